What follows belongs to an exercise in optimizing a design on an open flow for small area, a short achievable clock period and few clock cycles per item; a production flow would make more cautious choices. Where RTL was checked, it was by simulation tests only, not by an equivalence proof against the original. Order is by start time. A run may have started before the one above it ended, and the first run may already hold edits. The series may have gaps, and a smaller design here may also do less where the tests do not look. No functional check of the RTL was part of runs 1 to 18, 27 to 29, 32 and 36. Power figures rest on the tool's default switching activity, not on a simulated workload.

==> design.v <==
module rec_check (
    input  wire         clk,
    input  wire         rst,           
    input  wire         in_valid,
    output wire         in_ready,
    input  wire [31:0]  in_data,
    output reg          out_valid,
    input  wire         out_ready,
    output reg  [7:0]   out_status,
    output reg  [31:0]  out_detail,
    output reg  [15:0]  out_seq,
    output reg  [9:0]   out_chan,
    output reg  [5:0]   out_act,
    input  wire         seqchk,        
    input  wire         expseq_wr,     
    input  wire [15:0]  expseq_din,
    input  wire [15:0]  shim_en,       
    input  wire [15:0]  shim_hard,     
    input  wire [15:0]  shim_soft,     
    input  wire [15:0]  shim_time,     
    input  wire [15:0]  shim_angle,    
    input  wire [15:0]  shim_pos,      
    input  wire [127:0] sincos
);
    localparam [7:0] ST_ACCEPTED = 8'h00;
    localparam [7:0] ST_BAD      = 8'h04;
    localparam [7:0] ST_CRC      = 8'h05;
    localparam [7:0] ST_BOUNDS   = 8'h09;
    localparam [1:0] S_RECV  = 2'd0;
    localparam [1:0] S_CHECK = 2'd1;
    localparam [1:0] S_OUT   = 2'd2;
    function [31:0] crc_word(input [31:0] c, input [31:0] d);
        integer i;
        reg [31:0] r;
        begin
            r = c;
            for (i = 0; i < 32; i = i + 1)
                r = (r >> 1) ^ ((r[0] ^ d[i]) ? 32'h82F6_3B78 : 32'h0);
            crc_word = r;
        end
    endfunction
    reg [1:0]  state;
    reg [2:0]  wcnt;
    reg [31:0] w [0:7];
    reg [31:0] crc;
    reg [15:0] expseq;
    assign in_ready = (state == S_RECV);
    wire [31:0] w0 = w[0];
    wire [31:0] w1 = w[1];
    wire [63:0] target = {w[3], w[2]};
    wire [31:0] f16 = w[4];            
    wire [31:0] f20 = w[5];            
    wire [31:0] param = w[6];
    wire [31:0] crc_rx = w[7];
    wire [3:0]  ver    = w0[31:28];
    wire [1:0]  cls    = w0[27:26];
    wire [1:0]  dom    = w0[25:24];
    wire [7:0]  src    = w0[23:16];
    wire [15:0] seq    = w0[15:0];
    wire [9:0]  chan   = w1[31:22];
    wire [5:0]  act    = w1[21:16];
    wire [15:0] flags  = w1[15:0];
    wire [31:0] crc_calc = crc ^ 32'hFFFF_FFFF;
    localparam [2:0] K_ZERO = 3'd0;    
    localparam [2:0] K_WIN  = 3'd1;    
    localparam [2:0] K_REQ  = 3'd2;    
    localparam [2:0] K_ANY  = 3'd3;    
    localparam [2:0] K_EDGE = 3'd4;    
    localparam [2:0] K_EV   = 3'd5;    
    reg        shape_ok;
    reg [2:0]  k16, k20, kpar;
    reg        is_hs;
    reg        shim_ok;
    integer    sn;
    always @(*) begin
        is_hs = (cls == 2'b00) || (cls == 2'b10);
        shape_ok = 1'b1;
        k16 = K_ZERO; k20 = K_ZERO; kpar = K_ZERO;
        sn = act[3:0];
        shim_ok = shim_en[sn] &&
                  ((cls == 2'b00 && shim_hard[sn]) || (cls == 2'b10 && shim_soft[sn])) &&
                  ((dom == 2'b00 && shim_time[sn]) || (dom == 2'b01 && shim_angle[sn]) ||
                   (dom == 2'b10 && shim_pos[sn]));
        case (act)
            6'h01, 6'h02, 6'h03: begin
                k16 = K_WIN; k20 = K_ZERO; kpar = K_ZERO;
            end
            6'h04, 6'h05: begin
                if (dom == 2'b00) begin
                    k16 = K_WIN; k20 = K_ZERO; kpar = K_REQ;
                end else begin
                    k16 = K_ANY; k20 = K_REQ; kpar = K_ANY;
                    shape_ok = is_hs;
                end
            end
            6'h06: begin
                k16 = K_WIN; k20 = K_REQ; kpar = K_EDGE;
            end
            6'h07: begin
                k16 = K_WIN; k20 = K_ZERO; kpar = K_EV;
            end
            6'h08: begin
                k16 = K_REQ; k20 = K_ZERO; kpar = K_REQ;
                shape_ok = is_hs && (dom == 2'b01 || dom == 2'b10);
            end
            6'h09: begin
                k16 = K_ZERO; k20 = K_ZERO; kpar = K_ZERO;
                shape_ok = is_hs;
            end
            6'h20, 6'h21, 6'h22, 6'h23, 6'h24, 6'h25, 6'h26, 6'h27,
            6'h28, 6'h29, 6'h2A, 6'h2B, 6'h2C, 6'h2D, 6'h2E, 6'h2F: begin
                k16 = K_ANY; k20 = K_ANY; kpar = K_ANY;
                shape_ok = shim_ok;
            end
            6'h3F: begin
                k16 = K_ZERO; k20 = K_ZERO; kpar = K_REQ;
                shape_ok = (dom == 2'b00) && (cls == 2'b10);
            end
            default: shape_ok = 1'b0;
        endcase
    end
    function field_bad(input [2:0] kind, input [31:0] v, input is_window);
        begin
            case (kind)
                K_ZERO:  field_bad = (v != 32'd0);
                K_WIN:   field_bad = (v != 32'd0) && !is_window;
                K_EDGE:  field_bad = (v[1:0] == 2'b00) || (v[31:2] != 30'd0);
                K_EV:    field_bad = (v[31:6] != 26'd0);
                default: field_bad = 1'b0;
            endcase
        end
    endfunction
    reg step2_bad;
    always @(*) begin
        step2_bad = 1'b0;
        if (ver != 4'd1 || cls == 2'b11 || dom == 2'b11)
            step2_bad = 1'b1;
        if (flags[15:5] != 11'd0)
            step2_bad = 1'b1;
        if (flags[1:0] == 2'b11 || (flags[1:0] != 2'b00 && dom != 2'b10))
            step2_bad = 1'b1;
        if ((dom == 2'b00 && src != 8'd0) ||
            (dom == 2'b01 && src >= 8'd16) ||
            (dom == 2'b10 && src >= 8'd128))
            step2_bad = 1'b1;
        if (dom == 2'b01 && target[63:32] != 32'd0)
            step2_bad = 1'b1;
        if (dom == 2'b10 && target[63:44] != 20'd0)
            step2_bad = 1'b1;
        if (cls == 2'b01 && (dom != 2'b00 || act < 6'h01 || act > 6'h07))
            step2_bad = 1'b1;
        if (!shape_ok)
            step2_bad = 1'b1;
        if (act == 6'h3F && target != 64'd0)
            step2_bad = 1'b1;
        if (field_bad(k16, f16, cls == 2'b01) ||
            field_bad(k20, f20, cls == 2'b01) ||
            field_bad(kpar, param, cls == 2'b01))
            step2_bad = 1'b1;
    end
    wire step3_bad = seqchk && (seq != expseq);
    reg        step4_bad;
    reg [31:0] step4_off;
    always @(*) begin
        step4_bad = 1'b1;
        if (k16 == K_REQ && f16 == 32'd0)
            step4_off = 32'd16;
        else if (k20 == K_REQ && f20 == 32'd0)
            step4_off = 32'd20;
        else if (kpar == K_REQ && param == 32'd0)
            step4_off = 32'd24;
        else if ((act == 6'h04 || act == 6'h05) && dom != 2'b00 && f16 > f20)
            step4_off = 32'd16;
        else if (dom == 2'b10 && target[43:32] != 12'd0 && !sincos[src[6:0]])
            step4_off = 32'd12;
        else begin
            step4_bad = 1'b0;
            step4_off = 32'd0;
        end
    end
    reg [7:0]  res_status;
    reg [31:0] res_detail;
    always @(*) begin
        if (crc_calc != crc_rx) begin
            res_status = ST_CRC;
            res_detail = crc_calc;
        end else if (step2_bad) begin
            res_status = ST_BAD;
            res_detail = 32'h2000_0000;
        end else if (step3_bad) begin
            res_status = ST_BAD;
            res_detail = {16'h3000, expseq};
        end else if (step4_bad) begin
            res_status = ST_BOUNDS;
            res_detail = step4_off;
        end else begin
            res_status = ST_ACCEPTED;
            res_detail = 32'd0;
        end
    end
    always @(posedge clk) begin
        if (rst) begin
            state      <= S_RECV;
            wcnt       <= 3'd0;
            crc        <= 32'hFFFF_FFFF;
            expseq     <= 16'd0;
            out_valid  <= 1'b0;
            out_status <= 8'd0;
            out_detail <= 32'd0;
            out_seq    <= 16'd0;
            out_chan   <= 10'd0;
            out_act    <= 6'd0;
        end else begin
            if (expseq_wr)
                expseq <= expseq_din;
            case (state)
                S_RECV: begin
                    if (in_valid) begin
                        w[wcnt] <= in_data;
                        if (wcnt != 3'd7)
                            crc <= crc_word(crc, in_data);
                        wcnt <= wcnt + 3'd1;
                        if (wcnt == 3'd7)
                            state <= S_CHECK;
                    end
                end
                S_CHECK: begin
                    out_valid  <= 1'b1;
                    out_status <= res_status;
                    out_detail <= res_detail;
                    out_seq    <= seq;
                    out_chan   <= chan;
                    out_act    <= act;
                    if (seqchk && res_status != ST_CRC)
                        expseq <= seq + 16'd1;
                    crc   <= 32'hFFFF_FFFF;
                    state <= S_OUT;
                end
                default: begin
                    if (out_ready) begin
                        out_valid <= 1'b0;
                        state     <= S_RECV;
                    end
                end
            endcase
        end
    end
endmodule
==> run.sh <==
#!/bin/bash
# synth_recipe.tcl (not shown) runs the flow's synth.tcl, then flattens the netlist and writes it again
# the make line also repeats each setting of config.mk as NAME=value (left out here)
make -C /OpenROAD-flow-scripts/flow DESIGN_CONFIG=/design/flow/config.mk WORK_HOME=/design/flow/orfs CLKGATE_MAP_FILE= SYNTH_SCRIPT=/design/flow/synth_recipe.tcl finish
==> config.mk <==
export PLATFORM = sky130hd
export DESIGN_NAME = rec_check
export DESIGN_NICKNAME = rec_check
export VERILOG_FILES = /design/flow/design.v
export SDC_FILE = /design/flow/constraint.sdc
export NUM_CORES = 4
export LEC_CHECK = 0
export CAP_MARGIN = 20
export CORE_MARGIN = 2
export CORE_UTILIZATION = 40
export SLEW_MARGIN = 20
==> constraint.sdc <==
create_clock -name core_clock -period 6.0 [get_ports {clk}]
set_input_delay 1.2000 -clock core_clock [delete_from_list [all_inputs] [get_ports {clk}]]
set_output_delay 1.2000 -clock core_clock [all_outputs]
set_load 0.01 [all_outputs]
==> results of run 1 <==
[metrics by stage]
stage               setup TNS (ns)  utilization [%]  std cells  cell area, sq um
floorplan                        0                -       1625             20650
global route                     0            53.48       2825             27380
finish                           0            53.48       2825             27380
detailed placement          -2.124            50.90       2754             26060
CTS                              0            53.46       2825             27370
global placement           -0.9119            50.90       2754             26060
[routing by layer]
layer / vias to the layer above / GRT usage (%) / wire [microns]
met3: 91 / 2.928 / 3510
met5: - / 0 / 0
met2: 540 / 45.52 / 34770
li1: 6904 / - / -
met1: 7414 / 30.40 / 26690
met4: 0 / 8.831 / 2437
[cell families after synthesis]
family	count (synthesis)	synth area share, %
simple gates	425	9.786
xor+xnor	389	23.09
flops	374	48.55
compound gates	197	5.851
buf+inv	121	2.328
mux	75	8.009
fa+ha+maj	39	2.365
other cells	1	0.01817
[final cells by class]
| cell class | instances | area share, % |
|---|---|---|
| multi-input combinational | 1130 | 37.28 |
| tap | 680 | 3.107 |
| timing repair buffer | 527 | 17.64 |
| sequential | 374 | 36.59 |
| inverter | 43 | 0.5895 |
| clock buffer | 53 | 4.021 |
| clock inverter | 18 | 0.7677 |
[worst paths after layout]
check         startpoint           to  slack, ns  depth (start not counted)
max           in_data[7]       crc[3]       0.34                         14
min reg2reg  out_seq[14]  out_seq[14]       0.45                          2
max reg2reg       crc[7]       crc[3]       0.93                         13
min          out_seq[14]  out_seq[14]       0.45                          2
[flip-flops by register name, summed over array words and instances (netlist names)]
| register | flops |
|---|---|
| w | 253 |
| out_seq | 16 |
| out_act | 6 |
| crc | 32 |
| out_status | 3 |
| out_detail | 32 |
| out_chan | 10 |
| wcnt | 3 |
| expseq | 16 |
| state | 2 |
| out_valid | 1 |
[timing repair]
action / 4_1_cts / 5_1_grt
resized for setup: 0 / 1
hold buffers: 0 / 0
endpoints found under the setup margin: 0 / 1
[synthesized netlist by cell type (47+ instances only)]
library cell | n | area (sq um)
a211oi_1 | 48 | 360.4
a21oi_1 | 73 | 365.4
clkbuf_1 | 59 | 221.5
dfxtp_1 | 121 | 2422
edfxtp_1 | 253 | 7597
mux4_2 | 72 | 1622
nand2_1 | 103 | 386.6
nor2_1 | 140 | 525.5
nor4_1 | 62 | 387.9
xnor2_1 | 218 | 1909
xnor3_1 | 47 | 1059
xor2_1 | 69 | 604.3
[worst max-delay path: cells and delay by family]
family	cells	cell delay (ns)
simple gates	1	0.11
buf+inv	1	0.46
xor+xnor	11	4.22
compound gates	1	0.08
==> reports/qor.txt, run 1 <==
Status = finished clean
Core area = 51,200 sq um
Crit path DAT = 6.08 ns
Via count = 14,949
Worst hold slack = 0.4537 ns
Fin. Hold Viols = 0
Most frequent cells in the layout = clkdlybuf4s50_1, edfxtp_1, xnor2_1, buf_4, nor2_1
Post-synth EDFFs = 253
Post-DP HPWL = 51,720 microns
Largest fanout on the critical path = 4
Clock Latency Late Sink = 0.54 ns
Clk_skew = 0.02193 ns
Worst path cell trace = clkdlybuf4s50_1, xnor2_1, xor3_2, xnor3_2, xnor2_2, xor3_2, xor3_2, xnor3_2, xnor3_2, xnor3_2, xnor3_2, xnor3_1, nor2_1, o21ai_1
H-Tree Depth = 2
RSZ-0062 raised after global routing = no
DRT Pass-1 Iters = 5
Cell mode on critical path = xnor3_2
Number of global-route vias before repair = 15,203
Syn avg cell area = 12.73 sq um
Critical Path Source Type = primary input
Setup Fix Bufs, Post-CTS = 0
ANT nets after route = 0
Worst Tran Pin Value = 1.106 ns
CTS tree = done
Initial antenna violation count = 0
Die area = 53,420 sq um
Max-slew violations = 0
Area of the multi-input gates = 10,210 sq um
Ys async rst share = 0%
Clk sinks = 374
Synth Register Bits = 374
I/O pin total = 352
Routability Congestion = 0.8823
Tcrit/Tclk final = 94.27%
Fillers = 4,347
Largest net degree at the start of global routing = 78
Mapped cell area = 20,640 sq um
Setup CP Type = primary input to flip-flop
Port buffer count = 346
Sequential share of the synthesized area = 48.55%
Area occupied by registers = 10,020 sq um
Setup WS pre-CTS = -0.2109 ns
Row cnt = 83
Slew margin rel. = 26.27%
Critical path's slowest cell = xnor2_1
Reg clk slew, reported paths = 0.06 ns
Final wirelength = 67,400 microns
DRC viols = 0
Root Buffer = clkbuf_16
Worst setup EP type = flip-flop
P&R area growth vs syn = 32.69%
Deepest clock path buffer count = 3
Max Cap Viol = 0
Max frequency = 0.1768 GHz
Layout cell share with drive strength beyond 1 = 17.86%
WP data required = 6.42 ns
Yosys warnings = 1
Die Width = 231.1 microns
Ant. Diodes = 0
WL/cell = 23.86 microns
First-pass GRT wire length = 98,680 microns
Cells after Synth = 1,621
Fin worst setup slack = 0.3439 ns
Crit path time final = 5.656 ns
Final net count = 2,432
Hold Crit Class = flip-flop to flip-flop
Die H = 231.1 microns
Starting Density = 40.31%
Slowest Stage Delay on Critical Path = 0.49 ns
TritonCTS buffer count = 39
Commonest non-fill, non-tap cell in the layout = clkdlybuf4s50_1
Initial drt markers = 1,045
Final setup vio count = 0
GRT Residual Overflow = 0
Via density = 5.292
Main synth FF type = edfxtp_1
Total Routing Usage GR = 24.97%
Synth cell types = 57
Power of run 1 is left out: the tool's default activity adds up to more than one toggle a clock period on the data nets, which glitch-free logic cannot reach.
==> run 2: changes to the inputs <==
==> design.v (replaced) <==
module rec_check (
    input  wire         clk,
    input  wire         rst,           
    input  wire         in_valid,
    output wire         in_ready,
    input  wire [31:0]  in_data,
    output reg          out_valid,
    input  wire         out_ready,
    output wire [7:0]   out_status,
    output wire [31:0]  out_detail,
    output reg  [15:0]  out_seq,
    output reg  [9:0]   out_chan,
    output reg  [5:0]   out_act,
    input  wire         seqchk,        
    input  wire         expseq_wr,     
    input  wire [15:0]  expseq_din,
    input  wire [15:0]  shim_en,       
    input  wire [15:0]  shim_hard,     
    input  wire [15:0]  shim_soft,     
    input  wire [15:0]  shim_time,     
    input  wire [15:0]  shim_angle,    
    input  wire [15:0]  shim_pos,      
    input  wire [127:0] sincos
);
    function [31:0] crc_step(input [31:0] x);
        integer i;
        reg [31:0] r;
        begin
            r = x;
            for (i = 0; i < 32; i = i + 1)
                r = (r >> 1) ^ (r[0] ? 32'h82F6_3B78 : 32'h0);
            crc_step = r;
        end
    endfunction
    reg  [2:0]  wcnt;
    reg  [31:0] crc;           
    reg  [31:0] prev;          
    reg  [15:0] expseq;
    reg  [1:0]  cls, dom;
    reg         sc;            
    reg         bad2;          
    reg  [2:0]  off;           
    reg         crcbad;
    reg         seqbad;
    wire take = in_valid && in_ready;
    assign in_ready = !out_valid || out_ready;
    wire w0 = (wcnt == 3'd0);
    wire w1 = (wcnt == 3'd1);
    wire w2 = (wcnt == 3'd2);
    wire w3 = (wcnt == 3'd3);
    wire w4 = (wcnt == 3'd4);
    wire w5 = (wcnt == 3'd5);
    wire w6 = (wcnt == 3'd6);
    wire w7 = (wcnt == 3'd7);
    wire [31:0] d = in_data;
    wire        dnz = (d != 32'd0);
    wire [31:0] crc_x = d ^ (crc | {32{w0}});
    wire [31:0] crc_n = crc_step(crc_x);
    wire [1:0] cls_i = d[27:26];
    wire [1:0] dom_i = d[25:24];
    wire [7:0] src_i = d[23:16];
    wire chk0 = (d[31:28] != 4'd1) || (cls_i == 2'b11) || (dom_i == 2'b11) ||
                (dom_i == 2'b00 && src_i != 8'd0) ||
                (dom_i == 2'b01 && src_i[7:4] != 4'd0) ||
                (dom_i == 2'b10 && src_i[7]);
    wire [5:0] act_i = d[21:16];
    wire hs   = !cls[0];                        
    wire tdom = (dom == 2'b00);
    wire [3:0] sn = act_i[3:0];
    wire [15:0] shim_v = shim_en &
                         ((cls[1] ? shim_soft : shim_hard)) &
                         (dom[1] ? shim_pos : (dom[0] ? shim_angle : shim_time));
    wire shim_ok = shim_v[sn];
    reg shape_ok;
    always @(*) begin
        case (act_i)
            6'h01, 6'h02, 6'h03, 6'h06, 6'h07: shape_ok = 1'b1;
            6'h04, 6'h05: shape_ok = tdom || hs;
            6'h08: shape_ok = hs && !tdom;
            6'h09: shape_ok = hs;
            6'h20, 6'h21, 6'h22, 6'h23, 6'h24, 6'h25, 6'h26, 6'h27,
            6'h28, 6'h29, 6'h2A, 6'h2B, 6'h2C, 6'h2D, 6'h2E, 6'h2F:
                shape_ok = shim_ok;
            6'h3F: shape_ok = tdom && cls == 2'b10;
            default: shape_ok = 1'b0;
        endcase
    end
    wire win_bad = (cls == 2'b01) && (!tdom || act_i == 6'd0 || act_i > 6'h07);
    wire chk1 = (d[15:5] != 11'd0) || (d[1:0] == 2'b11) ||
                (d[1:0] != 2'b00 && dom != 2'b10) || !shape_ok || win_bad;
    wire [5:0] act = out_act;
    wire a3f   = (act == 6'h3F);
    wire a45   = (act[5:1] == 5'b00010);
    wire a45x  = a45 && !tdom;                  
    wire a06   = (act == 6'h06);
    wire a07   = (act == 6'h07);
    wire a08   = (act == 6'h08);
    wire shim  = (act[5:4] == 2'b10);
    wire p0    = (act[5:2] == 4'd0) || (act == 6'h09);    
    wire win   = (cls == 2'b01);
    wire chk2 = a3f && dnz;
    wire chk3 = (dom == 2'b01 && dnz) || (dom == 2'b10 && d[31:12] != 20'd0) || (a3f && dnz);
    wire chk4 = dnz && !win && !(a08 || a45x || shim);
    wire chk5 = dnz && !(a45x || a06 || shim);
    wire chk6 = (p0 && dnz) ||
                (a06 && (d[1:0] == 2'b00 || d[31:2] != 30'd0)) ||
                (a07 && d[31:6] != 26'd0);
    reg chk;
    always @(*) begin
        case (wcnt)
            3'd0: chk = chk0;
            3'd1: chk = bad2 || chk1;
            3'd2: chk = bad2 || chk2;
            3'd3: chk = bad2 || chk3;
            3'd4: chk = bad2 || chk4;
            3'd5: chk = bad2 || chk5;
            3'd6: chk = bad2 || chk6;
            default: chk = bad2;
        endcase
    end
    wire m12  = (dom == 2'b10) && (d[11:0] != 12'd0) && !sc;
    wire f16z = a08 && !dnz;
    wire f20z = (a45x || a06) && !dnz;
    wire gt   = a45x && (prev > d);
    wire parz = ((a45 && tdom) || a08 || a3f) && !dnz;
    reg [2:0] off_n;
    always @(*) begin
        off_n = off;
        if (w3)
            off_n = m12 ? 3'b011 : 3'b000;
        else if (!off[2]) begin
            if (w4 && f16z)      off_n = 3'b100;
            else if (w5 && f20z) off_n = 3'b101;
            else if (w5 && gt)   off_n = 3'b100;
            else if (w6 && parz) off_n = 3'b110;
        end
    end
    wire st_bad = !crcbad && (bad2 || seqbad);
    wire st_bnd = !crcbad && !bad2 && !seqbad && (off != 3'b000);
    assign out_status = {4'b0000, st_bnd, crcbad || st_bad, 1'b0, crcbad || st_bnd};
    wire sel_seq = !crcbad && !bad2 && seqbad;
    assign out_detail[31:30] = crcbad ? ~crc[31:30] : 2'b00;
    assign out_detail[29]    = crcbad ? ~crc[29] : (bad2 || seqbad);
    assign out_detail[28]    = crcbad ? ~crc[28] : sel_seq;
    assign out_detail[27:16] = crcbad ? ~crc[27:16] : 12'd0;
    assign out_detail[15:5]  = crcbad ? ~crc[15:5] : (sel_seq ? expseq[15:5] : 11'd0);
    assign out_detail[4:2]   = crcbad ? ~crc[4:2] : (sel_seq ? expseq[4:2] : (st_bnd ? off : 3'd0));
    assign out_detail[1:0]   = crcbad ? ~crc[1:0] : (sel_seq ? expseq[1:0] : 2'd0);
    always @(posedge clk) begin
        if (rst) begin
            wcnt      <= 3'd0;
            out_valid <= 1'b0;
            expseq    <= 16'd0;
        end else begin
            if (take) begin
                wcnt <= wcnt + 3'd1;
                if (w7)
                    out_valid <= 1'b1;
            end
            if (out_valid && out_ready) begin
                if (!take || !w7)
                    out_valid <= 1'b0;
                if (seqchk && !crcbad)
                    expseq <= out_seq + 16'd1;
            end
            if (expseq_wr)
                expseq <= expseq_din;
        end
    end
    always @(posedge clk) begin
        seqbad <= seqchk && (out_seq != expseq);
        if (take) begin
            prev <= d;
            bad2 <= chk;
            off  <= off_n;
            if (!w7)
                crc <= crc_n;
            else
                crcbad <= !(&crc_x);
            if (w0) begin
                out_seq <= d[15:0];
                cls     <= cls_i;
                dom     <= dom_i;
                sc      <= sincos[src_i[6:0]];
            end
            if (w1) begin
                out_chan <= d[31:22];
                out_act  <= act_i;
            end
        end
    end
endmodule
==> reports/qor.txt, run 2 <==
Worst setup EP type = flip-flop
Ys async rst share = 0%
Die H = 184.9 microns
Synth top area cells = edfxtp_1, xnor2_1, mux4_2
TritonCTS buffer count = 17
Clk sinks = 127
Most common cell in the netlist = xnor2_1
Top cell type's share of synthesized area = 24.31%
Total Routing Usage GR = 29.13%
Synth area leader = edfxtp_1
Final wirelength = 49,090 microns
R2R depth = 16
H-Tree Depth = 4
Post-synth EDFFs = 106
Cells after Synth = 1,243
CP startpoint = in_data[2]
Worst reg2reg startpoint = wcnt[0]
Die area = 34,200 sq um
DRT Pass-1 Iters = 5
Crit path DAT = 5.79 ns
Reg clk slew, reported paths = 0.07 ns
Setup slack, reg-to-reg = 0.41 ns
Crit path time final = 5.635 ns
Deepest clock path buffer count = 2
Row cnt = 66
Starting Density = 40.45%
Syn avg cell area = 10.54 sq um
Worst hold slack = 0.5302 ns
Slew margin rel. = 28.39%
Most frequent cells in the layout = clkdlybuf4s50_1, xnor2_1, edfxtp_1, nor2_1, buf_4
Post-DP HPWL = 40,470 microns
Worst Tran Pin Value = 1.073 ns
Clk_skew = 0.01381 ns
CTS tree = done
Setup WS pre-CTS = -0.03071 ns
CTS resizes = 0
RSZ-0062 raised after global routing = no
Port buffer count = 346
Final core occ = 55.83%
Main synth FF type = edfxtp_1
Setup Fix Bufs, Post-CTS = 0
Mapped cell area = 13,100 sq um
DP Cell Count = 2,060
I/O pin total = 352
Number of global-route vias before repair = 11,264
WP data required = 6.15 ns
Sequential share of the synthesized area = 27.52%
Worst Setup EP = crc[3]
First-pass GRT wire length = 72,710 microns
Max-slew violations = 0
Synth Register Bits = 127
Reg-to-Reg End = crc[3]
Die Width = 184.9 microns
Clock Latency Late Sink = 0.42 ns
Fin. Hold Viols = 0
DRC viols = 0
Via density = 5.277
GRT Residual Overflow = 0
Commonest cells in the netlist = xnor2_1, edfxtp_1, nor2_1, xor2_1, a21oi_1
Commonest non-fill, non-tap cell in the layout = clkdlybuf4s50_1
Finished Layout Cells = 2,094
WL/cell = 23.44 microns
Max Cap Viol = 0
P&R area growth vs syn = 38.02%
Yosys warnings = 1
Critical Path Source Type = primary input
Max frequency = 0.1775 GHz
Synth cell types = 61
Initial antenna violation count = 0
Final setup vio count = 0
Hold Crit Class = flip-flop to flip-flop
Largest fanout on the critical path = 5
Status = finished clean
Regs by FF count = crc: 32 flops, prev: 32 flops
Fin worst setup slack = 0.3655 ns
Routability Congestion = 0.9311
Setup CP Type = primary input to flip-flop
Via count = 11,050
# hold bufs at CTS = 0
Core area = 32,370 sq um
Largest net degree at the start of global routing = 43
Initial drt markers = 960
Layout cell share with drive strength beyond 1 = 15.14%
Root Buffer = clkbuf_16
Final net count = 1,955
ANT nets after route = 0
Tcrit/Tclk final = 93.91%
[run 2: cell types whose count changed after synthesis, sizes merged, moves of 16 or more]
cell	previous run	this run
edfxtp	253	106
nor2	140	111
nor4	62	9
dfxtp	121	21
xnor3	62	40
mux2i	2	20
mux2	1	17
mux4	72	43
nand2	103	56
xnor2	242	282
a211oi	48	17
nand4	20	43
[run 2: worst min path at each step]
stage	to	slack, ns	cells after the start	startpoint
after global placement	wcnt[1]	0.51	2	wcnt[1]
after detailed placement	wcnt[1]	0.52	2	wcnt[1]
final	wcnt[1]	0.53	2	wcnt[1]
after floorplan	wcnt[1]	0.48	2	wcnt[1]
after CTS	wcnt[1]	0.53	2	wcnt[1]
after global routing	wcnt[1]	0.55	2	wcnt[1]
[run 2: logic make-up after synthesis]
family                   Yosys count  share of synthesized area, %
AND/OR/NAND/NOR                  296                         10.73
adder cells (fa/ha/maj)           39                         3.726
multiplexers                      80                         10.39
flip-flops                       127                         27.52
buffers and inverters            117                         3.851
other                              1                       0.02864
AO/OA/AOI/OAI                    171                         7.768
XOR/XNOR                         412                         35.99
[run 2: stage by stage]
step / TNS [ns] / area (sq um)
after floorplan: 0 / 13110
after global placement: 0 / 17510
after detailed placement: -0.09874 / 17510
after CTS: 0 / 18050
after global routing: 0 / 18070
final: 0 / 18070
[run 2: worst max-delay path, stage by stage]
cell             delay (ns)
clkdlybuf4s50_1        0.61
xnor2_1                0.36
xnor2_1                0.20
xnor2_2                0.37
xnor3_2                0.59
xnor2_1                0.38
xnor3_1                0.39
xnor3_2                0.25
xnor3_1                0.47
xnor2_4                0.39
xor2_4                 0.16
xnor2_1                0.29
xnor2_1                0.11
[run 2: layer usage]
metal	track usage, %	up-vias	share of wire (%)
met5	0	-	0
met4	6.254	0	1.8
met3	4.581	42	6.7
met2	50.34	488	49
met1	38.51	5316	43
li1	-	5204	-
[run 2: layout make-up]
class | instances | area, sq um
clock inverters | 14 | 106.4
flip-flops and latches | 127 | 3603
multi-input cells | 1003 | 9014
repair buffers | 442 | 4189
clock buffers | 18 | 429.2
inverters | 47 | 176.4
fillers | 2872 | 14300
diodes | 1 | 2.502
well taps | 442 | 553.0
Power of run 2 is left out for the same reason.
==> run 3: changes to the inputs <==
--- a/config.mk
+++ b/config.mk
@@ -5,7 +5,9 @@
 export SDC_FILE = /design/flow/constraint.sdc
 export NUM_CORES = 4
 export LEC_CHECK = 0
+export ABC_CLOCK_PERIOD_IN_PS = 2500
 export CAP_MARGIN = 20
 export CORE_MARGIN = 2
 export CORE_UTILIZATION = 40
+export SETUP_SLACK_MARGIN = 3.2
 export SLEW_MARGIN = 20
==> reports/qor.txt, run 3 <==
Status = finished clean
Initial antenna violation count = 3
Critical Path Source Type = primary input
H-Tree Depth = 4
I/O pin total = 352
Synth cell types = 61
Synth Register Bits = 127
Initial drt markers = 1,007
Post-DP HPWL = 39,380 microns
Setup CP Type = primary input to flip-flop
Layout cell share with drive strength beyond 1 = 37.27%
Via count = 12,246
Die area = 34,200 sq um
Clock Latency Late Sink = 0.43 ns
Post-synth EDFFs = 106
Fin. Hold Viols = 0
Synth top area cells = edfxtp_1, xnor2_1, mux4_2
DRC viols = 0
Yosys warnings = 1
Routability Congestion = 0.9079
Reg clk slew, reported paths = 0.06 ns
R2R depth = 19
Crit path DAT = 5.20 ns
Final setup vio count = 0
WL/cell = 23.93 microns
Cells after Synth = 1,243
Core area = 32,370 sq um
Port buffer count = 346
Setup slack, reg-to-reg = 1.05 ns
Most frequent cells in the layout = xnor2_1, clkdlybuf4s50_1, buf_4, edfxtp_1, dlygate4sd2_1
Die H = 184.9 microns
P&R area growth vs syn = 67.80%
Starting Density = 40.45%
Commonest cells in the netlist = xnor2_1, edfxtp_1, nor2_1, xor2_1, a21oi_1
Max frequency = 0.1986 GHz
Root Buffer = clkbuf_16
Hold Crit Class = flip-flop to flip-flop
Area after DPL = 17,840 sq um
CTS tree = done
Synth area leader = edfxtp_1
Met1 wire length = 22,080 microns
Ys async rst share = 0%
Reg-to-Reg End = crc[7]
WP data required = 6.17 ns
Number of global-route vias before repair = 12,187
Worst Setup EP = crc[7]
TritonCTS buffer count = 17
Top cell type's share of synthesized area = 24.31%
Max-slew violations = 0
Metal2 WL = 26,750 microns
Row cnt = 66
Commonest non-fill, non-tap cell in the layout = xnor2_1
Clk_skew = 0.01306 ns
Max Cap Viol = 0
First-pass GRT wire length = 77,840 microns
CP startpoint = in_data[2]
RSZ-0062 raised after global routing = yes
Mapped cell area = 13,100 sq um
Final wirelength = 54,390 microns
Tcrit/Tclk final = 83.90%
Crit path time final = 5.034 ns
Clk sinks = 127
Worst Tran Pin Value = 0.9972 ns
WL met3 = 4033 microns
Total Routing Usage GR = 31.17%
Syn avg cell area = 10.54 sq um
Sequential share of the synthesized area = 27.52%
Design Area, Final = 21,970 sq um
Regs by FF count = crc: 32 flops, prev: 32 flops
Slew margin rel. = 33.36%
Most common cell in the netlist = xnor2_1
Fillers = 2,461
Worst reg2reg startpoint = wcnt[1]
Worst setup EP type = flip-flop
Largest fanout on the critical path = 6
Largest net degree at the start of global routing = 41
Final net count = 2,131
GRT Residual Overflow = 0
Via density = 5.388
ANT nets after route = 0
Top Metal Used = met5
# hold bufs at CTS = 0
Die Width = 184.9 microns
DRT Pass-1 Iters = 5
Deepest clock path buffer count = 2
Main synth FF type = edfxtp_1
[run 3: cell type report]
class | instances | area [sq um] | share of cell area, %
tap | 442 | 553.0 | 2.517
multi-input combinational | 1003 | 10830 | 49.31
timing repair buffer | 618 | 6125 | 27.87
clock inverter | 15 | 219.0 | 0.9965
clock buffer | 17 | 425.4 | 1.936
sequential | 127 | 3612 | 16.44
antenna | 4 | 10.01 | 0.04555
inverter | 47 | 195.2 | 0.8883
[run 3: critical path, cell delays in order]
cell and delay (ns):
buf_6 0.10, buf_12 0.13, buf_12 0.13, xnor2_4 0.14, xnor2_2 0.23, buf_4 0.17, xnor3_2 0.41, xor3_2 0.46
buf_6 0.16, xor2_4 0.16, xnor2_4 0.24, xnor2_4 0.17, buf_12 0.13, xor3_2 0.53, xnor2_4 0.33, xnor2_2 0.14
xnor2_1 0.24, xnor2_1 0.11
[run 3: what timing repair did]
item / in CTS / in global routing
resized for setup: 560 / 163
pin swaps: 121 / 64
setup endpoints to repair: 143 / 88
cloned: 11 / 0
setup buffers: 130 / 57
[run 3: per-layer routing]
layer	track usage, %	vias up
met4	7.841	2
met2	53.15	561
li1	-	5564
met1	41.42	6026
met5	0	-
met3	4.915	93
[run 3: how the worst min path moves through the flow]
| stage | endpoint | startpoint | slack, ns | depth (start not counted) |
|---|---|---|---|---|
| global route | out_valid | out_valid | 0.57 | 2 |
| CTS | out_valid | out_valid | 0.55 | 2 |
| floorplan | wcnt[1] | wcnt[1] | 0.48 | 2 |
| finish | out_valid | out_valid | 0.54 | 2 |
| detailed placement | wcnt[1] | wcnt[1] | 0.53 | 2 |
| global placement | wcnt[1] | wcnt[1] | 0.51 | 2 |
[run 3: cell families after synthesis]
logic type | share of synthesized area, %
multiplexers | 10.39
AO/OA/AOI/OAI | 7.768
adder cells (fa/ha/maj) | 3.726
AND/OR/NAND/NOR | 10.73
XOR/XNOR | 35.99
flip-flops | 27.52
other | 0.02864
buffers and inverters | 3.851
[run 3: metrics by stage]
step / utilization [%] / cells / setup slack (ns) / hold WS [ns] / setup TNS (ns)
finish: 67.88 / 2273 / 0.9659 / 0.5437 / 0
global route: 67.86 / 2271 / 0.8869 / 0.5736 / 0
CTS: 64.19 / 2212 / 1.080 / 0.5509 / 0
detailed placement: 55.12 / 2039 / -0.002574 / 0.5280 / -0.002574
global placement: 55.12 / 2039 / 0.02663 / 0.5088 / 0
floorplan: - / 1247 / 0.9691 / 0.4815 / 0
Power of run 3 is left out for the same reason.
==> run 4: changes to the inputs <==
--- a/config.mk
+++ b/config.mk
@@ -9,5 +9,4 @@
 export CAP_MARGIN = 20
 export CORE_MARGIN = 2
 export CORE_UTILIZATION = 40
-export SETUP_SLACK_MARGIN = 3.2
 export SLEW_MARGIN = 20
==> reports/qor.txt, run 4 <==
ANT nets after route = 0
Fin. Hold Viols = 0
Routability Congestion = 0.9311
Main combinational cell family by area after synthesis = XOR/XNOR gates
Sequential share of the synthesized area = 27.52%
Post-DP HPWL = 40,470 microns
Via count = 11,050
H-Tree Depth = 4
Regs by FF count = crc: 32 flops, prev: 32 flops
Final setup vio count = 0
Worst path cell trace = clkdlybuf4s50_1, xnor2_1, xnor2_1, xnor2_2, xnor3_2, xnor2_1, xnor3_1, xnor3_2, xnor3_1, xnor2_4, xor2_4, xnor2_1, xnor2_1
First-pass GRT wire length = 72,710 microns
Tcrit/Tclk final = 93.91%
Xor/xnor share of the synthesized area = 35.99%
Critical path's slowest cell = clkdlybuf4s50_1
Compound-Gate Fraction of Synth Area = 7.768%
Initial drt markers = 960
Final net count = 1,955
Max Cap Viol = 0
Setup Fix Bufs, Post-CTS = 0
CP Buf/Inv Count = 1
Total Routing Usage GR = 29.13%
Post-synth EDFFs = 106
Final wirelength = 49,090 microns
WL/cell = 23.44 microns
Fin worst setup slack = 0.3655 ns
Simple-Gate Fraction of Synth Area = 10.73%
Mux share of post-synthesis cell area = 10.39%
Top cell type's share of synthesized area = 24.31%
DRT Pass-1 Iters = 5
Row cnt = 66
Die Width = 184.9 microns
Adder-cell area share of the yosys netlist = 3.726%
Slew margin rel. = 28.39%
DRC viols = 0
Reg clk slew, reported paths = 0.07 ns
Core area = 32,370 sq um
Worst setup EP type = flip-flop
Die H = 184.9 microns
Critical path's top delay family = XOR/XNOR gates
I/O pin total = 352
Crit path time final = 5.635 ns
Critical Path Source Type = primary input
CTS tree = done
Cell mode on critical path = xnor2_1
Most frequent cells in the layout = clkdlybuf4s50_1, xnor2_1, edfxtp_1, nor2_1, buf_4
Max frequency = 0.1775 GHz
Synth cell types = 61
Yosys warnings = 1
Synth Register Bits = 127
# hold bufs at CTS = 0
Layout cell share with drive strength beyond 1 = 15.14%
P&R area growth vs syn = 38.02%
Mapped cell area = 13,100 sq um
Clk sinks = 127
Setup CP Type = primary input to flip-flop
WP data required = 6.15 ns
Via density = 5.277
CTS resizes = 0
RSZ-0062 raised after global routing = no
Port buffer count = 346
Setup WS pre-CTS = -0.03071 ns
Deepest clock path buffer count = 2
Max-slew violations = 0
Clock Latency Late Sink = 0.42 ns
Synth area leader = edfxtp_1
Main synth FF type = edfxtp_1
Hold Crit Class = flip-flop to flip-flop
Root Buffer = clkbuf_16
Die area = 34,200 sq um
Initial antenna violation count = 0
TritonCTS buffer count = 17
Clk_skew = 0.01381 ns
Synth top area cells = edfxtp_1, xnor2_1, mux4_2
Status = finished clean
Crit path DAT = 5.79 ns
GRT Residual Overflow = 0
Number of global-route vias before repair = 11,264
Cells after Synth = 1,243
Slowest Stage Delay on Critical Path = 0.61 ns
Most common cell in the netlist = xnor2_1
Commonest cells in the netlist = xnor2_1, edfxtp_1, nor2_1, xor2_1, a21oi_1
Syn avg cell area = 10.54 sq um
Largest fanout on the critical path = 5
Worst Tran Pin Value = 1.073 ns
Largest net degree at the start of global routing = 43
Commonest non-fill, non-tap cell in the layout = clkdlybuf4s50_1
Ys async rst share = 0%
Starting Density = 40.45%
==> run 4: cell counts after synthesis <==
No cell type changed its count.
==> run 4: routing by layer <==
| layer | share of wire (%) | global-route usage [%] |
|---|---|---|
| met1 | 43 | 38.51 |
| met5 | 0 | 0 |
| met2 | 49 | 50.34 |
| met4 | 1.8 | 6.254 |
| met3 | 6.7 | 4.581 |
==> run 4: final timing paths <==
check	from	endpoint	slack (ns)	cells after the start
max reg2reg	wcnt[0]	crc[3]	0.41	16
min reg2reg	wcnt[1]	wcnt[1]	0.53	2
min	wcnt[1]	wcnt[1]	0.53	2
max	in_data[2]	crc[3]	0.37	13
==> run 4: area by class of cell <==
cell class	instances	area [sq um]
fill	2872	14300
antenna	1	2.502
clock inverter	14	106.4
multi-input combinational	1003	9014
inverter	47	176.4
clock buffer	18	429.2
tap	442	553.0
timing repair buffer	442	4189
sequential	127	3603
==> run 4: per-stage QoR <==
stage / setup TNS [ns] / std cells / cell area (sq um) / util [%] / hold slack [ns]
2_1_floorplan: 0 / 1247 / 13110 / - / 0.4815
3_3_place_gp: 0 / 2060 / 17510 / 54.10 / 0.5125
3_5_place_dp: -0.09874 / 2060 / 17510 / 54.10 / 0.5196
4_1_cts: 0 / 2092 / 18050 / 55.75 / 0.5307
5_1_grt: 0 / 2093 / 18070 / 55.82 / 0.5492
6_report: 0 / 2094 / 18070 / 55.83 / 0.5302
==> run 4: worst min-delay path, stage by stage, from the launching register on <==
cell and delay (ns):
dfxtp_1 0.35, nand2_1 0.07, a21oi_1 0.06
==> run 4: cell families (layout without fill, tap and decap cells) <==
| group | Yosys count | in the layout |
|---|---|---|
| flip-flops | 127 | 127 |
| multiplexers | 80 | 80 |
| AND/OR/NAND/NOR | 296 | 296 |
| AO/OA/AOI/OAI | 171 | 171 |
| buffers and inverters | 117 | 521 |
| XOR/XNOR | 412 | 412 |
| adder cells (fa/ha/maj) | 39 | 39 |
| other | 1 | 6 |
Power of run 4 is left out for the same reason.
==> run 5: changes to the inputs <==
--- a/design.v
+++ b/design.v
@@ -22,16 +22,6 @@
     input  wire [15:0]  shim_pos,      
     input  wire [127:0] sincos
 );
-    function [31:0] crc_step(input [31:0] x);
-        integer i;
-        reg [31:0] r;
-        begin
-            r = x;
-            for (i = 0; i < 32; i = i + 1)
-                r = (r >> 1) ^ (r[0] ? 32'h82F6_3B78 : 32'h0);
-            crc_step = r;
-        end
-    endfunction
     reg  [2:0]  wcnt;
     reg  [31:0] crc;           
     reg  [31:0] prev;          
@@ -55,7 +45,258 @@
     wire [31:0] d = in_data;
     wire        dnz = (d != 32'd0);
     wire [31:0] crc_x = d ^ (crc | {32{w0}});
-    wire [31:0] crc_n = crc_step(crc_x);
+    wire [31:0] x = crc_x;
+    wire [31:0] fx;
+    wire cx32 = x[6] ^ x[15];
+    wire cx33 = x[0] ^ x[23];
+    wire cx34 = x[1] ^ x[20];
+    wire cx35 = x[2] ^ x[25];
+    wire cx36 = x[10] ^ x[26];
+    wire cx37 = x[4] ^ x[13];
+    wire cx38 = x[21] ^ x[22];
+    wire cx39 = x[8] ^ x[17];
+    wire cx40 = x[7] ^ x[16];
+    wire cx41 = x[5] ^ x[14];
+    wire cx42 = x[3] ^ x[28];
+    wire cx43 = x[9] ^ x[27];
+    wire cx44 = x[30] ^ x[31];
+    wire cx45 = x[19] ^ cx33;
+    wire cx46 = x[11] ^ x[29];
+    wire cx47 = x[12] ^ x[18];
+    wire cx48 = x[24] ^ cx38;
+    wire cx49 = cx34 ^ cx41;
+    wire cx50 = cx32 ^ cx35;
+    wire cx51 = x[28] ^ cx36;
+    wire cx52 = x[26] ^ cx37;
+    wire cx53 = cx39 ^ cx42;
+    wire cx54 = x[29] ^ cx40;
+    wire cx55 = x[5] ^ x[12];
+    wire cx56 = x[10] ^ x[11];
+    wire cx57 = x[30] ^ cx46;
+    wire cx58 = x[18] ^ cx43;
+    wire cx59 = x[3] ^ cx35;
+    wire cx60 = x[31] ^ cx32;
+    wire cx61 = x[7] ^ cx47;
+    wire cx62 = cx34 ^ cx56;
+    wire cx63 = x[23] ^ cx50;
+    wire cx64 = x[8] ^ cx45;
+    wire cx65 = x[21] ^ x[24];
+    wire cx66 = x[1] ^ x[9];
+    wire cx67 = x[6] ^ x[27];
+    wire cx68 = x[22] ^ x[25];
+    wire cx69 = x[19] ^ cx42;
+    wire cx70 = cx43 ^ cx44;
+    wire cx71 = x[3] ^ cx36;
+    wire cx72 = x[14] ^ cx37;
+    wire cx73 = x[9] ^ cx49;
+    wire cx74 = x[4] ^ cx45;
+    wire cx75 = cx36 ^ cx54;
+    wire cx76 = x[16] ^ cx63;
+    wire cx77 = x[20] ^ x[23];
+    wire cx78 = x[4] ^ x[24];
+    wire cx79 = x[21] ^ x[31];
+    wire cx80 = x[17] ^ cx47;
+    wire cx81 = cx38 ^ cx39;
+    wire cx82 = x[2] ^ cx40;
+    wire cx83 = x[6] ^ cx40;
+    wire cx84 = x[2] ^ cx32;
+    wire cx85 = x[25] ^ cx43;
+    wire cx86 = x[13] ^ cx46;
+    wire cx87 = x[12] ^ cx44;
+    wire cx88 = x[15] ^ cx33;
+    wire cx89 = cx35 ^ cx44;
+    wire cx90 = x[27] ^ cx68;
+    wire cx91 = cx48 ^ cx82;
+    wire cx92 = cx53 ^ cx83;
+    wire cx93 = x[27] ^ cx53;
+    wire cx94 = x[30] ^ cx52;
+    wire cx95 = cx37 ^ cx59;
+    wire cx96 = x[29] ^ cx51;
+    wire cx97 = x[17] ^ cx60;
+    wire cx98 = cx44 ^ cx51;
+    wire cx99 = cx39 ^ cx48;
+    wire cx100 = cx41 ^ cx61;
+    wire cx101 = cx39 ^ cx70;
+    wire cx102 = cx61 ^ cx69;
+    wire cx103 = cx49 ^ cx57;
+    wire cx104 = cx64 ^ cx72;
+    wire cx105 = cx60 ^ cx64;
+    wire cy0 = x[11] ^ x[26];
+    wire cy1 = x[28] ^ cx40;
+    wire cy2 = cx43 ^ cx78;
+    wire cy3 = cy0 ^ cx49;
+    wire cy4 = cy1 ^ cy2;
+    wire cy5 = cx63 ^ cy3;
+    wire cy6 = cy4 ^ cy5;
+    assign fx[0] = cy6;
+    wire cy7 = cx55 ^ cx65;
+    wire cy8 = cx50 ^ cy7;
+    wire cy9 = cx75 ^ cx93;
+    wire cy10 = cy8 ^ cy9;
+    assign fx[1] = cy10;
+    wire cy11 = cx68 ^ cx52;
+    wire cy12 = cx57 ^ cx58;
+    wire cy13 = cx92 ^ cy11;
+    wire cy14 = cy12 ^ cy13;
+    assign fx[2] = cy14;
+    wire cy15 = cx100 ^ cx101;
+    wire cy16 = cx74 ^ cx96;
+    wire cy17 = cy15 ^ cy16;
+    assign fx[3] = cy17;
+    wire cy18 = x[18] ^ cx89;
+    wire cy19 = cx75 ^ cy18;
+    wire cy20 = cx104 ^ cy19;
+    assign fx[4] = cy20;
+    wire cy21 = cx89 ^ cx74;
+    wire cy22 = cx92 ^ cy21;
+    assign fx[5] = cy22;
+    wire cy23 = x[14] ^ x[18];
+    wire cy24 = x[31] ^ cx46;
+    wire cy25 = cy23 ^ cy24;
+    wire cy26 = cx93 ^ cy25;
+    wire cy27 = cx76 ^ cy26;
+    assign fx[6] = cy27;
+    wire cy28 = cx67 ^ cx45;
+    wire cy29 = cx59 ^ cx80;
+    wire cy30 = cx103 ^ cy28;
+    wire cy31 = cy29 ^ cy30;
+    assign fx[7] = cy31;
+    wire cy32 = cx34 ^ cx44;
+    wire cy33 = cx65 ^ cx52;
+    wire cy34 = cx84 ^ cy32;
+    wire cy35 = cx102 ^ cy33;
+    wire cy36 = cy34 ^ cy35;
+    assign fx[8] = cy36;
+    wire cy37 = x[26] ^ cx42;
+    wire cy38 = cx66 ^ cx48;
+    wire cy39 = cx86 ^ cy37;
+    wire cy40 = cy38 ^ cy39;
+    wire cy41 = cx105 ^ cy40;
+    assign fx[9] = cy41;
+    wire cy42 = x[22] ^ cx32;
+    wire cy43 = cx55 ^ cx51;
+    wire cy44 = cx57 ^ cy42;
+    wire cy45 = cy43 ^ cy44;
+    assign fx[10] = cy45;
+    wire cy46 = cx33 ^ cx40;
+    wire cy47 = cx67 ^ cx86;
+    wire cy48 = cx87 ^ cy46;
+    wire cy49 = cy47 ^ cy48;
+    assign fx[11] = cy49;
+    wire cy50 = x[11] ^ x[20];
+    wire cy51 = cx55 ^ cy50;
+    wire cy52 = cx52 ^ cy51;
+    wire cy53 = cx101 ^ cy52;
+    wire cy54 = cx76 ^ cy53;
+    assign fx[12] = cy54;
+    wire cy55 = cx79 ^ cx62;
+    wire cy56 = cx80 ^ cx88;
+    wire cy57 = cx95 ^ cy55;
+    wire cy58 = cy56 ^ cy57;
+    assign fx[13] = cy58;
+    wire cy59 = x[13] ^ cx32;
+    wire cy60 = cx38 ^ cx77;
+    wire cy61 = cx85 ^ cy59;
+    wire cy62 = cy60 ^ cx102;
+    wire cy63 = cy61 ^ cy62;
+    assign fx[14] = cy63;
+    wire cy64 = x[20] ^ cx48;
+    wire cy65 = cx51 ^ cx54;
+    wire cy66 = cy64 ^ cy65;
+    wire cy67 = cx104 ^ cy66;
+    assign fx[15] = cy67;
+    wire cy68 = cx85 ^ cx88;
+    wire cy69 = cx103 ^ cx99;
+    wire cy70 = cy68 ^ cy69;
+    assign fx[16] = cy70;
+    wire cy71 = cx47 ^ cx66;
+    wire cy72 = cx48 ^ cy71;
+    wire cy73 = cx98 ^ cy72;
+    wire cy74 = cx76 ^ cy73;
+    assign fx[17] = cy74;
+    wire cy75 = x[0] ^ x[10];
+    wire cy76 = x[22] ^ x[29];
+    wire cy77 = cx37 ^ cy75;
+    wire cy78 = cy76 ^ cx69;
+    wire cy79 = cy77 ^ cx73;
+    wire cy80 = cx97 ^ cy78;
+    wire cy81 = cy79 ^ cy80;
+    assign fx[18] = cy81;
+    wire cy82 = x[25] ^ x[30];
+    wire cy83 = cx65 ^ cy82;
+    wire cy84 = cx58 ^ cy83;
+    wire cy85 = cx96 ^ cy84;
+    assign fx[19] = cy85;
+    wire cy86 = x[19] ^ cx46;
+    wire cy87 = cx90 ^ cy86;
+    wire cy88 = cx98 ^ cy87;
+    assign fx[20] = cy88;
+    wire cy89 = cx41 ^ cx66;
+    wire cy90 = cx78 ^ cx50;
+    wire cy91 = cx54 ^ cx87;
+    wire cy92 = cy89 ^ cy90;
+    wire cy93 = cy91 ^ cy92;
+    assign fx[21] = cy93;
+    wire cy94 = x[24] ^ cx33;
+    wire cy95 = cx53 ^ cx62;
+    wire cy96 = cx70 ^ cx72;
+    wire cy97 = cy94 ^ cy95;
+    wire cy98 = cy96 ^ cy97;
+    assign fx[22] = cy98;
+    wire cy99 = cx47 ^ cx67;
+    wire cy100 = cx77 ^ cx79;
+    wire cy101 = cy100 ^ cy99;
+    wire cy102 = cx75 ^ cy101;
+    assign fx[23] = cy102;
+    wire cy103 = x[16] ^ cx45;
+    wire cy104 = cx50 ^ cx81;
+    wire cy105 = cx73 ^ cx94;
+    wire cy106 = cy103 ^ cy104;
+    wire cy107 = cy105 ^ cy106;
+    assign fx[24] = cy107;
+    wire cy108 = x[23] ^ cx49;
+    wire cy109 = cx58 ^ cx71;
+    wire cy110 = cx91 ^ cx97;
+    wire cy111 = cy108 ^ cy109;
+    wire cy112 = cy110 ^ cy111;
+    assign fx[25] = cy112;
+    wire cy113 = x[0] ^ x[18];
+    wire cy114 = x[19] ^ cy113;
+    wire cy115 = cx71 ^ cx81;
+    wire cy116 = cy114 ^ cx73;
+    wire cy117 = cy115 ^ cy116;
+    assign fx[26] = cy117;
+    wire cy118 = cx38 ^ cx58;
+    wire cy119 = cx62 ^ cx84;
+    wire cy120 = cx74 ^ cy118;
+    wire cy121 = cy119 ^ cy120;
+    assign fx[27] = cy121;
+    wire cy122 = cx42 ^ cx55;
+    wire cy123 = cx45 ^ cx62;
+    wire cy124 = cy122 ^ cx91;
+    wire cy125 = cy123 ^ cy124;
+    assign fx[28] = cy125;
+    wire cy126 = x[12] ^ x[23];
+    wire cy127 = x[6] ^ cx34;
+    wire cy128 = cx46 ^ cy126;
+    wire cy129 = cy127 ^ cy128;
+    wire cy130 = cx95 ^ cx99;
+    wire cy131 = cy129 ^ cy130;
+    assign fx[29] = cy131;
+    wire cy132 = x[9] ^ cx33;
+    wire cy133 = cx48 ^ cx59;
+    wire cy134 = cy132 ^ cx100;
+    wire cy135 = cx94 ^ cy133;
+    wire cy136 = cy134 ^ cy135;
+    assign fx[30] = cy136;
+    wire cy137 = x[1] ^ x[24];
+    wire cy138 = cx37 ^ cx41;
+    wire cy139 = cy137 ^ cx71;
+    wire cy140 = cx90 ^ cy138;
+    wire cy141 = cy139 ^ cy140;
+    wire cy142 = cx105 ^ cy141;
+    assign fx[31] = cy142;
+    wire [31:0] crc_n = fx;
     wire [1:0] cls_i = d[27:26];
     wire [1:0] dom_i = d[25:24];
     wire [7:0] src_i = d[23:16];
--- a/config.mk
+++ b/config.mk
@@ -5,7 +5,6 @@
 export SDC_FILE = /design/flow/constraint.sdc
 export NUM_CORES = 4
 export LEC_CHECK = 0
-export ABC_CLOCK_PERIOD_IN_PS = 2500
 export CAP_MARGIN = 20
 export CORE_MARGIN = 2
 export CORE_UTILIZATION = 40
==> reports/qor.txt, run 5 <==
Psw = 3.532 mW
Met1 usage = 38.91%
Final net count = 1,727
First-pass GRT wire length = 61,920 microns
Clk sinks = 127
TritonCTS buffer count = 17
Hold Crit Class = flip-flop to flip-flop
Layout cell share with drive strength beyond 1 = 11.97%
Number of global-route vias before repair = 9,859
Worst setup EP type = flip-flop
Synth area leader = edfxtp_1
Setup TNS = 0 ns
Syn avg cell area = 10.58 sq um
Synth top area cells = edfxtp_1, xnor2_1, mux4_2
Via density = 5.327
ANT nets after route = 0
Max Cap Viol = 0
Reg clk slew, reported paths = 0.06 ns
Hold Startpoint = wcnt[1]
Starting Density = 40.34%
Port buffer count = 346
Most frequent cells in the layout = clkdlybuf4s50_1, xnor2_1, edfxtp_1, nor2_1, xor2_1
Logic pwr share = 66.4%
WP data required = 6.08 ns
Commonest non-fill, non-tap cell in the layout = clkdlybuf4s50_1
Deepest clock path buffer count = 2
Row cnt = 62
I/O pin total = 352
Ys async rst share = 0%
Regs by FF count = crc: 32 flops, prev: 32 flops
Slew margin rel. = 32.34%
Via count = 9,610
Crit path time final = 4.157 ns
Post-DP HPWL = 32,280 microns
Mapped cell area = 11,480 sq um
Largest net degree at the start of global routing = 39
Final wirelength = 40,730 microns
Initial antenna violation count = 0
Post-synth EDFFs = 106
Most common cell in the netlist = xnor2_1
Leak = 5.661 nW
Die area = 30,080 sq um
Root Buffer = clkbuf_16
Max frequency = 0.2406 GHz
Max-slew violations = 0
Synth cell types = 65
CTS resizes = 0
Met2 Track Usage GR = 44.20%
P_int = 4.986 mW
Yosys warnings = 1
Grt peak-use layer = met2
Maximum vdd drop = 0.0007090 V
Main synth FF type = edfxtp_1
Top cell type's share of synthesized area = 27.72%
Fin. Hold Viols = 0
Worst Tran Pin Value = 1.015 ns
Core area = 28,470 sq um
Routability Congestion = 0.9413
Die H = 173.4 microns
Synth Register Bits = 127
Tcrit/Tclk final = 69.28%
Commonest cells in the netlist = xnor2_1, edfxtp_1, nor2_1, xor2_1, nand2_1
Sw frac = 41.46%
Cells after Synth = 1,086
Largest fanout on the critical path = 12
Final setup vio count = 0
Sequential share of the synthesized area = 31.38%
# hold bufs at CTS = 0
WL/cell = 22.57 microns
Crit path DAT = 4.24 ns
Worst reg2reg startpoint = wcnt[0]
Grt met3 use = 4.079%
Setup Fix Bufs, Post-CTS = 0
Setup WS pre-CTS = 1.421 ns
Status = finished clean
P&R area growth vs syn = 38.11%
PwrDens = 537.0 nW/um^2
Setup CP Type = primary input to flip-flop
Total Routing Usage GR = 27.22%
Clock Latency Late Sink = 0.43 ns
Clk pwr share = 12.8%
Clk_skew = 0.01370 ns
GRT Residual Overflow = 0
Seq pwr share = 20.9%
CP startpoint = in_data[21]
RSZ-0062 raised after global routing = no
Die Width = 173.4 microns
DRC viols = 0
CTS tree = done
Initial drt markers = 819
Ant. Diodes = 0
DRT Pass-1 Iters = 7
H-Tree Depth = 4
Critical Path Source Type = primary input
Fin worst setup slack = 1.843 ns
Fillers = 2,556
[run 5: critical path, cell delays in order]
cell,delay [ns]
clkdlybuf4s50_1,0.93
inv_1,0.26
ha_1,0.37
nand4_1,0.10
nor4_1,0.57
o21ai_0,0.18
a21o_1,0.24
a221oi_1,0.39
[run 5: kinds of logic (layout without fill, tap and decap cells)]
| logic type | count (synthesis) | in the layout | synth area share, % |
|---|---|---|---|
| other | 1 | 5 | 0.03265 |
| DFF | 127 | 127 | 31.38 |
| muxes | 78 | 78 | 11.47 |
| and+or+nand+nor | 281 | 281 | 12.09 |
| xor gates and xnor gates | 292 | 292 | 27.52 |
| buffers and inverters | 105 | 435 | 4.009 |
| adders and majority gates | 42 | 42 | 4.576 |
| AOI/OAI and AO/OA | 160 | 160 | 8.923 |
[run 5: final timing paths]
path	endpoint	slack, ns	cells after the start
max reg2reg	crc[9]	1.99	11
min reg2reg	wcnt[1]	0.55	2
min	wcnt[1]	0.55	2
max	off[1]	1.84	8
[run 5: power groups by stage]
stage                     logic [mW]  clock network [mW]  registers [mW]
final                           5.65                1.09            1.78
after global routing            6.08                1.14            1.80
after CTS                       5.65                1.10            1.78
after detailed placement        5.59                   0            1.79
after global placement          5.61                   0            1.79
after floorplan                 4.45                   0            1.66
[run 5: area by class of cell]
type | instances | area (sq um) | area share, %
Multi-Input combinational cell | 858 | 7440 | 46.90
Inverter | 44 | 165.2 | 1.041
Clock buffer | 24 | 566.8 | 3.573
Sequential cell | 127 | 3603 | 22.72
Clock inverter | 8 | 60.06 | 0.3786
Timing Repair Buffer | 359 | 3546 | 22.36
Tap cell | 384 | 480.5 | 3.029
[run 5: through the flow]
step | cells | cell area [sq um] | utilization, % | hold WS, ns | power (mW)
2_1_floorplan | 1090 | 11500 | - | 0.4969 | 6.110
3_3_place_gp | 1772 | 15240 | 53.52 | 0.5212 | 7.404
3_5_place_dp | 1772 | 15240 | 53.52 | 0.5389 | 7.386
4_1_cts | 1804 | 15870 | 55.73 | 0.5485 | 8.523
5_1_grt | 1804 | 15860 | 55.71 | 0.5811 | 9.014
6_report | 1804 | 15860 | 55.71 | 0.5469 | 8.518
[run 5: routing by layer]
layer / routed length [microns] / up-vias / part of all wire [%]
li1: - / 4522 / -
met1: 18840 / 4720 / 46
met2: 19410 / 334 / 48
met3: 2003 / 34 / 4.9
met4: 467 / 0 / 1.1
met5: 0 / - / 0
==> run 6: changes to the inputs <==
==> flow/run.sh (new file) <==
#!/bin/bash
set -euo pipefail
export BUFFER_PORTS_ARGS="-buffer_cell sky130_fd_sc_hd__buf_1"
bash standard.sh > standard.log 2>&1
==> standard.sh (new file) <==
#!/bin/bash
# synth_recipe.tcl (not shown) runs the flow's synth.tcl, then flattens the netlist and writes it again
# the make line also repeats each setting of config.mk as NAME=value (left out here)
make -C /OpenROAD-flow-scripts/flow DESIGN_CONFIG=/design/flow/config.mk WORK_HOME=/design/flow/orfs CLKGATE_MAP_FILE= SYNTH_SCRIPT=/design/flow/synth_recipe.tcl "${@:-finish}"
removed: run.sh
==> reports/qor.txt, run 6 <==
Final net count = 1,726
Largest fanout on the critical path = 37
GRT Residual Overflow = 0
Setup WS pre-CTS = 1.847 ns
Max-slew violations = 0
Max Cap Viol = 0
Area of the multi-input gates = 7440 sq um
H-Tree Depth = 4
TritonCTS buffer count = 17
Clk_skew = 0.01360 ns
Metal2 WL = 17,900 microns
R2R depth = 11
Most common cell in the netlist = xnor2_1
Synth top area cells = edfxtp_1, xnor2_1, mux4_2
Number of global-route vias before repair = 9,623
Core area = 28,470 sq um
Setup CP Type = flip-flop to flip-flop
Die Width = 173.4 microns
Port buffer count = 346
Met1 wire length = 18,120 microns
Max frequency = 0.2534 GHz
Clock Latency Late Sink = 0.43 ns
Mapped cell area = 11,480 sq um
Leak = 4.731 nW
WL/cell = 21.74 microns
Worst setup EP type = flip-flop
Synth area leader = edfxtp_1
Via count = 9,733
Row cnt = 62
Worst Tran Pin Value = 1.080 ns
Ys async rst share = 0%
Setup Fix Bufs, Post-CTS = 0
# hold bufs at CTS = 0
Regs by FF count = crc: 32 flops, prev: 32 flops
Power after layout = 8.434 mW
Fin worst setup slack = 2.054 ns
Logic pwr share = 66.1%
Status = finished clean
I/O pin total = 352
DRC viols = 0
Die H = 173.4 microns
Deepest clock path buffer count = 2
PwrDens = 615.2 nW/um^2
Top Metal Used = met4
Commonest non-fill, non-tap cell in the layout = buf_1
Fillers = 2,736
Area occupied by registers = 3603 sq um
Main synth FF type = edfxtp_1
CTS tree = done
Worst path cell trace = inv_1, ha_1, nor2b_4, buf_4, nor2_2, xnor2_2, xnor2_4, xor2_4, xor2_2, xnor3_1, xnor2_1
WL met3 = 2301 microns
Hold Crit Class = flip-flop to flip-flop
Hold Crit Depth = 2
Setup TNS = 0 ns
Setup slack, reg-to-reg = 2.05 ns
Slew margin rel. = 27.98%
First-pass GRT wire length = 59,170 microns
Initial antenna violation count = 1
CTS resizes = 0
Psw = 3.601 mW
Largest net degree at the start of global routing = 40
Most frequent cells in the layout = buf_1, xnor2_1, edfxtp_1, nor2_1, xor2_1
Finished Layout Cells = 1,804
Synth Register Bits = 127
Synth cell types = 65
Design Area, Final = 13,710 sq um
Maximum vdd drop = 0.0004504 V
Fin. Hold Viols = 0
Syn avg cell area = 10.58 sq um
Top cell type's share of synthesized area = 27.72%
Via density = 5.395
Area after DPL = 13,070 sq um
WP data required = 6.17 ns
Die area = 30,080 sq um
Total Routing Usage GR = 25.91%
Critical path's top delay family = XOR/XNOR gates
Reg clk slew, reported paths = 0.07 ns
Cells after Synth = 1,086
Slowest Stage Delay on Critical Path = 0.52 ns
Clk sinks = 127
Sw frac = 42.69%
Final core occ = 48.16%
Sequential share of the synthesized area = 31.38%
Root Buffer = clkbuf_16
DP Cell Count = 1,770
Clk pwr share = 13.0%
Worst hold slack = 0.5543 ns
Layout cell share with drive strength beyond 1 = 11.84%
Yosys warnings = 1
Final setup vio count = 0
Reg-to-Reg End = crc[17]
Post-DP HPWL = 31,200 microns
WP depth = 11
Final wirelength = 39,220 microns
ANT nets after route = 0
CP Buf/Inv Count = 2
Routability Congestion = 0.9510
Initial drt markers = 877
Post-synth EDFFs = 106
P&R area growth vs syn = 19.38%
Commonest cells in the netlist = xnor2_1, edfxtp_1, nor2_1, xor2_1, nand2_1
Crit path DAT = 4.12 ns
Tcrit/Tclk final = 65.77%
Critical Path Source Type = flip-flop
Worst reg2reg startpoint = wcnt[0]
RSZ-0062 raised after global routing = no
DRT Pass-1 Iters = 5
Seq pwr share = 21.0%
Crit path time final = 3.946 ns
Hold Startpoint = wcnt[1]
Starting Density = 40.34%
Critical path's slowest cell = buf_4
Hold Path End = wcnt[1]
P_int = 4.834 mW
## run 6: cell count changes in the layout (fill, tap and decap cells not counted), sizes merged
cell           delta
clkinv            -2
diode             +1
clkdlybuf4s50   -343
clkbuf            -1
inv               +4
buf             +341
## run 6: worst max-delay path by stage
stage / to / from / slack, ns
2_1_floorplan: sc / in_data[16] / 2.43
6_report: crc[17] / wcnt[0] / 2.05
5_1_grt: crc[17] / wcnt[0] / 1.78
4_1_cts: crc[17] / wcnt[0] / 2.04
3_3_place_gp: bad2 / in_data[17] / 1.94
3_5_place_dp: bad2 / in_data[17] / 1.85
## run 6: layer usage
metal  GRT usage (%)  vias to the layer above
li1                -                     4532
met1           37.21                     4728
met5               0                        -
met4           7.133                        0
met2           40.82                      413
met3           3.772                       60
## run 6: layout make-up
type | instances | share of cell area (%)
multi-input combinational | 858 | 54.26
sequential | 127 | 26.28
timing repair buffer | 358 | 10.20
clock buffer | 22 | 3.933
tap | 384 | 3.504
inverter | 44 | 1.205
clock inverter | 10 | 0.5932
antenna | 1 | 0.01825
## run 6: power by group through the flow
stage / logic [mW] / registers, mW / clock network, mW
3_3_place_gp: 5.49 / 1.78 / 0
5_1_grt: 6.00 / 1.79 / 1.14
6_report: 5.57 / 1.77 / 1.09
3_5_place_dp: 5.51 / 1.78 / 0
2_1_floorplan: 4.45 / 1.66 / 0
4_1_cts: 5.58 / 1.76 / 1.10
## run 6: logic make-up after synthesis
family / after synthesis / synth area share, %
simple gates: 281 / 12.09
flops: 127 / 31.38
fa+ha+maj: 42 / 4.576
mux: 78 / 11.47
buf+inv: 105 / 4.009
other cells: 1 / 0.03265
xor+xnor: 292 / 27.52
compound gates: 160 / 8.923
## run 6: worst min-delay path: cells and delay by family, from the launching register on
kind / cells / cell delay (ns)
compound gates: 1 / 0.06
flops: 1 / 0.37
simple gates: 1 / 0.08
==> run 7: changes to the inputs <==
--- a/design.v
+++ b/design.v
@@ -23,6 +23,7 @@
     input  wire [127:0] sincos
 );
     reg  [2:0]  wcnt;
+    reg         first;         
     reg  [31:0] crc;           
     reg  [31:0] prev;          
     reg  [15:0] expseq;
@@ -44,7 +45,7 @@
     wire w7 = (wcnt == 3'd7);
     wire [31:0] d = in_data;
     wire        dnz = (d != 32'd0);
-    wire [31:0] crc_x = d ^ (crc | {32{w0}});
+    wire [31:0] crc_x = d ^ (crc | {32{first}});
     wire [31:0] x = crc_x;
     wire [31:0] fx;
     wire cx32 = x[6] ^ x[15];
@@ -305,16 +306,27 @@
                 (dom_i == 2'b01 && src_i[7:4] != 4'd0) ||
                 (dom_i == 2'b10 && src_i[7]);
     wire [5:0] act_i = d[21:16];
-    wire hs   = !cls[0];                        
-    wire tdom = (dom == 2'b00);
-    wire [3:0] sn = act_i[3:0];
+    wire chk1 = (d[15:5] != 11'd0) || (d[1:0] == 2'b11) ||
+                (d[1:0] != 2'b00 && dom != 2'b10);
+    wire [5:0] act = out_act;
+    wire hs    = !cls[0];                       
+    wire tdom  = (dom == 2'b00);
+    wire a3f   = (act == 6'h3F);
+    wire a45   = (act[5:1] == 5'b00010);
+    wire a45x  = a45 && !tdom;                  
+    wire a06   = (act == 6'h06);
+    wire a07   = (act == 6'h07);
+    wire a08   = (act == 6'h08);
+    wire shim  = (act[5:4] == 2'b10);
+    wire p0    = (act[5:2] == 4'd0) || (act == 6'h09);    
+    wire win   = (cls == 2'b01);
     wire [15:0] shim_v = shim_en &
                          ((cls[1] ? shim_soft : shim_hard)) &
                          (dom[1] ? shim_pos : (dom[0] ? shim_angle : shim_time));
-    wire shim_ok = shim_v[sn];
+    wire shim_ok = shim_v[act[3:0]];
     reg shape_ok;
     always @(*) begin
-        case (act_i)
+        case (act)
             6'h01, 6'h02, 6'h03, 6'h06, 6'h07: shape_ok = 1'b1;
             6'h04, 6'h05: shape_ok = tdom || hs;
             6'h08: shape_ok = hs && !tdom;
@@ -326,20 +338,8 @@
             default: shape_ok = 1'b0;
         endcase
     end
-    wire win_bad = (cls == 2'b01) && (!tdom || act_i == 6'd0 || act_i > 6'h07);
-    wire chk1 = (d[15:5] != 11'd0) || (d[1:0] == 2'b11) ||
-                (d[1:0] != 2'b00 && dom != 2'b10) || !shape_ok || win_bad;
-    wire [5:0] act = out_act;
-    wire a3f   = (act == 6'h3F);
-    wire a45   = (act[5:1] == 5'b00010);
-    wire a45x  = a45 && !tdom;                  
-    wire a06   = (act == 6'h06);
-    wire a07   = (act == 6'h07);
-    wire a08   = (act == 6'h08);
-    wire shim  = (act[5:4] == 2'b10);
-    wire p0    = (act[5:2] == 4'd0) || (act == 6'h09);    
-    wire win   = (cls == 2'b01);
-    wire chk2 = a3f && dnz;
+    wire win_bad = win && (!tdom || act == 6'd0 || act > 6'h07);
+    wire chk2 = (a3f && dnz) || !shape_ok || win_bad;
     wire chk3 = (dom == 2'b01 && dnz) || (dom == 2'b10 && d[31:12] != 20'd0) || (a3f && dnz);
     wire chk4 = dnz && !win && !(a08 || a45x || shim);
     wire chk5 = dnz && !(a45x || a06 || shim);
@@ -390,11 +390,13 @@
     always @(posedge clk) begin
         if (rst) begin
             wcnt      <= 3'd0;
+            first     <= 1'b1;
             out_valid <= 1'b0;
             expseq    <= 16'd0;
         end else begin
             if (take) begin
-                wcnt <= wcnt + 3'd1;
+                wcnt  <= wcnt + 3'd1;
+                first <= w7;
                 if (w7)
                     out_valid <= 1'b1;
             end
==> reports/qor.txt, run 7 <==
Status = finished clean
Worst path cell trace = buf_2, buf_4, mux4_2, mux4_2, mux4_2, nand2_1, nand2_1
Via count = 9,672
Leak = 4.778 nW
Starting Density = 40.66%
Hold Startpoint = wcnt[1]
Root Buffer = clkbuf_16
Initial drt markers = 782
Post-synth EDFFs = 106
WP depth = 7
Clk sinks = 128
Worst setup EP type = flip-flop
Commonest cells in the netlist = xnor2_1, edfxtp_1, nor2_1, xor2_1, a21oi_1
Final setup vio count = 0
Commonest non-fill, non-tap cell in the layout = buf_1
WP data required = 6.19 ns
WL/cell = 20.41 microns
Hold Crit Class = flip-flop to flip-flop
I/O pin total = 352
Synth cell types = 63
Tcrit/Tclk final = 61.60%
Yosys warnings = 1
Setup Fix Bufs, Post-CTS = 0
Row cnt = 62
TritonCTS buffer count = 17
Main synth FF type = edfxtp_1
Final core occ = 48.05%
Crit path DAT = 3.88 ns
Clock Latency Late Sink = 0.44 ns
Final wirelength = 37,060 microns
Regs by FF count = crc: 32 flops, prev: 32 flops
Cell mode on critical path = mux4_2
Layout cell share with drive strength beyond 1 = 11.59%
Clk_skew = 0.01270 ns
Fin. Hold Viols = 0
Initial antenna violation count = 0
Mapped cell area = 11,700 sq um
Crit path time final = 3.696 ns
Largest net degree at the start of global routing = 41
Ant. Diodes = 0
Via density = 5.326
Final net count = 1,739
Die H = 175.0 microns
Synth top area cells = edfxtp_1, xnor2_1, mux4_2
Reg clk slew, reported paths = 0.06 ns
R2R depth = 10
Worst Tran Pin Value = 1.106 ns
Port buffer count = 346
Critical path's top delay family = multiplexers
Slew margin rel. = 26.28%
Finished Layout Cells = 1,816
Syn avg cell area = 10.54 sq um
Largest fanout on the critical path = 32
Slowest Stage Delay on Critical Path = 0.72 ns
Die Width = 175.0 microns
DP Cell Count = 1,782
Die area = 30,640 sq um
RSZ-0062 raised after global routing = no
DRT Pass-1 Iters = 5
Synth Register Bits = 128
PwrDens = 494.1 nW/um^2
Maximum vdd drop = 0.0002678 V
Cells after Synth = 1,110
Top cell type's share of synthesized area = 27.20%
Ys async rst share = 0%
Number of global-route vias before repair = 9,607
GRT Residual Overflow = 0
# hold bufs at CTS = 0
ANT nets after route = 0
Setup TNS = 0 ns
CP startpoint = in_data[16]
Max Cap Viol = 0
Worst reg2reg startpoint = first
CP Buf/Inv Count = 2
Post-DP HPWL = 29,120 microns
Critical path's slowest cell = buf_2
Total Routing Usage GR = 24.31%
Hold Crit Depth = 2
Sequential share of the synthesized area = 30.97%
H-Tree Depth = 4
Max-slew violations = 0
Max frequency = 0.2706 GHz
CTS resizes = 0
DRC viols = 0
Critical Path Source Type = primary input
Core area = 28,780 sq um
Most frequent cells in the layout = buf_1, xnor2_1, edfxtp_1, nor2_1, xor2_1
Most common cell in the netlist = xnor2_1
Synth area leader = edfxtp_1
CTS tree = done
P&R area growth vs syn = 18.19%
Deepest clock path buffer count = 2
First-pass GRT wire length = 56,430 microns
Setup CP Type = primary input to flip-flop
Routability Congestion = 0.9500
## run 7: cell types whose count changed after synthesis, moves of 7 or more
cell     change
a22oi_1      +7
mux2_2       -7
mux2i_1      +7
nand4_1      -7
nor4b_1      +7
o21ai_0      +7
## run 7: stage by stage
step	power (mW)	worst slack (ns)	hold WS [ns]	area, sq um
floorplan	4.888	2.547	0.4969	11720
global placement	5.734	1.752	0.5163	13210
detailed placement	5.736	1.731	0.5462	13210
CTS	6.823	2.192	0.5558	13800
global route	7.176	2.079	0.5796	13830
finish	6.834	2.304	0.5490	13830
## run 7: routing by layer
layer	track usage [%]	part of all wire (%)
met2	40.12	48
met1	32.80	44
met4	7.396	2.3
met5	0	0
met3	3.960	6.2
## run 7: worst paths after layout
kind,slack [ns],endpoint
worst min-delay path,0.55,wcnt[1]
worst max register to register,2.47,crcbad
worst max-delay path,2.30,sc
worst min register to register,0.55,wcnt[1]
## run 7: cells by family after synthesis
kind of cell | synth area share (%)
compound gates | 9.271
xor+xnor | 27.73
fa+ha+maj | 4.491
buf+inv | 4.320
flops | 30.97
mux | 11.18
other cells | 0.03205
simple gates | 12.01
## run 7: worst register-to-register path: stages (launching register included)
cell	delay [ns]
dfxtp_2	0.82
buf_4	0.49
nor2_4	0.09
xnor2_2	0.37
ha_1	0.22
and3_1	0.14
nand3_1	0.07
nor4_1	0.60
nand4_1	0.17
nor2_1	0.17
nand4_1	0.12
## run 7: final cells by class
type / count / area [sq um]
inverter: 44 / 165.2
clock inverter: 12 / 87.58
multi-input combinational: 873 / 7590
clock buffer: 20 / 500.5
fill: 2776 / 14950
tap: 384 / 480.5
sequential: 128 / 3625
timing repair buffer: 355 / 1381
## run 7: power breakdown
group | internal, mW | switching, mW
Combinational | 1.97 | 2.11
Sequential | 1.44 | 0.266
Clock | 0.609 | 0.439
Total | 4.02 | 2.81
==> run 8: changes to the inputs <==
--- a/config.mk
+++ b/config.mk
@@ -8,4 +8,5 @@
 export CAP_MARGIN = 20
 export CORE_MARGIN = 2
 export CORE_UTILIZATION = 40
+export SETUP_SLACK_MARGIN = 2.8
 export SLEW_MARGIN = 20
==> reports/qor.txt, run 8 <==
Compound-Gate Fraction of Synth Area = 9.271%
Number of global-route vias before repair = 9,829
GRT Residual Overflow = 0
Syn avg cell area = 10.54 sq um
Simple-Gate Fraction of Synth Area = 12.01%
Commonest cells in the netlist = xnor2_1, edfxtp_1, nor2_1, xor2_1, a21oi_1
DP Cell Count = 1,784
Reg clk slew, reported paths = 0.06 ns
Maximum vdd drop = 0.0003079 V
Deepest clock path buffer count = 2
Setup slack, reg-to-reg = 2.92 ns
Ys async rst share = 0%
Total Routing Usage GR = 23.82%
DRC viols = 0
H-Tree Depth = 4
Initial antenna violation count = 1
Yosys warnings = 1
Worst hold slack = 0.5447 ns
Initial drt markers = 848
Main combinational cell family by area after synthesis = XOR/XNOR gates
Layout cell share with drive strength beyond 1 = 13.87%
Synth area leader = edfxtp_1
Fillers = 2,723
Mapped cell area = 11,700 sq um
Worst setup EP type = flip-flop
Starting Density = 40.66%
Cells after Synth = 1,110
Clock Latency Late Sink = 0.42 ns
Synth top area cells = edfxtp_1, xnor2_1, mux4_2
Via count = 9,864
Max Cap Viol = 0
Row cnt = 62
Crit path time final = 3.153 ns
WL/cell = 20.33 microns
Synth cell types = 63
Setup TNS = 0 ns
PwrDens = 487.2 nW/um^2
Final core occ = 48.70%
Root Buffer = clkbuf_16
Fin worst setup slack = 2.847 ns
TritonCTS buffer count = 17
Commonest non-fill, non-tap cell in the layout = buf_1
Critical Path Source Type = primary input
Status = finished clean
Regs by FF count = crc: 32 flops, prev: 32 flops
Power after layout = 6.828 mW
Sequential share of the synthesized area = 30.97%
Xor/xnor share of the synthesized area = 27.73%
Largest net degree at the start of global routing = 42
Crit path DAT = 3.30 ns
Core area = 28,780 sq um
Setup CP Type = primary input to flip-flop
P&R area growth vs syn = 19.77%
Design Area, Final = 14,010 sq um
Fin. Hold Viols = 0
Main synth FF type = edfxtp_1
Final setup vio count = 0
Slew margin rel. = 29.21%
Routability Congestion = 0.9248
Synth Register Bits = 128
Hold Crit Class = flip-flop to flip-flop
Most common cell in the netlist = xnor2_1
WP data required = 6.15 ns
Final net count = 1,749
Mux share of post-synthesis cell area = 11.18%
Finished Layout Cells = 1,826
Worst Tran Pin Value = 1.062 ns
I/O pin total = 352
Die Width = 175.0 microns
Tcrit/Tclk final = 52.54%
Adder-cell area share of the yosys netlist = 4.491%
Clk sinks = 128
Post-synth EDFFs = 106
Die H = 175.0 microns
ANT nets after route = 0
Top cell type's share of synthesized area = 27.20%
Largest fanout on the critical path = 7
Die area = 30,640 sq um
Area after DPL = 13,230 sq um
CTS tree = done
Port buffer count = 346
Post-DP HPWL = 28,880 microns
Via density = 5.402
Clk_skew = 0.01124 ns
DRT Pass-1 Iters = 5
First-pass GRT wire length = 56,010 microns
Most frequent cells in the layout = buf_1, xnor2_1, edfxtp_1, nor2_1, xor2_1
# hold bufs at CTS = 0
Final wirelength = 37,120 microns
Leak = 4.874 nW
RSZ-0062 raised after global routing = yes
Ant. Diodes = 0
Max frequency = 0.3172 GHz
Setup WS pre-CTS = 1.791 ns
Max-slew violations = 0
==> run 8: cell counts after synthesis <==
Identical to the previous run, type by type.
==> run 8: path summary, 6_finish.rpt <==
kind | cells past startpoint | start | to
hold reg to reg | 2 | wcnt[1] | wcnt[1]
setup / recovery | 8 | in_data[20] | crc[22]
hold / removal | 2 | wcnt[1] | wcnt[1]
setup reg to reg | 8 | first | crc[22]
==> run 8: cell families after synthesis <==
family | after synthesis
buf+inv | 113
compound gates | 172
mux | 78
xor+xnor | 298
simple gates | 278
other cells | 1
flops | 128
fa+ha+maj | 42
==> run 8: critical path: stages <==
cell,delay [ns]
buf_1,0.07
buf_4,0.17
xnor2_2,0.61
xnor2_4,0.26
xor2_2,0.39
xnor2_1,0.14
xnor2_1,0.31
xnor2_1,0.14
==> run 8: metal layers <==
layer  wire [microns]  global-route usage, %  up-vias
met3             2474                  3.764       81
met5                0                      0        -
met4             1202                  8.681        0
li1                 -                      -     4595
met1            16100                  32.70     4752
met2            17340                  38.04      436
==> run 8: what timing repair did <==
| item | 4_1_cts | 5_1_grt |
|---|---|---|
| setup buffers | 4 | 5 |
| pin swaps | 1 | 1 |
| setup endpoints to repair | 75 | 54 |
| gates cloned | 0 | 1 |
| gates resized for setup | 17 | 27 |
==> run 8: power breakdown <==
group          switching (mW)  internal, mW
combinational            2.16          2.00
sequential              0.261          1.44
clock                   0.424         0.542
total                    2.85          3.98
==> run 8: area by class of cell <==
| class | count | area, sq um | share of cell area (%) |
|---|---|---|---|
| clock buffer | 19 | 437.9 | 3.125 |
| clock inverter | 13 | 103.9 | 0.7410 |
| inverter | 44 | 171.4 | 1.223 |
| multi-input combinational | 873 | 7685 | 54.83 |
| sequential | 128 | 3627 | 25.88 |
| tap | 384 | 480.5 | 3.428 |
| timing repair buffer | 364 | 1501 | 10.71 |
| timing repair inverter | 1 | 7.507 | 0.05357 |
==> run 9: changes to the inputs <==
--- a/config.mk
+++ b/config.mk
@@ -8,5 +8,5 @@
 export CAP_MARGIN = 20
 export CORE_MARGIN = 2
 export CORE_UTILIZATION = 40
-export SETUP_SLACK_MARGIN = 2.8
+export SETUP_SLACK_MARGIN = 3.6
 export SLEW_MARGIN = 20
==> reports/qor.txt, run 9 <==
H-Tree Depth = 4
Crit path DAT = 1.75 ns
Initial antenna violation count = 1
Final wirelength = 47,970 microns
Largest net degree at the start of global routing = 42
Via count = 11,220
Hold Startpoint = wcnt[1]
Layout cell share with drive strength beyond 1 = 37.76%
Fillers = 2,102
Mapped cell area = 11,700 sq um
Starting Density = 40.66%
Fin. Hold Viols = 0
Total Routing Usage GR = 28.77%
Synth area leader = edfxtp_1
Die area = 30,640 sq um
Initial drt markers = 1,034
Port buffer count = 346
Status = finished clean
Setup CP Type = flip-flop to primary output
Top cell type's share of synthesized area = 27.20%
Clock Latency Late Sink = 0.43 ns
CP Buf/Inv Count = 2
Clk_skew = 0.01128 ns
ANT nets after route = 0
Area of the multi-input gates = 9812 sq um
Post-DP HPWL = 28,790 microns
Crit path time final = 2.946 ns
Synth top area cells = edfxtp_1, xnor2_1, mux4_2
DRC viols = 0
Synth cell types = 63
Reg clk slew, reported paths = 0.06 ns
Via density = 5.560
Max-slew violations = 0
Regs by FF count = crc: 32 flops, prev: 32 flops
Core area = 28,780 sq um
Worst Tran Pin Value = 1.016 ns
Row cnt = 62
First-pass GRT wire length = 66,080 microns
PwrDens = 571.5 nW/um^2
Final setup vio count = 0
Design Area, Final = 18,750 sq um
CP startpoint = bad2
Syn avg cell area = 10.54 sq um
Die H = 175.0 microns
Largest fanout on the critical path = 11
Cells after Synth = 1,110
Deepest clock path buffer count = 2
Slowest Stage Delay on Critical Path = 0.42 ns
Worst setup EP type = primary output
# hold bufs at CTS = 0
GRT Residual Overflow = 0
Leak = 7.114 nW
Area after DPL = 13,570 sq um
Commonest non-fill, non-tap cell in the layout = buf_1
Worst path cell trace = or2_4, nor2_4, buf_12, nand2_1, o21ai_0, buf_2
Final net count = 1,941
Critical path's top delay family = simple AND/OR/NAND/NOR gates
DRT Pass-1 Iters = 6
WP data required = 4.80 ns
Ys async rst share = 0%
Synth Register Bits = 128
Hold Crit Class = flip-flop to flip-flop
Post-synth EDFFs = 106
Ant. Diodes = 0
Main synth FF type = edfxtp_1
Maximum vdd drop = 0.0003752 V
TritonCTS buffer count = 17
RSZ-0062 raised after global routing = yes
WL/cell = 23.77 microns
Commonest cells in the netlist = xnor2_1, edfxtp_1, nor2_1, xor2_1, a21oi_1
Yosys warnings = 1
Critical path's slowest cell = edfxtp_1
Routability Congestion = 0.9494
Critical Path Source Type = flip-flop
CTS tree = done
Area occupied by registers = 3627 sq um
Sequential share of the synthesized area = 30.97%
I/O pin total = 352
Setup TNS = 0 ns
P&R area growth vs syn = 60.23%
Tcrit/Tclk final = 49.10%
Root Buffer = clkbuf_16
Most frequent cells in the layout = buf_1, buf_4, edfxtp_1, nor2_1, xnor2_1
Max Cap Viol = 0
Worst reg2reg startpoint = cls[1]
Slew margin rel. = 32.25%
Clk sinks = 128
Most common cell in the netlist = xnor2_1
Die Width = 175.0 microns
Max frequency = 0.3395 GHz
Number of global-route vias before repair = 10,953
## run 9: per-stage QoR
| stage | std cells | setup slack (ns) | power (mW) | util (%) | hold slack (ns) |
|---|---|---|---|---|---|
| after global placement | 1781 | 2.078 | 5.880 | 47.16 | 0.5283 |
| after global routing | 2018 | 2.964 | 11.03 | 65.15 | 0.5817 |
| final | 2018 | 3.054 | 10.71 | 65.15 | 0.5529 |
| after floorplan | 1114 | 2.790 | 5.025 | - | 0.4969 |
| after detailed placement | 1781 | 2.045 | 5.883 | 47.16 | 0.5368 |
| after CTS | 1965 | 3.015 | 8.747 | 60.11 | 0.5476 |
## run 9: tightest hold or removal path, cell delays in order, from the launching register on
cell	delay, ns
dfxtp_1	0.37
nand2_1	0.08
a21oi_1	0.06
## run 9: cell families (layout without fill, tap and decap cells)
kind of cell / after synthesis / after routing / synth area share [%]
xor+xnor: 298 / 298 / 27.73
flops: 128 / 128 / 30.97
fa+ha+maj: 42 / 42 / 4.491
buf+inv: 113 / 632 / 4.320
compound gates: 172 / 172 / 9.271
mux: 78 / 78 / 11.18
other cells: 1 / 5 / 0.03205
simple gates: 278 / 279 / 12.01
## run 9: timing repair
action	CTS	global route
setup endpoints to repair	96	111
pin swaps	133	108
gates resized for setup	334	159
setup buffers	147	51
gates cloned	5	2
## run 9: worst paths after layout
check | end | slack (ns) | depth (start not counted)
worst max-delay path | out_detail[11] | 3.05 | 6
worst min-delay path | wcnt[1] | 0.55 | 2
worst min register to register | wcnt[1] | 0.55 | 2
worst max register to register | bad2 | 3.34 | 10
## run 9: power breakdown
group | total [mW] | leakage [nW] | internal, mW | switching, mW
registers | 1.72 | 1.19 | 1.44 | 0.281
clock network | 1.06 | 0.298 | 0.609 | 0.449
logic | 7.94 | 5.62 | 4.22 | 3.72
total | 10.7 | 7.11 | 6.27 | 4.45
## run 9: area by class of cell
cell class,instances,share of cell area (%)
Clock buffer,20,2.669
Clock inverter,12,0.4805
Inverter,44,1.068
Multi-Input combinational cell,874,52.33
Sequential cell,128,19.35
Tap cell,384,2.563
Timing Repair Buffer,555,21.50
Timing Repair inverter,1,0.04004
## run 9: layer usage
| metal | global-route usage, % | routed length (microns) | up-vias |
|---|---|---|---|
| met5 | 0 | 14 | - |
| met4 | 12.36 | 2597 | 2 |
| met3 | 4.460 | 3270 | 156 |
| met2 | 48.12 | 23430 | 590 |
| met1 | 37.03 | 18660 | 5486 |
| li1 | - | - | 4986 |
==> run 10: changes to the inputs <==
--- a/config.mk
+++ b/config.mk
@@ -8,5 +8,5 @@
 export CAP_MARGIN = 20
 export CORE_MARGIN = 2
 export CORE_UTILIZATION = 40
-export SETUP_SLACK_MARGIN = 3.6
+export SETUP_SLACK_MARGIN = 3.3
 export SLEW_MARGIN = 20
==> reports/qor.txt, run 10 <==
Status = finished clean
Tcrit/Tclk final = 50.11%
Hold Crit Class = flip-flop to flip-flop
WL/cell = 20.84 microns
Commonest cells in the netlist = xnor2_1, edfxtp_1, nor2_1, xor2_1, a21oi_1
Initial antenna violation count = 1
DRC viols = 0
Final wirelength = 39,850 microns
Routability Congestion = 0.9152
Core area = 28,780 sq um
Worst setup EP type = primary output
Setup TNS = 0 ns
Largest net degree at the start of global routing = 42
Total Routing Usage GR = 25.32%
Cells after Synth = 1,110
Row cnt = 62
Clk_skew = 0.008180 ns
Root Buffer = clkbuf_16
Post-DP HPWL = 29,020 microns
Regs by FF count = crc: 32 flops, prev: 32 flops
Clk sinks = 128
Die Width = 175.0 microns
Sequential share of the synthesized area = 30.97%
Maximum vdd drop = 0.0003147 V
Setup CP Type = flip-flop to primary output
Layout cell share with drive strength beyond 1 = 29.34%
Hold Startpoint = wcnt[1]
Via density = 5.344
Number of global-route vias before repair = 10,131
Deepest clock path buffer count = 2
Mapped cell area = 11,700 sq um
Critical Path Source Type = flip-flop
First-pass GRT wire length = 59,210 microns
Crit path time final = 3.007 ns
I/O pin total = 352
Worst hold slack = 0.5681 ns
Worst Tran Pin Value = 1.043 ns
Final net count = 1,834
Synth Register Bits = 128
Max-slew violations = 0
Max frequency = 0.3326 GHz
Main synth FF type = edfxtp_1
Clock Latency Late Sink = 0.43 ns
Top cell type's share of synthesized area = 27.20%
P&R area growth vs syn = 41.09%
Slew margin rel. = 30.47%
ANT nets after route = 0
Post-synth EDFFs = 106
PwrDens = 476.4 nW/um^2
Die H = 175.0 microns
Ys async rst share = 0%
CP startpoint = crcbad
Port buffer count = 346
RSZ-0062 raised after global routing = yes
Most frequent cells in the layout = buf_1, xnor2_1, edfxtp_1, nor2_1, buf_4
GRT Residual Overflow = 0
Reg clk slew, reported paths = 0.06 ns
Final setup vio count = 0
Most common cell in the netlist = xnor2_1
Yosys warnings = 1
Initial drt markers = 729
Commonest non-fill, non-tap cell in the layout = buf_1
CTS tree = done
Leak = 6.075 nW
Synth top area cells = edfxtp_1, xnor2_1, mux4_2
H-Tree Depth = 4
TritonCTS buffer count = 17
Crit path DAT = 1.81 ns
WP data required = 4.80 ns
Die area = 30,640 sq um
DRT Pass-1 Iters = 5
Via count = 10,217
Starting Density = 40.66%
Syn avg cell area = 10.54 sq um
Fin. Hold Viols = 0
Synth cell types = 63
Worst reg2reg startpoint = crcbad
Max Cap Viol = 0
Fillers = 2,441
Synth area leader = edfxtp_1
Largest fanout on the critical path = 6
[run 10: changes by cell type in the layout (fill, tap and decap cells not counted), moves of 9 or more]
cell     previous run  this run
nor2_1             93        83
buf_4             119        66
xnor2_2            63        27
xor2_1             34        46
nand2_1            42        33
xnor2_4            73        42
xor2_4             27         8
buf_12             44        18
buf_6              63        40
nor2_4             12        24
xnor2_1            91       158
[run 10: kinds of logic after synthesis]
family	count (synthesis)	synth area share, %
AOI/OAI and AO/OA	172	9.271
xor gates and xnor gates	298	27.73
adders and majority gates	42	4.491
buffers and inverters	113	4.320
DFF	128	30.97
muxes	78	11.18
other	1	0.03205
and+or+nand+nor	278	12.01
[run 10: per-layer routing]
metal	track usage (%)	part of all wire, %
met1	34.41	44
met2	41.55	48
met3	3.547	5.2
met4	8.507	2.5
met5	0	0
[run 10: worst paths after layout]
check	to	slack, ns	cells past startpoint
setup / recovery	out_detail[7]	2.99	7
hold / removal	wcnt[1]	0.57	2
setup reg to reg	expseq[1]	3.37	10
hold reg to reg	wcnt[1]	0.57	2
[run 10: worst max-delay path, cell delays in order, from the launching register on]
cell and delay (ns):
edfxtp_1 0.43, or2_4 0.27, nor2_4 0.14, buf_6 0.12, buf_12 0.11, nand2_2 0.06
o21ai_2 0.08, buf_2 0.16
[run 10: repair_timing]
item	4_1_cts	5_1_grt
setup buffers	67	24
gates resized for setup	186	149
pin swaps	30	55
endpoints found under the hold margin	0	0
cloned	5	2
setup endpoints to repair	113	103
hold buffers	0	0
[run 10: power by group]
group          leakage [nW]  total (mW)  switching (mW)  internal, mW
clock                 0.315        1.09           0.422         0.665
combinational          4.57        5.05            2.50          2.54
sequential             1.19        1.73           0.295          1.44
total                  6.08        7.87            3.22          4.65
[run 10: layout make-up]
type                       count  area (sq um)  share of cell area [%]
antenna                        1         2.502                 0.01516
inverter                      44         197.7                   1.197
clock inverter                 8         55.05                  0.3335
timing repair buffer         449          2810                   17.02
sequential                   128          3625                   21.96
multi-input combinational    873          8765                   53.09
timing repair inverter         1         7.507                 0.04547
clock buffer                  24         566.8                   3.433
tap                          384         480.5                   2.910
[run 10: metrics by stage]
step           area (sq um)  setup slack [ns]  std cells  power [mW]  util [%]
2_1_floorplan         12230             2.790       1114       5.000         -
5_1_grt               16510             2.962       1912       8.226     57.36
3_3_place_gp          13500             1.932       1781       5.870     46.92
3_5_place_dp          13500             1.897       1781       5.883     46.92
6_report              16510             2.993       1912       7.866     57.36
4_1_cts               15570             2.969       1885       7.473     54.09
==> run 11: changes to the inputs <==
--- a/design.v
+++ b/design.v
@@ -320,10 +320,10 @@
     wire shim  = (act[5:4] == 2'b10);
     wire p0    = (act[5:2] == 4'd0) || (act == 6'h09);    
     wire win   = (cls == 2'b01);
-    wire [15:0] shim_v = shim_en &
-                         ((cls[1] ? shim_soft : shim_hard)) &
-                         (dom[1] ? shim_pos : (dom[0] ? shim_angle : shim_time));
-    wire shim_ok = shim_v[act[3:0]];
+    wire [3:0] sn = act[3:0];
+    wire shim_ok = shim_en[sn] &
+                   (cls[1] ? shim_soft[sn] : shim_hard[sn]) &
+                   (dom[1] ? shim_pos[sn] : (dom[0] ? shim_angle[sn] : shim_time[sn]));
     reg shape_ok;
     always @(*) begin
         case (act)
@@ -362,7 +362,13 @@
     wire m12  = (dom == 2'b10) && (d[11:0] != 12'd0) && !sc;
     wire f16z = a08 && !dnz;
     wire f20z = (a45x || a06) && !dnz;
-    wire gt   = a45x && (prev > d);
+    wire [32:0] gt_c;
+    assign gt_c[0] = 1'b0;
+    genvar gi;
+    generate for (gi = 0; gi < 32; gi = gi + 1) begin : g_gt
+        assign gt_c[gi+1] = (prev[gi] & ~d[gi]) | ((prev[gi] | ~d[gi]) & gt_c[gi]);
+    end endgenerate
+    wire gt   = a45x && gt_c[32];
     wire parz = ((a45 && tdom) || a08 || a3f) && !dnz;
     reg [2:0] off_n;
     always @(*) begin
--- a/config.mk
+++ b/config.mk
@@ -8,5 +8,5 @@
 export CAP_MARGIN = 20
 export CORE_MARGIN = 2
 export CORE_UTILIZATION = 40
-export SETUP_SLACK_MARGIN = 3.3
+export SETUP_SLACK_MARGIN = 2.8
 export SLEW_MARGIN = 20
==> reports/qor.txt, run 11 <==
TritonCTS buffer count = 17
Initial drt markers = 812
P&R area growth vs syn = 21.78%
Setup CP Type = primary input to flip-flop
Regs by FF count = crc: 32 flops, prev: 32 flops
Maximum vdd drop = 0.0003256 V
Slowest Stage Delay on Critical Path = 0.51 ns
Synth Register Bits = 128
Reg clk slew, reported paths = 0.06 ns
Routability Congestion = 0.9531
Hold Crit Class = flip-flop to flip-flop
Ant. Diodes = 0
Die area = 29,610 sq um
Syn avg cell area = 10.20 sq um
Tcrit/Tclk final = 55.10%
# hold bufs at CTS = 0
Top cell type's share of synthesized area = 28.17%
Port buffer count = 346
Post-synth EDFFs = 106
Starting Density = 40.68%
RSZ-0062 raised after global routing = yes
PwrDens = 493.0 nW/um^2
Max frequency = 0.3025 GHz
Max-slew violations = 0
Worst setup EP type = flip-flop
Most common cell in the netlist = xnor2_1
Clk sinks = 128
Most frequent cells in the layout = buf_1, xnor2_1, edfxtp_1, nor2_1, xor2_1
First-pass GRT wire length = 55,520 microns
Die H = 172.1 microns
Via count = 9,782
Deepest clock path buffer count = 2
Clock Latency Late Sink = 0.43 ns
Crit path DAT = 3.45 ns
Fin. Hold Viols = 0
Via density = 5.390
Root Buffer = clkbuf_16
Worst Tran Pin Value = 1.037 ns
Commonest cells in the netlist = xnor2_1, edfxtp_1, nor2_1, xor2_1, nand2_1
Post-DP HPWL = 29,260 microns
Max Cap Viol = 0
Critical Path Source Type = primary input
Final net count = 1,711
CP Buf/Inv Count = 1
Initial antenna violation count = 0
Layout cell share with drive strength beyond 1 = 14.06%
Ys async rst share = 0%
Critical path's slowest cell = xnor2_2
Main synth FF type = edfxtp_1
GRT Residual Overflow = 0
Critical path's top delay family = XOR/XNOR gates
Yosys warnings = 1
Worst path cell trace = buf_1, xnor2_2, xnor2_2, xnor2_2, xor2_2, xnor3_1, xnor2_1
ANT nets after route = 0
CTS tree = done
DRC viols = 0
Largest net degree at the start of global routing = 41
Synth area leader = edfxtp_1
Core area = 27,780 sq um
Mapped cell area = 11,300 sq um
Largest fanout on the critical path = 8
Clk_skew = 0.01342 ns
Cells after Synth = 1,108
Crit path time final = 3.306 ns
Final core occ = 49.54%
Sequential share of the synthesized area = 32.06%
DRT Pass-1 Iters = 5
Number of global-route vias before repair = 9,463
Total Routing Usage GR = 25.08%
Synth top area cells = edfxtp_1, xnor2_1, mux4_2
I/O pin total = 352
Synth cell types = 71
Setup TNS = 0 ns
Slew margin rel. = 30.88%
Fin worst setup slack = 2.694 ns
Row cnt = 61
Final setup vio count = 0
Die Width = 172.1 microns
Leak = 4.675 nW
Setup WS pre-CTS = 1.822 ns
Status = finished clean
WP data required = 6.15 ns
Final wirelength = 37,480 microns
WL/cell = 20.65 microns
Commonest non-fill, non-tap cell in the layout = buf_1
Cell mode on critical path = xnor2_2
H-Tree Depth = 4
[run 11: cell count changes in the layout (fill, tap and decap cells not counted), sizes merged, moves of 7 or more]
cell and delta:
xnor2 -9, nand4 -12, a21o -12, buf -83
nand2 +15, o22ai +16, o21ai -14, o221ai +7
a31oi +8, ha -33, inv +9, nand3 -8
a311oi +7
[run 11: final timing paths]
kind	from	endpoint	slack, ns	cells after the start
max	in_data[5]	crc[25]	2.69	7
min	wcnt[1]	wcnt[1]	0.52	2
max reg2reg	first	crc[25]	2.93	8
min reg2reg	wcnt[1]	wcnt[1]	0.52	2
[run 11: logic make-up after synthesis]
group / count (synthesis) / share of synthesized area (%)
xor gates and xnor gates: 295 / 27.28
muxes: 82 / 11.56
AOI/OAI and AO/OA: 192 / 11.27
DFF: 128 / 32.06
buffers and inverters: 124 / 4.805
other: 1 / 0.03318
and+or+nand+nor: 271 / 11.46
adders and majority gates: 15 / 1.528
[run 11: stage by stage]
stage | hold WS [ns] | cell area (sq um) | std cells | power [mW]
detailed placement | 0.5108 | 12830 | 1772 | 5.708
global placement | 0.5074 | 12830 | 1772 | 5.680
floorplan | 0.4812 | 11370 | 1112 | 4.796
global route | 0.5447 | 13760 | 1815 | 7.165
CTS | 0.5177 | 13590 | 1809 | 6.743
finish | 0.5208 | 13760 | 1815 | 6.784
[run 11: layout make-up]
cell class              instances  area [sq um]
flip-flops and latches        128          3627
multi-input cells             860          7380
well taps                     378         473.0
clock buffers                  19         455.4
repair buffers                366          1530
inverters                      50         192.7
fillers                      2679         14020
clock inverters                13         96.34
repair inverters                1         7.507
[run 11: timing repair]
item | in CTS | in global routing
cloned | 1 | 1
setup buffers | 4 | 5
endpoints found under the setup margin | 59 | 44
pin swaps | 3 | 6
resized for setup | 33 | 22
[run 11: where the power goes]
part	leakage, nW	switching (mW)	internal, mW
Sequential	1.20	0.243	1.44
Clock	0.283	0.427	0.561
Combinational	3.19	2.15	1.97
Total	4.67	2.82	3.97
[run 11: metal layers]
layer | GRT usage [%] | routed length [microns]
met5 | 0 | 0
met4 | 7.563 | 870
met3 | 3.502 | 2023
met2 | 41.64 | 18000
met1 | 34.07 | 16590
[run 11: worst min-delay path, cell delays in order (launching register included)]
cell	delay, ns
dfxtp_1	0.35
nand2_1	0.07
a21oi_1	0.05
==> run 12: changes to the inputs <==
--- a/config.mk
+++ b/config.mk
@@ -7,6 +7,6 @@
 export LEC_CHECK = 0
 export CAP_MARGIN = 20
 export CORE_MARGIN = 2
-export CORE_UTILIZATION = 40
+export CORE_UTILIZATION = 65
 export SETUP_SLACK_MARGIN = 2.8
 export SLEW_MARGIN = 20
==> reports/qor.txt, run 12 <==
WP data required = 6.13 ns
Via density = 6.166
Final core occ = 79.37%
Reg clk slew, reported paths = 0.05 ns
Total Routing Usage GR = 38.51%
Root Buffer = clkbuf_16
Top cell type's share of synthesized area = 28.17%
Crit path DAT = 3.34 ns
Tcrit/Tclk final = 53.55%
Area occupied by registers = 3627 sq um
Regs by FF count = crc: 32 flops, prev: 32 flops
Row cnt = 48
Die Width = 135.9 microns
I/O pin total = 352
Max frequency = 0.3112 GHz
H-Tree Depth = 4
Setup CP Type = primary input to flip-flop
Setup TNS = 0 ns
Most frequent cells in the layout = buf_1, xnor2_1, edfxtp_1, nor2_1, xor2_1
Hold Crit Depth = 2
Clock Latency Late Sink = 0.43 ns
Fin worst setup slack = 2.787 ns
Setup WS pre-CTS = 1.887 ns
Crit path time final = 3.213 ns
Layout cell share with drive strength beyond 1 = 13.56%
Hold Crit Class = flip-flop to flip-flop
Reg-to-Reg End = crc[2]
RSZ-0062 raised after global routing = yes
Area of the multi-input gates = 7383 sq um
Max-slew violations = 0
Post-synth EDFFs = 106
Worst Tran Pin Value = 1.099 ns
P&R area growth vs syn = 20.22%
Slew margin rel. = 26.71%
Initial drt markers = 1,053
Routability Congestion = 0.9984
Post-DP HPWL = 27,010 microns
Commonest cells in the netlist = xnor2_1, edfxtp_1, nor2_1, xor2_1, nand2_1
Hold Startpoint = wcnt[1]
Initial antenna violation count = 1
Synth area leader = edfxtp_1
WL/cell = 21.34 microns
Status = finished clean
# hold bufs at CTS = 0
Commonest non-fill, non-tap cell in the layout = buf_1
Final wirelength = 35,370 microns
DRT Pass-1 Iters = 6
Fin. Hold Viols = 0
Mapped cell area = 11,300 sq um
Number of global-route vias before repair = 9,915
Die H = 135.9 microns
Leak = 4.647 nW
DRC viols = 0
Final net count = 1,705
Fillers = 1,192
GRT Residual Overflow = 0
Port buffer count = 346
Synth cell types = 71
Cells after Synth = 1,108
Yosys warnings = 1
Core area = 17,120 sq um
Synth Register Bits = 128
Syn avg cell area = 10.20 sq um
ANT nets after route = 0
Synth top area cells = edfxtp_1, xnor2_1, mux4_2
PwrDens = 502.3 nW/um^2
Main synth FF type = edfxtp_1
Starting Density = 66.02%
Deepest clock path buffer count = 2
Largest fanout on the critical path = 5
Via count = 10,217
First-pass GRT wire length = 53,390 microns
Critical Path Source Type = primary input
Clk_skew = 0.01135 ns
R2R depth = 8
Hold Path End = wcnt[1]
Largest net degree at the start of global routing = 41
CTS tree = done
Design Area, Final = 13,590 sq um
Setup slack, reg-to-reg = 2.91 ns
TritonCTS buffer count = 17
Die area = 18,460 sq um
Maximum vdd drop = 0.0005837 V
Most common cell in the netlist = xnor2_1
Final setup vio count = 0
Worst reg2reg startpoint = first
Sequential share of the synthesized area = 32.06%
Clk sinks = 128
Area after DPL = 12,630 sq um
Worst setup EP type = flip-flop
Ys async rst share = 0%
Max Cap Viol = 0
==> run 12: where the power goes <==
group | internal, mW | switching [mW] | leakage (nW)
clock network | 0.695 | 0.409 | 0.286
logic | 1.96 | 2.09 | 3.16
registers | 1.44 | 0.228 | 1.20
total | 4.10 | 2.73 | 4.65
==> run 12: how the worst max path moves through the flow <==
stage           startpoint       endpoint  slack [ns]  cells past startpoint
4_1_cts             crcbad  out_detail[1]        2.71                      3
3_5_place_dp   in_data[17]           bad2        1.89                      8
5_1_grt        in_data[22]           bad2        2.71                      8
6_report       in_data[30]         crcbad        2.79                      7
2_1_floorplan  in_data[22]           bad2        2.59                      8
3_3_place_gp   in_data[17]         off[0]        1.94                      8
==> run 12: layout make-up <==
cell class | instances | share of cell area [%]
Timing Repair inverter | 1 | 0.05526
Clock buffer | 19 | 3.187
Sequential cell | 128 | 26.70
Tap cell | 225 | 2.072
Timing Repair Buffer | 360 | 10.83
Clock inverter | 13 | 1.363
Multi-Input combinational cell | 860 | 54.35
Inverter | 50 | 1.428
Antenna cell | 1 | 0.01842
==> run 12: logic make-up after synthesis <==
family                     Yosys count  share of synthesized area, %
xor gates and xnor gates           295                         27.28
and+or+nand+nor                    271                         11.46
AOI/OAI and AO/OA                  192                         11.27
DFF                                128                         32.06
buffers and inverters              124                         4.805
muxes                               82                         11.56
adders and majority gates           15                         1.528
other                                1                       0.03318
==> run 12: repair_timing <==
item	4_1_cts	5_1_grt
resized for setup	31	31
setup endpoints to repair	62	84
pin swaps	0	8
gates cloned	0	1
setup buffers	0	6
==> run 12: critical path: stages <==
cell     delay, ns
buf_1         0.24
xnor2_2       0.45
ha_2          0.26
nand3_1       0.07
or3_1         0.39
nor4_1        0.56
nand4_1       0.18
==> run 12: through the flow <==
step	hold WS, ns	power, mW	instances
floorplan	0.4812	4.796	1112
global placement	0.5097	5.548	1617
detailed placement	0.5171	5.604	1617
CTS	0.5267	6.746	1649
global route	0.5585	7.144	1657
finish	0.5192	6.824	1657
==> run 12: metal layers <==
layer | part of all wire (%) | global-route usage [%] | vias to the layer above
met5 | 0 | 0 | -
met3 | 9.8 | 6.040 | 117
met4 | 5.2 | 19.97 | 0
li1 | - | - | 4598
met1 | 37 | 48.75 | 4853
met2 | 48 | 64.09 | 649
==> run 13: changes to the inputs <==
--- a/design.v
+++ b/design.v
@@ -24,7 +24,7 @@
 );
     reg  [2:0]  wcnt;
     reg         first;         
-    reg  [31:0] crc;           
+    reg  [31:0] cx;            
     reg  [31:0] prev;          
     reg  [15:0] expseq;
     reg  [1:0]  cls, dom;
@@ -32,7 +32,9 @@
     reg         bad2;          
     reg  [2:0]  off;           
     reg         crcbad;
-    reg         seqbad;
+    reg         r_bad;         
+    reg         r_seq;         
+    reg         r_bnd;         
     wire take = in_valid && in_ready;
     assign in_ready = !out_valid || out_ready;
     wire w0 = (wcnt == 3'd0);
@@ -45,8 +47,7 @@
     wire w7 = (wcnt == 3'd7);
     wire [31:0] d = in_data;
     wire        dnz = (d != 32'd0);
-    wire [31:0] crc_x = d ^ (crc | {32{first}});
-    wire [31:0] x = crc_x;
+    wire [31:0] x = cx;
     wire [31:0] fx;
     wire cx32 = x[6] ^ x[15];
     wire cx33 = x[0] ^ x[23];
@@ -297,7 +298,7 @@
     wire cy141 = cy139 ^ cy140;
     wire cy142 = cx105 ^ cy141;
     assign fx[31] = cy142;
-    wire [31:0] crc_n = fx;
+    wire [31:0] cx_n = d ^ (fx | {32{first}});
     wire [1:0] cls_i = d[27:26];
     wire [1:0] dom_i = d[25:24];
     wire [7:0] src_i = d[23:16];
@@ -305,6 +306,25 @@
                 (dom_i == 2'b00 && src_i != 8'd0) ||
                 (dom_i == 2'b01 && src_i[7:4] != 4'd0) ||
                 (dom_i == 2'b10 && src_i[7]);
+    wire [3:0] sq0 = {src_i[1:0] == 2'd3, src_i[1:0] == 2'd2, src_i[1:0] == 2'd1, src_i[1:0] == 2'd0};
+    wire [3:0] sq1 = {src_i[3:2] == 2'd3, src_i[3:2] == 2'd2, src_i[3:2] == 2'd1, src_i[3:2] == 2'd0};
+    wire [3:0] sq2 = {src_i[5:4] == 2'd3, src_i[5:4] == 2'd2, src_i[5:4] == 2'd1, src_i[5:4] == 2'd0};
+    wire [31:0] sl1;
+    wire [7:0]  sl2;
+    wire [1:0]  sl3;
+    genvar sci;
+    generate
+        for (sci = 0; sci < 32; sci = sci + 1) begin : g_sl1
+            assign sl1[sci] = |(sincos[4*sci +: 4] & sq0);
+        end
+        for (sci = 0; sci < 8; sci = sci + 1) begin : g_sl2
+            assign sl2[sci] = |(sl1[4*sci +: 4] & sq1);
+        end
+        for (sci = 0; sci < 2; sci = sci + 1) begin : g_sl3
+            assign sl3[sci] = |(sl2[4*sci +: 4] & sq2);
+        end
+    endgenerate
+    wire sc_i = src_i[6] ? sl3[1] : sl3[0];
     wire [5:0] act_i = d[21:16];
     wire chk1 = (d[15:5] != 11'd0) || (d[1:0] == 2'b11) ||
                 (d[1:0] != 2'b00 && dom != 2'b10);
@@ -382,17 +402,16 @@
             else if (w6 && parz) off_n = 3'b110;
         end
     end
-    wire st_bad = !crcbad && (bad2 || seqbad);
-    wire st_bnd = !crcbad && !bad2 && !seqbad && (off != 3'b000);
-    assign out_status = {4'b0000, st_bnd, crcbad || st_bad, 1'b0, crcbad || st_bnd};
-    wire sel_seq = !crcbad && !bad2 && seqbad;
-    assign out_detail[31:30] = crcbad ? ~crc[31:30] : 2'b00;
-    assign out_detail[29]    = crcbad ? ~crc[29] : (bad2 || seqbad);
-    assign out_detail[28]    = crcbad ? ~crc[28] : sel_seq;
-    assign out_detail[27:16] = crcbad ? ~crc[27:16] : 12'd0;
-    assign out_detail[15:5]  = crcbad ? ~crc[15:5] : (sel_seq ? expseq[15:5] : 11'd0);
-    assign out_detail[4:2]   = crcbad ? ~crc[4:2] : (sel_seq ? expseq[4:2] : (st_bnd ? off : 3'd0));
-    assign out_detail[1:0]   = crcbad ? ~crc[1:0] : (sel_seq ? expseq[1:0] : 2'd0);
+    wire seq_ne = seqchk && (out_seq != expseq);
+    wire [31:0] crc_calc = ~(cx ^ prev);        
+    assign out_status = {4'b0000, !crcbad && r_bnd, crcbad || r_bad, 1'b0, crcbad || r_bnd};
+    assign out_detail[31:30] = crcbad ? crc_calc[31:30] : 2'b00;
+    assign out_detail[29]    = crcbad ? crc_calc[29] : r_bad;
+    assign out_detail[28]    = crcbad ? crc_calc[28] : r_seq;
+    assign out_detail[27:16] = crcbad ? crc_calc[27:16] : 12'd0;
+    assign out_detail[15:5]  = crcbad ? crc_calc[15:5] : (r_seq ? expseq[15:5] : 11'd0);
+    assign out_detail[4:2]   = crcbad ? crc_calc[4:2] : (r_seq ? expseq[4:2] : (r_bnd ? off : 3'd0));
+    assign out_detail[1:0]   = crcbad ? crc_calc[1:0] : (r_seq ? expseq[1:0] : 2'd0);
     always @(posedge clk) begin
         if (rst) begin
             wcnt      <= 3'd0;
@@ -417,20 +436,21 @@
         end
     end
     always @(posedge clk) begin
-        seqbad <= seqchk && (out_seq != expseq);
+        r_bad <= bad2 || seq_ne;
+        r_seq <= !bad2 && seq_ne;
+        r_bnd <= !bad2 && !seq_ne && (off != 3'b000);
         if (take) begin
             prev <= d;
             bad2 <= chk;
             off  <= off_n;
-            if (!w7)
-                crc <= crc_n;
-            else
-                crcbad <= !(&crc_x);
+            cx   <= cx_n;
+            if (w7)
+                crcbad <= !(&cx_n);
             if (w0) begin
                 out_seq <= d[15:0];
                 cls     <= cls_i;
                 dom     <= dom_i;
-                sc      <= sincos[src_i[6:0]];
+                sc      <= sc_i;
             end
             if (w1) begin
                 out_chan <= d[31:22];
--- a/config.mk
+++ b/config.mk
@@ -7,6 +7,6 @@
 export LEC_CHECK = 0
 export CAP_MARGIN = 20
 export CORE_MARGIN = 2
-export CORE_UTILIZATION = 65
+export CORE_UTILIZATION = 40
 export SETUP_SLACK_MARGIN = 2.8
 export SLEW_MARGIN = 20
==> reports/qor.txt, run 13 <==
Die area = 29,830 sq um
Commonest cells in the netlist = xnor2_1, nor2_1, edfxtp_1, xor2_1, nand2_1
Synth Register Bits = 130
Die H = 172.7 microns
Die Width = 172.7 microns
Critical path's top delay family = XOR/XNOR gates
First-pass GRT wire length = 60,890 microns
Commonest non-fill, non-tap cell in the layout = buf_1
Hold Crit Depth = 1
CP Buf/Inv Count = 1
Layout cell share with drive strength beyond 1 = 18.96%
Worst setup EP type = flip-flop
Hold Crit Class = flip-flop to flip-flop
DRT Pass-1 Iters = 5
Clk sinks = 130
Synth cell types = 69
Fin worst setup slack = 2.383 ns
Final net count = 1,728
Main synth FF type = edfxtp_1
Slowest Stage Delay on Critical Path = 0.54 ns
Max-slew violations = 0
Largest fanout on the critical path = 5
Setup CP Type = flip-flop to flip-flop
Routability Congestion = 1.018
CTS tree = done
Xor/xnor share of the synthesized area = 27.44%
Initial drt markers = 775
Top cell type's share of synthesized area = 27.96%
Adder-cell area share of the yosys netlist = 2.088%
Sequential share of the synthesized area = 32.18%
WP depth = 10
Final setup vio count = 0
Cells after Synth = 1,060
Compound-Gate Fraction of Synth Area = 8.044%
Clock Latency Late Sink = 0.43 ns
Critical path's slowest cell = or4_1
Cell mode on critical path = xnor2_1
Row cnt = 61
Mux share of post-synthesis cell area = 14.11%
Number of global-route vias before repair = 9,929
Port buffer count = 346
ANT nets after route = 0
Starting Density = 40.76%
RSZ-0062 raised after global routing = yes
Setup TNS = 0 ns
DRC viols = 0
Slew margin rel. = 51.03%
Synth area leader = edfxtp_1
Most common cell in the netlist = xnor2_1
Core area = 27,930 sq um
GRT Residual Overflow = 0
Status = finished clean
Clk_skew = 0.009948 ns
# hold bufs at CTS = 0
Total Routing Usage GR = 27.16%
WL/cell = 22.21 microns
Most frequent cells in the layout = buf_1, xnor2_1, nor2_1, edfxtp_1, buf_4
Crit path time final = 3.617 ns
Post-DP HPWL = 30,800 microns
TritonCTS buffer count = 17
Ys async rst share = 0%
Critical Path Source Type = flip-flop
H-Tree Depth = 4
Synth top area cells = edfxtp_1, xnor2_1, mux4_2
Max Cap Viol = 0
Simple-Gate Fraction of Synth Area = 11.35%
Mapped cell area = 11,390 sq um
Syn avg cell area = 10.74 sq um
Main combinational cell family by area after synthesis = XOR/XNOR gates
Root Buffer = clkbuf_16
Via density = 5.366
Crit path DAT = 3.79 ns
Regs by FF count = cx: 32 flops, prev: 32 flops
Tcrit/Tclk final = 60.29%
I/O pin total = 352
Worst Tran Pin Value = 0.7278 ns
Post-synth EDFFs = 106
R2R depth = 10
P&R area growth vs syn = 28.21%
Fin. Hold Viols = 0
Reg clk slew, reported paths = 0.06 ns
Final wirelength = 40,830 microns
Worst path cell trace = buf_4, xnor2_1, xnor2_1, xnor3_1, xnor2_1, nor2_1, xnor2_1, nand2_1, or4_4, or4_1
Largest net degree at the start of global routing = 73
Deepest clock path buffer count = 2
WP data required = 6.17 ns
Max frequency = 0.2765 GHz
Setup WS pre-CTS = 1.834 ns
Initial antenna violation count = 4
Via count = 9,862
Yosys warnings = 1
run 13: cell count changes after synthesis, sizes merged, moves of 6 or more:
cell,before,now
inv,49,40
a31oi,11,5
o22ai,20,2
maj3,6,15
a311oi,9,2
xnor3,4,28
o32ai,9,2
and2,1,16
mux2i,36,21
mux4,38,61
xnor2,218,182
mux2,8,2
run 13: layer usage:
| metal | up-vias | routed length [microns] | global-route usage [%] |
|---|---|---|---|
| li1 | 4548 | - | - |
| met3 | 68 | 2952 | 6.398 |
| met1 | 4785 | 16820 | 34.80 |
| met4 | 2 | 1166 | 9.075 |
| met2 | 459 | 19870 | 45.33 |
| met5 | - | 13 | 0 |
run 13: final cells by class:
| type | count | area [sq um] |
|---|---|---|
| diodes | 4 | 10.01 |
| clock buffers | 24 | 568.0 |
| clock inverters | 8 | 53.80 |
| fillers | 2640 | 13340 |
| inverters | 41 | 158.9 |
| multi-input cells | 817 | 7626 |
| flip-flops and latches | 130 | 3665 |
| well taps | 378 | 473.0 |
| repair buffers | 436 | 2043 |
run 13: timing repair:
action	CTS	global route
endpoints found under the setup margin	32	27
pin swaps	19	5
setup buffers	72	9
gates resized for setup	58	16
run 13: path summary, 6_finish.rpt:
check	start	end	slack, ns
max	cx[23]	crcbad	2.38
min	bad2	r_seq	0.51
max reg2reg	cx[23]	crcbad	2.38
min reg2reg	bad2	r_seq	0.51
run 13: kinds of logic (layout without fill, tap and decap cells):
kind of cell	Yosys count	in the layout
xor+xnor	285	285
buf+inv	117	509
other cells	1	9
fa+ha+maj	22	22
flops	130	130
compound gates	146	146
mux	84	84
simple gates	275	275
run 13: per-stage QoR:
| stage | hold WS, ns | instances | utilization [%] | cell area (sq um) |
|---|---|---|---|---|
| after floorplan | 0.4232 | 1064 | - | 11570 |
| after global placement | 0.4992 | 1720 | 46.29 | 12930 |
| after detailed placement | 0.4989 | 1720 | 46.29 | 12930 |
| after CTS | 0.5121 | 1824 | 51.63 | 14420 |
| after global routing | 0.5313 | 1837 | 52.25 | 14600 |
| final | 0.5063 | 1838 | 52.26 | 14600 |
run 13: worst register-to-register path, stage by stage (launching register included):
cell	delay [ns]
edfxtp_1	0.40
buf_4	0.22
xnor2_1	0.20
xnor2_1	0.48
xnor3_1	0.43
xnor2_1	0.18
nor2_1	0.08
xnor2_1	0.20
nand2_1	0.11
or4_4	0.53
or4_1	0.54
Power of run 13 is not shown: the default activity estimate is doubtful for this run.
==> run 14: changes to the inputs <==
--- a/config.mk
+++ b/config.mk
@@ -8,5 +8,5 @@
 export CAP_MARGIN = 20
 export CORE_MARGIN = 2
 export CORE_UTILIZATION = 40
-export SETUP_SLACK_MARGIN = 2.8
+export SETUP_SLACK_MARGIN = 3.1
 export SLEW_MARGIN = 20
==> reports/qor.txt, run 14 <==
Syn avg cell area = 10.74 sq um
Status = finished clean
CP startpoint = cx[21]
Setup TNS = 0 ns
Sequential share of the synthesized area = 32.18%
Fin worst setup slack = 2.405 ns
Most common cell in the netlist = xnor2_1
Commonest cells in the netlist = xnor2_1, nor2_1, edfxtp_1, xor2_1, nand2_1
Die Width = 172.7 microns
Setup slack, reg-to-reg = 2.40 ns
Largest net degree at the start of global routing = 73
Reg clk slew, reported paths = 0.07 ns
Total Routing Usage GR = 26.96%
GRT Residual Overflow = 0
Synth top area cells = edfxtp_1, xnor2_1, mux4_2
Crit path DAT = 3.76 ns
Worst reg2reg startpoint = cx[21]
I/O pin total = 352
Routability Congestion = 0.9415
Max Cap Viol = 0
Ys async rst share = 0%
R2R depth = 11
Fin. Hold Viols = 0
Synth Register Bits = 130
Final setup vio count = 0
P&R area growth vs syn = 35.66%
Worst Tran Pin Value = 0.7013 ns
RSZ-0062 raised after global routing = yes
Worst Setup EP = crcbad
Layout cell share with drive strength beyond 1 = 24.97%
Final wirelength = 41,210 microns
CTS tree = done
Area of the multi-input gates = 7950 sq um
Finished Layout Cells = 1,881
Cells after Synth = 1,060
Final net count = 1,774
Commonest non-fill, non-tap cell in the layout = buf_1
Port buffer count = 346
Initial antenna violation count = 0
Row cnt = 61
Slew margin rel. = 53.25%
Hold Crit Depth = 2
DRC viols = 0
First-pass GRT wire length = 60,670 microns
Fillers = 2,526
Critical Path Source Type = flip-flop
Setup CP Type = flip-flop to flip-flop
# hold bufs at CTS = 0
Starting Density = 40.76%
Core area = 27,930 sq um
Via count = 10,134
Number of global-route vias before repair = 10,054
WP data required = 6.17 ns
Crit path time final = 3.595 ns
Max frequency = 0.2781 GHz
Mapped cell area = 11,390 sq um
Die H = 172.7 microns
Worst hold slack = 0.4733 ns
Main synth FF type = edfxtp_1
Clk_skew = 0.01034 ns
TritonCTS buffer count = 17
Setup WS pre-CTS = 1.823 ns
H-Tree Depth = 4
Clk sinks = 130
DRT Pass-1 Iters = 5
Largest fanout on the critical path = 4
Most frequent cells in the layout = buf_1, xnor2_1, buf_4, nor2_1, edfxtp_1
Via density = 5.388
Regs by FF count = cx: 32 flops, prev: 32 flops
Synth area leader = edfxtp_1
Yosys warnings = 1
Synth cell types = 69
Reg-to-Reg End = crcbad
ANT nets after route = 0
Hold Crit Class = flip-flop to flip-flop
Post-synth EDFFs = 106
Initial drt markers = 746
Die area = 29,830 sq um
Max-slew violations = 0
Area occupied by registers = 3667 sq um
Tcrit/Tclk final = 59.92%
Top cell type's share of synthesized area = 27.96%
Root Buffer = clkbuf_16
Worst setup EP type = flip-flop
Clock Latency Late Sink = 0.43 ns
DP Cell Count = 1,719
WL/cell = 21.91 microns
Post-DP HPWL = 30,190 microns
Deepest clock path buffer count = 2
run 14: worst min-delay path by stage:
stage               startpoint    end  slack, ns
floorplan                 bad2  r_seq       0.42
global placement         first  first       0.45
detailed placement       first  first       0.46
CTS                      first  first       0.48
global route             first  first       0.50
finish                   first  first       0.47
run 14: layout make-up:
type | instances | share of cell area, %
multi-input cells | 817 | 51.47
flip-flops and latches | 130 | 23.74
repair buffers | 482 | 16.78
well taps | 378 | 3.062
clock buffers | 17 | 2.754
inverters | 41 | 1.126
clock inverters | 15 | 1.045
diodes | 1 | 0.01620
run 14: routing by layer:
layer | track usage (%) | up-vias | share of wire [%]
met3 | 5.035 | 56 | 7.3
met4 | 7.415 | 0 | 2.0
li1 | - | 4639 | -
met1 | 35.68 | 4966 | 41
met5 | 0 | - | 0
met2 | 45.48 | 473 | 49
run 14: worst max-delay path, stage by stage, from the launching register on:
cell	delay (ns)
edfxtp_1	0.44
buf_6	0.16
xnor2_4	0.29
xor2_4	0.31
buf_6	0.15
xnor2_2	0.13
xnor3_1	0.31
nor2_2	0.21
xnor2_2	0.14
nand2_1	0.13
or4_4	0.56
or4_1	0.51
run 14: cells by family after synthesis:
kind of cell | count (synthesis) | synth area share [%]
flops | 130 | 32.18
mux | 84 | 14.11
simple gates | 275 | 11.35
buf+inv | 117 | 4.758
xor+xnor | 285 | 27.44
compound gates | 146 | 8.044
fa+ha+maj | 22 | 2.088
other cells | 1 | 0.03294
run 14: stage by stage:
stage	util, %	cell area (sq um)
2_1_floorplan	-	11580
3_3_place_gp	46.29	12930
3_5_place_dp	46.29	12930
4_1_cts	53.74	15010
5_1_grt	55.29	15440
6_report	55.29	15450
run 14: timing repair:
| action | in CTS | in global routing |
|---|---|---|
| gates resized for setup | 110 | 62 |
| setup buffers | 108 | 17 |
| pin swaps | 49 | 19 |
| gates cloned | 3 | 0 |
| endpoints found under the setup margin | 69 | 26 |
Power of run 14 is not shown: the default activity estimate is doubtful for this run.
==> run 15: changes to the inputs <==
==> design.v: back to that of run 11 <==
--- a/config.mk
+++ b/config.mk
@@ -7,6 +7,8 @@
 export LEC_CHECK = 0
 export CAP_MARGIN = 20
 export CORE_MARGIN = 2
-export CORE_UTILIZATION = 40
-export SETUP_SLACK_MARGIN = 3.1
+export CORE_UTILIZATION = 65
+export CTS_BUF_LIST = sky130_fd_sc_hd__clkbuf_8
+export CTS_CLUSTER_SIZE = 40
+export SETUP_SLACK_MARGIN = 2.8
 export SLEW_MARGIN = 20
==> reports/qor.txt, run 15 <==
Status = finished clean
Starting Density = 66.02%
RSZ-0062 raised after global routing = yes
Top cell type's share of synthesized area = 28.17%
Setup CP Type = primary input to flip-flop
Seq pwr share = 25.5%
Yosys warnings = 1
Root Buffer = clkbuf_8
DRT Pass-1 Iters = 8
Final wirelength = 35,280 microns
Clock Latency Late Sink = 0.47 ns
P&R area growth vs syn = 17.86%
Total Routing Usage GR = 38.64%
Regs by FF count = crc: 32 flops, prev: 32 flops
CTS tree = done
Hold Startpoint = wcnt[1]
PwrDens = 490.2 nW/um^2
Via count = 10,138
Tcrit/Tclk final = 54.36%
Largest net degree at the start of global routing = 41
Clk_skew = 0.01707 ns
Post-DP HPWL = 27,010 microns
P_int = 3.835 mW
Finished Layout Cells = 1,658
Hold Crit Depth = 2
Core area = 17,120 sq um
Commonest cells in the netlist = xnor2_1, edfxtp_1, nor2_1, xor2_1, nand2_1
Psw = 2.694 mW
Hold Crit Class = flip-flop to flip-flop
Commonest non-fill, non-tap cell in the layout = buf_1
Main synth FF type = edfxtp_1
Reg clk slew, reported paths = 0.07 ns
Clk sinks = 128
Slew margin rel. = 28.01%
Ys async rst share = 0%
Synth Register Bits = 128
Max frequency = 0.3066 GHz
Crit path DAT = 3.48 ns
Setup TNS = 0 ns
Maximum vdd drop = 0.0005878 V
R2R depth = 7
Logic pwr share = 61.8%
Via density = 6.115
Synth area leader = edfxtp_1
Die area = 18,460 sq um
Die Width = 135.9 microns
Worst Tran Pin Value = 1.080 ns
Number of global-route vias before repair = 9,853
Design Area, Final = 13,320 sq um
Fin. Hold Viols = 0
ANT nets after route = 0
Critical Path Source Type = primary input
I/O pin total = 352
Most common cell in the netlist = xnor2_1
Worst reg2reg startpoint = first
Most frequent cells in the layout = buf_1, xnor2_1, edfxtp_1, nor2_1, xor2_1
Cells after Synth = 1,108
Final net count = 1,706
Die H = 135.9 microns
Sw frac = 41.26%
GRT Residual Overflow = 0
Port buffer count = 346
Sequential share of the synthesized area = 32.06%
Clk pwr share = 12.7%
Synth cell types = 71
Worst setup EP type = flip-flop
Max Cap Viol = 0
Routability Congestion = 0.9984
Setup slack, reg-to-reg = 2.85 ns
Deepest clock path buffer count = 2
Max-slew violations = 0
Syn avg cell area = 10.20 sq um
Crit path time final = 3.261 ns
Initial antenna violation count = 1
WL/cell = 21.28 microns
Synth top area cells = edfxtp_1, xnor2_1, mux4_2
TritonCTS buffer count = 17
Leak = 4.547 nW
Mapped cell area = 11,300 sq um
WP data required = 6.22 ns
Post-synth EDFFs = 106
Layout cell share with drive strength beyond 1 = 13.41%
Reg-to-Reg End = crcbad
H-Tree Depth = 4
Initial drt markers = 1,051
DP Cell Count = 1,617
DRC viols = 0
Final core occ = 77.81%
First-pass GRT wire length = 53,340 microns
Row cnt = 48
Hold Path End = wcnt[1]
Final setup vio count = 0
Area after DPL = 12,630 sq um
Largest fanout on the critical path = 17
[run 15: layout make-up]
type | count | area (sq um)
well taps | 225 | 281.5
repair inverters | 1 | 7.507
fillers | 1243 | 3797
multi-input cells | 860 | 7311
repair buffers | 361 | 1470
diodes | 1 | 2.502
flip-flops and latches | 128 | 3627
inverters | 50 | 192.7
clock inverters | 15 | 192.7
clock buffers | 17 | 234.0
[run 15: worst max-delay path by stage]
| stage | start | end | cells after the start |
|---|---|---|---|
| 4_1_cts | in_data[27] | bad2 | 9 |
| 3_5_place_dp | in_data[17] | bad2 | 8 |
| 2_1_floorplan | in_data[22] | bad2 | 8 |
| 5_1_grt | in_data[18] | bad2 | 10 |
| 3_3_place_gp | in_data[17] | off[0] | 8 |
| 6_report | in_data[18] | bad2 | 10 |
[run 15: cells by family after synthesis]
logic type	share of synthesized area, %
XOR/XNOR	27.28
buffers and inverters	4.805
multiplexers	11.56
flip-flops	32.06
AND/OR/NAND/NOR	11.46
AO/OA/AOI/OAI	11.27
other	0.03318
adder cells (fa/ha/maj)	1.528
[run 15: what timing repair did]
action | 4_1_cts | 5_1_grt
setup buffers | 4 | 3
pin swaps | 2 | 2
resized for setup | 30 | 19
cloned | 1 | 0
hold buffers | 0 | 0
setup endpoints to repair | 62 | 46
[run 15: routing by layer]
| layer | GRT usage, % | up-vias | share of wire (%) |
|---|---|---|---|
| li1 | - | 4590 | - |
| met1 | 49.02 | 4798 | 38 |
| met2 | 64.31 | 655 | 48 |
| met3 | 7.159 | 95 | 9.5 |
| met4 | 18.06 | 0 | 4.3 |
| met5 | 0 | - | 0 |
[run 15: power groups by stage]
stage / combinational (mW) / clock, mW / sequential (mW)
floorplan: 3.25 / 0 / 1.55
global placement: 3.87 / 0 / 1.68
detailed placement: 3.92 / 0 / 1.68
CTS: 3.97 / 0.825 / 1.66
global route: 4.27 / 0.866 / 1.69
finish: 4.04 / 0.827 / 1.67
[run 15: worst max-delay path: stages]
cell,delay (ns)
buf_1,0.08
buf_4,0.20
or3_4,0.44
nor2_2,0.14
nand4_1,0.15
buf_4,0.19
a211oi_1,0.31
o22ai_1,0.14
a2111o_1,0.41
a32o_1,0.21
[run 15: per-stage QoR]
stage               setup slack, ns  hold WS [ns]  power (mW)
floorplan                     2.591        0.4812       4.796
global placement              1.939        0.5097       5.548
detailed placement            1.887        0.5171       5.604
CTS                           2.760        0.5289       6.456
global route                  2.693        0.5615       6.824
finish                        2.739        0.5225       6.529
==> run 16: changes to the inputs <==
==> flow/run.sh (replaced) <==
#!/bin/bash
set -euo pipefail
export BUFFER_PORTS_ARGS="-buffer_cell sky130_fd_sc_hd__buf_1"
bash standard.sh synth > synth.log 2>&1
SYNTH_ODB=$(ls -d orfs/results/*/rec_check/base)/1_synth.odb
export SYNTH_ODB
openroad -no_init -exit flow/downsize.tcl > downsize.log 2>&1
bash standard.sh > standard.log 2>&1
==> flow/downsize.tcl (new file) <==
# Give every combinational cell of the synthesized netlist the smallest drive
# strength of its kind; the flow's repair steps upsize again where timing,
# slew or load need it. Registers are left as synthesis made them.
set odb_file $::env(SYNTH_ODB)
read_db $odb_file
set db [ord::get_db]
set block [ord::get_db_block]
# smallest-area master of each cell kind
array set best {}
foreach lib [$db getLibs] {
  foreach m [$lib getMasters] {
    set n [$m getName]
    if {![regexp {^(sky130_fd_sc_hd__[a-z0-9]+)_([0-9]+)$} $n -> base sz]} { continue }
    set a [expr {[$m getWidth] * [$m getHeight]}]
    if {![info exists best($base)] || $a < [lindex $best($base) 1]} {
      set best($base) [list $m $a]
    }
  }
}
set n_swapped 0
foreach inst [$block getInsts] {
  set m [$inst getMaster]
  set n [$m getName]
  if {![regexp {^(sky130_fd_sc_hd__([a-z0-9]+))_([0-9]+)$} $n -> base kind sz]} { continue }
  # registers, latches and clock cells keep their cell
  if {[regexp {^(df|edf|sdf|dl|sdl|clk|conb|tap|fill|decap|dlygate|dlymetal)} $kind]} { continue }
  if {![info exists best($base)]} { continue }
  set nm [lindex $best($base) 0]
  if {[$nm getName] ne $n} {
    $inst swapMaster $nm
    incr n_swapped
  }
}
puts "downsized $n_swapped instances"
write_db $odb_file
--- a/config.mk
+++ b/config.mk
@@ -8,7 +8,5 @@
 export CAP_MARGIN = 20
 export CORE_MARGIN = 2
 export CORE_UTILIZATION = 65
-export CTS_BUF_LIST = sky130_fd_sc_hd__clkbuf_8
-export CTS_CLUSTER_SIZE = 40
 export SETUP_SLACK_MARGIN = 2.8
 export SLEW_MARGIN = 20
==> reports/qor.txt, run 16 <==
Most frequent cells in the layout = buf_1, xnor2_1, edfxtp_1, nor2_1, xor2_1
H-Tree Depth = 4
Max frequency = 0.3088 GHz
Total Routing Usage GR = 41.53%
Setup slack, reg-to-reg = 2.88 ns
Max-slew violations = 0
Core area = 16,350 sq um
Reg clk slew, reported paths = 0.06 ns
Reg-to-Reg End = crc[25]
Critical Path Source Type = primary input
Worst setup EP type = flip-flop
Final setup vio count = 0
DRT Pass-1 Iters = 6
Crit path DAT = 3.40 ns
Die H = 132.6 microns
Mapped cell area = 10,750 sq um
Syn avg cell area = 9.700 sq um
Post-DP HPWL = 27,630 microns
# hold bufs at CTS = 0
Setup CP Type = primary input to flip-flop
Die area = 17,580 sq um
Largest fanout on the critical path = 13
Final wirelength = 37,150 microns
Routability Congestion = 1.034
DRC viols = 0
R2R depth = 8
Leak = 4.589 nW
Worst hold slack = 0.5345 ns
Fin. Hold Viols = 0
Max Cap Viol = 0
Worst Tran Pin Value = 1.001 ns
Row cnt = 47
Largest net degree at the start of global routing = 55
Tcrit/Tclk final = 53.98%
Hold Crit Depth = 2
Initial drt markers = 1,284
CTS tree = done
PwrDens = 506.8 nW/um^2
Layout cell share with drive strength beyond 1 = 11.79%
Hold Path End = wcnt[1]
ANT nets after route = 0
Hold Crit Class = flip-flop to flip-flop
WP data required = 6.17 ns
Worst reg2reg startpoint = first
Initial antenna violation count = 2
Number of global-route vias before repair = 10,185
RSZ-0062 raised after global routing = yes
Commonest non-fill, non-tap cell in the layout = buf_1
Crit path time final = 3.239 ns
Slew margin rel. = 33.26%
Starting Density = 65.74%
Final net count = 1,709
Via count = 10,416
Clk sinks = 128
Slowest Stage Delay on Critical Path = 0.52 ns
Cells after Synth = 1,108
Clk_skew = 0.007634 ns
Deepest clock path buffer count = 2
Clock Latency Late Sink = 0.43 ns
I/O pin total = 352
TritonCTS buffer count = 17
Maximum vdd drop = 0.0006976 V
Root Buffer = clkbuf_16
Port buffer count = 346
Setup TNS = 0 ns
GRT Residual Overflow = 0
Design Area, Final = 13,310 sq um
Area after DPL = 12,320 sq um
Yosys warnings = 1
WL/cell = 22.43 microns
Critical path's slowest cell = xnor2_1
Hold Startpoint = wcnt[1]
P&R area growth vs syn = 23.87%
Cell mode on critical path = xnor2_1
Via density = 6.290
Worst path cell trace = buf_1, buf_4, xnor2_1, xnor2_1, xor2_1, xor2_1, xnor3_1, xnor2_1
Die Width = 132.6 microns
Regs by FF count = crc: 32 flops, prev: 32 flops
First-pass GRT wire length = 55,900 microns
Status = finished clean
## run 16: metal layers
| layer | GRT usage [%] | routed length, microns |
|---|---|---|
| met5 | 0 | 0 |
| met4 | 20.13 | 2043 |
| met3 | 7.739 | 3844 |
| met2 | 70.90 | 18070 |
| met1 | 50.91 | 13190 |
## run 16: stage by stage
stage / power (mW) / setup WS [ns] / utilization (%) / instances
floorplan: 4.634 / 2.640 / - / 1112
detailed placement: 5.504 / 1.923 / 75.35 / 1614
global route: 7.035 / 2.719 / 81.42 / 1655
global placement: 5.448 / 1.983 / 75.28 / 1613
CTS: 6.605 / 2.709 / 79.88 / 1646
finish: 6.747 / 2.761 / 81.43 / 1656
## run 16: layout make-up
class	count	area, sq um
fill	1097	3035
timing repair inverter	1	7.507
clock inverter	14	142.6
timing repair buffer	364	1500
clock buffer	17	425.4
tap	220	275.3
inverter	50	192.7
antenna	2	5.005
sequential	128	3623
multi-input combinational	860	7141
## run 16: repair_timing
action | in CTS | in global routing
pin swaps | 1 | 8
cloned | 0 | 1
setup endpoints to repair | 52 | 86
gates resized for setup | 32 | 42
setup buffers | 1 | 7
## run 16: where the power goes
part           switching [mW]  internal, mW
clock                   0.412         0.607
combinational            2.14          1.90
sequential              0.244          1.44
total                    2.80          3.95
## run 16: how the worst max path moves through the flow
stage / endpoint / startpoint
4_1_cts: bad2 / in_data[14]
2_1_floorplan: bad2 / in_data[22]
5_1_grt: bad2 / in_data[14]
6_report: crc[25] / in_data[26]
3_5_place_dp: sc / in_data[16]
3_3_place_gp: sc / in_data[16]
## run 16: worst max-delay path, delay by kind of cell
kind	cells	cell delay (ns)
xor+xnor	6	1.94
buf+inv	2	0.25
==> run 17: changes to the inputs <==
--- a/config.mk
+++ b/config.mk
@@ -8,5 +8,5 @@
 export CAP_MARGIN = 20
 export CORE_MARGIN = 2
 export CORE_UTILIZATION = 65
-export SETUP_SLACK_MARGIN = 2.8
+export SETUP_SLACK_MARGIN = 2.0
 export SLEW_MARGIN = 20
==> reports/qor.txt, run 17 <==
Setup CP Type = primary input to flip-flop
Largest fanout on the critical path = 9
Final wirelength = 35,110 microns
Leak = 4.298 nW
Sw frac = 41.39%
DRT Pass-1 Iters = 6
Via density = 6.158
WP data required = 6.16 ns
GRT Residual Overflow = 0
Via count = 10,180
Fin. Hold Viols = 0
Post-DP HPWL = 27,300 microns
Worst Tran Pin Value = 1.098 ns
Commonest non-fill, non-tap cell in the layout = buf_1
Tcrit/Tclk final = 63.46%
Most frequent cells in the layout = buf_1, xnor2_1, nor2_1, edfxtp_1, xor2_1
Max frequency = 0.2626 GHz
CTS tree = done
Setup TNS = 0 ns
Largest net degree at the start of global routing = 41
Worst setup EP type = flip-flop
Reg-to-Reg End = crc[25]
Syn avg cell area = 9.700 sq um
I/O pin total = 352
Setup Fix Bufs, Post-CTS = 0
CTS resizes = 0
Mapped cell area = 10,750 sq um
Initial drt markers = 999
Setup WS pre-CTS = 1.855 ns
Worst reg2reg startpoint = first
ANT nets after route = 0
Starting Density = 65.74%
TritonCTS buffer count = 17
Root Buffer = clkbuf_16
Die H = 132.6 microns
Max-slew violations = 0
Worst Setup EP = crc[17]
Final setup vio count = 0
Crit path DAT = 3.97 ns
Logic pwr share = 59.8%
Number of global-route vias before repair = 9,580
Clk sinks = 128
Hold Crit Class = flip-flop to flip-flop
# hold bufs at CTS = 0
Crit path time final = 3.807 ns
Deepest clock path buffer count = 2
Clk_skew = 0.009866 ns
Routability Congestion = 1.099
Ant. Diodes = 0
Regs by FF count = crc: 32 flops, prev: 32 flops
DRC viols = 0
Layout cell share with drive strength beyond 1 = 5.862%
Worst hold slack = 0.5241 ns
Clock Latency Late Sink = 0.43 ns
Final net count = 1,707
R2R depth = 8
Cells after Synth = 1,108
Setup slack, reg-to-reg = 2.31 ns
Port buffer count = 346
Initial antenna violation count = 0
Fin worst setup slack = 2.193 ns
Maximum vdd drop = 0.0004980 V
Row cnt = 47
P_int = 3.837 mW
Psw = 2.710 mW
Total Routing Usage GR = 39.82%
Die Width = 132.6 microns
First-pass GRT wire length = 53,400 microns
Seq pwr share = 25.7%
Reg clk slew, reported paths = 0.06 ns
H-Tree Depth = 4
Critical Path Source Type = primary input
WL/cell = 21.24 microns
Slew margin rel. = 26.69%
Core area = 16,350 sq um
RSZ-0062 raised after global routing = no
Yosys warnings = 1
CP startpoint = in_data[15]
Max Cap Viol = 0
Status = finished clean
Clk pwr share = 14.5%
Die area = 17,580 sq um
PwrDens = 514.5 nW/um^2
P&R area growth vs syn = 18.39%
## run 17: worst min path at each step
stage | from | cells past startpoint | endpoint
after detailed placement | wcnt[1] | 2 | wcnt[1]
after CTS | wcnt[1] | 2 | wcnt[1]
final | wcnt[1] | 2 | wcnt[1]
after global placement | wcnt[1] | 2 | wcnt[1]
after floorplan | wcnt[1] | 2 | wcnt[1]
after global routing | wcnt[1] | 2 | wcnt[1]
## run 17: metrics by stage
| stage | std cells | power (mW) | util [%] | area (sq um) |
|---|---|---|---|---|
| 3_5_place_dp | 1621 | 5.499 | 74.58 | 12190 |
| 2_1_floorplan | 1112 | 4.584 | - | 10760 |
| 6_report | 1653 | 6.547 | 77.84 | 12720 |
| 4_1_cts | 1653 | 6.467 | 77.84 | 12720 |
| 3_3_place_gp | 1621 | 5.444 | 74.58 | 12190 |
| 5_1_grt | 1653 | 6.827 | 77.84 | 12720 |
## run 17: layout make-up
cell class                 count  area [sq um]
sequential                   128          3623
fill                        1209          3623
clock inverter                 6         32.53
clock buffer                  26         500.5
inverter                      50         187.7
timing repair buffer         363          1429
tap                          220         275.3
multi-input combinational    860          6676
## run 17: power by group through the flow
| stage | sequential, mW | combinational (mW) | clock, mW |
|---|---|---|---|
| 2_1_floorplan | 1.54 | 3.04 | 0 |
| 3_3_place_gp | 1.68 | 3.76 | 0 |
| 3_5_place_dp | 1.68 | 3.82 | 0 |
| 4_1_cts | 1.67 | 3.85 | 0.953 |
| 5_1_grt | 1.69 | 4.15 | 0.989 |
| 6_report | 1.68 | 3.92 | 0.952 |
## run 17: critical path, cell delays in order
cell	delay, ns
buf_1	0.44
xnor2_1	0.32
xnor2_1	0.68
xnor3_1	0.58
xnor2_1	0.43
xnor2_1	0.17
xnor2_1	0.14
## run 17: routing by layer
| metal | part of all wire [%] | vias up | track usage (%) |
|---|---|---|---|
| met5 | 0 | - | 0 |
| met4 | 5.8 | 0 | 21.33 |
| met3 | 9.3 | 122 | 7.816 |
| met2 | 49 | 675 | 67.33 |
| met1 | 36 | 4790 | 48.20 |
| li1 | - | 4593 | - |
==> run 18: changes to the inputs <==
--- a/config.mk
+++ b/config.mk
@@ -8,5 +8,5 @@
 export CAP_MARGIN = 20
 export CORE_MARGIN = 2
 export CORE_UTILIZATION = 65
-export SETUP_SLACK_MARGIN = 2.0
+export SETUP_SLACK_MARGIN = 2.4
 export SLEW_MARGIN = 20
==> reports/qor.txt, run 18 <==
Number of global-route vias before repair = 9,962
Critical Path Source Type = primary input
Syn avg cell area = 9.700 sq um
CTS tree = done
Mapped cell area = 10,750 sq um
Root Buffer = clkbuf_16
Ant. Diodes = 0
Starting Density = 65.74%
Regs by FF count = crc: 32 flops, prev: 32 flops
GRT Residual Overflow = 0
Initial antenna violation count = 0
Crit path DAT = 3.80 ns
Layout cell share with drive strength beyond 1 = 7.208%
Commonest non-fill, non-tap cell in the layout = buf_1
Worst hold slack = 0.5227 ns
Maximum vdd drop = 0.0003911 V
Finished Layout Cells = 1,649
Port buffer count = 346
I/O pin total = 352
Max Cap Viol = 0
Routability Congestion = 1.075
Reg clk slew, reported paths = 0.06 ns
Via density = 6.278
Final net count = 1,703
Power after layout = 6.666 mW
First-pass GRT wire length = 54,810 microns
H-Tree Depth = 4
Hold Crit Class = flip-flop to flip-flop
DRT Pass-1 Iters = 7
Total Routing Usage GR = 40.81%
WP data required = 6.17 ns
Clk sinks = 128
P&R area growth vs syn = 19.92%
RSZ-0062 raised after global routing = yes
WL/cell = 21.90 microns
Status = finished clean
DRC viols = 0
Setup WS pre-CTS = 1.762 ns
Die Width = 132.6 microns
Yosys warnings = 1
Clk_skew = 0.008427 ns
Area after DPL = 12,150 sq um
Fin worst setup slack = 2.370 ns
Slew margin rel. = 27.06%
TritonCTS buffer count = 17
Largest net degree at the start of global routing = 39
Final core occ = 78.84%
DP Cell Count = 1,616
Via count = 10,353
Row cnt = 47
Most frequent cells in the layout = buf_1, xnor2_1, nor2_1, edfxtp_1, xor2_1
Max-slew violations = 0
Final wirelength = 36,110 microns
Worst Tran Pin Value = 1.093 ns
Max frequency = 0.2755 GHz
Cells after Synth = 1,108
Leak = 4.379 nW
Core area = 16,350 sq um
Initial drt markers = 1,165
Fin. Hold Viols = 0
Post-DP HPWL = 27,730 microns
# hold bufs at CTS = 0
Worst setup EP type = flip-flop
Deepest clock path buffer count = 2
Die H = 132.6 microns
Die area = 17,580 sq um
Design Area, Final = 12,890 sq um
Final setup vio count = 0
Largest fanout on the critical path = 8
Clock Latency Late Sink = 0.42 ns
Setup CP Type = primary input to flip-flop
Setup TNS = 0 ns
Crit path time final = 3.630 ns
Tcrit/Tclk final = 60.50%
ANT nets after route = 0
PwrDens = 517.2 nW/um^2
==> run 18: what timing repair did <==
item,CTS,global route
pin swaps,0,1
endpoints found under the hold margin,0,0
setup buffers,0,1
endpoints found under the setup margin,25,31
resized for setup,8,11
cloned,0,0
==> run 18: area by class of cell <==
cell class / count / area [sq um]
multi-input combinational: 860 / 6778
sequential: 128 / 3625
fill: 1102 / 3460
timing repair buffer: 359 / 1408
clock buffer: 24 / 556.8
tap: 220 / 275.3
inverter: 50 / 187.7
clock inverter: 8 / 58.81
==> run 18: worst max-delay path, stage by stage <==
cell and delay, ns:
buf_1 0.39, xnor2_2 0.29, xnor2_1 0.64, xnor3_1 0.49
xnor2_1 0.46, xnor2_1 0.17, xnor2_1 0.14
==> run 18: final timing paths <==
kind / from / end / slack (ns) / depth (start not counted)
max: in_data[25] / crc[17] / 2.37 / 7
min: wcnt[1] / wcnt[1] / 0.52 / 2
max reg2reg: first / crc[17] / 2.40 / 8
min reg2reg: wcnt[1] / wcnt[1] / 0.52 / 2
==> run 18: per-layer routing <==
metal	vias up	GRT usage, %	share of wire (%)
met2	769	70.61	50
met1	4889	48.68	36
met5	-	0	0
met4	0	19.00	4.6
met3	113	8.812	9.6
li1	4582	-	-
==> run 18: power by group <==
group / switching [mW] / internal [mW]
Sequential: 0.239 / 1.44
Clock: 0.411 / 0.653
Combinational: 2.09 / 1.83
==> run 19: changes to the inputs <==
--- a/design.v
+++ b/design.v
@@ -22,31 +22,33 @@
     input  wire [15:0]  shim_pos,      
     input  wire [127:0] sincos
 );
-    reg  [2:0]  wcnt;
+    reg  [31:0] din;
+    reg         dv;
+    wire stall = out_valid && !out_ready;
+    assign in_ready = !stall;
+    wire take = in_valid && !stall;
+    wire proc = dv && !stall;
+    reg  [2:0]  wcnt;          
     reg         first;         
     reg  [31:0] crc;           
-    reg  [31:0] prev;          
     reg  [15:0] expseq;
     reg  [1:0]  cls, dom;
     reg         sc;            
+    reg         gt;            
     reg         bad2;          
     reg  [2:0]  off;           
     reg         crcbad;
-    reg         seqbad;
-    wire take = in_valid && in_ready;
-    assign in_ready = !out_valid || out_ready;
-    wire w0 = (wcnt == 3'd0);
-    wire w1 = (wcnt == 3'd1);
-    wire w2 = (wcnt == 3'd2);
+    reg         r_bad;         
+    reg         r_seq;         
+    reg         r_bnd;         
     wire w3 = (wcnt == 3'd3);
     wire w4 = (wcnt == 3'd4);
     wire w5 = (wcnt == 3'd5);
     wire w6 = (wcnt == 3'd6);
     wire w7 = (wcnt == 3'd7);
-    wire [31:0] d = in_data;
+    wire [31:0] d = din;
     wire        dnz = (d != 32'd0);
-    wire [31:0] crc_x = d ^ (crc | {32{first}});
-    wire [31:0] x = crc_x;
+    wire [31:0] x = d ^ (crc | {32{first}});
     wire [31:0] fx;
     wire cx32 = x[6] ^ x[15];
     wire cx33 = x[0] ^ x[23];
@@ -297,7 +299,12 @@
     wire cy141 = cy139 ^ cy140;
     wire cy142 = cx105 ^ cy141;
     assign fx[31] = cy142;
-    wire [31:0] crc_n = fx;
+    wire [32:0] gt_c;
+    assign gt_c[0] = 1'b0;
+    genvar gi;
+    generate for (gi = 0; gi < 32; gi = gi + 1) begin : g_gt
+        assign gt_c[gi+1] = (din[gi] & ~in_data[gi]) | ((din[gi] | ~in_data[gi]) & gt_c[gi]);
+    end endgenerate
     wire [1:0] cls_i = d[27:26];
     wire [1:0] dom_i = d[25:24];
     wire [7:0] src_i = d[23:16];
@@ -305,6 +312,25 @@
                 (dom_i == 2'b00 && src_i != 8'd0) ||
                 (dom_i == 2'b01 && src_i[7:4] != 4'd0) ||
                 (dom_i == 2'b10 && src_i[7]);
+    wire [3:0] sq0 = {src_i[1:0] == 2'd3, src_i[1:0] == 2'd2, src_i[1:0] == 2'd1, src_i[1:0] == 2'd0};
+    wire [3:0] sq1 = {src_i[3:2] == 2'd3, src_i[3:2] == 2'd2, src_i[3:2] == 2'd1, src_i[3:2] == 2'd0};
+    wire [3:0] sq2 = {src_i[5:4] == 2'd3, src_i[5:4] == 2'd2, src_i[5:4] == 2'd1, src_i[5:4] == 2'd0};
+    wire [31:0] sl1;
+    wire [7:0]  sl2;
+    wire [1:0]  sl3;
+    genvar sci;
+    generate
+        for (sci = 0; sci < 32; sci = sci + 1) begin : g_sl1
+            assign sl1[sci] = |(sincos[4*sci +: 4] & sq0);
+        end
+        for (sci = 0; sci < 8; sci = sci + 1) begin : g_sl2
+            assign sl2[sci] = |(sl1[4*sci +: 4] & sq1);
+        end
+        for (sci = 0; sci < 2; sci = sci + 1) begin : g_sl3
+            assign sl3[sci] = |(sl2[4*sci +: 4] & sq2);
+        end
+    endgenerate
+    wire sc_i = src_i[6] ? sl3[1] : sl3[0];
     wire [5:0] act_i = d[21:16];
     wire chk1 = (d[15:5] != 11'd0) || (d[1:0] == 2'b11) ||
                 (d[1:0] != 2'b00 && dom != 2'b10);
@@ -362,13 +388,7 @@
     wire m12  = (dom == 2'b10) && (d[11:0] != 12'd0) && !sc;
     wire f16z = a08 && !dnz;
     wire f20z = (a45x || a06) && !dnz;
-    wire [32:0] gt_c;
-    assign gt_c[0] = 1'b0;
-    genvar gi;
-    generate for (gi = 0; gi < 32; gi = gi + 1) begin : g_gt
-        assign gt_c[gi+1] = (prev[gi] & ~d[gi]) | ((prev[gi] | ~d[gi]) & gt_c[gi]);
-    end endgenerate
-    wire gt   = a45x && gt_c[32];
+    wire gt5  = a45x && gt;
     wire parz = ((a45 && tdom) || a08 || a3f) && !dnz;
     reg [2:0] off_n;
     always @(*) begin
@@ -378,61 +398,66 @@
         else if (!off[2]) begin
             if (w4 && f16z)      off_n = 3'b100;
             else if (w5 && f20z) off_n = 3'b101;
-            else if (w5 && gt)   off_n = 3'b100;
+            else if (w5 && gt5)  off_n = 3'b100;
             else if (w6 && parz) off_n = 3'b110;
         end
     end
-    wire st_bad = !crcbad && (bad2 || seqbad);
-    wire st_bnd = !crcbad && !bad2 && !seqbad && (off != 3'b000);
-    assign out_status = {4'b0000, st_bnd, crcbad || st_bad, 1'b0, crcbad || st_bnd};
-    wire sel_seq = !crcbad && !bad2 && seqbad;
+    wire seq_ne = seqchk && (out_seq != expseq);
+    assign out_status = {4'b0000, !crcbad && r_bnd, crcbad || r_bad, 1'b0, crcbad || r_bnd};
     assign out_detail[31:30] = crcbad ? ~crc[31:30] : 2'b00;
-    assign out_detail[29]    = crcbad ? ~crc[29] : (bad2 || seqbad);
-    assign out_detail[28]    = crcbad ? ~crc[28] : sel_seq;
+    assign out_detail[29]    = crcbad ? ~crc[29] : r_bad;
+    assign out_detail[28]    = crcbad ? ~crc[28] : r_seq;
     assign out_detail[27:16] = crcbad ? ~crc[27:16] : 12'd0;
-    assign out_detail[15:5]  = crcbad ? ~crc[15:5] : (sel_seq ? expseq[15:5] : 11'd0);
-    assign out_detail[4:2]   = crcbad ? ~crc[4:2] : (sel_seq ? expseq[4:2] : (st_bnd ? off : 3'd0));
-    assign out_detail[1:0]   = crcbad ? ~crc[1:0] : (sel_seq ? expseq[1:0] : 2'd0);
+    assign out_detail[15:5]  = crcbad ? ~crc[15:5] : (r_seq ? expseq[15:5] : 11'd0);
+    assign out_detail[4:2]   = crcbad ? ~crc[4:2] : (r_seq ? expseq[4:2] : (r_bnd ? off : 3'd0));
+    assign out_detail[1:0]   = crcbad ? ~crc[1:0] : (r_seq ? expseq[1:0] : 2'd0);
     always @(posedge clk) begin
         if (rst) begin
+            dv        <= 1'b0;
             wcnt      <= 3'd0;
             first     <= 1'b1;
             out_valid <= 1'b0;
             expseq    <= 16'd0;
         end else begin
-            if (take) begin
+            if (!stall)
+                dv <= in_valid;
+            if (proc) begin
                 wcnt  <= wcnt + 3'd1;
                 first <= w7;
-                if (w7)
-                    out_valid <= 1'b1;
             end
             if (out_valid && out_ready) begin
-                if (!take || !w7)
-                    out_valid <= 1'b0;
+                out_valid <= 1'b0;
                 if (seqchk && !crcbad)
                     expseq <= out_seq + 16'd1;
             end
+            if (proc && w7)
+                out_valid <= 1'b1;
             if (expseq_wr)
                 expseq <= expseq_din;
         end
     end
     always @(posedge clk) begin
-        seqbad <= seqchk && (out_seq != expseq);
+        r_bad <= bad2 || seq_ne;
+        r_seq <= !bad2 && seq_ne;
+        r_bnd <= !bad2 && !seq_ne && (off != 3'b000);
         if (take) begin
-            prev <= d;
+            din <= in_data;
+            gt  <= gt_c[32];
+        end
+        if (proc) begin
             bad2 <= chk;
             off  <= off_n;
             if (!w7)
-                crc <= crc_n;
+                crc <= fx;
             else
-                crcbad <= !(&crc_x);
-            if (w0) begin
+                crcbad <= !(&x);
+            if (first) begin
                 out_seq <= d[15:0];
                 cls     <= cls_i;
                 dom     <= dom_i;
-                sc      <= sincos[src_i[6:0]];
+                sc      <= sc_i;
             end
-            if (w1) begin
+            if (wcnt == 3'd1) begin
                 out_chan <= d[31:22];
                 out_act  <= act_i;
             end
--- a/config.mk
+++ b/config.mk
@@ -8,5 +8,5 @@
 export CAP_MARGIN = 20
 export CORE_MARGIN = 2
 export CORE_UTILIZATION = 65
-export SETUP_SLACK_MARGIN = 2.4
+export SETUP_SLACK_MARGIN = 3.2
 export SLEW_MARGIN = 20
==> reports/qor.txt, run 19 <==
Setup slack, reg-to-reg = 3.18 ns
Design Area, Final = 14,030 sq um
Setup WS pre-CTS = 1.952 ns
Setup TNS = 0 ns
Deepest clock path buffer count = 2
Post-DP HPWL = 27,870 microns
Tcrit/Tclk final = 49.71%
Layout cell share with drive strength beyond 1 = 15.79%
CP startpoint = in_data[21]
Crit path time final = 2.983 ns
Most frequent cells in the layout = buf_1, xnor2_1, edfxtp_1, nor2_1, xor2_1
CTS tree = done
PwrDens = 473.2 nW/um^2
Ant. Diodes = 0
Final setup vio count = 0
Maximum vdd drop = 0.0005890 V
# hold bufs at CTS = 0
Hold Path End = wcnt[1]
Yosys warnings = 1
Hold Crit Class = flip-flop to flip-flop
Commonest non-fill, non-tap cell in the layout = buf_1
Routability Congestion = 1.001
Die H = 134.1 microns
Crit path DAT = 3.24 ns
Max frequency = 0.3353 GHz
Leak = 4.832 nW
Worst setup EP type = flip-flop
Largest fanout on the critical path = 3
R2R depth = 7
GRT Residual Overflow = 0
Initial antenna violation count = 0
Reg clk slew, reported paths = 0.06 ns
Core area = 16,580 sq um
Fin worst setup slack = 3.017 ns
Clk sinks = 132
Mapped cell area = 11,000 sq um
Slew margin rel. = 27.93%
Regs by FF count = crc: 32 flops, din: 32 flops
Starting Density = 66.36%
Final net count = 1,699
Syn avg cell area = 10.24 sq um
Worst Tran Pin Value = 1.081 ns
Largest net degree at the start of global routing = 53
Clk_skew = 0.01034 ns
DRT Pass-1 Iters = 8
Area after DPL = 12,480 sq um
Total Routing Usage GR = 41.67%
Worst reg2reg startpoint = din[22]
Initial drt markers = 1,302
Die area = 17,990 sq um
First-pass GRT wire length = 56,090 microns
TritonCTS buffer count = 17
H-Tree Depth = 4
Reg-to-Reg End = gt
Final wirelength = 39,280 microns
Via count = 10,665
Final core occ = 84.63%
Fillers = 934
Hold Crit Depth = 2
Number of global-route vias before repair = 9,930
Setup CP Type = primary input to flip-flop
Via density = 6.483
Cells after Synth = 1,075
Hold Startpoint = wcnt[1]
Root Buffer = clkbuf_16
Die Width = 134.1 microns
DRC viols = 0
Port buffer count = 346
Fin. Hold Viols = 0
P&R area growth vs syn = 27.54%
RSZ-0062 raised after global routing = yes
Max-slew violations = 0
Max Cap Viol = 0
Critical Path Source Type = primary input
I/O pin total = 352
ANT nets after route = 0
Row cnt = 47
Clock Latency Late Sink = 0.44 ns
Worst hold slack = 0.5233 ns
Status = finished clean
WL/cell = 23.88 microns
WP data required = 6.26 ns
-- run 19: cell count changes in the layout (fill, tap and decap cells not counted), sizes merged, moves of 13 or more --
cell / before / now
mux4: 38 / 64
o21ai: 32 / 14
xor2: 73 / 88
o22ai: 20 / 4
nor2: 110 / 97
nor2b: 12 / 35
buf: 356 / 382
-- run 19: power breakdown --
part	total [mW]	internal [mW]	switching (mW)
clock network	1.12	0.664	0.456
logic	3.81	1.80	2.02
registers	1.71	1.41	0.294
total	6.64	3.87	2.77
-- run 19: worst max-delay path by stage --
stage,end,slack [ns]
after CTS,out_detail[3],3.14
after global routing,gt,3.01
after global placement,gt,1.62
after detailed placement,gt,1.95
final,gt,3.02
after floorplan,sc,3.03
-- run 19: worst max-delay path: stages --
cell and delay, ns:
buf_1 0.10, nor2b_1 0.14, maj3_2 0.38, a221oi_4 0.34, nand4_1 0.27, a2111oi_4 0.48, a2111oi_4 0.06, nor3_2 0.26
-- run 19: timing repair --
item	in CTS	in global routing
pin swaps	8	5
setup endpoints to repair	77	43
hold endpoints to repair	0	0
resized for setup	63	59
gates cloned	0	2
setup buffers	9	16
-- run 19: final cells by class --
cell class | count | area, sq um | share of cell area, %
clock buffer | 17 | 425.4 | 3.031
clock inverter | 15 | 192.7 | 1.373
sequential | 132 | 3719 | 26.50
timing repair buffer | 388 | 1752 | 12.48
multi-input combinational | 838 | 7540 | 53.72
tap | 220 | 275.3 | 1.961
inverter | 35 | 131.4 | 0.9361
-- run 19: per-layer routing --
| metal | global-route usage, % | up-vias | share of wire, % | wire (microns) |
|---|---|---|---|---|
| li1 | - | 4512 | - | - |
| met1 | 54.09 | 5025 | 35 | 13750 |
| met2 | 69.72 | 937 | 48 | 18980 |
| met3 | 7.218 | 191 | 11 | 4364 |
| met4 | 17.60 | 0 | 5.6 | 2181 |
| met5 | 0 | - | 0 | 0 |
-- run 19: through the flow --
| step | power [mW] | cells |
|---|---|---|
| after floorplan | 4.240 | 1079 |
| after global placement | 5.085 | 1586 |
| after detailed placement | 5.131 | 1586 |
| after CTS | 6.412 | 1627 |
| after global routing | 6.879 | 1645 |
| final | 6.642 | 1645 |
Testbench counts for the RTL of run 19, summed over its fixed seeds: cycles 12,808, items 1,600.
==> run 20: changes to the inputs <==
--- a/config.mk
+++ b/config.mk
@@ -8,5 +8,5 @@
 export CAP_MARGIN = 20
 export CORE_MARGIN = 2
 export CORE_UTILIZATION = 65
-export SETUP_SLACK_MARGIN = 3.2
+export SETUP_SLACK_MARGIN = 2.8
 export SLEW_MARGIN = 20
==> reports/qor.txt, run 20 <==
WP data required = 6.17 ns
Critical Path Source Type = flip-flop
# hold bufs at CTS = 0
Via density = 6.306
ANT nets after route = 0
Post-DP HPWL = 28,010 microns
Maximum vdd drop = 0.0004871 V
Routability Congestion = 0.9939
Row cnt = 47
Mapped cell area = 11,000 sq um
Syn avg cell area = 10.24 sq um
CTS tree = done
Clk_skew = 0.01331 ns
Cells after Synth = 1,075
Clk pwr share = 17.2%
Total Routing Usage GR = 40.80%
Psw = 2.656 mW
Port buffer count = 346
DRC viols = 0
Number of global-route vias before repair = 9,775
Finished Layout Cells = 1,625
Deepest clock path buffer count = 2
Status = finished clean
RSZ-0062 raised after global routing = yes
Commonest non-fill, non-tap cell in the layout = buf_1
H-Tree Depth = 4
Layout cell share with drive strength beyond 1 = 10.19%
Root Buffer = clkbuf_16
P_int = 3.749 mW
P&R area growth vs syn = 20.84%
PwrDens = 481.7 nW/um^2
Final core occ = 80.19%
Yosys warnings = 1
Logic pwr share = 56.4%
DRT Pass-1 Iters = 6
Slew margin rel. = 26.19%
Hold Crit Depth = 2
Final setup vio count = 0
Max frequency = 0.3220 GHz
Crit path DAT = 3.27 ns
Worst Tran Pin Value = 1.107 ns
Worst hold slack = 0.5031 ns
Final net count = 1,678
Hold Startpoint = wcnt[1]
Leak = 4.519 nW
Largest net degree at the start of global routing = 37
Final wirelength = 37,010 microns
Die Width = 134.1 microns
R2R depth = 10
Most frequent cells in the layout = buf_1, xnor2_1, edfxtp_1, nor2_1, xor2_1
Worst reg2reg startpoint = first
Starting Density = 66.36%
Fin. Hold Viols = 0
Largest fanout on the critical path = 33
WL/cell = 22.78 microns
Tcrit/Tclk final = 51.75%
Worst setup EP type = flip-flop
Hold Crit Class = flip-flop to flip-flop
Reg clk slew, reported paths = 0.06 ns
Max Cap Viol = 0
TritonCTS buffer count = 17
Crit path time final = 3.105 ns
DP Cell Count = 1,590
First-pass GRT wire length = 55,320 microns
Seq pwr share = 26.4%
Die H = 134.1 microns
Initial drt markers = 1,305
Setup TNS = 0 ns
Sw frac = 41.46%
Core area = 16,580 sq um
Setup CP Type = flip-flop to flip-flop
Via count = 10,248
CP startpoint = first
Die area = 17,990 sq um
Max-slew violations = 0
I/O pin total = 352
Clock Latency Late Sink = 0.44 ns
Clk sinks = 132
Initial antenna violation count = 1
GRT Residual Overflow = 0
Regs by FF count = crc: 32 flops, din: 32 flops
-- run 20: layout make-up --
class | instances | area, sq um
diodes | 1 | 2.502
clock buffers | 18 | 429.2
clock inverters | 14 | 176.4
fillers | 1092 | 3286
inverters | 35 | 131.4
multi-input cells | 838 | 7104
flip-flops and latches | 132 | 3715
well taps | 220 | 275.3
repair buffers | 367 | 1464
-- run 20: repair_timing --
action,in CTS,in global routing
setup buffers,1,1
resized for setup,11,19
pin swaps,0,0
setup endpoints to repair,32,21
-- run 20: path summary, 6_finish.rpt --
check	to	slack [ns]
max	crcbad	2.89
min reg2reg	wcnt[1]	0.50
max reg2reg	crcbad	2.89
min	wcnt[1]	0.50
-- run 20: metal layers --
| metal | GRT usage [%] | wire length [microns] | vias up |
|---|---|---|---|
| met5 | 0 | 0 | - |
| li1 | - | - | 4480 |
| met4 | 17.78 | 1669 | 0 |
| met1 | 53.85 | 13640 | 4886 |
| met2 | 67.69 | 17920 | 761 |
| met3 | 6.047 | 3785 | 121 |
-- run 20: power groups by stage --
stage	Combinational (mW)	Sequential, mW	Clock [mW]
after floorplan	2.72	1.51	0
after global placement	3.44	1.69	0
after detailed placement	3.46	1.69	0
after CTS	3.52	1.67	1.09
after global routing	3.83	1.69	1.13
final	3.62	1.69	1.10
-- run 20: critical path: stages, from the launching register on --
cell,delay (ns)
dfxtp_1,0.46
buf_4,0.38
nor2_1,0.11
xnor2_1,0.18
buf_4,0.21
ha_1,0.15
and3_1,0.18
nand3_1,0.11
nor4_1,0.53
nand4_1,0.14
or3_1,0.38
-- run 20: through the flow --
stage	setup slack, ns	area (sq um)	power [mW]
after CTS	2.804	13160	6.286
after floorplan	2.842	11030	4.234
final	2.895	13300	6.405
after global routing	2.745	13300	6.651
after global placement	2.446	12470	5.129
after detailed placement	2.349	12470	5.147
==> run 21: changes to the inputs <==
--- a/config.mk
+++ b/config.mk
@@ -8,5 +8,7 @@
 export CAP_MARGIN = 20
 export CORE_MARGIN = 2
 export CORE_UTILIZATION = 65
-export SETUP_SLACK_MARGIN = 2.8
+export CTS_BUF_LIST = sky130_fd_sc_hd__clkbuf_8
+export CTS_CLUSTER_SIZE = 40
+export SETUP_SLACK_MARGIN = 3.0
 export SLEW_MARGIN = 20
==> reports/qor.txt, run 21 <==
Critical Path Source Type = primary input
First-pass GRT wire length = 54,390 microns
TritonCTS buffer count = 17
Number of global-route vias before repair = 9,629
Starting Density = 66.36%
I/O pin total = 352
Deepest clock path buffer count = 2
H-Tree Depth = 4
Reg clk slew, reported paths = 0.08 ns
Initial antenna violation count = 0
Cells after Synth = 1,075
GRT Residual Overflow = 0
Max frequency = 0.3384 GHz
Final wirelength = 36,820 microns
Worst path cell trace = buf_1, nor2b_1, maj3_1, maj3_1, a221oi_2, a2111oi_4, a2111oi_2, nor3_2
Regs by FF count = crc: 32 flops, din: 32 flops
Setup TNS = 0 ns
Fillers = 1,109
Commonest non-fill, non-tap cell in the layout = buf_1
Syn avg cell area = 10.24 sq um
Die H = 134.1 microns
Routability Congestion = 1.074
Crit path time final = 2.955 ns
# hold bufs at CTS = 0
RSZ-0062 raised after global routing = no
Slew margin rel. = 25.49%
Finished Layout Cells = 1,631
Largest net degree at the start of global routing = 37
Met2 Track Usage GR = 64.33%
Initial drt markers = 1,156
P&R area growth vs syn = 20.58%
Post-DP HPWL = 28,070 microns
Met1 usage = 54.12%
Final setup vio count = 0
Mapped cell area = 11,000 sq um
Hold Crit Class = flip-flop to flip-flop
Total Routing Usage GR = 40.25%
DRC viols = 0
Die area = 17,990 sq um
Via density = 6.274
Max Cap Viol = 0
Cell mode on critical path = maj3_1
Root Buffer = clkbuf_8
Clock Latency Late Sink = 0.46 ns
Worst Tran Pin Value = 1.118 ns
Largest fanout on the critical path = 2
DRT Pass-1 Iters = 10
WL/cell = 22.57 microns
Fin. Hold Viols = 0
Grt met3 use = 7.181%
Final net count = 1,683
Yosys warnings = 1
Maximum vdd drop = 0.0005133 V
Grt peak-use layer = met2
Max-slew violations = 0
PwrDens = 458.2 nW/um^2
Setup CP Type = primary input to flip-flop
Core area = 16,580 sq um
Leak = 4.501 nW
Tcrit/Tclk final = 49.25%
Row cnt = 47
Worst setup EP type = flip-flop
Via count = 10,233
Critical path's slowest cell = a2111oi_2
Status = finished clean
ANT nets after route = 0
Most frequent cells in the layout = buf_1, xnor2_1, edfxtp_1, nor2_1, xor2_1
DP Cell Count = 1,587
Clk_skew = 0.01480 ns
Crit path DAT = 3.14 ns
Port buffer count = 346
Die Width = 134.1 microns
CTS tree = done
Slowest Stage Delay on Critical Path = 0.41 ns
WP data required = 6.19 ns
Clk sinks = 132
Layout cell share with drive strength beyond 1 = 11.57%
run 21: final cells by class:
| class | instances | area, sq um | share of cell area [%] |
|---|---|---|---|
| antenna | 2 | 5.005 | 0.03772 |
| clock buffer | 17 | 234.0 | 1.763 |
| clock inverter | 15 | 180.2 | 1.358 |
| inverter | 35 | 131.4 | 0.9901 |
| multi-input combinational | 838 | 7216 | 54.38 |
| sequential | 132 | 3719 | 28.02 |
| tap | 220 | 275.3 | 2.074 |
| timing repair buffer | 372 | 1509 | 11.37 |
run 21: path summary, 6_finish.rpt:
check	from	end	slack [ns]	depth (start not counted)
hold / removal	wcnt[1]	wcnt[1]	0.52	2
setup reg to reg	first	crc[14]	3.09	8
setup / recovery	in_data[0]	gt	3.05	8
hold reg to reg	wcnt[1]	wcnt[1]	0.52	2
run 21: stage by stage:
| step | cell area (sq um) | util [%] | setup WS [ns] | hold slack [ns] | power [mW] |
|---|---|---|---|---|---|
| 2_1_floorplan | 11040 | - | 3.006 | 0.4244 | 4.235 |
| 3_3_place_gp | 12450 | 75.09 | 1.455 | 0.4832 | 5.021 |
| 3_5_place_dp | 12450 | 75.10 | 1.748 | 0.5068 | 5.060 |
| 4_1_cts | 13100 | 79.00 | 2.894 | 0.5176 | 5.934 |
| 5_1_grt | 13260 | 79.98 | 3.010 | 0.5415 | 6.338 |
| 6_report | 13270 | 80.01 | 3.045 | 0.5242 | 6.079 |
run 21: critical path: cells and delay by family:
family	cells	cell delay (ns)
and+or+nand+nor	2	0.20
AOI/OAI and AO/OA	3	0.79
adders and majority gates	2	0.77
buffers and inverters	1	0.17
run 21: what timing repair did:
item	CTS	global route
setup buffers	5	5
pin swaps	6	6
gates resized for setup	31	19
hold endpoints to repair	0	0
setup endpoints to repair	58	25
run 21: per-layer routing:
| layer | wire length [microns] | vias up |
|---|---|---|
| li1 | - | 4488 |
| met4 | 1837 | 0 |
| met1 | 13570 | 4828 |
| met3 | 3988 | 144 |
| met5 | 0 | - |
| met2 | 17430 | 773 |
run 21: power by group:
part           total (mW)  internal (mW)  switching (mW)
Sequential           1.69           1.41           0.282
Combinational        3.58           1.70            1.88
Clock               0.810          0.415           0.395
==> run 22: changes to the inputs <==
==> flow/run.sh (replaced) <==
#!/bin/bash
set -euo pipefail
export BUFFER_PORTS_ARGS="-buffer_cell sky130_fd_sc_hd__buf_1"
bash standard.sh synth > synth.log 2>&1

RES=$(ls -d orfs/results/*/rec_check/base)
LOGS=$(ls -d orfs/logs/*/rec_check/base)
LIB=$FLOW_HOME/platforms/$FLOW_PLATFORM/lib/sky130_fd_sc_hd__tt_025C_1v80.lib
cp "$RES/1_2_yosys.v" std_synth.v
python3 flow/libfunc.py "$LIB" > cells_func.v
DONT_USE=$(grep -o -- "-dont_use [^ ]*" "$LOGS/1_2_yosys.log" | sort -u | tr '\n' ' ')
cat > remap.ys <<EOT
read_liberty -lib $LIB
read_verilog std_synth.v
hierarchy -top $FLOW_TOP
techmap -map cells_func.v
techmap
opt -purge
abc -liberty $LIB $DONT_USE -script flow/remap.abc
opt_clean -purge
splitnets
opt_clean -purge
hilomap -singleton -hicell sky130_fd_sc_hd__conb_1 HI -locell sky130_fd_sc_hd__conb_1 LO
insbuf -buf sky130_fd_sc_hd__buf_4 A X
check -assert -mapped
stat -liberty $LIB
write_verilog -noattr -nohex -nodec remapped.v
EOT
yosys -s remap.ys > remap.log 2>&1
regs() { grep -E '^ *sky130_fd_sc_hd__(df|edf|sdf|dl)[a-z0-9_]* ' "$1" | awk '{print $1, $2}' | sort; }
if ! diff <(regs std_synth.v) <(regs remapped.v) >> remap.log 2>&1; then
  echo "register mismatch after remapping" >> remap.log
  exit 1
fi
cp remapped.v "$RES/1_2_yosys.v"
rm -f "$RES/1_synth.odb" "$RES/1_synth.sdc"
bash standard.sh synth > synth2.log 2>&1

export SYNTH_ODB=$RES/1_synth.odb
openroad -no_init -exit flow/downsize.tcl > downsize.log 2>&1
bash standard.sh > standard.log 2>&1
==> flow/libfunc.py (new file) <==
# Write Verilog modules giving the function of every combinational cell of a
# liberty file (for yosys techmap); sequential cells are left out.
import re, sys
lib = open(sys.argv[1]).read()
out = []
# split into cells
cells = re.split(r'\n\s*cell\s*\(\s*"?([A-Za-z0-9_]+)"?\s*\)\s*\{', lib)
for i in range(1, len(cells), 2):
    name, body = cells[i], cells[i + 1]
    if re.search(r'\n\s*(ff|latch|statetable)\s*\(', body):
        continue
    pins = re.findall(r'\n\s*pin\s*\(\s*"?([A-Za-z0-9_]+)"?\s*\)\s*\{(.*?)\n\s*\}', body, re.S)
    ins, outs = [], []
    # crude pin parse: direction and function appear before nested groups end
    for m in re.finditer(r'\n\s*pin\s*\(\s*"?([A-Za-z0-9_]+)"?\s*\)\s*\{', body):
        pn = m.group(1)
        seg = body[m.end():m.end() + 20000]
        nxt = re.search(r'\n\s*pin\s*\(', seg)
        if nxt:
            seg = seg[:nxt.start()]
        dm = re.search(r'direction\s*:\s*"?(\w+)"?', seg)
        if not dm:
            continue
        d = dm.group(1)
        if d == 'input':
            ins.append(pn)
        elif d == 'output':
            fm = re.search(r'\bfunction\s*:\s*"([^"]*)"', seg)
            outs.append((pn, fm.group(1) if fm else None))
    if not outs or any(f is None for _, f in outs):
        continue
    if any(re.search(r'VPWR|VGND|KAPWR', f) for _, f in outs):
        continue
    ports = ins + [o for o, _ in outs]
    out.append(f"module {name} ({', '.join(ports)});")
    for p in ins:
        out.append(f"  input {p};")
    for o, f in outs:
        expr = f.replace('+', '|').replace("'", '')
        expr = re.sub(r'\b1\b', "1'b1", expr) if expr.strip() in ('1',) else expr
        expr = "1'b0" if expr.strip() == '0' else expr
        out.append(f"  output {o};")
        out.append(f"  assign {o} = {expr};")
    out.append("endmodule")
print("\n".join(out))
==> flow/remap.abc (new file) <==
&get -n
&st
&dch
&nf -R 1000
&put
topo
--- a/config.mk
+++ b/config.mk
@@ -10,5 +10,5 @@
 export CORE_UTILIZATION = 65
 export CTS_BUF_LIST = sky130_fd_sc_hd__clkbuf_8
 export CTS_CLUSTER_SIZE = 40
-export SETUP_SLACK_MARGIN = 3.0
+export SETUP_SLACK_MARGIN = 3.2
 export SLEW_MARGIN = 20
==> reports/qor.txt, run 22 <==
Status = finished clean
GRT Residual Overflow = 0
# hold bufs at CTS = 0
Final net count = 1,763
Clock Latency Late Sink = 0.48 ns
Largest net degree at the start of global routing = 58
Crit path DAT = 1.89 ns
Die H = 129.3 microns
Hold Path End = r_seq
Hold Startpoint = bad2
Clk_skew = 0.01750 ns
Maximum vdd drop = 0.0004706 V
P_int = 3.536 mW
Root Buffer = clkbuf_8
Max frequency = 0.3232 GHz
Regs by FF count = crc: 32 flops, din: 32 flops
Hold Crit Class = flip-flop to flip-flop
Slew margin rel. = 21.35%
Post-DP HPWL = 27,790 microns
Via count = 12,025
RSZ-0062 raised after global routing = yes
Reg-to-Reg End = crc[17]
Final wirelength = 44,010 microns
Layout cell share with drive strength beyond 1 = 16.62%
Leak = 4.582 nW
Fillers = 705
Worst reg2reg startpoint = first
Clk pwr share = 12.9%
Worst Tran Pin Value = 1.180 ns
Row cnt = 45
Cells after Synth = 1,073
Fin. Hold Viols = 0
Yosys warnings = 1
Mapped cell area = 10,200 sq um
Logic pwr share = 59.9%
Tcrit/Tclk final = 51.57%
DRT Pass-1 Iters = 15
Critical path's slowest cell = edfxtp_1
CTS tree = done
Critical Path Source Type = flip-flop
WP data required = 4.80 ns
P&R area growth vs syn = 32.42%
H-Tree Depth = 4
Seq pwr share = 27.1%
Total Routing Usage GR = 47.99%
Die Width = 129.3 microns
DRC viols = 0
Initial drt markers = 2,100
TritonCTS buffer count = 17
Die area = 16,720 sq um
Deepest clock path buffer count = 2
ANT nets after route = 0
Setup slack, reg-to-reg = 3.18 ns
Max Cap Viol = 0
I/O pin total = 352
Starting Density = 66.88%
Hold Crit Depth = 1
Crit path time final = 3.094 ns
Psw = 2.728 mW
Max-slew violations = 0
Syn avg cell area = 9.511 sq um
WL/cell = 25.69 microns
Critical path's top delay family = buffers and inverters
Most frequent cells in the layout = buf_1, xnor2_1, edfxtp_1, nor2_1, o21ai_0
Port buffer count = 346
Reg clk slew, reported paths = 0.08 ns
First-pass GRT wire length = 59,770 microns
R2R depth = 7
Clk sinks = 132
Slowest Stage Delay on Critical Path = 0.52 ns
Final setup vio count = 0
Initial antenna violation count = 4
Largest fanout on the critical path = 6
Worst setup EP type = primary output
Core area = 15,260 sq um
Number of global-route vias before repair = 10,708
Final core occ = 88.56%
PwrDens = 463.6 nW/um^2
Sw frac = 43.55%
Routability Congestion = 1.076
Via density = 7.020
CP Buf/Inv Count = 4
Setup TNS = 0 ns
Commonest non-fill, non-tap cell in the layout = buf_1
Setup CP Type = flip-flop to primary output
Worst path cell trace = buf_6, nor2_4, buf_12, buf_16, nand2_4, o21ai_1, buf_2
[run 22: repair_timing]
item                                    4_1_cts  5_1_grt
gates resized for setup                     115       89
pin swaps                                    13       14
cloned                                        1        0
endpoints found under the setup margin       78       59
setup buffers                                27       12
[run 22: worst max path at each step]
stage	from	endpoint	slack (ns)	depth (start not counted)
CTS	crcbad	out_detail[0]	3.03	6
detailed placement	in_data[0]	gt	2.40	11
floorplan	din[16]	sc	2.81	7
finish	crcbad	out_detail[11]	2.91	7
global route	crcbad	out_detail[11]	2.88	7
global placement	in_data[0]	gt	2.46	11
[run 22: cell type report]
cell class              instances  area (sq um)  share of cell area (%)
diodes                          4         10.01                 0.07407
clock buffers                  19         261.5                   1.935
clock inverters                13         142.6                   1.056
inverters                      56         227.7                   1.685
multi-input cells             878          6992                   51.74
flip-flops and latches        132          3717                   27.51
well taps                     211         264.0                   1.954
repair buffers                400          1898                   14.05
[run 22: layer usage]
| layer | routed length [microns] | global-route usage (%) | share of wire, % | up-vias |
|---|---|---|---|---|
| met3 | 6635 | 13.71 | 15 | 406 |
| met2 | 19710 | 78.54 | 45 | 1372 |
| met1 | 13430 | 55.92 | 31 | 5440 |
| li1 | - | - | - | 4805 |
| met4 | 4222 | 29.73 | 9.6 | 2 |
| met5 | 12 | 0 | 0.027 | - |
[run 22: metrics by stage]
stage | worst slack [ns] | cells | instance area [sq um] | hold WS (ns) | power (mW)
floorplan | 2.815 | 1077 | 10260 | 0.4454 | 4.093
global route | 2.876 | 1711 | 13510 | 0.5581 | 6.443
finish | 2.906 | 1713 | 13510 | 0.5602 | 6.265
global placement | 2.459 | 1637 | 11890 | 0.4943 | 4.943
detailed placement | 2.396 | 1637 | 11890 | 0.5026 | 4.975
CTS | 3.026 | 1697 | 13040 | 0.5164 | 5.875
[run 22: power groups by stage]
stage | Combinational (mW) | Sequential (mW) | Clock [mW]
global route | 3.92 | 1.70 | 0.828
floorplan | 2.53 | 1.56 | 0
CTS | 3.45 | 1.65 | 0.782
finish | 3.75 | 1.70 | 0.811
global placement | 3.28 | 1.66 | 0
detailed placement | 3.31 | 1.66 | 0
==> run 23: changes to the inputs <==
--- a/config.mk
+++ b/config.mk
@@ -10,5 +10,5 @@
 export CORE_UTILIZATION = 65
 export CTS_BUF_LIST = sky130_fd_sc_hd__clkbuf_8
 export CTS_CLUSTER_SIZE = 40
-export SETUP_SLACK_MARGIN = 3.2
+export SETUP_SLACK_MARGIN = 3.0
 export SLEW_MARGIN = 20
==> reports/qor.txt, run 23 <==
Slew margin rel. = 23.96%
Most frequent cells in the layout = buf_1, xnor2_1, edfxtp_1, nor2_1, o21ai_0
I/O pin total = 352
Worst path cell trace = buf_4, nor2_4, nor2_4, buf_12, nand2_1, o21ai_0, buf_2
Finished Layout Cells = 1,693
Clk_skew = 0.02396 ns
CP Buf/Inv Count = 3
Sw frac = 44.16%
R2R depth = 6
Area of the multi-input gates = 6545 sq um
Core area = 15,260 sq um
Critical path's top delay family = buffers and inverters
Worst reg2reg startpoint = din[4]
Slowest Stage Delay on Critical Path = 0.40 ns
Clk sinks = 132
Initial drt markers = 1,633
Largest net degree at the start of global routing = 55
Fillers = 947
GRT Residual Overflow = 0
P&R area growth vs syn = 24.31%
Logic pwr share = 60.9%
Max-slew violations = 0
Clk pwr share = 10.8%
Starting Density = 66.88%
Area occupied by registers = 3717 sq um
Max Cap Viol = 0
DP Cell Count = 1,639
Max frequency = 0.3358 GHz
Setup CP Type = flip-flop to primary output
Maximum vdd drop = 0.0003865 V
Psw = 2.588 mW
Deepest clock path buffer count = 2
Status = finished clean
Cells after Synth = 1,073
Commonest non-fill, non-tap cell in the layout = buf_1
Setup TNS = 0 ns
Layout cell share with drive strength beyond 1 = 9.324%
ANT nets after route = 0
Seq pwr share = 28.3%
RSZ-0062 raised after global routing = yes
TritonCTS buffer count = 17
Number of global-route vias before repair = 10,129
Die H = 129.3 microns
Port buffer count = 346
Hold Crit Depth = 0
CTS tree = done
Final setup vio count = 0
CP startpoint = crcbad
Leak = 4.033 nW
Die area = 16,720 sq um
First-pass GRT wire length = 55,540 microns
H-Tree Depth = 4
Via count = 10,955
WP depth = 7
Cell mode on critical path = nor2_4
Clock Latency Late Sink = 0.47 ns
DRC viols = 0
P_int = 3.272 mW
Via density = 6.471
WP data required = 4.80 ns
WL/cell = 22.60 microns
# hold bufs at CTS = 0
Post-DP HPWL = 28,130 microns
Total Routing Usage GR = 44.72%
Crit path DAT = 1.78 ns
Fin. Hold Viols = 0
Initial antenna violation count = 2
Worst Tran Pin Value = 1.141 ns
Yosys warnings = 1
Worst setup EP type = primary output
Critical Path Source Type = flip-flop
Reg clk slew, reported paths = 0.07 ns
Hold Startpoint = din[17]
Routability Congestion = 1.073
Hold Crit Class = flip-flop to flip-flop
Crit path time final = 2.978 ns
Tcrit/Tclk final = 49.63%
Regs by FF count = crc: 32 flops, din: 32 flops
Row cnt = 45
Mapped cell area = 10,200 sq um
Die Width = 129.3 microns
PwrDens = 461.9 nW/um^2
Root Buffer = clkbuf_8
Critical path's slowest cell = edfxtp_1
Largest fanout on the critical path = 13
Final net count = 1,746
DRT Pass-1 Iters = 9
Final wirelength = 38,260 microns
Syn avg cell area = 9.511 sq um
[run 23: what timing repair did]
| item | 4_1_cts | 5_1_grt |
|---|---|---|
| setup endpoints to repair | 71 | 43 |
| pin swaps | 1 | 3 |
| gates resized for setup | 24 | 36 |
| setup buffers | 8 | 13 |
[run 23: cell type report]
cell class              count  share of cell area [%]
clock buffers              17                   1.844
well taps                 211                   2.081
multi-input cells         878                   51.59
repair buffers            383                   12.85
diodes                      2                 0.03945
flip-flops and latches    132                   29.30
inverters                  56                   1.696
clock inverters            14                  0.5918
[run 23: routing by layer]
metal	global-route usage [%]	routed length (microns)	vias up
met4	26.28	2521	0
met2	73.41	17890	956
met1	54.22	13130	5063
met5	0	0	-
met3	10.20	4719	177
li1	-	-	4759
[run 23: final timing paths]
path                         to  slack [ns]
setup reg to reg        crc[24]        3.03
hold reg to reg      out_act[1]        0.53
setup / recovery  out_detail[7]        3.02
hold / removal       out_act[1]        0.53
[run 23: per-stage QoR]
stage	setup WS [ns]	hold WS (ns)	total power [mW]	instance area, sq um	utilization (%)
global placement	2.441	0.4675	4.956	11890	77.92
floorplan	2.815	0.4454	4.088	10250	-
global route	2.987	0.5378	6.061	12690	83.14
finish	3.022	0.5293	5.860	12690	83.14
CTS	2.972	0.5041	5.673	12420	81.38
detailed placement	2.379	0.4856	5.011	11890	77.93
[run 23: power by group through the flow]
stage                     Sequential [mW]  Combinational, mW  Clock, mW
after global routing                 1.66               3.74      0.657
after floorplan                      1.56               2.53          0
final                                1.66               3.57      0.630
after CTS                            1.64               3.41      0.618
after detailed placement             1.66               3.35          0
after global placement               1.65               3.30          0
==> run 24: changes to the inputs <==
--- a/config.mk
+++ b/config.mk
@@ -7,7 +7,7 @@
 export LEC_CHECK = 0
 export CAP_MARGIN = 20
 export CORE_MARGIN = 2
-export CORE_UTILIZATION = 65
+export CORE_UTILIZATION = 80
 export CTS_BUF_LIST = sky130_fd_sc_hd__clkbuf_8
 export CTS_CLUSTER_SIZE = 40
 export SETUP_SLACK_MARGIN = 3.0
==> reports/qor.txt, run 24 <==
Status = stopped before the end
Failed at = 4_1_cts
Error = [ERROR DPL-0038] Utilization greater than 100%, impossible to legalize
TritonCTS buffer count = 17
Post-DP HPWL = 32,230 microns
Row cnt = 41
Routability Congestion = 1.303
Yosys warnings = 1
Port buffer count = 346
Cells after Synth = 1,073
Die H = 116.9 microns
Setup Fix Bufs, Post-CTS = 18
H-Tree Depth = 4
Die Width = 116.9 microns
Root Buffer = clkbuf_8
Syn avg cell area = 9.511 sq um
I/O pin total = 352
Starting Density = 81.53%
Mapped cell area = 10,200 sq um
# hold bufs at CTS = 0
Deepest clock path buffer count = 2
CTS resizes = 48
## run 24: how the worst max path moves through the flow
stage,start,to,slack [ns],cells past startpoint
3_5_place_dp,in_data[6],gt,2.15,10
3_3_place_gp,in_data[0],gt,2.57,11
2_1_floorplan,din[16],sc,2.81,7
## run 24: per-stage QoR
stage	utilization [%]	cell area (sq um)	hold slack (ns)	worst slack (ns)	std cells
detailed placement	94.19	11790	0.5062	2.145	1593
global placement	94.19	11790	0.4989	2.573	1593
floorplan	-	10250	0.4454	2.815	1077
==> run 25: changes to the inputs <==
==> flow/remap.abc (replaced) <==
&get -n
&st
&dch
&nf -R 1000
&put
mfs2 -W 6 -M 5000
&get -n
&st
&dch
&nf -R 1000
&put
mfs2 -W 6 -M 5000
&get -n
&st
&dch
&nf -R 1000
&put
topo
--- a/config.mk
+++ b/config.mk
@@ -7,7 +7,7 @@
 export LEC_CHECK = 0
 export CAP_MARGIN = 20
 export CORE_MARGIN = 2
-export CORE_UTILIZATION = 80
+export CORE_UTILIZATION = 65
 export CTS_BUF_LIST = sky130_fd_sc_hd__clkbuf_8
 export CTS_CLUSTER_SIZE = 40
 export SETUP_SLACK_MARGIN = 3.0
==> reports/qor.txt, run 25 <==
Status = finished clean
Most frequent cells in the layout = buf_1, xnor2_1, nor2_1, edfxtp_1, xor2_1
Routability Congestion = 1.084
Hold Path End = expseq[12]
Commonest non-fill, non-tap cell in the layout = buf_1
Clk_skew = 0.01560 ns
Maximum vdd drop = 0.0003118 V
Port buffer count = 346
Final wirelength = 40,510 microns
GRT Residual Overflow = 0
Max-slew violations = 0
Setup CP Type = primary input to flip-flop
Max frequency = 0.2828 GHz
Starting Density = 65.68%
WP data required = 6.32 ns
Finished Layout Cells = 1,630
CP startpoint = in_data[0]
DP Cell Count = 1,560
ANT nets after route = 0
Via density = 6.748
Via count = 11,000
Tcrit/Tclk final = 58.94%
Post-DP HPWL = 28,170 microns
Crit path DAT = 3.85 ns
Seq pwr share = 27.2%
Hold Crit Depth = 2
Row cnt = 45
Setup TNS = 0 ns
Fin. Hold Viols = 0
Core area = 15,030 sq um
CTS tree = done
WL/cell = 24.85 microns
Initial antenna violation count = 2
Largest fanout on the critical path = 2
Die Width = 127.3 microns
I/O pin total = 352
CP Buf/Inv Count = 1
Die H = 127.3 microns
Clk pwr share = 13.9%
Cells after Synth = 1,024
Critical path's slowest cell = a222oi_1
Max Cap Viol = 0
Worst path cell trace = buf_6, nand2b_4, maj3_2, a21oi_2, o2bb2ai_1, o21ai_1, a21oi_1, a221oi_2, o21a_1, nand2_1, o2111ai_2, o211ai_1, a222oi_1, a221oi_1, o21bai_1, a21oi_1, a221oi_2, nor4_1, nor2_1
Power after layout = 5.928 mW
Leak = 4.157 nW
PwrDens = 471.6 nW/um^2
P&R area growth vs syn = 27.31%
RSZ-0062 raised after global routing = yes
Slowest Stage Delay on Critical Path = 0.33 ns
Critical path's top delay family = compound AO/OA/AOI/OAI gates
Layout cell share with drive strength beyond 1 = 10.91%
Logic pwr share = 58.9%
Worst Tran Pin Value = 1.099 ns
Final core occ = 83.62%
Yosys warnings = 1
Final net count = 1,704
Crit path time final = 3.536 ns
First-pass GRT wire length = 56,290 microns
Die area = 16,190 sq um
Psw = 2.495 mW
Clk sinks = 132
Root Buffer = clkbuf_8
Area occupied by registers = 3717 sq um
Reg-to-Reg End = gt
Regs by FF count = crc: 32 flops, din: 32 flops
Fillers = 929
Hold Startpoint = expseq[12]
Mapped cell area = 9874 sq um
Reg clk slew, reported paths = 0.08 ns
TritonCTS buffer count = 17
Slew margin rel. = 26.74%
Sw frac = 42.08%
Area of the multi-input gates = 6379 sq um
Hold Crit Class = flip-flop to flip-flop
Largest net degree at the start of global routing = 38
Setup slack, reg-to-reg = 2.66 ns
DRC viols = 0
P_int = 3.433 mW
H-Tree Depth = 4
Deepest clock path buffer count = 2
Clock Latency Late Sink = 0.47 ns
R2R depth = 16
Worst reg2reg startpoint = din[16]
Final setup vio count = 0
DRT Pass-1 Iters = 8
Initial drt markers = 2,064
Critical Path Source Type = primary input
Number of global-route vias before repair = 9,922
Total Routing Usage GR = 46.62%
Syn avg cell area = 9.643 sq um
Worst setup EP type = flip-flop
## run 25: metrics by stage
| stage | setup WS (ns) | instance area [sq um] | hold slack (ns) |
|---|---|---|---|
| after global routing | 2.349 | 12570 | 0.5534 |
| after CTS | 2.542 | 12190 | 0.5267 |
| after floorplan | 2.533 | 9908 | 0.4406 |
| final | 2.464 | 12570 | 0.5481 |
| after detailed placement | 1.899 | 11480 | 0.5072 |
| after global placement | 2.089 | 11460 | 0.5090 |
## run 25: area by class of cell
class	count	area share, %
multi-input combinational	847	50.74
clock buffer	17	1.861
inverter	40	1.244
antenna	3	0.05972
sequential	132	29.57
timing repair buffer	388	13.28
clock inverter	15	1.374
tap	188	1.871
## run 25: how the worst max path moves through the flow
stage	endpoint	slack, ns	cells past startpoint
global placement	gt	2.09	19
detailed placement	gt	1.90	19
floorplan	gt	2.53	18
CTS	gt	2.54	19
finish	gt	2.46	19
global route	gt	2.35	19
## run 25: power by group through the flow
stage / sequential [mW] / combinational (mW) / clock [mW]
final: 1.61 / 3.49 / 0.824
after global routing: 1.62 / 3.68 / 0.848
after CTS: 1.60 / 3.32 / 0.804
after detailed placement: 1.62 / 3.21 / 0
after global placement: 1.62 / 3.17 / 0
after floorplan: 1.53 / 2.49 / 0
## run 25: routing by layer
metal	vias up	share of wire [%]	GRT usage [%]
met4	0	7.6	26.44
met1	5024	33	56.92
met2	1148	45	76.28
met3	251	14	11.14
met5	-	0	0
li1	4577	-	-
## run 25: worst reg2reg max path: stages, from the launching register on
cell and delay (ns):
edfxtp_1 0.39, buf_6 0.24, clkinv_1 0.10, buf_6 0.27, nor2_1 0.14, nor3_2 0.24
o221ai_1 0.17, a21oi_1 0.20, o2111ai_2 0.19, o211ai_1 0.14, a222oi_1 0.11, a221oi_1 0.23
o21bai_1 0.09, a21oi_1 0.21, a221oi_2 0.07, nor4_1 0.21, nor2_1 0.09
## run 25: repair_timing
action                     CTS  global route
gates resized for setup     34            40
hold buffers                 0             0
setup endpoints to repair   64            41
pin swaps                    5            10
setup buffers               13            20
gates cloned                 1             1
==> run 26: changes to the inputs <==
--- a/config.mk
+++ b/config.mk
@@ -9,6 +9,7 @@
 export CORE_MARGIN = 2
 export CORE_UTILIZATION = 65
 export CTS_BUF_LIST = sky130_fd_sc_hd__clkbuf_8
-export CTS_CLUSTER_SIZE = 40
+export CTS_CLUSTER_DIAMETER = 300
+export CTS_CLUSTER_SIZE = 100
 export SETUP_SLACK_MARGIN = 3.0
 export SLEW_MARGIN = 20
==> reports/qor.txt, run 26 <==
CTS tree = done
# hold bufs at CTS = 0
Row cnt = 45
Sw frac = 42.08%
Worst reg2reg startpoint = din[16]
I/O pin total = 352
Initial drt markers = 2,064
Die area = 16,190 sq um
Final wirelength = 40,510 microns
Power after layout = 5.928 mW
Via density = 6.748
P_int = 3.433 mW
Clk sinks = 132
Final setup vio count = 0
DP Cell Count = 1,560
Clock Latency Late Sink = 0.47 ns
Fin. Hold Viols = 0
Seq pwr share = 27.2%
Setup CP Type = primary input to flip-flop
P&R area growth vs syn = 27.31%
WP data required = 6.32 ns
Largest fanout on the critical path = 2
Worst Tran Pin Value = 1.099 ns
Deepest clock path buffer count = 2
DRT Pass-1 Iters = 8
Die H = 127.3 microns
Psw = 2.495 mW
Final net count = 1,704
Number of global-route vias before repair = 9,922
Critical Path Source Type = primary input
Routability Congestion = 1.084
Slew margin rel. = 26.74%
H-Tree Depth = 4
Clk pwr share = 13.9%
Yosys warnings = 1
Starting Density = 65.68%
CP startpoint = in_data[0]
First-pass GRT wire length = 56,290 microns
Root Buffer = clkbuf_8
Design Area, Final = 12,570 sq um
ANT nets after route = 0
Regs by FF count = crc: 32 flops, din: 32 flops
Mapped cell area = 9874 sq um
Port buffer count = 346
Final core occ = 83.62%
TritonCTS buffer count = 17
Commonest non-fill, non-tap cell in the layout = buf_1
GRT Residual Overflow = 0
Tcrit/Tclk final = 58.94%
Die Width = 127.3 microns
Crit path DAT = 3.85 ns
Worst hold slack = 0.5481 ns
Reg clk slew, reported paths = 0.08 ns
WL/cell = 24.85 microns
Logic pwr share = 58.9%
Finished Layout Cells = 1,630
Clk_skew = 0.01560 ns
Maximum vdd drop = 0.0003118 V
PwrDens = 471.6 nW/um^2
Max Cap Viol = 0
Leak = 4.157 nW
Via count = 11,000
Initial antenna violation count = 2
Worst setup EP type = flip-flop
Crit path time final = 3.536 ns
Area after DPL = 11,480 sq um
Status = finished clean
Total Routing Usage GR = 46.62%
Hold Startpoint = expseq[12]
Core area = 15,030 sq um
Setup TNS = 0 ns
Syn avg cell area = 9.643 sq um
Largest net degree at the start of global routing = 38
Most frequent cells in the layout = buf_1, xnor2_1, nor2_1, edfxtp_1, xor2_1
Max frequency = 0.2828 GHz
DRC viols = 0
Fin worst setup slack = 2.464 ns
Hold Crit Class = flip-flop to flip-flop
Layout cell share with drive strength beyond 1 = 10.91%
Setup WS pre-CTS = 1.899 ns
Cells after Synth = 1,024
Post-DP HPWL = 28,170 microns
RSZ-0062 raised after global routing = yes
Max-slew violations = 0
## run 26: layout make-up
type                    count  area (sq um)
clock buffers              17         234.0
multi-input cells         847          6379
well taps                 188         235.2
inverters                  40         156.4
flip-flops and latches    132          3717
fillers                   929          2462
diodes                      3         7.507
repair buffers            388          1669
clock inverters            15         172.7
## run 26: final timing paths
path | to | slack [ns] | depth (start not counted)
worst min register to register | expseq[12] | 0.55 | 2
worst max register to register | gt | 2.66 | 16
worst max-delay path | gt | 2.46 | 19
worst min-delay path | expseq[12] | 0.55 | 2
## run 26: critical path, cell delays in order
cell       delay (ns)
buf_6            0.10
nand2b_4         0.12
maj3_2           0.31
a21oi_2          0.11
o2bb2ai_1        0.07
o21ai_1          0.07
a21oi_1          0.09
a221oi_2         0.20
o21a_1           0.16
nand2_1          0.06
o2111ai_2        0.10
o211ai_1         0.13
a222oi_1         0.33
a221oi_1         0.08
o21bai_1         0.16
a21oi_1          0.11
a221oi_2         0.24
nor4_1           0.08
nor2_1           0.12
## run 26: power groups by stage
stage / clock [mW] / sequential, mW / combinational (mW)
CTS: 0.804 / 1.60 / 3.32
global route: 0.848 / 1.62 / 3.68
finish: 0.824 / 1.61 / 3.49
global placement: 0 / 1.62 / 3.17
detailed placement: 0 / 1.62 / 3.21
floorplan: 0 / 1.53 / 2.49
## run 26: repair_timing
action / CTS / global route
gates cloned: 1 / 1
gates resized for setup: 34 / 40
setup endpoints to repair: 64 / 41
setup buffers: 13 / 20
pin swaps: 5 / 10
## run 26: routing by layer
metal	routed length, microns	part of all wire (%)	track usage, %	vias to the layer above
li1	-	-	-	4577
met1	13370	33	56.92	5024
met2	18410	45	76.28	1148
met3	5634	14	11.14	251
met4	3092	7.6	26.44	0
met5	0	0	0	-
==> run 27: changes to the inputs <==
--- a/design.v
+++ b/design.v
@@ -38,9 +38,9 @@
     reg         bad2;          
     reg  [2:0]  off;           
     reg         crcbad;
-    reg         r_bad;         
-    reg         r_seq;         
-    reg         r_bnd;         
+    reg         s_bad;         
+    reg         s_seq;         
+    reg         s_bnd;         
     wire w3 = (wcnt == 3'd3);
     wire w4 = (wcnt == 3'd4);
     wire w5 = (wcnt == 3'd5);
@@ -299,12 +299,79 @@
     wire cy141 = cy139 ^ cy140;
     wire cy142 = cx105 ^ cy141;
     assign fx[31] = cy142;
-    wire [32:0] gt_c;
-    assign gt_c[0] = 1'b0;
-    genvar gi;
-    generate for (gi = 0; gi < 32; gi = gi + 1) begin : g_gt
-        assign gt_c[gi+1] = (din[gi] & ~in_data[gi]) | ((din[gi] | ~in_data[gi]) & gt_c[gi]);
-    end endgenerate
+    wire [31:0] cg0 = din & ~in_data;
+    wire [31:0] ce0 = ~(din ^ in_data);
+    wire [15:0] cg1;
+    wire [15:0] ce1;
+    assign cg1[0] = cg0[1] | (ce0[1] & cg0[0]);
+    assign ce1[0] = ce0[1] & ce0[0];
+    assign cg1[1] = cg0[3] | (ce0[3] & cg0[2]);
+    assign ce1[1] = ce0[3] & ce0[2];
+    assign cg1[2] = cg0[5] | (ce0[5] & cg0[4]);
+    assign ce1[2] = ce0[5] & ce0[4];
+    assign cg1[3] = cg0[7] | (ce0[7] & cg0[6]);
+    assign ce1[3] = ce0[7] & ce0[6];
+    assign cg1[4] = cg0[9] | (ce0[9] & cg0[8]);
+    assign ce1[4] = ce0[9] & ce0[8];
+    assign cg1[5] = cg0[11] | (ce0[11] & cg0[10]);
+    assign ce1[5] = ce0[11] & ce0[10];
+    assign cg1[6] = cg0[13] | (ce0[13] & cg0[12]);
+    assign ce1[6] = ce0[13] & ce0[12];
+    assign cg1[7] = cg0[15] | (ce0[15] & cg0[14]);
+    assign ce1[7] = ce0[15] & ce0[14];
+    assign cg1[8] = cg0[17] | (ce0[17] & cg0[16]);
+    assign ce1[8] = ce0[17] & ce0[16];
+    assign cg1[9] = cg0[19] | (ce0[19] & cg0[18]);
+    assign ce1[9] = ce0[19] & ce0[18];
+    assign cg1[10] = cg0[21] | (ce0[21] & cg0[20]);
+    assign ce1[10] = ce0[21] & ce0[20];
+    assign cg1[11] = cg0[23] | (ce0[23] & cg0[22]);
+    assign ce1[11] = ce0[23] & ce0[22];
+    assign cg1[12] = cg0[25] | (ce0[25] & cg0[24]);
+    assign ce1[12] = ce0[25] & ce0[24];
+    assign cg1[13] = cg0[27] | (ce0[27] & cg0[26]);
+    assign ce1[13] = ce0[27] & ce0[26];
+    assign cg1[14] = cg0[29] | (ce0[29] & cg0[28]);
+    assign ce1[14] = ce0[29] & ce0[28];
+    assign cg1[15] = cg0[31] | (ce0[31] & cg0[30]);
+    assign ce1[15] = ce0[31] & ce0[30];
+    wire [7:0] cg2;
+    wire [7:0] ce2;
+    assign cg2[0] = cg1[1] | (ce1[1] & cg1[0]);
+    assign ce2[0] = ce1[1] & ce1[0];
+    assign cg2[1] = cg1[3] | (ce1[3] & cg1[2]);
+    assign ce2[1] = ce1[3] & ce1[2];
+    assign cg2[2] = cg1[5] | (ce1[5] & cg1[4]);
+    assign ce2[2] = ce1[5] & ce1[4];
+    assign cg2[3] = cg1[7] | (ce1[7] & cg1[6]);
+    assign ce2[3] = ce1[7] & ce1[6];
+    assign cg2[4] = cg1[9] | (ce1[9] & cg1[8]);
+    assign ce2[4] = ce1[9] & ce1[8];
+    assign cg2[5] = cg1[11] | (ce1[11] & cg1[10]);
+    assign ce2[5] = ce1[11] & ce1[10];
+    assign cg2[6] = cg1[13] | (ce1[13] & cg1[12]);
+    assign ce2[6] = ce1[13] & ce1[12];
+    assign cg2[7] = cg1[15] | (ce1[15] & cg1[14]);
+    assign ce2[7] = ce1[15] & ce1[14];
+    wire [3:0] cg3;
+    wire [3:0] ce3;
+    assign cg3[0] = cg2[1] | (ce2[1] & cg2[0]);
+    assign ce3[0] = ce2[1] & ce2[0];
+    assign cg3[1] = cg2[3] | (ce2[3] & cg2[2]);
+    assign ce3[1] = ce2[3] & ce2[2];
+    assign cg3[2] = cg2[5] | (ce2[5] & cg2[4]);
+    assign ce3[2] = ce2[5] & ce2[4];
+    assign cg3[3] = cg2[7] | (ce2[7] & cg2[6]);
+    assign ce3[3] = ce2[7] & ce2[6];
+    wire [1:0] cg4;
+    wire [1:0] ce4;
+    assign cg4[0] = cg3[1] | (ce3[1] & cg3[0]);
+    assign ce4[0] = ce3[1] & ce3[0];
+    assign cg4[1] = cg3[3] | (ce3[3] & cg3[2]);
+    assign ce4[1] = ce3[3] & ce3[2];
+    wire [0:0] cg5;
+    assign cg5[0] = cg4[1] | (ce4[1] & cg4[0]);
+    wire gt_n = cg5[0];
     wire [1:0] cls_i = d[27:26];
     wire [1:0] dom_i = d[25:24];
     wire [7:0] src_i = d[23:16];
@@ -403,14 +470,16 @@
         end
     end
     wire seq_ne = seqchk && (out_seq != expseq);
-    assign out_status = {4'b0000, !crcbad && r_bnd, crcbad || r_bad, 1'b0, crcbad || r_bnd};
-    assign out_detail[31:30] = crcbad ? ~crc[31:30] : 2'b00;
-    assign out_detail[29]    = crcbad ? ~crc[29] : r_bad;
-    assign out_detail[28]    = crcbad ? ~crc[28] : r_seq;
-    assign out_detail[27:16] = crcbad ? ~crc[27:16] : 12'd0;
-    assign out_detail[15:5]  = crcbad ? ~crc[15:5] : (r_seq ? expseq[15:5] : 11'd0);
-    assign out_detail[4:2]   = crcbad ? ~crc[4:2] : (r_seq ? expseq[4:2] : (r_bnd ? off : 3'd0));
-    assign out_detail[1:0]   = crcbad ? ~crc[1:0] : (r_seq ? expseq[1:0] : 2'd0);
+    wire crcbad_n = (proc && w7) ? !(&x) : crcbad;
+    assign out_status = {4'b0000, s_bnd, crcbad || s_bad, 1'b0, crcbad || s_bnd};
+    wire [31:0] det_crc = {32{crcbad}} & ~crc;
+    assign out_detail[31:30] = det_crc[31:30];
+    assign out_detail[29]    = det_crc[29] | s_bad;
+    assign out_detail[28]    = det_crc[28] | s_seq;
+    assign out_detail[27:16] = det_crc[27:16];
+    assign out_detail[15:5]  = det_crc[15:5] | ({11{s_seq}} & expseq[15:5]);
+    assign out_detail[4:2]   = det_crc[4:2] | ({3{s_seq}} & expseq[4:2]) | ({3{s_bnd}} & off);
+    assign out_detail[1:0]   = det_crc[1:0] | ({2{s_seq}} & expseq[1:0]);
     always @(posedge clk) begin
         if (rst) begin
             dv        <= 1'b0;
@@ -437,12 +506,12 @@
         end
     end
     always @(posedge clk) begin
-        r_bad <= bad2 || seq_ne;
-        r_seq <= !bad2 && seq_ne;
-        r_bnd <= !bad2 && !seq_ne && (off != 3'b000);
+        s_bad <= !crcbad_n && (bad2 || seq_ne);
+        s_seq <= !crcbad_n && !bad2 && seq_ne;
+        s_bnd <= !crcbad_n && !bad2 && !seq_ne && (off != 3'b000);
         if (take) begin
             din <= in_data;
-            gt  <= gt_c[32];
+            gt  <= gt_n;
         end
         if (proc) begin
             bad2 <= chk;
@@ -450,7 +519,7 @@
             if (!w7)
                 crc <= fx;
             else
-                crcbad <= !(&x);
+                crcbad <= crcbad_n;
             if (first) begin
                 out_seq <= d[15:0];
                 cls     <= cls_i;
==> flow/remap.abc (replaced) <==
&get -n
&st
&dch
&nf -R 1000
&put
topo
--- a/config.mk
+++ b/config.mk
@@ -9,7 +9,6 @@
 export CORE_MARGIN = 2
 export CORE_UTILIZATION = 65
 export CTS_BUF_LIST = sky130_fd_sc_hd__clkbuf_8
-export CTS_CLUSTER_DIAMETER = 300
-export CTS_CLUSTER_SIZE = 100
+export CTS_CLUSTER_SIZE = 40
 export SETUP_SLACK_MARGIN = 3.0
 export SLEW_MARGIN = 20
==> reports/qor.txt, run 27 <==
ANT nets after route = 0
Setup CP Type = flip-flop to flip-flop
Starting Density = 67.00%
Cell mode on critical path = xnor2_1
Worst hold slack = 0.5025 ns
Deepest clock path buffer count = 2
WP data required = 6.20 ns
Root Buffer = clkbuf_8
Die H = 129.4 microns
Post-DP HPWL = 28,860 microns
Setup TNS = 0 ns
Final wirelength = 40,310 microns
Tcrit/Tclk final = 51.13%
Clk sinks = 132
Final core occ = 84.62%
Row cnt = 45
CP Buf/Inv Count = 1
I/O pin total = 352
Worst path cell trace = buf_6, nor2_1, xnor2_1, xnor2_1, xnor2_1, xnor2_1, xnor2_1, xnor2_1
Largest net degree at the start of global routing = 41
Finished Layout Cells = 1,674
Via count = 11,075
Final setup vio count = 0
Crit path DAT = 3.27 ns
Critical path's slowest cell = xnor2_1
Reg clk slew, reported paths = 0.08 ns
WL/cell = 24.08 microns
DP Cell Count = 1,622
Largest fanout on the critical path = 24
Yosys warnings = 1
Clk_skew = 0.01842 ns
# hold bufs at CTS = 0
Die area = 16,750 sq um
Worst Tran Pin Value = 1.010 ns
Power after layout = 6.170 mW
Commonest non-fill, non-tap cell in the layout = buf_1
Clock Latency Late Sink = 0.47 ns
Via density = 6.616
Layout cell share with drive strength beyond 1 = 10.81%
Final net count = 1,727
H-Tree Depth = 4
P&R area growth vs syn = 26.29%
Fillers = 869
Routability Congestion = 1.052
Critical Path Source Type = flip-flop
Max-slew violations = 0
DRC viols = 0
Slew margin rel. = 32.66%
Hold Crit Class = flip-flop to flip-flop
Leak = 4.100 nW
Fin. Hold Viols = 0
TritonCTS buffer count = 17
PwrDens = 477.9 nW/um^2
Status = finished clean
Core area = 15,260 sq um
Crit path time final = 3.068 ns
Maximum vdd drop = 0.0003703 V
Die Width = 129.4 microns
Number of global-route vias before repair = 10,008
Total Routing Usage GR = 45.56%
Initial antenna violation count = 1
DRT Pass-1 Iters = 9
CTS tree = done
Cells after Synth = 1,062
Syn avg cell area = 9.627 sq um
Initial drt markers = 1,828
Slowest Stage Delay on Critical Path = 0.60 ns
Regs by FF count = crc: 32 flops, din: 32 flops
RSZ-0062 raised after global routing = no
Port buffer count = 346
First-pass GRT wire length = 56,220 microns
Mapped cell area = 10,220 sq um
Critical path's top delay family = XOR/XNOR gates
Max Cap Viol = 0
Worst setup EP type = flip-flop
Max frequency = 0.3260 GHz
Most frequent cells in the layout = buf_1, xnor2_1, nor2_1, edfxtp_1, o21ai_0
GRT Residual Overflow = 0
## run 27: routing by layer
layer	track usage, %	wire [microns]	vias to the layer above
met5	0	0	-
li1	-	-	4634
met2	74.95	18500	1099
met4	26.88	3478	0
met1	54.31	13010	5097
met3	11.73	5320	245
## run 27: worst paths after layout
check | startpoint | to | slack (ns) | cells after the start
setup / recovery | first | crc[18] | 2.93 | 8
hold / removal | bad2 | s_seq | 0.50 | 1
hold reg to reg | bad2 | s_seq | 0.50 | 1
setup reg to reg | first | crc[18] | 2.93 | 8
## run 27: per-stage QoR
stage	worst slack, ns	instance area [sq um]
floorplan	2.879	10280
global placement	2.395	11890
detailed placement	2.303	11890
CTS	2.964	12660
global route	2.914	12910
finish	2.932	12910
## run 27: where the power goes
| part | switching, mW | leakage, nW | internal (mW) |
|---|---|---|---|
| Clock | 0.364 | 0.204 | 0.399 |
| Combinational | 2.07 | 2.69 | 1.68 |
| Sequential | 0.242 | 1.21 | 1.41 |
| Total | 2.68 | 4.10 | 3.49 |
## run 27: cell type report
class | instances | area [sq um] | share of cell area, %
timing repair buffer | 377 | 1548 | 11.99
antenna | 1 | 2.502 | 0.01938
clock buffer | 17 | 234.0 | 1.812
inverter | 45 | 180.2 | 1.395
sequential | 132 | 3719 | 28.80
clock inverter | 15 | 148.9 | 1.153
tap | 211 | 264.0 | 2.045
multi-input combinational | 876 | 6815 | 52.79
## run 27: timing repair
item                                   CTS  global route
pin swaps                                4             4
setup buffers                            5            14
endpoints found under the hold margin    0             0
resized for setup                       49            32
setup endpoints to repair               67            40
==> run 28: changes to the inputs <==
--- a/flow/run.sh
+++ b/flow/run.sh
@@ -1,6 +1,7 @@
 #!/bin/bash
 set -euo pipefail
 export BUFFER_PORTS_ARGS="-buffer_cell sky130_fd_sc_hd__buf_1"
+export CTS_ARGS="-sink_clustering_enable -repair_clock_nets -sink_clustering_size 40 -sink_clustering_max_diameter 300 -buf_list sky130_fd_sc_hd__clkbuf_8 -dont_use_dummy_load -num_static_layers 0 -sink_clustering_levels 1"
 bash standard.sh synth > synth.log 2>&1
 
 RES=$(ls -d orfs/results/*/rec_check/base)
==> reports/qor.txt, run 28 <==
Slowest Stage Delay on Critical Path = 0.49 ns
R2R depth = 9
Final wirelength = 39,060 microns
Psw = 2.605 mW
Root Buffer = clkbuf_8
Area occupied by registers = 3719 sq um
Slew margin rel. = 34.85%
Largest net degree at the start of global routing = 41
Number of global-route vias before repair = 9,907
Final net count = 1,725
Cells after Synth = 1,062
Port buffer count = 346
Worst hold slack = 0.5044 ns
Tcrit/Tclk final = 49.77%
Die H = 129.4 microns
Reg-to-Reg End = crc[5]
I/O pin total = 352
RSZ-0062 raised after global routing = yes
TritonCTS buffer count = 17
Hold Crit Depth = 1
CP startpoint = first
Total Routing Usage GR = 44.90%
Initial drt markers = 1,909
Layout cell share with drive strength beyond 1 = 10.45%
P&R area growth vs syn = 25.44%
# hold bufs at CTS = 0
Hold Crit Class = flip-flop to flip-flop
Starting Density = 67.00%
H-Tree Depth = 4
Largest fanout on the critical path = 24
Sw frac = 43.64%
Most frequent cells in the layout = buf_1, xnor2_1, nor2_1, edfxtp_1, o21ai_0
Final setup vio count = 0
Syn avg cell area = 9.627 sq um
DRT Pass-1 Iters = 6
Max Cap Viol = 0
WL/cell = 23.57 microns
Critical Path Source Type = flip-flop
Setup CP Type = flip-flop to flip-flop
WP data required = 6.18 ns
Clk sinks = 132
GRT Residual Overflow = 0
First-pass GRT wire length = 55,570 microns
Crit path time final = 2.986 ns
Deepest clock path buffer count = 2
Routability Congestion = 1.052
Clk pwr share = 9.5%
Area of the multi-input gates = 6893 sq um
Setup slack, reg-to-reg = 3.01 ns
Leak = 4.040 nW
Via count = 10,908
Initial antenna violation count = 0
Fillers = 899
Worst reg2reg startpoint = first
Core area = 15,260 sq um
Commonest non-fill, non-tap cell in the layout = buf_1
Reg clk slew, reported paths = 0.07 ns
PwrDens = 465.5 nW/um^2
Max-slew violations = 0
Hold Startpoint = bad2
Clk_skew = 0.03016 ns
Logic pwr share = 63.0%
Mapped cell area = 10,220 sq um
Die Width = 129.4 microns
Max frequency = 0.3349 GHz
P_int = 3.364 mW
Die area = 16,750 sq um
Regs by FF count = crc: 32 flops, din: 32 flops
Worst path cell trace = buf_6, nor2_1, xor2_1, xnor2_2, buf_4, xnor2_4, xor2_1, xnor2_1, xnor2_1
DRC viols = 0
Critical path's slowest cell = xor2_1
Hold Path End = s_seq
Worst Tran Pin Value = 0.9773 ns
Clock Latency Late Sink = 0.46 ns
CTS tree = done
Row cnt = 45
Fin. Hold Viols = 0
Crit path DAT = 3.16 ns
Status = finished clean
Maximum vdd drop = 0.0003796 V
Setup TNS = 0 ns
Yosys warnings = 1
ANT nets after route = 0
Via density = 6.583
Post-DP HPWL = 28,860 microns
Worst setup EP type = flip-flop
Seq pwr share = 27.6%
run 28: through the flow:
stage / area (sq um) / power (mW) / worst slack (ns) / utilization [%] / instances
after floorplan: 10280 / 4.127 / 2.879 / - / 1066
after global placement: 11890 / 4.922 / 2.395 / 77.90 / 1622
after detailed placement: 11890 / 4.963 / 2.303 / 77.94 / 1622
after CTS: 12490 / 5.653 / 2.933 / 81.83 / 1643
after global routing: 12820 / 6.141 / 2.899 / 84.03 / 1656
final: 12820 / 5.969 / 3.014 / 84.05 / 1657
run 28: worst max-delay path: cells and delay by family (launching register included):
kind                      cells  cell delay [ns]
xor gates and xnor gates      6             1.69
DFF                           1             0.41
buffers and inverters         2             0.38
and+or+nand+nor               1             0.23
run 28: metal layers:
metal / up-vias / track usage [%] / part of all wire [%]
li1: 4614 / - / -
met1: 5025 / 54.74 / 33
met2: 1054 / 71.80 / 46
met3: 215 / 11.15 / 13
met4: 0 / 28.53 / 8.0
met5: - / 0 / 0
run 28: what timing repair did:
item | 4_1_cts | 5_1_grt
setup endpoints to repair | 67 | 39
setup buffers | 4 | 13
pin swaps | 3 | 7
resized for setup | 48 | 42
run 28: worst max path at each step:
| stage | endpoint | slack (ns) | cells after the start |
|---|---|---|---|
| floorplan | crc[4] | 2.88 | 6 |
| global placement | crcbad | 2.39 | 9 |
| detailed placement | crcbad | 2.30 | 9 |
| CTS | crc[2] | 2.93 | 8 |
| global route | off[1] | 2.90 | 7 |
| finish | crc[5] | 3.01 | 9 |
run 28: area by class of cell:
cell class / count / share of cell area (%)
Multi-Input combinational cell: 876 / 53.75
Sequential cell: 132 / 29.00
Timing Repair Buffer: 375 / 11.95
Tap cell: 211 / 2.059
Clock buffer: 17 / 1.824
Inverter: 45 / 1.405
Antenna cell: 1 / 0.01951
run 28: power groups by stage:
stage               combinational (mW)  clock (mW)  sequential [mW]
floorplan                         2.58           0             1.55
global placement                  3.28           0             1.64
detailed placement                3.32           0             1.64
CTS                               3.48       0.548             1.62
global route                      3.91       0.584             1.65
finish                            3.76       0.564             1.65
==> run 29: changes to the inputs <==
--- a/design.v
+++ b/design.v
@@ -299,79 +299,13 @@
     wire cy141 = cy139 ^ cy140;
     wire cy142 = cx105 ^ cy141;
     assign fx[31] = cy142;
-    wire [31:0] cg0 = din & ~in_data;
-    wire [31:0] ce0 = ~(din ^ in_data);
-    wire [15:0] cg1;
-    wire [15:0] ce1;
-    assign cg1[0] = cg0[1] | (ce0[1] & cg0[0]);
-    assign ce1[0] = ce0[1] & ce0[0];
-    assign cg1[1] = cg0[3] | (ce0[3] & cg0[2]);
-    assign ce1[1] = ce0[3] & ce0[2];
-    assign cg1[2] = cg0[5] | (ce0[5] & cg0[4]);
-    assign ce1[2] = ce0[5] & ce0[4];
-    assign cg1[3] = cg0[7] | (ce0[7] & cg0[6]);
-    assign ce1[3] = ce0[7] & ce0[6];
-    assign cg1[4] = cg0[9] | (ce0[9] & cg0[8]);
-    assign ce1[4] = ce0[9] & ce0[8];
-    assign cg1[5] = cg0[11] | (ce0[11] & cg0[10]);
-    assign ce1[5] = ce0[11] & ce0[10];
-    assign cg1[6] = cg0[13] | (ce0[13] & cg0[12]);
-    assign ce1[6] = ce0[13] & ce0[12];
-    assign cg1[7] = cg0[15] | (ce0[15] & cg0[14]);
-    assign ce1[7] = ce0[15] & ce0[14];
-    assign cg1[8] = cg0[17] | (ce0[17] & cg0[16]);
-    assign ce1[8] = ce0[17] & ce0[16];
-    assign cg1[9] = cg0[19] | (ce0[19] & cg0[18]);
-    assign ce1[9] = ce0[19] & ce0[18];
-    assign cg1[10] = cg0[21] | (ce0[21] & cg0[20]);
-    assign ce1[10] = ce0[21] & ce0[20];
-    assign cg1[11] = cg0[23] | (ce0[23] & cg0[22]);
-    assign ce1[11] = ce0[23] & ce0[22];
-    assign cg1[12] = cg0[25] | (ce0[25] & cg0[24]);
-    assign ce1[12] = ce0[25] & ce0[24];
-    assign cg1[13] = cg0[27] | (ce0[27] & cg0[26]);
-    assign ce1[13] = ce0[27] & ce0[26];
-    assign cg1[14] = cg0[29] | (ce0[29] & cg0[28]);
-    assign ce1[14] = ce0[29] & ce0[28];
-    assign cg1[15] = cg0[31] | (ce0[31] & cg0[30]);
-    assign ce1[15] = ce0[31] & ce0[30];
-    wire [7:0] cg2;
-    wire [7:0] ce2;
-    assign cg2[0] = cg1[1] | (ce1[1] & cg1[0]);
-    assign ce2[0] = ce1[1] & ce1[0];
-    assign cg2[1] = cg1[3] | (ce1[3] & cg1[2]);
-    assign ce2[1] = ce1[3] & ce1[2];
-    assign cg2[2] = cg1[5] | (ce1[5] & cg1[4]);
-    assign ce2[2] = ce1[5] & ce1[4];
-    assign cg2[3] = cg1[7] | (ce1[7] & cg1[6]);
-    assign ce2[3] = ce1[7] & ce1[6];
-    assign cg2[4] = cg1[9] | (ce1[9] & cg1[8]);
-    assign ce2[4] = ce1[9] & ce1[8];
-    assign cg2[5] = cg1[11] | (ce1[11] & cg1[10]);
-    assign ce2[5] = ce1[11] & ce1[10];
-    assign cg2[6] = cg1[13] | (ce1[13] & cg1[12]);
-    assign ce2[6] = ce1[13] & ce1[12];
-    assign cg2[7] = cg1[15] | (ce1[15] & cg1[14]);
-    assign ce2[7] = ce1[15] & ce1[14];
-    wire [3:0] cg3;
-    wire [3:0] ce3;
-    assign cg3[0] = cg2[1] | (ce2[1] & cg2[0]);
-    assign ce3[0] = ce2[1] & ce2[0];
-    assign cg3[1] = cg2[3] | (ce2[3] & cg2[2]);
-    assign ce3[1] = ce2[3] & ce2[2];
-    assign cg3[2] = cg2[5] | (ce2[5] & cg2[4]);
-    assign ce3[2] = ce2[5] & ce2[4];
-    assign cg3[3] = cg2[7] | (ce2[7] & cg2[6]);
-    assign ce3[3] = ce2[7] & ce2[6];
-    wire [1:0] cg4;
-    wire [1:0] ce4;
-    assign cg4[0] = cg3[1] | (ce3[1] & cg3[0]);
-    assign ce4[0] = ce3[1] & ce3[0];
-    assign cg4[1] = cg3[3] | (ce3[3] & cg3[2]);
-    assign ce4[1] = ce3[3] & ce3[2];
-    wire [0:0] cg5;
-    assign cg5[0] = cg4[1] | (ce4[1] & cg4[0]);
-    wire gt_n = cg5[0];
+    wire [32:0] gt_c;
+    assign gt_c[0] = 1'b0;
+    genvar gi;
+    generate for (gi = 0; gi < 32; gi = gi + 1) begin : g_gt
+        assign gt_c[gi+1] = (din[gi] & ~in_data[gi]) | ((din[gi] | ~in_data[gi]) & gt_c[gi]);
+    end endgenerate
+    wire gt_n = gt_c[32];
     wire [1:0] cls_i = d[27:26];
     wire [1:0] dom_i = d[25:24];
     wire [7:0] src_i = d[23:16];
--- a/flow/run.sh
+++ b/flow/run.sh
@@ -1,7 +1,6 @@
 #!/bin/bash
 set -euo pipefail
 export BUFFER_PORTS_ARGS="-buffer_cell sky130_fd_sc_hd__buf_1"
-export CTS_ARGS="-sink_clustering_enable -repair_clock_nets -sink_clustering_size 40 -sink_clustering_max_diameter 300 -buf_list sky130_fd_sc_hd__clkbuf_8 -dont_use_dummy_load -num_static_layers 0 -sink_clustering_levels 1"
 bash standard.sh synth > synth.log 2>&1
 
 RES=$(ls -d orfs/results/*/rec_check/base)
==> reports/qor.txt, run 29 <==
# hold bufs at CTS = 0
Largest net degree at the start of global routing = 40
Core area = 15,260 sq um
Maximum vdd drop = 0.0003777 V
Hold Startpoint = din[14]
R2R depth = 12
Die H = 129.3 microns
First-pass GRT wire length = 56,480 microns
Clk_skew = 0.01607 ns
Slowest Stage Delay on Critical Path = 0.28 ns
PwrDens = 461.2 nW/um^2
Die Width = 129.3 microns
Final net count = 1,774
Most frequent cells in the layout = buf_1, xnor2_1, nor2_1, edfxtp_1, o21ai_0
Routability Congestion = 1.031
RSZ-0062 raised after global routing = yes
Deepest clock path buffer count = 2
Yosys warnings = 1
Crit path DAT = 3.45 ns
Worst setup EP type = flip-flop
Power after layout = 5.832 mW
TritonCTS buffer count = 17
Max Cap Viol = 0
Setup slack, reg-to-reg = 3.00 ns
Fin. Hold Viols = 0
Via count = 11,396
I/O pin total = 352
Number of global-route vias before repair = 10,235
Initial drt markers = 1,749
CTS tree = done
Max-slew violations = 0
Mapped cell area = 10,210 sq um
Clk sinks = 132
P&R area growth vs syn = 23.87%
CP startpoint = in_data[1]
Hold Crit Depth = 0
Worst Tran Pin Value = 1.210 ns
Total Routing Usage GR = 45.38%
Setup TNS = 0 ns
Die area = 16,730 sq um
Cells after Synth = 1,106
Commonest non-fill, non-tap cell in the layout = buf_1
Max frequency = 0.3071 GHz
H-Tree Depth = 4
Starting Density = 66.91%
Hold Path End = out_seq[14]
Tcrit/Tclk final = 54.27%
Clock Latency Late Sink = 0.47 ns
Critical path's slowest cell = a2111oi_1
Worst reg2reg startpoint = din[1]
Critical Path Source Type = primary input
Via density = 6.614
Reg-to-Reg End = gt
Root Buffer = clkbuf_8
WL/cell = 22.74 microns
Slew margin rel. = 19.36%
Hold Crit Class = flip-flop to flip-flop
Syn avg cell area = 9.231 sq um
Port buffer count = 346
Regs by FF count = crc: 32 flops, din: 32 flops
Final setup vio count = 0
Layout cell share with drive strength beyond 1 = 7.886%
Initial antenna violation count = 2
Crit path time final = 3.256 ns
GRT Residual Overflow = 0
Post-DP HPWL = 28,900 microns
Worst hold slack = 0.5550 ns
Final wirelength = 39,180 microns
Worst path cell trace = buf_2, clkinv_8, o211a_1, a221o_1, o221ai_1, a31oi_1, a221oi_1, nor3_1, nor4_1, o21ai_1, a31oi_1, nor4_1, a2111oi_1, a221oi_1
DRT Pass-1 Iters = 9
ANT nets after route = 0
Largest fanout on the critical path = 2
Reg clk slew, reported paths = 0.08 ns
Leak = 4.000 nW
Status = finished clean
Final core occ = 82.89%
DRC viols = 0
WP data required = 6.20 ns
Setup CP Type = primary input to flip-flop
Row cnt = 45
## run 29: how the worst max path moves through the flow
stage,endpoint
after floorplan,gt
after global placement,gt
after detailed placement,gt
after CTS,gt
after global routing,gt
final,gt
## run 29: critical path: cells and delay by family
kind / cells / cell delay, ns
AO/OA/AOI/OAI: 9 / 1.72
AND/OR/NAND/NOR: 3 / 0.31
buffers and inverters: 2 / 0.21
## run 29: final cells by class
class	count	area, sq um
antenna	3	7.507
sequential	132	3719
fill	931	2611
timing repair buffer	378	1551
clock inverter	14	150.1
multi-input combinational	914	6489
clock buffer	18	247.7
tap	211	264.0
inverter	53	219.0
## run 29: stage by stage
step                      cell area [sq um]  std cells  worst slack, ns
final                                 12650       1723            2.744
after global routing                  12640       1722            2.650
after CTS                             12420       1706            2.797
after detailed placement              11920       1672            2.258
after global placement                11920       1672            2.304
after floorplan                       10270       1110            2.872
## run 29: what timing repair did
| action | CTS | global route |
|---|---|---|
| setup buffers | 2 | 13 |
| resized for setup | 18 | 25 |
| setup endpoints to repair | 62 | 26 |
| pin swaps | 0 | 9 |
| gates cloned | 0 | 1 |
## run 29: layer usage
layer | GRT usage (%) | vias up | share of wire, %
met1 | 55.06 | 5185 | 34
met2 | 75.05 | 1121 | 46
met3 | 8.960 | 248 | 13
met4 | 27.49 | 0 | 7.5
met5 | 0 | - | 0
li1 | - | 4842 | -
## run 29: power breakdown
group / internal [mW] / switching [mW]
clock network: 0.386 / 0.390
logic: 1.54 / 1.87
registers: 1.41 / 0.236
==> run 30: changes to the inputs <==
==> design.v: back to that of run 19 <==
--- a/config.mk
+++ b/config.mk
@@ -10,5 +10,5 @@
 export CORE_UTILIZATION = 65
 export CTS_BUF_LIST = sky130_fd_sc_hd__clkbuf_8
 export CTS_CLUSTER_SIZE = 40
-export SETUP_SLACK_MARGIN = 3.0
+export SETUP_SLACK_MARGIN = 2.9
 export SLEW_MARGIN = 20
==> reports/qor.txt, run 30 <==
Final net count = 1,735
Worst reg2reg startpoint = first
Initial drt markers = 1,592
Setup TNS = 0 ns
Psw = 2.565 mW
Row cnt = 45
TritonCTS buffer count = 17
Maximum vdd drop = 0.0004261 V
Die area = 16,720 sq um
Die Width = 129.3 microns
Regs by FF count = crc: 32 flops, din: 32 flops
Largest net degree at the start of global routing = 55
Core area = 15,260 sq um
Clk sinks = 132
Yosys warnings = 1
Critical Path Source Type = flip-flop
P&R area growth vs syn = 23.45%
Clk pwr share = 13.5%
Tcrit/Tclk final = 50.43%
Slew margin rel. = 27.53%
ANT nets after route = 0
Most frequent cells in the layout = buf_1, xnor2_1, edfxtp_1, nor2_1, o21ai_0
Root Buffer = clkbuf_8
Logic pwr share = 58.5%
Hold Crit Class = flip-flop to flip-flop
Clk_skew = 0.01567 ns
Sw frac = 42.97%
Power after layout = 5.970 mW
Final setup vio count = 0
Max Cap Viol = 0
Setup CP Type = flip-flop to primary output
DRT Pass-1 Iters = 9
Number of global-route vias before repair = 10,295
CTS tree = done
Starting Density = 66.88%
Hold Startpoint = off[0]
Cells after Synth = 1,073
Syn avg cell area = 9.511 sq um
Via count = 10,909
Seq pwr share = 28.0%
Reg clk slew, reported paths = 0.08 ns
Die H = 129.3 microns
Worst Tran Pin Value = 1.083 ns
Total Routing Usage GR = 45.10%
# hold bufs at CTS = 0
Reg-to-Reg End = crc[7]
Crit path time final = 3.026 ns
Max-slew violations = 0
Status = finished clean
I/O pin total = 352
Largest fanout on the critical path = 13
H-Tree Depth = 4
Commonest non-fill, non-tap cell in the layout = buf_1
P_int = 3.405 mW
RSZ-0062 raised after global routing = no
Setup slack, reg-to-reg = 2.98 ns
DRC viols = 0
R2R depth = 9
Clock Latency Late Sink = 0.47 ns
Via density = 6.486
Mapped cell area = 10,200 sq um
Hold Path End = r_bnd
Post-DP HPWL = 28,640 microns
Fin. Hold Viols = 0
PwrDens = 473.9 nW/um^2
Crit path DAT = 1.83 ns
GRT Residual Overflow = 0
WP data required = 4.80 ns
Port buffer count = 346
Leak = 3.963 nW
WL/cell = 22.56 microns
Initial antenna violation count = 0
Max frequency = 0.3305 GHz
Deepest clock path buffer count = 2
Final wirelength = 37,940 microns
Routability Congestion = 1.041
Worst setup EP type = primary output
Layout cell share with drive strength beyond 1 = 7.415%
Hold Crit Depth = 2
First-pass GRT wire length = 56,110 microns
==> run 30: changes by cell type in the layout (fill, tap and decap cells not counted), moves of 13 or more <==
cell,before,now
a221oi_1,13,34
xor2_1,72,58
a21oi_1,49,62
nor3_1,16,29
nor2_1,138,90
==> run 30: timing repair <==
action | 4_1_cts | 5_1_grt
setup buffers | 4 | 2
cloned | 0 | 0
setup endpoints to repair | 54 | 40
pin swaps | 0 | 2
resized for setup | 24 | 8
==> run 30: critical path, cell delays in order (launching register included) <==
cell      delay [ns]
edfxtp_1        0.49
nor2_1          0.28
nor2_4          0.08
buf_12          0.15
nand2_1         0.06
o21ai_0         0.14
buf_1           0.17
==> run 30: through the flow <==
stage | hold WS (ns) | utilization [%] | worst slack (ns) | area (sq um) | std cells
after global placement | 0.5090 | 78.02 | 2.464 | 11900 | 1643
after global routing | 0.5322 | 82.55 | 2.898 | 12600 | 1681
after detailed placement | 0.5163 | 78.02 | 2.371 | 11900 | 1643
final | 0.5300 | 82.57 | 2.974 | 12600 | 1682
after floorplan | 0.4454 | - | 2.815 | 10230 | 1077
after CTS | 0.5219 | 81.95 | 2.916 | 12500 | 1679
==> run 30: cell type report <==
cell class	count	area (sq um)
Tap cell	211	264.0
Inverter	56	215.2
Clock inverter	15	180.2
Antenna cell	1	2.502
Multi-Input combinational cell	878	6466
Clock buffer	17	234.0
Fill cell	976	2660
Timing Repair Buffer	372	1519
Sequential cell	132	3717
==> run 30: power groups by stage <==
stage | registers (mW) | logic, mW | clock network [mW]
6_report | 1.67 | 3.49 | 0.809
5_1_grt | 1.67 | 3.67 | 0.840
3_3_place_gp | 1.67 | 3.26 | 0
3_5_place_dp | 1.67 | 3.30 | 0
4_1_cts | 1.65 | 3.38 | 0.803
2_1_floorplan | 1.56 | 2.52 | 0
==> run 30: worst max path at each step <==
stage | slack (ns) | end | from
after detailed placement | 2.37 | gt | in_data[0]
after floorplan | 2.81 | sc | din[16]
after CTS | 2.92 | crc[27] | first
final | 2.97 | out_detail[5] | crcbad
after global routing | 2.90 | out_detail[5] | crcbad
after global placement | 2.46 | crc[4] | first
==> run 30: layer usage <==
layer	GRT usage, %	vias up	routed length [microns]
met4	29.22	0	2647
met1	54.48	5043	12890
met5	0	-	0
met3	9.992	183	4568
li1	-	4742	-
met2	73.16	941	17830
Testbench counts for the RTL of run 30, summed over its fixed seeds: cycles 12,808, items 1,600.
==> run 31: changes to the inputs <==
--- a/config.mk
+++ b/config.mk
@@ -10,5 +10,5 @@
 export CORE_UTILIZATION = 65
 export CTS_BUF_LIST = sky130_fd_sc_hd__clkbuf_8
 export CTS_CLUSTER_SIZE = 40
-export SETUP_SLACK_MARGIN = 2.9
+export SETUP_SLACK_MARGIN = 3.1
 export SLEW_MARGIN = 20
==> reports/qor.txt, run 31 <==
Worst path cell trace = buf_6, nor2_2, nor2_4, buf_12, buf_16, nand2_2, o21ai_2, buf_2
Initial drt markers = 2,086
Crit path DAT = 1.85 ns
Max-slew violations = 0
Tcrit/Tclk final = 50.89%
Clk pwr share = 13.9%
Psw = 2.645 mW
Die Width = 129.3 microns
Fillers = 789
P&R area growth vs syn = 29.46%
Commonest non-fill, non-tap cell in the layout = buf_1
Area occupied by registers = 3717 sq um
Mapped cell area = 10,200 sq um
I/O pin total = 352
Total Routing Usage GR = 48.03%
DRT Pass-1 Iters = 18
P_int = 3.540 mW
Worst hold slack = 0.5447 ns
Via density = 6.938
Port buffer count = 346
R2R depth = 7
Cells after Synth = 1,073
Core area = 15,260 sq um
Root Buffer = clkbuf_8
Row cnt = 45
Regs by FF count = crc: 32 flops, din: 32 flops
WP depth = 8
Area after DPL = 11,870 sq um
Hold Startpoint = bad2
Slowest Stage Delay on Critical Path = 0.42 ns
WL/cell = 25.41 microns
Fin. Hold Viols = 0
Initial antenna violation count = 2
Slew margin rel. = 25.15%
CP Buf/Inv Count = 4
Hold Crit Class = flip-flop to flip-flop
Final core occ = 86.58%
Reg clk slew, reported paths = 0.07 ns
Final net count = 1,751
Logic pwr share = 58.3%
Deepest clock path buffer count = 2
Worst Tran Pin Value = 1.123 ns
Most frequent cells in the layout = buf_1, xnor2_1, edfxtp_1, nor2_1, o21ai_0
Sw frac = 42.77%
Post-DP HPWL = 29,100 microns
Number of global-route vias before repair = 10,376
DRC viols = 0
Routability Congestion = 1.080
ANT nets after route = 0
Syn avg cell area = 9.511 sq um
Clk sinks = 132
Max frequency = 0.3275 GHz
Clock Latency Late Sink = 0.47 ns
H-Tree Depth = 4
Hold Path End = r_seq
TritonCTS buffer count = 17
Critical path's slowest cell = edfxtp_1
PwrDens = 468.1 nW/um^2
Leak = 4.403 nW
Setup CP Type = flip-flop to primary output
Setup slack, reg-to-reg = 2.99 ns
Hold Crit Depth = 1
Starting Density = 66.88%
Crit path time final = 3.053 ns
First-pass GRT wire length = 59,120 microns
Via count = 11,802
Setup TNS = 0 ns
Worst setup EP type = primary output
Die H = 129.3 microns
Final setup vio count = 0
Status = finished clean
Max Cap Viol = 0
Largest net degree at the start of global routing = 67
CTS tree = done
Maximum vdd drop = 0.0003560 V
Power after layout = 6.185 mW
Area of the multi-input gates = 6809 sq um
RSZ-0062 raised after global routing = yes
Clk_skew = 0.01526 ns
GRT Residual Overflow = 0
Critical Path Source Type = flip-flop
Critical path's top delay family = buffers and inverters
Layout cell share with drive strength beyond 1 = 13.66%
Yosys warnings = 1
Final wirelength = 43,220 microns
Seq pwr share = 27.8%
Die area = 16,720 sq um
Largest fanout on the critical path = 6
Design Area, Final = 13,210 sq um
WP data required = 4.80 ns
Reg-to-Reg End = crc[30]
Worst reg2reg startpoint = crc[18]
-- run 31: metal layers --
| layer | part of all wire [%] | GRT usage [%] | vias to the layer above |
|---|---|---|---|
| met5 | 0 | 0 | - |
| met4 | 10 | 32.23 | 0 |
| met3 | 14 | 12.43 | 394 |
| met2 | 45 | 77.74 | 1299 |
| met1 | 31 | 56.54 | 5311 |
| li1 | - | - | 4798 |
-- run 31: final cells by class --
class	instances	area share, %
inverters	56	1.648
clock buffers	17	1.771
diodes	4	0.07576
repair inverters	1	0.04735
multi-input cells	878	51.54
clock inverters	15	1.610
well taps	211	1.998
repair buffers	387	13.17
flip-flops and latches	132	28.14
-- run 31: worst max path at each step --
stage / startpoint / to / slack (ns)
2_1_floorplan: din[16] / sc / 2.81
3_3_place_gp: first / crc[24] / 2.38
3_5_place_dp: in_data[16] / gt / 2.44
4_1_cts: crcbad / out_detail[12] / 3.02
5_1_grt: crcbad / out_detail[2] / 2.89
6_report: crcbad / out_detail[14] / 2.95
-- run 31: metrics by stage --
step	cells	worst slack [ns]
finish	1701	2.947
detailed placement	1636	2.439
global route	1698	2.893
global placement	1636	2.375
CTS	1684	3.021
floorplan	1077	2.815
-- run 31: what timing repair did --
action / 4_1_cts / 5_1_grt
cloned: 2 / 0
hold buffers: 0 / 0
hold endpoints to repair: 0 / 0
setup endpoints to repair: 79 / 52
setup buffers: 14 / 13
pin swaps: 11 / 14
resized for setup: 79 / 79
-- run 31: power groups by stage --
stage	Clock (mW)	Sequential (mW)	Combinational [mW]
global placement	0	1.68	3.21
CTS	0.852	1.67	3.40
finish	0.862	1.72	3.60
global route	0.883	1.71	3.77
detailed placement	0	1.68	3.29
floorplan	0	1.56	2.53
==> run 32: changes to the inputs <==
--- a/design.v
+++ b/design.v
@@ -312,25 +312,7 @@
                 (dom_i == 2'b00 && src_i != 8'd0) ||
                 (dom_i == 2'b01 && src_i[7:4] != 4'd0) ||
                 (dom_i == 2'b10 && src_i[7]);
-    wire [3:0] sq0 = {src_i[1:0] == 2'd3, src_i[1:0] == 2'd2, src_i[1:0] == 2'd1, src_i[1:0] == 2'd0};
-    wire [3:0] sq1 = {src_i[3:2] == 2'd3, src_i[3:2] == 2'd2, src_i[3:2] == 2'd1, src_i[3:2] == 2'd0};
-    wire [3:0] sq2 = {src_i[5:4] == 2'd3, src_i[5:4] == 2'd2, src_i[5:4] == 2'd1, src_i[5:4] == 2'd0};
-    wire [31:0] sl1;
-    wire [7:0]  sl2;
-    wire [1:0]  sl3;
-    genvar sci;
-    generate
-        for (sci = 0; sci < 32; sci = sci + 1) begin : g_sl1
-            assign sl1[sci] = |(sincos[4*sci +: 4] & sq0);
-        end
-        for (sci = 0; sci < 8; sci = sci + 1) begin : g_sl2
-            assign sl2[sci] = |(sl1[4*sci +: 4] & sq1);
-        end
-        for (sci = 0; sci < 2; sci = sci + 1) begin : g_sl3
-            assign sl3[sci] = |(sl2[4*sci +: 4] & sq2);
-        end
-    endgenerate
-    wire sc_i = src_i[6] ? sl3[1] : sl3[0];
+    wire sc_i = sincos[src_i[6:0]];
     wire [5:0] act_i = d[21:16];
     wire chk1 = (d[15:5] != 11'd0) || (d[1:0] == 2'b11) ||
                 (d[1:0] != 2'b00 && dom != 2'b10);
@@ -347,9 +329,10 @@
     wire p0    = (act[5:2] == 4'd0) || (act == 6'h09);    
     wire win   = (cls == 2'b01);
     wire [3:0] sn = act[3:0];
-    wire shim_ok = shim_en[sn] &
-                   (cls[1] ? shim_soft[sn] : shim_hard[sn]) &
-                   (dom[1] ? shim_pos[sn] : (dom[0] ? shim_angle[sn] : shim_time[sn]));
+    wire [15:0] shim_v = shim_en &
+                         ((cls[1] ? shim_soft : shim_hard)) &
+                         (dom[1] ? shim_pos : (dom[0] ? shim_angle : shim_time));
+    wire shim_ok = shim_v[sn];
     reg shape_ok;
     always @(*) begin
         case (act)
--- a/config.mk
+++ b/config.mk
@@ -10,5 +10,5 @@
 export CORE_UTILIZATION = 65
 export CTS_BUF_LIST = sky130_fd_sc_hd__clkbuf_8
 export CTS_CLUSTER_SIZE = 40
-export SETUP_SLACK_MARGIN = 3.1
+export SETUP_SLACK_MARGIN = 3.0
 export SLEW_MARGIN = 20
==> reports/qor.txt, run 32 <==
I/O pin total = 352
Largest fanout on the critical path = 24
Leak = 4.173 nW
DRC viols = 0
Fin. Hold Viols = 0
DRT Pass-1 Iters = 7
P&R area growth vs syn = 29.13%
WL/cell = 23.45 microns
Setup TNS = 0 ns
CP startpoint = first
First-pass GRT wire length = 54,810 microns
GRT Residual Overflow = 0
Setup slack, reg-to-reg = 2.90 ns
Crit path time final = 3.099 ns
Routability Congestion = 1.061
Final setup vio count = 0
DP Cell Count = 1,603
H-Tree Depth = 4
Fillers = 889
Setup CP Type = flip-flop to flip-flop
Finished Layout Cells = 1,677
Final wirelength = 39,330 microns
Layout cell share with drive strength beyond 1 = 11.07%
Number of global-route vias before repair = 9,826
Mapped cell area = 9982 sq um
RSZ-0062 raised after global routing = yes
Tcrit/Tclk final = 51.64%
Largest net degree at the start of global routing = 46
Slew margin rel. = 26.48%
Via density = 6.627
TritonCTS buffer count = 17
Row cnt = 45
Critical Path Source Type = flip-flop
Port buffer count = 346
Total Routing Usage GR = 44.71%
Post-DP HPWL = 27,370 microns
Worst setup EP type = flip-flop
Die Width = 127.9 microns
Worst Tran Pin Value = 1.103 ns
Hold Crit Class = flip-flop to flip-flop
Via count = 11,113
Starting Density = 66.15%
Max frequency = 0.3227 GHz
Final net count = 1,747
Worst reg2reg startpoint = first
Cells after Synth = 1,063
Maximum vdd drop = 0.0004987 V
ANT nets after route = 0
Commonest non-fill, non-tap cell in the layout = buf_1
Hold Startpoint = bad2
Syn avg cell area = 9.390 sq um
Clk sinks = 132
Root Buffer = clkbuf_8
Core area = 15,090 sq um
WP data required = 6.18 ns
Regs by FF count = crc: 32 flops, din: 32 flops
Most frequent cells in the layout = buf_1, xnor2_1, nor2_1, edfxtp_1, o21ai_0
Initial antenna violation count = 4
Yosys warnings = 1
Clock Latency Late Sink = 0.48 ns
Deepest clock path buffer count = 2
Clk_skew = 0.02149 ns
Reg clk slew, reported paths = 0.08 ns
Max Cap Viol = 0
Crit path DAT = 3.28 ns
R2R depth = 8
PwrDens = 475.2 nW/um^2
Max-slew violations = 0
Reg-to-Reg End = crcbad
Initial drt markers = 1,770
Die area = 16,360 sq um
CTS tree = done
Worst Setup EP = crcbad
Die H = 127.9 microns
Status = finished clean
run 32: per-layer routing:
| layer | vias up | part of all wire (%) | GRT usage (%) |
|---|---|---|---|
| li1 | 4721 | - | - |
| met1 | 5095 | 33 | 53.34 |
| met2 | 1063 | 46 | 73.29 |
| met3 | 234 | 13 | 9.391 |
| met4 | 0 | 7.7 | 29.80 |
| met5 | - | 0 | 0 |
run 32: report_power, final:
part           internal, mW  total [mW]  switching, mW
Clock                 0.419       0.801          0.381
Combinational          1.65        3.66           2.01
Sequential             1.41        1.66          0.253
Total                  3.48        6.13           2.65
run 32: stage by stage:
stage	util (%)	total power, mW	hold WS, ns	worst slack [ns]	cell area, sq um
after floorplan	-	4.041	0.4275	2.702	10000
after global placement	76.79	4.822	0.4839	2.540	11590
after detailed placement	76.81	4.864	0.4907	2.394	11590
after CTS	82.29	5.762	0.4814	3.001	12420
after global routing	85.37	6.307	0.5213	2.857	12880
final	85.42	6.125	0.4779	2.901	12890
run 32: critical path, cell delays in order, from the launching register on:
cell and delay, ns:
dfxtp_4 0.51, buf_4 0.33, nor2_1 0.15, xnor2_2 0.38, buf_4 0.24, nand4_1 0.10, or4_1 0.61, nor4_1 0.27
o2111ai_1 0.22
run 32: cell type report:
class | instances | area, sq um | area share [%]
diodes | 7 | 17.52 | 0.1359
clock buffers | 18 | 247.7 | 1.922
clock inverters | 14 | 158.9 | 1.233
inverters | 43 | 167.7 | 1.301
multi-input cells | 883 | 6670 | 51.75
flip-flops and latches | 132 | 3717 | 28.84
well taps | 188 | 235.2 | 1.825
repair buffers | 392 | 1675 | 13.00
run 32: how the worst min path moves through the flow:
stage / to / slack, ns / cells past startpoint
after global placement: r_seq / 0.48 / 1
after CTS: r_seq / 0.48 / 1
final: r_seq / 0.48 / 1
after detailed placement: r_seq / 0.49 / 1
after global routing: r_seq / 0.52 / 1
after floorplan: r_seq / 0.43 / 1
run 32: what timing repair did:
action	4_1_cts	5_1_grt
hold buffers	0	0
endpoints found under the setup margin	65	45
setup buffers	9	26
gates resized for setup	55	46
pin swaps	4	14
==> run 33: changes to the inputs <==
--- a/design.v
+++ b/design.v
@@ -312,7 +312,25 @@
                 (dom_i == 2'b00 && src_i != 8'd0) ||
                 (dom_i == 2'b01 && src_i[7:4] != 4'd0) ||
                 (dom_i == 2'b10 && src_i[7]);
-    wire sc_i = sincos[src_i[6:0]];
+    wire [3:0] sq0 = {src_i[1:0] == 2'd3, src_i[1:0] == 2'd2, src_i[1:0] == 2'd1, src_i[1:0] == 2'd0};
+    wire [3:0] sq1 = {src_i[3:2] == 2'd3, src_i[3:2] == 2'd2, src_i[3:2] == 2'd1, src_i[3:2] == 2'd0};
+    wire [3:0] sq2 = {src_i[5:4] == 2'd3, src_i[5:4] == 2'd2, src_i[5:4] == 2'd1, src_i[5:4] == 2'd0};
+    wire [31:0] sl1;
+    wire [7:0]  sl2;
+    wire [1:0]  sl3;
+    genvar sci;
+    generate
+        for (sci = 0; sci < 32; sci = sci + 1) begin : g_sl1
+            assign sl1[sci] = |(sincos[4*sci +: 4] & sq0);
+        end
+        for (sci = 0; sci < 8; sci = sci + 1) begin : g_sl2
+            assign sl2[sci] = |(sl1[4*sci +: 4] & sq1);
+        end
+        for (sci = 0; sci < 2; sci = sci + 1) begin : g_sl3
+            assign sl3[sci] = |(sl2[4*sci +: 4] & sq2);
+        end
+    endgenerate
+    wire sc_i = src_i[6] ? sl3[1] : sl3[0];
     wire [5:0] act_i = d[21:16];
     wire chk1 = (d[15:5] != 11'd0) || (d[1:0] == 2'b11) ||
                 (d[1:0] != 2'b00 && dom != 2'b10);
@@ -329,10 +347,9 @@
     wire p0    = (act[5:2] == 4'd0) || (act == 6'h09);    
     wire win   = (cls == 2'b01);
     wire [3:0] sn = act[3:0];
-    wire [15:0] shim_v = shim_en &
-                         ((cls[1] ? shim_soft : shim_hard)) &
-                         (dom[1] ? shim_pos : (dom[0] ? shim_angle : shim_time));
-    wire shim_ok = shim_v[sn];
+    wire shim_ok = shim_en[sn] &
+                   (cls[1] ? shim_soft[sn] : shim_hard[sn]) &
+                   (dom[1] ? shim_pos[sn] : (dom[0] ? shim_angle[sn] : shim_time[sn]));
     reg shape_ok;
     always @(*) begin
         case (act)
--- a/config.mk
+++ b/config.mk
@@ -7,7 +7,7 @@
 export LEC_CHECK = 0
 export CAP_MARGIN = 20
 export CORE_MARGIN = 2
-export CORE_UTILIZATION = 65
+export CORE_UTILIZATION = 55
 export CTS_BUF_LIST = sky130_fd_sc_hd__clkbuf_8
 export CTS_CLUSTER_SIZE = 40
 export SETUP_SLACK_MARGIN = 3.0
==> reports/qor.txt, run 33 <==
CTS tree = done
Row cnt = 49
Mapped cell area = 10,200 sq um
Number of global-route vias before repair = 9,826
Sw frac = 42.62%
Commonest non-fill, non-tap cell in the layout = buf_1
Reg clk slew, reported paths = 0.09 ns
Setup TNS = 0 ns
Worst setup EP type = primary output
Ant. Diodes = 0
Die H = 140.2 microns
DRT Pass-1 Iters = 5
Clock Latency Late Sink = 0.47 ns
Core area = 18,090 sq um
Via count = 10,415
I/O pin total = 352
Total Routing Usage GR = 35.51%
GRT Residual Overflow = 0
Status = finished clean
Die Width = 140.2 microns
Slowest Stage Delay on Critical Path = 0.44 ns
Clk_skew = 0.01987 ns
Slew margin rel. = 26.16%
Port buffer count = 346
Final setup vio count = 0
Hold Crit Class = flip-flop to flip-flop
Leak = 4.130 nW
Fillers = 1,504
Starting Density = 56.42%
Seq pwr share = 28.0%
Clk pwr share = 13.5%
Clk sinks = 132
Maximum vdd drop = 0.0005859 V
DRC viols = 0
Max-slew violations = 0
Routability Congestion = 1.074
Final wirelength = 36,150 microns
Syn avg cell area = 9.511 sq um
Largest net degree at the start of global routing = 61
Logic pwr share = 58.5%
RSZ-0062 raised after global routing = yes
Crit path DAT = 1.77 ns
First-pass GRT wire length = 53,740 microns
Crit path time final = 2.969 ns
Max Cap Viol = 0
Finished Layout Cells = 1,715
Worst path cell trace = buf_6, nor2_4, clkbuf_16, nand2_1, o21ai_0, buf_1
Post-DP HPWL = 27,150 microns
Largest fanout on the critical path = 6
Fin. Hold Viols = 0
Worst Tran Pin Value = 1.100 ns
ANT nets after route = 0
CP Buf/Inv Count = 3
Deepest clock path buffer count = 2
TritonCTS buffer count = 17
P_int = 3.408 mW
# hold bufs at CTS = 0
Power after layout = 5.940 mW
P&R area growth vs syn = 26.48%
Critical Path Source Type = flip-flop
Initial drt markers = 1,053
Via density = 6.073
Cells after Synth = 1,073
Regs by FF count = crc: 32 flops, din: 32 flops
Final net count = 1,751
Root Buffer = clkbuf_8
Most frequent cells in the layout = buf_1, xnor2_1, edfxtp_1, nor2_1, o21ai_0
DP Cell Count = 1,654
H-Tree Depth = 4
Psw = 2.532 mW
Yosys warnings = 1
WL/cell = 21.08 microns
Die area = 19,660 sq um
Initial antenna violation count = 0
WP data required = 4.80 ns
Layout cell share with drive strength beyond 1 = 10.09%
Tcrit/Tclk final = 49.49%
Critical path's top delay family = buffers and inverters
Critical path's slowest cell = edfxtp_1
Max frequency = 0.3368 GHz
Setup CP Type = flip-flop to primary output
PwrDens = 460.2 nW/um^2
run 33: final timing paths:
| path | cells after the start | startpoint | slack (ns) | end |
|---|---|---|---|---|
| worst max-delay path | 6 | crcbad | 3.03 | out_detail[13] |
| worst min-delay path | 2 | off[0] | 0.50 | r_bnd |
| worst max register to register | 8 | first | 3.07 | crc[25] |
| worst min register to register | 2 | off[0] | 0.50 | r_bnd |
run 33: timing repair:
action | in CTS | in global routing
pin swaps | 1 | 6
gates cloned | 1 | 1
setup buffers | 6 | 20
resized for setup | 31 | 33
setup endpoints to repair | 74 | 37
run 33: power by group through the flow:
| stage | sequential, mW | combinational (mW) | clock [mW] |
|---|---|---|---|
| after detailed placement | 1.67 | 3.27 | 0 |
| after global routing | 1.67 | 3.69 | 0.841 |
| final | 1.66 | 3.48 | 0.801 |
| after global placement | 1.67 | 3.24 | 0 |
| after floorplan | 1.56 | 2.53 | 0 |
| after CTS | 1.65 | 3.35 | 0.804 |
run 33: stage by stage:
stage | setup slack [ns] | hold slack (ns) | util [%] | cell area (sq um)
after global placement | 2.461 | 0.5127 | 65.74 | 11890
final | 3.031 | 0.5034 | 71.37 | 12910
after floorplan | 2.815 | 0.4454 | - | 10250
after CTS | 3.004 | 0.5142 | 69.44 | 12560
after global routing | 2.935 | 0.5638 | 71.37 | 12910
after detailed placement | 2.419 | 0.5072 | 65.74 | 11890
run 33: layout make-up:
cell class	instances	area, sq um	share of cell area, %
clock inverters	14	165.2	1.280
clock buffers	18	247.7	1.919
flip-flops and latches	132	3717	28.80
multi-input cells	879	6609	51.20
inverters	56	215.2	1.667
well taps	229	286.5	2.220
repair buffers	387	1667	12.91
run 33: worst reg2reg max path, cell delays in order, from the launching register on:
cell     delay [ns]
dfxtp_4        0.49
buf_4          0.31
nor2_1         0.14
xnor2_2        0.30
xor2_2         0.38
xor2_2         0.22
xnor2_1        0.47
xnor2_1        0.17
xnor2_1        0.16
run 33: per-layer routing:
metal  track usage [%]  wire, microns
met5                 0              0
met2             58.38          17320
met3             7.282           3320
met1             46.71          14300
met4             13.13           1211
Testbench counts for the RTL of run 33, summed over its fixed seeds: cycles 12,808, items 1,600.
==> run 34: changes to the inputs <==
==> flow/remap.abc (replaced) <==
&get -n
&st
&b
&dch
&nf -R 1000
&put
topo
--- a/config.mk
+++ b/config.mk
@@ -7,7 +7,7 @@
 export LEC_CHECK = 0
 export CAP_MARGIN = 20
 export CORE_MARGIN = 2
-export CORE_UTILIZATION = 55
+export CORE_UTILIZATION = 65
 export CTS_BUF_LIST = sky130_fd_sc_hd__clkbuf_8
 export CTS_CLUSTER_SIZE = 40
 export SETUP_SLACK_MARGIN = 3.0
==> reports/qor.txt, run 34 <==
Status = finished clean
Finished Layout Cells = 1,685
Leak = 4.201 nW
Clk_skew = 0.02046 ns
Regs by FF count = crc: 32 flops, din: 32 flops
Clk sinks = 132
Max-slew violations = 0
Via count = 11,824
DP Cell Count = 1,621
Reg-to-Reg End = off[0]
ANT nets after route = 0
Max Cap Viol = 0
Final wirelength = 42,370 microns
First-pass GRT wire length = 59,660 microns
Die H = 128.1 microns
Crit path time final = 3.067 ns
Clock Latency Late Sink = 0.48 ns
Worst setup EP type = flip-flop
Logic pwr share = 57.8%
I/O pin total = 352
Hold Crit Depth = 2
Hold Path End = expseq[14]
RSZ-0062 raised after global routing = yes
Post-DP HPWL = 29,190 microns
Via density = 7.017
Critical Path Source Type = flip-flop
DRC viols = 0
Total Routing Usage GR = 48.64%
Largest fanout on the critical path = 12
Mapped cell area = 10,000 sq um
Worst path cell trace = nand2b_1, nor2_1, nand3_1, or3_1, nand2_1, o21ai_0, o21ai_0, a21oi_1, nor2_1
Core area = 15,150 sq um
WP data required = 6.17 ns
Initial drt markers = 2,505
Number of global-route vias before repair = 10,775
Die area = 16,400 sq um
Max frequency = 0.3261 GHz
Seq pwr share = 28.0%
Hold Crit Class = flip-flop to flip-flop
Setup slack, reg-to-reg = 2.93 ns
Starting Density = 66.05%
P&R area growth vs syn = 27.07%
GRT Residual Overflow = 0
Final setup vio count = 0
Setup CP Type = flip-flop to flip-flop
DRT Pass-1 Iters = 13
R2R depth = 9
CTS tree = done
Critical path's slowest cell = edfxtp_1
P_int = 3.423 mW
Slew margin rel. = 17.97%
Worst reg2reg startpoint = out_act[3]
Clk pwr share = 14.2%
Sw frac = 42.35%
Tcrit/Tclk final = 51.11%
Yosys warnings = 1
Psw = 2.515 mW
Root Buffer = clkbuf_8
Fin. Hold Viols = 0
Layout cell share with drive strength beyond 1 = 9.980%
Worst Tran Pin Value = 1.226 ns
Most frequent cells in the layout = buf_1, xnor2_1, edfxtp_1, nor2_1, a21oi_1
Die Width = 128.1 microns
H-Tree Depth = 4
CP Buf/Inv Count = 0
Cells after Synth = 1,077
Syn avg cell area = 9.288 sq um
Port buffer count = 346
Crit path DAT = 3.23 ns
Commonest non-fill, non-tap cell in the layout = buf_1
TritonCTS buffer count = 17
Worst hold slack = 0.5353 ns
Critical path's top delay family = simple AND/OR/NAND/NOR gates
Initial antenna violation count = 2
Final net count = 1,758
Deepest clock path buffer count = 2
Slowest Stage Delay on Critical Path = 0.58 ns
Reg clk slew, reported paths = 0.09 ns
Largest net degree at the start of global routing = 41
Setup TNS = 0 ns
WL/cell = 25.14 microns
Final core occ = 83.92%
Routability Congestion = 1.069
PwrDens = 467.2 nW/um^2
Row cnt = 45
Hold Startpoint = expseq[14]
Maximum vdd drop = 0.0002851 V
run 34: stage by stage:
| stage | instance area (sq um) | power [mW] | setup WS (ns) |
|---|---|---|---|
| 2_1_floorplan | 10030 | 3.953 | 3.078 |
| 3_3_place_gp | 11660 | 4.745 | 2.544 |
| 3_5_place_dp | 11670 | 4.783 | 2.543 |
| 4_1_cts | 12350 | 5.699 | 3.003 |
| 5_1_grt | 12710 | 6.157 | 2.839 |
| 6_report | 12710 | 5.938 | 2.933 |
run 34: layer usage:
metal / GRT usage (%) / vias up / wire [microns]
li1: - / 4841 / -
met5: 0 / - / 0
met4: 32.64 / 0 / 4015
met2: 80.06 / 1329 / 19060
met3: 13.73 / 391 / 6193
met1: 55.24 / 5263 / 13100
run 34: layout make-up:
class	count	area (sq um)
Timing Repair Buffer	391	1707
Fill cell	865	2435
Sequential cell	132	3715
Tap cell	188	235.2
Antenna cell	4	10.01
Inverter	43	166.4
Clock buffer	20	275.3
Multi-Input combinational cell	895	6449
Clock inverter	12	153.9
run 34: worst reg2reg max path, cell delays in order, from the launching register on:
cell and delay (ns):
edfxtp_1 0.58, nand2b_1 0.32, nor2_1 0.37, nand3_1 0.22
or3_1 0.43, nand2_1 0.10, o21ai_0 0.10, o21ai_0 0.24
a21oi_1 0.19, nor2_1 0.22
run 34: power groups by stage:
| stage | registers, mW | clock network (mW) | logic (mW) |
|---|---|---|---|
| 3_3_place_gp | 1.65 | 0 | 3.09 |
| 5_1_grt | 1.67 | 0.867 | 3.62 |
| 3_5_place_dp | 1.65 | 0 | 3.14 |
| 2_1_floorplan | 1.54 | 0 | 2.41 |
| 4_1_cts | 1.63 | 0.818 | 3.25 |
| 6_report | 1.66 | 0.841 | 3.43 |
run 34: how the worst max path moves through the flow:
stage | to | slack [ns] | cells past startpoint | startpoint
after CTS | gt | 3.00 | 11 | in_data[0]
after detailed placement | crc[4] | 2.54 | 8 | first
final | off[0] | 2.93 | 9 | out_act[3]
after floorplan | crc[15] | 3.08 | 7 | first
after global routing | off[0] | 2.84 | 8 | din[7]
after global placement | crc[3] | 2.54 | 8 | first
run 34: repair_timing:
action | in CTS | in global routing
setup buffers | 9 | 18
cloned | 0 | 1
gates resized for setup | 28 | 76
pin swaps | 1 | 3
hold buffers | 0 | 0
setup endpoints to repair | 56 | 41
==> run 35: changes to the inputs <==
--- a/flow/run.sh
+++ b/flow/run.sh
@@ -36,6 +36,4 @@
 rm -f "$RES/1_synth.odb" "$RES/1_synth.sdc"
 bash standard.sh synth > synth2.log 2>&1
 
-export SYNTH_ODB=$RES/1_synth.odb
-openroad -no_init -exit flow/downsize.tcl > downsize.log 2>&1
 bash standard.sh > standard.log 2>&1
==> flow/remap.abc (replaced) <==
&get -n
&st
&dch
&nf -R 1000
&put
topo
removed: flow/downsize.tcl
==> reports/qor.txt, run 35 <==
Status = finished clean
Logic pwr share = 58.5%
Final net count = 1,736
Max Cap Viol = 0
CTS tree = done
Hold Path End = r_seq
Hold Crit Class = flip-flop to flip-flop
Setup TNS = 0 ns
Port buffer count = 346
First-pass GRT wire length = 56,320 microns
Maximum vdd drop = 0.0004080 V
Final setup vio count = 0
Die H = 129.6 microns
Hold Crit Depth = 1
GRT Residual Overflow = 0
Slew margin rel. = 25.28%
Clock Latency Late Sink = 0.48 ns
WP data required = 4.80 ns
H-Tree Depth = 4
Mapped cell area = 10,250 sq um
Via density = 6.558
Row cnt = 45
Number of global-route vias before repair = 10,410
Area occupied by registers = 3717 sq um
Worst reg2reg startpoint = first
Yosys warnings = 1
I/O pin total = 352
Worst Tran Pin Value = 1.121 ns
Max frequency = 0.3310 GHz
Leak = 3.999 nW
Critical Path Source Type = flip-flop
Die Width = 129.6 microns
Initial drt markers = 1,716
WL/cell = 22.98 microns
Fin. Hold Viols = 0
Total Routing Usage GR = 45.04%
Seq pwr share = 28.4%
Sw frac = 43.54%
TritonCTS buffer count = 17
Largest net degree at the start of global routing = 59
ANT nets after route = 0
P&R area growth vs syn = 23.59%
RSZ-0062 raised after global routing = yes
PwrDens = 471.1 nW/um^2
Worst setup EP type = primary output
Setup CP Type = flip-flop to primary output
Clk sinks = 132
Deepest clock path buffer count = 2
Via count = 11,043
Reg clk slew, reported paths = 0.09 ns
Crit path DAT = 1.82 ns
Starting Density = 66.90%
Crit path time final = 3.021 ns
Final core occ = 82.69%
Setup slack, reg-to-reg = 3.00 ns
Root Buffer = clkbuf_8
Final wirelength = 38,690 microns
Clk pwr share = 13.1%
DRC viols = 0
Die area = 16,780 sq um
Routability Congestion = 1.051
R2R depth = 8
Area of the multi-input gates = 6546 sq um
Largest fanout on the critical path = 28
Tcrit/Tclk final = 50.35%
Cells after Synth = 1,073
Regs by FF count = crc: 32 flops, din: 32 flops
DRT Pass-1 Iters = 8
Most frequent cells in the layout = buf_1, xnor2_1, edfxtp_1, nor2_1, o21ai_0
Layout cell share with drive strength beyond 1 = 8.430%
Post-DP HPWL = 28,190 microns
Psw = 2.597 mW
Clk_skew = 0.01369 ns
Core area = 15,310 sq um
Syn avg cell area = 9.549 sq um
Reg-to-Reg End = crc[16]
Hold Startpoint = bad2
Initial antenna violation count = 2
Fillers = 989
P_int = 3.368 mW
# hold bufs at CTS = 0
Max-slew violations = 0
Commonest non-fill, non-tap cell in the layout = buf_1
[run 35: timing repair]
action / CTS / global route
setup buffers: 8 / 6
setup endpoints to repair: 78 / 44
hold endpoints to repair: 0 / 0
gates resized for setup: 25 / 29
cloned: 0 / 1
pin swaps: 0 / 3
[run 35: worst max-delay path: stages, from the launching register on]
cell      delay [ns]
edfxtp_1        0.42
buf_6           0.18
clkinv_4        0.22
o21ai_0         0.28
buf_1           0.22
[run 35: area by class of cell]
cell class,count,share of cell area [%]
antenna,2,0.03952
clock buffer,17,1.848
clock inverter,15,1.225
inverter,56,1.699
multi-input combinational,879,51.69
sequential,132,29.35
tap,211,2.085
timing repair buffer,372,12.05
[run 35: power by group through the flow]
stage,registers (mW),logic (mW),clock network [mW]
2_1_floorplan,1.56,2.53,0
6_report,1.69,3.49,0.779
4_1_cts,1.66,3.36,0.763
3_3_place_gp,1.69,3.25,0
3_5_place_dp,1.68,3.28,0
5_1_grt,1.69,3.69,0.806
[run 35: metal layers]
layer	part of all wire, %	wire length, microns	global-route usage [%]	vias to the layer above
li1	-	-	-	4759
met1	33	12940	53.19	5091
met2	47	18320	75.48	991
met3	13	4847	11.31	202
met4	6.7	2581	25.11	0
met5	0	0	0	-
[run 35: through the flow]
| stage | std cells | hold WS (ns) | power, mW | setup WS, ns | area, sq um |
|---|---|---|---|---|---|
| floorplan | 1077 | 0.4454 | 4.090 | 2.815 | 10290 |
| global placement | 1635 | 0.4918 | 4.931 | 2.341 | 11860 |
| detailed placement | 1635 | 0.5130 | 4.964 | 2.366 | 11860 |
| CTS | 1675 | 0.5339 | 5.785 | 2.997 | 12460 |
| global route | 1684 | 0.5582 | 6.187 | 2.931 | 12660 |
| finish | 1684 | 0.5361 | 5.966 | 2.979 | 12660 |
[run 35: worst max path at each step]
stage / start / to / slack [ns]
after global routing: first / crc[16] / 2.93
final: crcbad / out_detail[14] / 2.98
after global placement: first / crc[4] / 2.34
after detailed placement: first / crc[4] / 2.37
after CTS: crcbad / out_detail[0] / 3.00
after floorplan: din[16] / sc / 2.81
==> run 36: changes to the inputs <==
--- a/design.v
+++ b/design.v
@@ -28,8 +28,8 @@
     assign in_ready = !stall;
     wire take = in_valid && !stall;
     wire proc = dv && !stall;
-    reg  [2:0]  wcnt;          
-    reg         first;         
+    reg  [7:0]  wsel;          
+    wire        first = wsel[0];
     reg  [31:0] crc;           
     reg  [15:0] expseq;
     reg  [1:0]  cls, dom;
@@ -41,11 +41,13 @@
     reg         r_bad;         
     reg         r_seq;         
     reg         r_bnd;         
-    wire w3 = (wcnt == 3'd3);
-    wire w4 = (wcnt == 3'd4);
-    wire w5 = (wcnt == 3'd5);
-    wire w6 = (wcnt == 3'd6);
-    wire w7 = (wcnt == 3'd7);
+    wire w1 = wsel[1];
+    wire w2 = wsel[2];
+    wire w3 = wsel[3];
+    wire w4 = wsel[4];
+    wire w5 = wsel[5];
+    wire w6 = wsel[6];
+    wire w7 = wsel[7];
     wire [31:0] d = din;
     wire        dnz = (d != 32'd0);
     wire [31:0] x = d ^ (crc | {32{first}});
@@ -374,16 +376,9 @@
                 (a07 && d[31:6] != 26'd0);
     reg chk;
     always @(*) begin
-        case (wcnt)
-            3'd0: chk = chk0;
-            3'd1: chk = bad2 || chk1;
-            3'd2: chk = bad2 || chk2;
-            3'd3: chk = bad2 || chk3;
-            3'd4: chk = bad2 || chk4;
-            3'd5: chk = bad2 || chk5;
-            3'd6: chk = bad2 || chk6;
-            default: chk = bad2;
-        endcase
+        chk = (first && chk0) ||
+              (!first && (bad2 || (w1 && chk1) || (w2 && chk2) || (w3 && chk3) ||
+                          (w4 && chk4) || (w5 && chk5) || (w6 && chk6)));
     end
     wire m12  = (dom == 2'b10) && (d[11:0] != 12'd0) && !sc;
     wire f16z = a08 && !dnz;
@@ -414,16 +409,14 @@
     always @(posedge clk) begin
         if (rst) begin
             dv        <= 1'b0;
-            wcnt      <= 3'd0;
-            first     <= 1'b1;
+            wsel      <= 8'd1;
             out_valid <= 1'b0;
             expseq    <= 16'd0;
         end else begin
             if (!stall)
                 dv <= in_valid;
             if (proc) begin
-                wcnt  <= wcnt + 3'd1;
-                first <= w7;
+                wsel  <= {wsel[6:0], wsel[7]};
             end
             if (out_valid && out_ready) begin
                 out_valid <= 1'b0;
@@ -457,7 +450,7 @@
                 dom     <= dom_i;
                 sc      <= sc_i;
             end
-            if (wcnt == 3'd1) begin
+            if (w1) begin
                 out_chan <= d[31:22];
                 out_act  <= act_i;
             end
--- a/flow/run.sh
+++ b/flow/run.sh
@@ -36,4 +36,6 @@
 rm -f "$RES/1_synth.odb" "$RES/1_synth.sdc"
 bash standard.sh synth > synth2.log 2>&1
 
+export SYNTH_ODB=$RES/1_synth.odb
+openroad -no_init -exit flow/downsize.tcl > downsize.log 2>&1
 bash standard.sh > standard.log 2>&1
==> flow/downsize.tcl (new file) <==
# Give every combinational cell of the synthesized netlist the smallest drive
# strength of its kind; the flow's repair steps upsize again where timing,
# slew or load need it. Registers are left as synthesis made them.
set odb_file $::env(SYNTH_ODB)
read_db $odb_file
set db [ord::get_db]
set block [ord::get_db_block]
# smallest-area master of each cell kind
array set best {}
foreach lib [$db getLibs] {
  foreach m [$lib getMasters] {
    set n [$m getName]
    if {![regexp {^(sky130_fd_sc_hd__[a-z0-9]+)_([0-9]+)$} $n -> base sz]} { continue }
    set a [expr {[$m getWidth] * [$m getHeight]}]
    if {![info exists best($base)] || $a < [lindex $best($base) 1]} {
      set best($base) [list $m $a]
    }
  }
}
set n_swapped 0
foreach inst [$block getInsts] {
  set m [$inst getMaster]
  set n [$m getName]
  if {![regexp {^(sky130_fd_sc_hd__([a-z0-9]+))_([0-9]+)$} $n -> base kind sz]} { continue }
  # registers, latches and clock cells keep their cell
  if {[regexp {^(df|edf|sdf|dl|sdl|clk|conb|tap|fill|decap|dlygate|dlymetal)} $kind]} { continue }
  if {![info exists best($base)]} { continue }
  set nm [lindex $best($base) 0]
  if {[$nm getName] ne $n} {
    $inst swapMaster $nm
    incr n_swapped
  }
}
puts "downsized $n_swapped instances"
write_db $odb_file
==> reports/qor.txt, run 36 <==
Regs by FF count = crc: 32 flops, din: 32 flops
P&R area growth vs syn = 26.38%
WL/cell = 23.92 microns
TritonCTS buffer count = 17
Post-DP HPWL = 29,160 microns
Setup CP Type = primary input to flip-flop
Crit path DAT = 3.53 ns
Crit path time final = 3.218 ns
Most frequent cells in the layout = buf_1, xnor2_1, nor2_1, edfxtp_1, a21oi_1
Syn avg cell area = 9.076 sq um
Via count = 11,654
Hold Path End = wsel[7]
ANT nets after route = 0
Starting Density = 67.03%
Root Buffer = clkbuf_8
Mapped cell area = 10,260 sq um
Hold Startpoint = wsel[7]
Critical path's slowest cell = o41ai_2
Reg clk slew, reported paths = 0.08 ns
Initial antenna violation count = 3
Fin. Hold Viols = 0
Deepest clock path buffer count = 2
Slew margin rel. = 27.25%
Hold Crit Depth = 2
Critical Path Source Type = primary input
Port buffer count = 346
Final net count = 1,806
Total Routing Usage GR = 45.72%
Worst setup EP type = flip-flop
Final wirelength = 42,000 microns
Clock Latency Late Sink = 0.48 ns
I/O pin total = 352
PwrDens = 473.6 nW/um^2
GRT Residual Overflow = 0
Fillers = 880
Slowest Stage Delay on Critical Path = 0.35 ns
Fin worst setup slack = 2.782 ns
Setup slack, reg-to-reg = 2.80 ns
H-Tree Depth = 4
Largest fanout on the critical path = 2
Yosys warnings = 1
Setup WS pre-CTS = 2.264 ns
Routability Congestion = 1.039
Tcrit/Tclk final = 53.63%
Final setup vio count = 0
CTS tree = done
Hold Crit Class = flip-flop to flip-flop
RSZ-0062 raised after global routing = yes
Worst reg2reg startpoint = din[13]
Cell mode on critical path = nor3_2
R2R depth = 12
Worst path cell trace = buf_6, nand2b_4, maj3_2, a21oi_2, nor3_2, o22ai_2, a211oi_2, o41ai_2, nand4_1, o221ai_1, and2_1, nor3_2, a211oi_1, a2bb2oi_1
Leak = 4.192 nW
Row cnt = 45
Core area = 15,310 sq um
First-pass GRT wire length = 57,110 microns
DRC viols = 0
Commonest non-fill, non-tap cell in the layout = buf_1
Max-slew violations = 0
Clk sinks = 136
Cells after Synth = 1,131
Max frequency = 0.3108 GHz
Setup TNS = 0 ns
Die H = 129.7 microns
Reg-to-Reg End = gt
Worst Tran Pin Value = 1.091 ns
Clk_skew = 0.01555 ns
Largest net degree at the start of global routing = 69
Via density = 6.637
Max Cap Viol = 0
Number of global-route vias before repair = 10,392
Die area = 16,810 sq um
WP data required = 6.31 ns
Initial drt markers = 1,950
DRT Pass-1 Iters = 13
Layout cell share with drive strength beyond 1 = 9.929%
Maximum vdd drop = 0.0003952 V
Status = finished clean
Die Width = 129.7 microns
## run 36: critical path, delay by kind of cell
kind / cells / cell delay (ns)
AO/OA/AOI/OAI: 7 / 1.32
adder cells (fa/ha/maj): 1 / 0.33
buffers and inverters: 1 / 0.10
AND/OR/NAND/NOR: 5 / 0.59
## run 36: repair_timing
action / 4_1_cts / 5_1_grt
hold buffers: 0 / 0
setup endpoints to repair: 79 / 58
cloned: 0 / 1
resized for setup: 31 / 56
pin swaps: 2 / 3
setup buffers: 5 / 17
## run 36: stage by stage
step                area, sq um  power (mW)  std cells  hold WS, ns  utilization, %
floorplan                 10320       4.096       1135       0.4222               -
global placement          11960       4.901       1697       0.4608           78.08
detailed placement        11960       4.946       1697       0.4700           78.09
CTS                       12630       5.839       1734       0.4805           82.45
global route              12970       6.319       1754       0.5124           84.67
finish                    12970       6.144       1756       0.4987           84.71
## run 36: final cells by class
type | count | area [sq um] | share of cell area [%]
clock buffer | 18 | 247.7 | 1.910
tap | 211 | 264.0 | 2.035
timing repair buffer | 382 | 1619 | 12.48
inverter | 66 | 257.7 | 1.987
timing repair inverter | 1 | 5.005 | 0.03858
clock inverter | 14 | 182.7 | 1.408
antenna | 4 | 10.01 | 0.07716
multi-input combinational | 924 | 6591 | 50.81
sequential | 136 | 3795 | 29.25
## run 36: power by group
part / internal, mW / switching [mW] / total, mW
sequential: 1.43 / 0.280 / 1.71
clock: 0.461 / 0.396 / 0.856
combinational: 1.60 / 1.98 / 3.57
## run 36: metal layers
layer	wire length, microns	vias to the layer above	track usage, %
met2	18850	1194	74.01
met1	13540	5282	54.74
met4	3532	0	29.41
met5	0	-	0
met3	6075	283	11.02
li1	-	4895	-
## run 36: worst max-delay path by stage
stage / startpoint / to / slack [ns] / cells past startpoint
floorplan: din[16] / sc / 2.55 / 8
global placement: in_data[0] / gt / 2.42 / 14
detailed placement: in_data[0] / gt / 2.26 / 14
CTS: in_data[0] / gt / 2.85 / 14
global route: dom[1] / bad2 / 2.66 / 12
finish: in_data[0] / gt / 2.78 / 14

## static timing again, ports no longer ideal
Ports are ideal in the flow. The routed layouts listed here were re-timed in OpenROAD. Step 1 (the two cells are an assumption about what drives the block):
set clk [get_ports {clk}]
set_driving_cell -lib_cell sky130_fd_sc_hd__clkbuf_16 $clk
set_driving_cell -lib_cell sky130_fd_sc_hd__buf_2 [delete_from_list [all_inputs] $clk]
Step 2 also shifts input and output timing later by t, the mid clock arrival at the registers, as if the neighbouring blocks saw the same clock. Three values: no drivers, after step 1, after step 2; two values: the first two.
run | shift t [ns] | setup slack, ns | worst setup path at the end | latest minus earliest clock arrival (ns)
run 1 | 0.595 | 0.344 / 0.365 / -0.231 | input to register | 0.028 / 0.029
run 2 | 0.464 | 0.365 / 0.373 / -0.091 | input to register | 0.014 / 0.014
run 3 | 0.478 | 0.966 / 0.987 / 0.509 | input to register | 0.014 / 0.014
run 4 | 0.464 | 0.365 / 0.373 / -0.091 | input to register | 0.014 / 0.014
run 5 | 0.472 | 1.843 / 1.844 / 1.372 | input to register | 0.014 / 0.014
run 6 | 0.472 | 2.054 / 2.054 / 1.793 | input to register | 0.015 / 0.015
run 7 | 0.483 | 2.304 / 2.327 / 1.843 | input to register | 0.015 / 0.015
run 8 | 0.460 | 2.847 / 2.840 / 2.404 | input to register | 0.013 / 0.012
run 9 | 0.477 | 3.054 / 3.004 / 2.581 | input to register | 0.013 / 0.014
run 10 | 0.471 | 2.993 / 2.945 / 2.531 | input to register | 0.011 / 0.011
run 11 | 0.466 | 2.694 / 2.718 / 2.252 | input to register | 0.016 / 0.017
run 12 | 0.475 | 2.787 / 2.814 / 2.339 | input to register | 0.015 / 0.015
run 13 | 0.476 | 2.383 / 2.383 / 2.229 | input to register | 0.010 / 0.010
run 14 | 0.475 | 2.405 / 2.405 / 2.249 | input to register | 0.012 / 0.011
run 15 | 0.502 | 2.739 / 2.756 / 2.254 | input to register | 0.018 / 0.019
run 16 | 0.475 | 2.761 / 2.788 / 2.313 | input to register | 0.008 / 0.008
run 17 | 0.472 | 2.193 / 2.218 / 1.746 | input to register | 0.010 / 0.010
run 18 | 0.467 | 2.370 / 2.374 / 1.907 | input to register | 0.010 / 0.010
run 19 | 0.480 | 3.017 / 3.025 / 2.545 | input to register | 0.011 / 0.010
run 20 | 0.475 | 2.895 / 2.895 / 2.498 | input to register | 0.013 / 0.013
run 21 | 0.493 | 3.045 / 3.028 / 2.566 | input to register | 0.019 / 0.019
run 22 | 0.512 | 2.906 / 2.862 / 2.586 | input to register | 0.018 / 0.018
run 23 | 0.500 | 3.022 / 2.980 / 2.564 | input to register | 0.024 / 0.024
run 25 | 0.503 | 2.464 / 2.446 / 1.943 | input to register | 0.017 / 0.016
run 26 | 0.503 | 2.464 / 2.446 / 1.943 | input to register | 0.017 / 0.016
run 27 | 0.498 | 2.932 / 2.932 / 2.541 | input to register | 0.019 / 0.019
run 28 | 0.485 | 3.014 / 3.014 / 2.539 | input to register | 0.030 / 0.030
run 29 | 0.501 | 2.744 / 2.758 / 2.257 | input to register | 0.016 / 0.016
run 30 | 0.506 | 2.974 / 2.930 / 2.556 | input to register | 0.016 / 0.015
run 31 | 0.504 | 2.947 / 2.902 / 2.471 | input to register | 0.015 / 0.016
run 32 | 0.506 | 2.901 / 2.901 / 2.429 | input to register | 0.022 / 0.021
run 33 | 0.502 | 3.031 / 2.989 / 2.538 | input to register | 0.020 / 0.020
run 34 | 0.514 | 2.933 / 2.903 / 2.421 | input to register | 0.021 / 0.021
run 35 | 0.515 | 2.979 / 2.940 / 2.551 | input to register | 0.014 / 0.014
run 36 | 0.515 | 2.782 / 2.794 / 2.279 | input to register | 0.016 / 0.016
Met with ideal ports but missed after step 2: setup timing in run 1, run 2 and run 4. The setup slack of run 1, which loses most, moves by +0.021 ns with the drivers and by -0.575 ns with both steps.
